From an optimization exercise on the open Yosys and OpenROAD flow, aimed at small area, a short achievable clock period and few clock cycles per item; shortcuts taken in it are not production practice.
Where RTL was checked, it was by simulation tests only, not by an equivalence proof against the original.
Order is by start time. A run may have started before the one above it ended, and the first run may already hold edits.
Some runs may be left out. An edit can pass the tests and still lose a function that they never use.
No functional check of the RTL was part of run 3.
No activity file was given, so power comes from the tool's default toggle rates.

**flow/constraint.sdc**
```tcl
create_clock -name core_clock -period 30.0 [get_ports {clk}]
set_input_delay 6.0000 -clock core_clock [delete_from_list [all_inputs] [get_ports {clk}]]
set_output_delay 6.0000 -clock core_clock [all_outputs]
set_load 0.01 [all_outputs]
```
**flow/run.sh**
```bash
#!/bin/bash
# synth_recipe.tcl (not shown) runs the flow's synth.tcl, then flattens the netlist and writes it again
# the make line also repeats each setting of config.mk as NAME=value (left out here)
make -C /OpenROAD-flow-scripts/flow DESIGN_CONFIG=/design/flow/config.mk WORK_HOME=/design/flow/orfs CLKGATE_MAP_FILE= SYNTH_SCRIPT=/design/flow/synth_recipe.tcl finish
```
**flow/config.mk**
```make
export PLATFORM = sky130hd
export DESIGN_NAME = sv_force_lane
export DESIGN_NICKNAME = sv_force_lane
export VERILOG_FILES = /design/flow/design.v
export SDC_FILE = /design/flow/constraint.sdc
export NUM_CORES = 4
export LEC_CHECK = 0
export CAP_MARGIN = 20
export CORE_MARGIN = 2
export CORE_UTILIZATION = 40
export PLACE_DENSITY = 0.6
export SLEW_MARGIN = 20
```
**flow/design.v**
```verilog
module svl_round_sat (
    input  wire [47:0] acc,
    output wire [19:0] q,
    output wire        sat
);
    wire signed [48:0] biased  = $signed({acc[47], acc}) + 49'sd524288;    
    wire signed [28:0] rounded = biased[48:20];                            
    wire               too_hi  = (rounded > 29'sd524287);
    wire               too_lo  = (rounded < -29'sd524288);
    assign q   = too_hi ? 20'h7FFFF : too_lo ? 20'h80000 : rounded[19:0];
    assign sat = too_hi | too_lo;
endmodule
module svl_mac (
    input  wire [47:0] acc,        
    input  wire        clr,        
    input  wire        skip,       
    input  wire        use_mul,    
    input  wire [19:0] a,          
    input  wire [20:0] b,          
    input  wire [5:0]  e,          
    input  wire        neg,        
    input  wire [47:0] raw,        
    output wire [47:0] acc_next,
    output wire        ovf         
);
    wire signed [40:0] prod     = $signed(a) * $signed(b);
    wire signed [55:0] prod_ext = prod;
    wire signed [5:0]  es       = $signed(e);
    wire [5:0]         e_neg    = -e;
    wire signed [55:0] shifted  = es[5] ? (prod_ext >>> e_neg) : (prod_ext <<< e);
    wire signed [55:0] addend   = use_mul ? shifted : {{8{raw[47]}}, raw};
    wire signed [55:0] term     = neg ? -addend : addend;
    wire signed [55:0] base     = clr ? 56'sd0 : {{8{acc[47]}}, acc};
    wire signed [55:0] sum      = base + term;
    wire               out_rng  = (sum[55:47] != {9{1'b0}}) && (sum[55:47] != {9{1'b1}});
    assign ovf      = !skip && out_rng;
    assign acc_next = skip    ? acc :
                      out_rng ? (term[55] ? 48'h8000_0000_0000 : 48'h7FFF_FFFF_FFFF) :
                                sum[47:0];
endmodule
module sv_force_lane (
    input  wire        clk,
    input  wire        rst,           
    input  wire        start,         
    input  wire        first,         
    output wire        ready,
    output reg         done,
    input  wire        vel_valid,
    input  wire [19:0] v_cmd,
    input  wire [19:0] v_act,
    input  wire [19:0] aff,
    input  wire [19:0] inj_f,
    input  wire [19:0] k_m,
    input  wire        obs_en,
    input  wire [3:0]  bq_en,
    input  wire [3:0]  ash,
    input  wire [19:0] flim_pos,
    input  wire [19:0] flim_neg,
    input  wire [19:0] kvp_m,
    input  wire [4:0]  kvp_sh,
    input  wire [19:0] kvi_m,
    input  wire [4:0]  kvi_sh,
    input  wire [19:0] kaw_m,
    input  wire [4:0]  kaw_sh,
    input  wire [19:0] km_m,
    input  wire [4:0]  km_sh,
    input  wire [19:0] kob_m,
    input  wire [4:0]  kob_sh,
    input  wire [19:0] koc_m,
    input  wire [4:0]  koc_sh,
    input  wire [19:0] kaf_m,
    input  wire [4:0]  kaf_sh,
    input  wire [19:0] foff,
    input  wire [79:0] bq_b0,
    input  wire [79:0] bq_b1,
    input  wire [79:0] bq_b2,
    input  wire [79:0] bq_a1,
    input  wire [79:0] bq_a2,
    output reg  [19:0] f_out,
    output reg  [19:0] f_sum,
    output reg  [19:0] u_out,
    output reg  [19:0] y_bq,
    output reg  [19:0] d_hat,
    output reg  [39:0] i_vel,
    output reg  [11:0] flags          
);
    reg        busy;
    reg [5:0]  st;               
    reg [47:0] acc;
    reg        sum_ovf;          
    reg [20:0] w;                
    reg [19:0] f_out2;           
    reg [19:0] v_act_prev;       
    reg [1:0]  vv_cnt;           
    reg [79:0] bq_x1, bq_x2, bq_y1, bq_y2;
    reg [19:0] x_cur;            
    reg [19:0] r_obs;            
    reg [19:0] cap_pos, cap_neg;
    assign ready = !busy && !rst;
    wire accept = start && ready;
    wire signed [20:0] ev_diff = $signed({v_cmd[19], v_cmd}) - $signed({v_act[19], v_act});
    wire               ev_hi   = ev_diff > 21'sd524287;
    wire               ev_lo   = ev_diff < -21'sd524288;
    wire        [19:0] ev_satd = ev_hi ? 20'h7FFFF : ev_lo ? 20'h80000 : ev_diff[19:0];
    wire        [19:0] ev      = vel_valid ? ev_satd : 20'd0;
    wire               ev_sat  = vel_valid && (ev_hi || ev_lo);
    wire signed [20:0] dv      = $signed({v_act[19], v_act}) - $signed({v_act_prev[19], v_act_prev});
    wire signed [35:0] dv_sh   = $signed({{15{dv[20]}}, dv}) <<< ash;
    wire        [19:0] a_est   = (dv_sh > 36'sd524287)  ? 20'h7FFFF :
                                 (dv_sh < -36'sd524288) ? 20'h80000 : dv_sh[19:0];
    wire obs_held = !(vel_valid && vv_cnt != 2'd0);
    wire obs_act  = obs_en && !obs_held;
    reg [1:0] bk;
    reg [2:0] bs;
    always @* begin
        if (st < 6'd10)      begin bk = 2'd0; bs = st - 6'd5;  end
        else if (st < 6'd15) begin bk = 2'd1; bs = st - 6'd10; end
        else if (st < 6'd20) begin bk = 2'd2; bs = st - 6'd15; end
        else                 begin bk = 2'd3; bs = st - 6'd20; end
    end
    wire [19:0] b0_k = bq_b0[bk*20 +: 20];
    wire [19:0] b1_k = bq_b1[bk*20 +: 20];
    wire [19:0] b2_k = bq_b2[bk*20 +: 20];
    wire [19:0] a1_k = bq_a1[bk*20 +: 20];
    wire [19:0] a2_k = bq_a2[bk*20 +: 20];
    wire [19:0] x1_k = bq_x1[bk*20 +: 20];
    wire [19:0] x2_k = bq_x2[bk*20 +: 20];
    wire [19:0] y1_k = bq_y1[bk*20 +: 20];
    wire [19:0] y2_k = bq_y2[bk*20 +: 20];
    reg        op_clr, op_mul, op_neg;
    reg [19:0] op_a;
    reg [20:0] op_b;
    reg [5:0]  op_e;
    reg [47:0] op_raw;
    always @* begin
        op_clr = 1'b0;
        op_mul = 1'b1;
        op_neg = 1'b0;
        op_a   = 20'd0;
        op_b   = 21'd0;
        op_e   = 6'd0;
        op_raw = 48'd0;
        case (st)
            6'd0:  begin op_clr = 1'b1; op_mul = 1'b0; op_raw = {{8{i_vel[39]}}, i_vel}; end
            6'd1:  begin op_a = kvi_m; op_b = {ev[19], ev}; op_e = {kvi_sh[4], kvi_sh} + 6'd1; end
            6'd2:  begin op_a = kaw_m; op_b = w;            op_e = {kaw_sh[4], kaw_sh} + 6'd1; end
            6'd3:  begin op_clr = 1'b1; op_a = kvp_m; op_b = {ev[19], ev}; op_e = {kvp_sh[4], kvp_sh} + 6'd1; end
            6'd4:  begin op_mul = 1'b0; op_raw = {{8{i_vel[39]}}, i_vel}; end
            6'd25: begin op_clr = 1'b1; op_mul = 1'b0; op_raw = {{8{f_out2[19]}}, f_out2, 20'd0}; end
            6'd26: begin op_neg = 1'b1; op_a = km_m; op_b = {a_est[19], a_est}; op_e = {km_sh[4], km_sh} + 6'd1; end
            6'd27: begin op_clr = 1'b1; op_mul = 1'b0; op_raw = {{8{d_hat[19]}}, d_hat, 20'd0}; end
            6'd28: begin op_a = kob_m; op_b = {r_obs[19], r_obs}; op_e = {kob_sh[4], kob_sh} + 6'd1; end
            6'd29: begin op_neg = 1'b1; op_a = kob_m; op_b = {d_hat[19], d_hat}; op_e = {kob_sh[4], kob_sh} + 6'd1; end
            6'd30: begin op_clr = 1'b1; op_mul = 1'b0; op_raw = {{8{x_cur[19]}}, x_cur, 20'd0}; end
            6'd31: begin op_a = kaf_m; op_b = {aff[19], aff}; op_e = {kaf_sh[4], kaf_sh} + 6'd1; end
            6'd32: begin op_mul = 1'b0; op_raw = {{8{foff[19]}}, foff, 20'd0}; end
            6'd33: begin op_neg = 1'b1; op_a = obs_act ? koc_m : 20'd0; op_b = {d_hat[19], d_hat};
                         op_e = {koc_sh[4], koc_sh} + 6'd1; end
            6'd34: begin op_mul = 1'b0; op_raw = {{8{inj_f[19]}}, inj_f, 20'd0}; end
            6'd35: begin op_clr = 1'b1; op_a = k_m; op_b = {1'b0, flim_pos}; op_e = 6'd1; end
            6'd36: begin op_clr = 1'b1; op_a = k_m; op_b = {1'b0, flim_neg}; op_e = 6'd1; end
            6'd37: begin op_mul = 1'b0; end
            default: begin
                op_e = 6'd2;
                case (bs)
                    3'd0: begin op_clr = 1'b1; op_a = b0_k; op_b = {x_cur[19], x_cur}; end
                    3'd1: begin op_a = b1_k; op_b = {x1_k[19], x1_k}; end
                    3'd2: begin op_a = b2_k; op_b = {x2_k[19], x2_k}; end
                    3'd3: begin op_neg = 1'b1; op_a = a1_k; op_b = {y1_k[19], y1_k}; end
                    default: begin op_neg = 1'b1; op_a = a2_k; op_b = {y2_k[19], y2_k}; end
                endcase
            end
        endcase
    end
    wire [47:0] acc_next;
    wire        step_ovf;
    svl_mac u_mac (
        .acc(acc), .clr(op_clr), .skip(sum_ovf && !op_clr), .use_mul(op_mul),
        .a(op_a), .b(op_b), .e(op_e), .neg(op_neg), .raw(op_raw),
        .acc_next(acc_next), .ovf(step_ovf)
    );
    wire        sum_ovf_next = step_ovf || (sum_ovf && !op_clr);
    wire [19:0] rs_q;
    wire        rs_sat;
    svl_round_sat u_rs (.acc(acc_next), .q(rs_q), .sat(rs_sat));
    wire        i_hi   = !acc_next[47] && (acc_next[46:39] != 8'd0);
    wire        i_lo   =  acc_next[47] && (acc_next[46:39] != 8'hFF);
    wire [39:0] i_next = i_hi ? 40'h7F_FFFF_FFFF : i_lo ? 40'h80_0000_0000 : acc_next[39:0];
    wire signed [20:0] fs     = $signed({f_sum[19], f_sum});
    wire               cap_up = !v_act[19] && (v_act != 20'd0) && (cap_pos < flim_pos);
    wire               cap_lo =  v_act[19] && (cap_neg < flim_neg);
    wire signed [20:0] upper  = cap_up ? $signed({1'b0, cap_pos}) : $signed({1'b0, flim_pos});
    wire signed [20:0] lower  = cap_lo ? -$signed({1'b0, cap_neg}) : -$signed({1'b0, flim_neg});
    wire               clamp_hi = fs > upper;
    wire               clamp_lo = !clamp_hi && (fs < lower);
    wire signed [20:0] f_lim  = clamp_hi ? upper : clamp_lo ? lower : fs;
    always @(posedge clk) begin
        if (rst) begin
            busy       <= 1'b0;
            done       <= 1'b0;
            st         <= 6'd0;
            acc        <= 48'd0;
            sum_ovf    <= 1'b0;
            w          <= 21'd0;
            f_out      <= 20'd0;
            f_out2     <= 20'd0;
            f_sum      <= 20'd0;
            u_out      <= 20'd0;
            y_bq       <= 20'd0;
            d_hat      <= 20'd0;
            i_vel      <= 40'd0;
            flags      <= 12'd0;
            v_act_prev <= 20'd0;
            vv_cnt     <= 2'd0;
            bq_x1      <= 80'd0;
            bq_x2      <= 80'd0;
            bq_y1      <= 80'd0;
            bq_y2      <= 80'd0;
            x_cur      <= 20'd0;
            r_obs      <= 20'd0;
            cap_pos    <= 20'd0;
            cap_neg    <= 20'd0;
        end else begin
            done <= 1'b0;
            if (accept) begin
                busy    <= 1'b1;
                st      <= 6'd0;
                flags   <= 12'd0;
                sum_ovf <= 1'b0;
                if (first) begin
                    i_vel      <= 40'd0;
                    w          <= 21'd0;
                    d_hat      <= 20'd0;
                    f_out      <= 20'd0;
                    f_out2     <= 20'd0;
                    v_act_prev <= 20'd0;
                    vv_cnt     <= 2'd0;
                    bq_x1      <= 80'd0;
                    bq_x2      <= 80'd0;
                    bq_y1      <= 80'd0;
                    bq_y2      <= 80'd0;
                end
            end else if (busy) begin
                acc     <= acc_next;
                sum_ovf <= sum_ovf_next;
                st      <= st + 6'd1;
                case (st)
                    6'd2: if (vel_valid) begin
                        i_vel    <= i_next;
                        flags[6] <= flags[6] | step_ovf | sum_ovf_next;
                    end
                    6'd4: begin
                        u_out     <= rs_q;
                        x_cur     <= rs_q;
                        flags[11] <= flags[11] | rs_sat | ev_sat;
                        flags[6]  <= flags[6] | sum_ovf_next;
                    end
                    6'd26: r_obs <= rs_q;
                    6'd29: if (obs_act) begin
                        d_hat    <= rs_q;
                        flags[1] <= sum_ovf_next;
                    end
                    6'd34: begin
                        f_sum    <= rs_q;
                        y_bq     <= x_cur;
                        flags[0] <= sum_ovf_next;
                    end
                    6'd35: cap_pos <= rs_q;
                    6'd36: cap_neg <= rs_q;
                    6'd37: begin
                        f_out2     <= f_out;
                        f_out      <= f_lim[19:0];
                        w          <= f_lim - fs;
                        flags[10]  <= (i_vel == 40'h7F_FFFF_FFFF) || (i_vel == 40'h80_0000_0000);
                        flags[9]   <= clamp_hi || clamp_lo;
                        flags[8]   <= (clamp_hi && cap_up) || (clamp_lo && cap_lo);
                        flags[7]   <= obs_held;
                        v_act_prev <= v_act;
                        if (vel_valid && vv_cnt != 2'd2) vv_cnt <= vv_cnt + 2'd1;
                        busy       <= 1'b0;
                        done       <= 1'b1;
                    end
                    default: ;
                endcase
                if (st >= 6'd5 && st <= 6'd24 && bs == 3'd4) begin
                    if (bq_en[bk]) begin
                        bq_x2[bk*20 +: 20] <= x1_k;
                        bq_x1[bk*20 +: 20] <= x_cur;
                        bq_y2[bk*20 +: 20] <= y1_k;
                        bq_y1[bk*20 +: 20] <= rs_q;
                        x_cur              <= rs_q;
                        flags[11]          <= flags[11] | rs_sat;
                        flags[2 + bk]      <= sum_ovf_next;
                    end else begin
                        bq_x2[bk*20 +: 20] <= 20'd0;
                        bq_x1[bk*20 +: 20] <= 20'd0;
                        bq_y2[bk*20 +: 20] <= 20'd0;
                        bq_y1[bk*20 +: 20] <= 20'd0;
                    end
                end
            end
        end
    end
endmodule
```
==> results.json, run 1 <==
{
  "crit_path_start_kind": "primary input",
  "seqPwrFrac_pct": 11.5,
  "clkSinkCount": 672,
  "power_leakage_nw": 36.9,
  "syn_area_per_cell_um2": 7.50,
  "portBuffers": 902,
  "worstPathMaxFanout": 16,
  "tritoncts": "built",
  "comb_power_share_pct": 74.8,
  "dieArea_um2": 194000,
  "cts.clk_slew.worst_paths_ps": 70,
  "ir_worst_vdd_mv": 0.0839,
  "yosys.area.top_type": "dfxtp_1",
  "clk_root_buffer_cell": "clkbuf_16",
  "syn_inst": 10100,
  "ys.flop_type": "dfxtp_1",
  "nets": 12300,
  "clockBufferDepth": 3,
  "grt_pass1_wl_mm": 644,
  "rsz0062_at_grt": "no",
  "post-route-period-util_pct": 96.3,
  "min_path_type": "reg2reg",
  "setup_viol": 0,
  "critPathRequiredTime_ps": 30650,
  "synth_top_area_share_pct": 17.7,
  "fp.coreArea_um2": 190000,
  "routed_wirelength_mm": 467,
  "synth.distinct_cells": 130,
  "pin_count": 903,
  "fin_crit_ps": 28890,
  "cpPeakStageDelay_ps": 830,
  "hold_depth": 2,
  "intPower_w": 0.00366,
  "layout_commonest_cell": "nand2_1",
  "switching_share_pct": 55.6,
  "drtAntennaViolNets": 0,
  "die_x_um": 440,
  "drv_cap": 0,
  "routed_via_density": 6.67,
  "drtIter0Drc": 13300,
  "start_util_pct": 40.1,
  "crit_type": "in2reg",
  "dp_cells": 13200,
  "die_y_um": 440,
  "post-dp-hpwl_mm": 366,
  "synth-edff-count": 0,
  "path_depth": 77,
  "cts_made_buffers": 81,
  "ys_seq_area_share_pct": 17.7,
  "finalInstanceArea_um2": 92300,
  "critPathTopFamily": "compound AO/OA/AOI/OAI gates",
  "slew_violations": 0,
  "critPathBufInv": 9,
  "final_cell_mix": "1366 x nand2_1, 920 x nor2_1, 901 x clkdlybuf4s50_1, 836 x a21oi_1, 696 x inv_1",
  "antenna_found_initial": 100,
  "drt_pass1_iterations": 11,
  "rows": 160,
  "insertion_delay_ps": 770,
  "gp_congestion": 1.09,
  "cts_max_level": 3,
  "p_clk_share_pct": 13.6,
  "syn-cell-area_um2": 76100,
  "grt_max_degree": 101,
  "status": "no timing/DRC/antenna violations",
  "endpoint_kind": "register",
  "grt_use_total_pct": 46.2,
  "slew_headroom_pct": 7.05,
  "cp.arrival_ps": 29540,
  "vias": 89800,
  "critPathSlowestCell": "o32ai_4",
  "grt_overflow": 0,
  "tightest_slew_ps": 1390,
  "yosysWarnings": 1,
  "fmax_mhz": 34.6,
  "routedWlPerCell_um": 34.7,
  "areaGrowthSynthToFinish_pct": 21.4,
  "ys_top_cells_by_area": "dfxtp_1 18%, fa_1 12%, nand2_1 6.8%, a21oi_1 5.6%, ha_1 5.2%",
  "powerDensity_nw_per_um2": 89.2,
  "clock_skew_ps": 65.3,
  "fin_cells": 13500,
  "drive_above_1_share_pct": 9.01,
  "setup-tns-final_ps": 0,
  "syn-num-nets": 11600,
  "drc": 0,
  "dpl_cell_area_um2": 89100,
  "r2r_cells": 81,
  "synthArstFlopShare_pct": 0,
  "hold_viol": 0,
  "ys_ff_latch": 672,
  "grt_pass1_vias": 83900,
  "power_switching_w": 0.00458
}
power by group through the flow:
stage	Combinational, W	Sequential [W]	Clock (W)
5_1_grt	0.00649	0.000951	0.00115
6_report	0.00616	0.000949	0.00112
3_3_place_gp	0.00591	0.000966	0
3_5_place_dp	0.00590	0.000967	0
4_1_cts	0.00593	0.000947	0.00111
2_1_floorplan	0.00353	0.000953	0
layer usage:
metal	track usage, %	vias to the layer above	routed length (µm)
met1	58.6	43800	179000
met2	63.8	6616	185000
met3	19.1	1556	65400
li1	-	37800	-
met4	29.5	60	36900
met5	2.58	-	884
flip-flops by register name, indices dropped and copies added, names as in the netlist, named ones only:
name,count
f_out,20
done,1
bq_x2,80
r_obs,20
cap_neg,20
acc,48
busy,1
d_hat,20
f_sum,20
f_out2,20
flags,9
sum_ovf,1
cap_pos,20
w,21
v_act_prev,20
bq_y2,80
x_cur,20
vv_cnt,2
st,6
y_bq,20
bq_y1,80
i_vel,40
u_out,20
bq_x1,80
timing repair:
| action | in CTS | in global routing |
|---|---|---|
| gates resized for setup | 0 | 8 |
| setup buffers | 0 | 0 |
| hold buffers | 0 | 0 |
| endpoints found under the setup margin | 0 | 161 |
cell families (layout without fill, tap and decap cells):
family | Yosys count | count (layout) | share of synthesized area, %
mux | 310 | 310 | 5.23
xor+xnor | 246 | 246 | 2.85
flops | 672 | 672 | 17.7
fa+ha+maj | 762 | 762 | 16.9
simple gates | 3457 | 3457 | 20.7
compound gates | 3194 | 3194 | 28.6
other cells | 0 | 81 | 0
buf+inv | 1496 | 2230 | 7.99
cells in the mapped netlist (all sizes together), types with 79 or more instances:
library cell,number
a211oi,149
a22oi,407
buf,207
a21o,143
nand4,79
nand3,213
a21oi,870
inv,703
nand2b,91
nor2,938
fa,443
nor2b,97
a222oi,87
xnor2,173
a31oi,124
o21ai,476
nand2,1371
o22ai,96
dfxtp,672
and2,227
clkbuf,583
ha,319
mux2i,190
a221oi,113
and3,86
nor3,121
o211ai,83
final cells by class:
| class | count | area [µm²] |
|---|---|---|
| well taps | 2511 | 3140 |
| fillers | 18800 | 97300 |
| clock inverters | 43 | 651 |
| diodes | 81 | 203 |
| inverters | 706 | 2660 |
| repair buffers | 1374 | 12700 |
| multi-input cells | 7969 | 57200 |
| clock buffers | 107 | 2270 |
| flip-flops and latches | 672 | 13500 |
tightest hold or removal path, cell delays in order, from the launching register on:
cell     delay (ps)
dfxtp_1         310
nand2_1          50
a21oi_1          50
path summary, 6_finish.rpt:
check,startpoint,to,slack (ps)
setup / recovery,v_act[9],bq_y1[45],1110
hold / removal,bq_y2[5],bq_y2[5],450
setup reg to reg,st[1],bq_y1[45],4240
hold reg to reg,bq_y2[5],bq_y2[5],450
per-stage QoR:
| stage | util (%) | total power [W] | hold WS (ps) | setup slack [ps] |
|---|---|---|---|---|
| detailed placement | 47.0 | 0.00687 | 443 | 609 |
| floorplan | - | 0.00449 | 424 | 4390 |
| CTS | 48.5 | 0.00799 | 452 | 1250 |
| global route | 48.6 | 0.00858 | 471 | 5.20 |
| finish | 48.7 | 0.00823 | 451 | 1110 |
| global placement | 47.0 | 0.00687 | 435 | 734 |
Testbench counts, summed over its fixed seeds: cycles 312,000, items 8,000.
==> inputs of run 2 (changes only) <==
==> flow/design.v (replaced) <==
module svl_round_sat (
    input  wire [47:0] acc,
    input  wire        ovf,
    input  wire        dir,
    output wire [19:0] q,
    output wire        sat
);
    wire        too_hi = ovf ? !dir : !acc[47] && ((acc[46:39] != 8'd0) || (&acc[38:19]));
    wire        too_lo = ovf ?  dir :  acc[47] && !((acc[46:39] == 8'hFF) || ((acc[46:39] == 8'hFE) && (&acc[38:19])));
    wire [19:0] rnd    = acc[39:20] + {19'd0, acc[19]};
    assign q   = too_hi ? 20'h7FFFF : too_lo ? 20'h80000 : rnd;
    assign sat = too_hi | too_lo;
endmodule
module svl_mac (
    input  wire [40:0] prod,
    input  wire [4:0]  s,
    input  wire        neg,
    input  wire        tfirst,
    input  wire [47:0] base,
    output wire [47:0] sum_out,
    output wire        ovf,
    output wire        dir
);
    wire signed [49:0] pre  = {prod, 9'd0};
    wire signed [49:0] t    = pre >>> s;
    wire        [50:0] tx   = {t[49], t} ^ {51{neg}};
    wire        [50:0] sum  = {{3{base[47]}}, base} + tx + {50'd0, neg};
    wire               t_or = tfirst && (t[49:47] != 3'b000) && (t[49:47] != 3'b111);
    wire               s_or = (sum[50:47] != 4'b0000) && (sum[50:47] != 4'b1111);
    assign ovf     = t_or | s_or;
    assign dir     = t_or ? t[49] : sum[50];
    assign sum_out = sum[47:0];
endmodule
module sv_force_lane (
    input  wire        clk,
    input  wire        rst,           
    input  wire        start,         
    input  wire        first,         
    output reg         ready,
    output reg         done,
    input  wire        vel_valid,
    input  wire [19:0] v_cmd,
    input  wire [19:0] v_act,
    input  wire [19:0] aff,
    input  wire [19:0] inj_f,
    input  wire [19:0] k_m,
    input  wire        obs_en,
    input  wire [3:0]  bq_en,
    input  wire [3:0]  ash,
    input  wire [19:0] flim_pos,
    input  wire [19:0] flim_neg,
    input  wire [19:0] kvp_m,
    input  wire [4:0]  kvp_sh,
    input  wire [19:0] kvi_m,
    input  wire [4:0]  kvi_sh,
    input  wire [19:0] kaw_m,
    input  wire [4:0]  kaw_sh,
    input  wire [19:0] km_m,
    input  wire [4:0]  km_sh,
    input  wire [19:0] kob_m,
    input  wire [4:0]  kob_sh,
    input  wire [19:0] koc_m,
    input  wire [4:0]  koc_sh,
    input  wire [19:0] kaf_m,
    input  wire [4:0]  kaf_sh,
    input  wire [19:0] foff,
    input  wire [79:0] bq_b0,
    input  wire [79:0] bq_b1,
    input  wire [79:0] bq_b2,
    input  wire [79:0] bq_a1,
    input  wire [79:0] bq_a2,
    output reg  [19:0] f_out,
    output reg  [19:0] f_sum,
    output reg  [19:0] u_out,
    output reg  [19:0] y_bq,
    output reg  [19:0] d_hat,
    output reg  [39:0] i_vel,
    output reg  [11:0] flags          
);
    localparam [3:0] P_R1 = 4'd0, P_I1 = 4'd1, P_I2 = 4'd2, P_D1 = 4'd3, P_D2 = 4'd4,
                     P_U1 = 4'd5, P_BQ = 4'd6, P_F1 = 4'd7, P_F2 = 4'd8, P_F3 = 4'd9,
                     P_F4 = 4'd10, P_END = 4'd11;
    localparam [2:0] B_ACC = 3'd0, B_ZERO = 3'd1, B_IVEL = 3'd2, B_FOUT2 = 3'd3,
                     B_DHAT = 3'd4, B_CLAMPI = 3'd5, B_RS = 3'd6;
    localparam [2:0] W_NONE = 3'd0, W_I = 3'd1, W_D = 3'd2, W_CAP = 3'd3,
                     W_CHAIN = 3'd4, W_FS = 3'd5;
    reg        busy, go;
    reg [3:0]  pc;
    reg [1:0]  bk;
    reg [2:0]  bs;
    reg        first_q, obs_q, vv_q, hold_q, foffnz_q, injnz_q;
    reg [19:0] v_cmd_q, v_act_q;
    reg [3:0]  ash_q;
    reg [19:0] up_q, lo_q;            
    reg        capup_q, caplo_q;      
    reg [20:0] w;
    reg [19:0] f_out2, v_act_prev;
    reg        seen_vv;
    reg [3:0]  en1, en2;              
    reg [19:0] s1_1, s1_2, s1_3;
    reg [19:0] s2_0, s2_1, s2_2, s2_3, s2_4;
    reg [19:0] op_a;
    reg [20:0] op_b;
    reg [4:0]  m_sh, a_s;
    reg        m_v, m_neg, m_tf, a_neg, a_tf;
    reg [2:0]  m_base, a_base, m_wb, a_wb, w_wb;
    reg [2:0]  m_lo, a_lo, w_lo;
    reg [40:0] prod;
    reg [47:0] acc;
    reg        sovf, sdir;            
    wire accept = start && !busy && !rst;
    wire [19:0] rs_q;
    wire        rs_sat;
    svl_round_sat u_rs (.acc(acc), .ovf(sovf), .dir(sdir), .q(rs_q), .sat(rs_sat));
    wire        i_hi   = sovf ? !sdir : !acc[47] && (acc[46:39] != 8'd0);
    wire        i_lo   = sovf ?  sdir :  acc[47] && (acc[46:39] != 8'hFF);
    wire [39:0] i_clmp = i_hi ? 40'h7F_FFFF_FFFF : i_lo ? 40'h80_0000_0000 : acc[39:0];
    wire signed [20:0] ev_diff = $signed({v_cmd_q[19], v_cmd_q}) - $signed({v_act_q[19], v_act_q});
    wire               ev_hi   = ev_diff > 21'sd524287;
    wire               ev_lo   = ev_diff < -21'sd524288;
    wire        [19:0] ev_q    = !vv_q ? 20'd0 : ev_hi ? 20'h7FFFF : ev_lo ? 20'h80000 : ev_diff[19:0];
    wire               evsat_q = vv_q && (ev_hi || ev_lo);
    wire               vneg_q  = v_act_q[19];
    wire               vnz_q   = (v_act_q != 20'd0);
    wire signed [20:0] dv_q    = $signed({v_act_q[19], v_act_q}) - $signed({v_act_prev[19], v_act_prev});
    wire signed [35:0] dv_sh   = $signed({{15{dv_q[20]}}, dv_q}) <<< ash_q;
    wire        [19:0] a_est   = (dv_sh > 36'sd524287)  ? 20'h7FFFF :
                                 (dv_sh < -36'sd524288) ? 20'h80000 : dv_sh[19:0];
    wire obs_in  = obs_en && vel_valid && seen_vv && !first;
    wire vnz_in  = (v_act != 20'd0);
    wire [19:0] S1 [0:4];
    wire [19:0] S2 [0:4];
    assign S1[0] = u_out; assign S1[1] = s1_1; assign S1[2] = s1_2; assign S1[3] = s1_3; assign S1[4] = y_bq;
    assign S2[0] = s2_0;  assign S2[1] = s2_1; assign S2[2] = s2_2; assign S2[3] = s2_3; assign S2[4] = s2_4;
    wire [19:0] b0_k = bq_b0[bk*20 +: 20];
    wire [19:0] b1_k = bq_b1[bk*20 +: 20];
    wire [19:0] b2_k = bq_b2[bk*20 +: 20];
    wire [19:0] a1_k = bq_a1[bk*20 +: 20];
    wire [19:0] a2_k = bq_a2[bk*20 +: 20];
    wire [19:0] x1_k = en1[bk] ? S1[bk]        : 20'd0;
    wire [19:0] x2_k = en2[bk] ? S2[bk]        : 20'd0;
    wire [19:0] y1_k = en1[bk] ? S1[bk + 3'd1] : 20'd0;
    wire [19:0] y2_k = en2[bk] ? S2[bk + 3'd1] : 20'd0;
    function [2:0] nxt_bq(input [2:0] k, input [3:0] en);
        begin
            if      (k <= 3'd0 && en[0]) nxt_bq = 3'd0;
            else if (k <= 3'd1 && en[1]) nxt_bq = 3'd1;
            else if (k <= 3'd2 && en[2]) nxt_bq = 3'd2;
            else if (k <= 3'd3 && en[3]) nxt_bq = 3'd3;
            else                         nxt_bq = 3'd4;
        end
    endfunction
    reg        f_v, f_neg, f_tf;
    reg [19:0] f_a;
    reg [20:0] f_b;
    reg [4:0]  f_sh;
    reg [2:0]  f_base, f_wb, f_lo;
    reg [3:0]  pc_n;
    reg [1:0]  bk_n;
    reg [2:0]  bs_n;
    reg [2:0]  nb;
    wire [3:0] after_f1 = foffnz_q ? P_F2 : obs_q ? P_F3 : injnz_q ? P_F4 : P_END;
    wire [3:0] after_f2 = obs_q ? P_F3 : injnz_q ? P_F4 : P_END;
    wire [3:0] after_f3 = injnz_q ? P_F4 : P_END;
    always @* begin
        f_v = 1'b0; f_neg = 1'b0; f_tf = 1'b0;
        f_a = 20'd0; f_b = 21'd0; f_sh = 5'd1;
        f_base = B_ACC; f_wb = W_NONE; f_lo = 3'd0;
        pc_n = pc; bk_n = bk; bs_n = bs; nb = 3'd4;
        if (!busy) begin
            f_v = vnz_in; f_a = k_m; f_b = {1'b0, v_act[19] ? flim_neg : flim_pos};
            f_sh = 5'd0; f_base = B_ZERO; f_wb = W_CAP;
            pc_n = obs_in ? P_R1 : vel_valid ? P_I1 : P_U1;
        end else begin
            case (pc)
                P_R1: begin   
                    f_v = 1'b1; f_a = km_m; f_b = {a_est[19], a_est}; f_sh = km_sh;
                    f_neg = 1'b1; f_base = B_FOUT2; pc_n = P_I1;
                end
                P_I1: begin   
                    f_v = 1'b1; f_a = kvi_m; f_b = {ev_q[19], ev_q}; f_sh = kvi_sh;
                    f_base = B_IVEL; pc_n = P_I2;
                end
                P_I2: begin   
                    f_v = 1'b1; f_a = kaw_m; f_b = w; f_sh = kaw_sh;
                    f_wb = W_I; pc_n = obs_q ? P_D1 : P_U1;
                end
                P_D1: begin   
                    f_v = 1'b1; f_a = kob_m; f_b = {rs_q[19], rs_q}; f_sh = kob_sh;
                    f_base = B_DHAT; pc_n = P_D2;
                end
                P_D2: begin   
                    f_v = 1'b1; f_a = kob_m; f_b = {d_hat[19], d_hat}; f_sh = kob_sh;
                    f_neg = 1'b1; f_wb = W_D; pc_n = P_U1;
                end
                P_U1: begin   
                    f_v = 1'b1; f_a = kvp_m; f_b = {ev_q[19], ev_q}; f_sh = kvp_sh;
                    f_tf = 1'b1; f_base = (vv_q && !obs_q) ? B_CLAMPI : B_IVEL;
                    f_wb = W_CHAIN; f_lo = 3'd0;
                    nb = nxt_bq(3'd0, bq_en);
                    if (nb[2]) pc_n = P_F1;
                    else begin pc_n = P_BQ; bk_n = nb[1:0]; bs_n = 3'd0; end
                end
                P_BQ: begin   
                    f_v = 1'b1; f_sh = 5'd1; bs_n = bs + 3'd1;
                    case (bs)
                        3'd0: begin f_a = b1_k; f_b = {x1_k[19], x1_k}; f_base = B_ZERO; end
                        3'd1: begin f_a = b2_k; f_b = {x2_k[19], x2_k}; end
                        3'd2: begin f_a = b0_k; f_b = {rs_q[19], rs_q}; end
                        3'd3: begin f_a = a1_k; f_b = {y1_k[19], y1_k}; f_neg = 1'b1; end
                        default: begin
                            f_a = a2_k; f_b = {y2_k[19], y2_k}; f_neg = 1'b1;
                            f_wb = W_CHAIN; f_lo = {1'b0, bk} + 3'd1;
                            nb = nxt_bq({1'b0, bk} + 3'd1, bq_en);
                            if (nb[2]) pc_n = P_F1;
                            else begin bk_n = nb[1:0]; bs_n = 3'd0; end
                        end
                    endcase
                end
                P_F1: begin   
                    f_v = 1'b1; f_a = kaf_m; f_b = {aff[19], aff}; f_sh = kaf_sh;
                    f_base = B_RS; pc_n = after_f1;
                    if (after_f1 == P_END) f_wb = W_FS;
                end
                P_F2: begin   
                    f_v = 1'b1; f_a = 20'h40000; f_b = {foff[19], foff}; f_sh = 5'd1;
                    pc_n = after_f2;
                    if (after_f2 == P_END) f_wb = W_FS;
                end
                P_F3: begin   
                    f_v = 1'b1; f_a = koc_m; f_b = {d_hat[19], d_hat}; f_sh = koc_sh;
                    f_neg = 1'b1; pc_n = after_f3;
                    if (after_f3 == P_END) f_wb = W_FS;
                end
                P_F4: begin   
                    f_v = 1'b1; f_a = 20'h40000; f_b = {inj_f[19], inj_f}; f_sh = 5'd1;
                    f_wb = W_FS; pc_n = P_END;
                end
                default: ;
            endcase
        end
    end
    reg [47:0] a_base_v;
    always @* begin
        case (a_base)
            B_ZERO:   a_base_v = 48'd0;
            B_IVEL:   a_base_v = {{8{i_vel[39]}}, i_vel};
            B_FOUT2:  a_base_v = {{8{f_out2[19]}}, f_out2, 20'd0};
            B_DHAT:   a_base_v = {{8{d_hat[19]}}, d_hat, 20'd0};
            B_CLAMPI: a_base_v = {{8{i_clmp[39]}}, i_clmp};
            B_RS:     a_base_v = {{8{rs_q[19]}}, rs_q, 20'd0};
            default:  a_base_v = acc;
        endcase
    end
    wire [47:0] mac_sum;
    wire        mac_ovf, mac_dir;
    svl_mac u_mac (
        .prod(prod), .s(a_s), .neg(a_neg), .tfirst(a_tf), .base(a_base_v),
        .sum_out(mac_sum), .ovf(mac_ovf), .dir(mac_dir)
    );
    wire a_clr  = (a_base != B_ACC);
    wire signed [21:0] fs       = $signed({{2{rs_q[19]}}, rs_q});
    wire signed [21:0] d_hi     = $signed({2'b00, up_q}) - fs;       
    wire signed [21:0] d_lo     = -$signed({2'b00, lo_q}) - fs;      
    wire               clamp_hi = d_hi[21];
    wire               clamp_lo = !clamp_hi && !d_lo[21] && (d_lo != 22'd0);
    wire        [20:0] w_new    = clamp_hi ? d_hi[20:0] : clamp_lo ? d_lo[20:0] : 21'd0;
    wire        [19:0] f_lim    = clamp_hi ? up_q : clamp_lo ? (20'd0 - lo_q) : rs_q;
    wire [2:0] upd_hi = nxt_bq(w_lo, bq_en);
    always @(posedge clk) begin
        if (!busy) begin
            first_q  <= first;
            obs_q    <= obs_in;
            vv_q     <= vel_valid;
            hold_q   <= !(vel_valid && seen_vv && !first);
            foffnz_q <= (foff != 20'd0);
            injnz_q  <= (inj_f != 20'd0);
            v_cmd_q  <= v_cmd;
            v_act_q  <= v_act;
            ash_q    <= ash;
            up_q     <= flim_pos;
            lo_q     <= flim_neg;
            capup_q  <= 1'b0;
            caplo_q  <= 1'b0;
        end
        op_a   <= f_a;
        op_b   <= f_b;
        m_sh   <= f_sh;
        m_neg  <= f_neg;
        m_tf   <= f_tf;
        m_base <= f_base;
        m_wb   <= f_wb;
        m_lo   <= f_lo;
        prod   <= $signed(op_a) * $signed(op_b);
        a_s    <= 5'd8 - m_sh;
        a_neg  <= m_neg;
        a_tf   <= m_tf;
        a_base <= m_base;
        a_wb   <= m_v ? m_wb : W_NONE;
        a_lo   <= m_lo;
        acc <= mac_sum;
        if (a_clr || !sovf) begin
            sovf <= mac_ovf;
            sdir <= mac_dir;
        end
        w_wb <= a_wb;
        w_lo <= a_lo;
        case (w_wb)
            W_I: begin
                i_vel    <= i_clmp;
                flags[6] <= flags[6] | sovf;
            end
            W_D: begin
                d_hat    <= rs_q;
                flags[1] <= sovf;
            end
            W_CAP:    
                if (!vneg_q) begin
                    if (rs_q < up_q) begin up_q <= rs_q; capup_q <= 1'b1; end
                end else begin
                    if (rs_q < lo_q) begin lo_q <= rs_q; caplo_q <= 1'b1; end
                end
            W_CHAIN: begin
                flags[11] <= flags[11] | rs_sat | (w_lo == 3'd0 && evsat_q);
                if (w_lo == 3'd0) flags[6] <= flags[6] | sovf;
                else              flags[w_lo + 3'd1] <= sovf;
                if (w_lo <= 3'd0 && upd_hi >= 3'd0) begin s2_0 <= u_out; u_out <= rs_q; end
                if (w_lo <= 3'd1 && upd_hi >= 3'd1) begin s2_1 <= s1_1;  s1_1  <= rs_q; end
                if (w_lo <= 3'd2 && upd_hi >= 3'd2) begin s2_2 <= s1_2;  s1_2  <= rs_q; end
                if (w_lo <= 3'd3 && upd_hi >= 3'd3) begin s2_3 <= s1_3;  s1_3  <= rs_q; end
                if (w_lo <= 3'd4 && upd_hi >= 3'd4) begin s2_4 <= y_bq;  y_bq  <= rs_q; end
            end
            W_FS: begin
                f_sum      <= rs_q;
                f_out2     <= f_out;
                f_out      <= f_lim;
                w          <= w_new;
                flags[0]   <= sovf;
                flags[10]  <= (i_vel == 40'h7F_FFFF_FFFF) || (i_vel == 40'h80_0000_0000);
                flags[9]   <= clamp_hi || clamp_lo;
                flags[8]   <= (clamp_hi && capup_q) || (clamp_lo && caplo_q);
                flags[7]   <= hold_q;
                v_act_prev <= v_act_q;
                seen_vv    <= seen_vv | vv_q;
                en2        <= en1 & bq_en;
                en1        <= bq_en;
            end
            default: ;
        endcase
        if (go) begin
            flags <= 12'd0;
            if (first_q) begin
                i_vel      <= 40'd0;
                w          <= 21'd0;
                d_hat      <= 20'd0;
                f_out      <= 20'd0;
                f_out2     <= 20'd0;
                v_act_prev <= 20'd0;
                seen_vv    <= 1'b0;
                en1        <= 4'd0;
                en2        <= 4'd0;
            end
        end
        go   <= accept;
        done <= (w_wb == W_FS);
        if (accept) begin
            busy  <= 1'b1;
            ready <= 1'b0;
        end else if (w_wb == W_FS) begin
            busy  <= 1'b0;
            ready <= 1'b1;
        end
        if (!busy || f_v) begin
            pc <= pc_n; bk <= bk_n; bs <= bs_n;
        end
        m_v <= busy ? f_v : (accept && vnz_in);
        if (rst) begin
            busy       <= 1'b0;
            ready      <= 1'b1;
            go         <= 1'b0;
            done       <= 1'b0;
            m_v        <= 1'b0;
            a_wb       <= W_NONE;
            w_wb       <= W_NONE;
            i_vel      <= 40'd0;
            w          <= 21'd0;
            d_hat      <= 20'd0;
            f_out      <= 20'd0;
            f_out2     <= 20'd0;
            v_act_prev <= 20'd0;
            seen_vv    <= 1'b0;
            en1        <= 4'd0;
            en2        <= 4'd0;
        end
    end
endmodule
==> run 2 against run 1 <==
  * Clock skew grew 21 ps
  * Sequential share of layout area up 7.3 points
  * Area after synthesis down 22%
  * Still clean on timing, DRC and antenna
  * Hold slack worse by 130 ps
  * Setup slack gained 21000 ps
  * Fmax rose to 3.6 times the previous value
  * First-iteration DRC count shrank 52%
  * Critical endpoint is now prod[39]
  * Die area is 22% lower
  * Flip-flop and latch count fell by 14
==> results.json, run 2 <==
{
  "status": "no timing/DRC/antenna violations",
  "cts_setup_buffers": 0,
  "post-route-period-util_pct": 27.1,
  "clk_root_buffer_cell": "clkbuf_16",
  "synth_top_area_share_pct": 15.0,
  "top_usage_layer": "met2",
  "gp_congestion": 1.01,
  "largest_reg_flops": 48,
  "syn-cell-area_um2": 59100,
  "cp.arrival_ps": 8680,
  "yosys.area.top_type": "fa_1",
  "clkSinkCount": 658,
  "drtAntennaViolNets": 0,
  "post-dp-hpwl_mm": 222,
  "routed_via_density": 6.08,
  "cts_resized": 0,
  "dp_cells": 9123,
  "fin_cells": 9314,
  "antenna_found_initial": 64,
  "clock_skew_ps": 86.7,
  "synth-edff-count": 281,
  "ys_ff_latch": 658,
  "setup_viol": 0,
  "reg2reg_slack_ps": 21870,
  "tritoncts": "built",
  "critPathRequiredTime_ps": 30550,
  "start_util_pct": 40.2,
  "drive_above_1_share_pct": 5.83,
  "syn-num-nets": 8097,
  "cts_made_buffers": 79,
  "fmax_mhz": 123,
  "fp.coreArea_um2": 147000,
  "syn_inst": 6593,
  "dieArea_um2": 151000,
  "vias": 56700,
  "rsz0062_at_grt": "no",
  "slew_headroom_pct": 21.8,
  "use_met1_pct": 43.4,
  "setup-tns-final_ps": 0,
  "final_cell_mix": "901 x clkdlybuf4s50_1, 674 x inv_1, 638 x nand2_1, 443 x fa_1, 396 x a21oi_1",
  "hold_depth": 0,
  "grt_use_total_pct": 36.4,
  "ys_top_cells_by_area": "fa_1 15%, edfxtp_1 14%, dfxtp_1 13%, ha_1 6.6%, inv_1 4.3%",
  "nets": 8781,
  "routed_wirelength_mm": 282,
  "regToRegStartpoint": "op_a[3]",
  "synth.distinct_cells": 96,
  "largest-register": "acc",
  "routedWlPerCell_um": 30.3,
  "min_to": "a_lo[1]",
  "min_path_type": "reg2reg",
  "tightest_slew_ps": 1170,
  "clockBufferDepth": 3,
  "insertion_delay_ps": 750,
  "critPathSlowestCell": "dfxtp_1",
  "grt_overflow": 0,
  "grt_use_met3_pct": 9.91,
  "ys_seq_area_share_pct": 27.1,
  "pin_count": 903,
  "synthArstFlopShare_pct": 0,
  "yosysMostFrequentCell": "inv_1",
  "slew_violations": 0,
  "crit_path_start_kind": "register",
  "cpPeakStageDelay_ps": 930,
  "r2r_end": "prod[39]",
  "ctsHoldBuffers": 0,
  "worstPathMaxFanout": 21,
  "die_x_um": 388,
  "grt_max_degree": 90,
  "endpoint_kind": "register",
  "rows": 141,
  "grt_pass1_wl_mm": 396,
  "layout_setup_ws_ps": 21870,
  "yosysWarnings": 1,
  "die_y_um": 388,
  "ys.flop_type": "dfxtp_1",
  "drc": 0,
  "hold_viol": 0,
  "portBuffers": 902,
  "syn_area_per_cell_um2": 8.96,
  "grt_pass1_vias": 55300,
  "drt_pass1_iterations": 9,
  "reg_top3": "acc (48), prod (41), i_vel (40)",
  "areaGrowthSynthToFinish_pct": 23.7,
  "layout_commonest_cell": "clkdlybuf4s50_1",
  "use_met2_pct": 56.6,
  "r2r_cells": 28,
  "nFillCells": 13900,
  "min_from": "m_lo[1]",
  "crit_type": "reg2reg",
  "drv_cap": 0,
  "drtIter0Drc": 6329,
  "cts.clk_slew.worst_paths_ps": 60,
  "fin_crit_ps": 8130,
  "crit_top_cell": "fa_1",
  "place_ws_ps": 21400,
  "ys_top_cells_by_count": "676 x inv_1, 639 x nand2_1, 443 x fa_1",
  "cts_max_level": 3
}
## run 2: changes by cell type after synthesis, moves of 71 or more
cell	delta
nor2_1	-582
nand3_1	-113
edfxtp_1	+281
dfxtp_1	-295
a211oi_1	-85
a21oi_1	-457
nand2_1	-731
a22oi_1	-109
o21ai_0	-71
clkbuf_1	-196
## run 2: cell type report
class	instances	area [µm²]	area share, %
Antenna cell	41	103	0.140
Sequential cell	658	16000	21.9
Timing Repair Buffer	1041	10100	13.8
Inverter	683	2570	3.51
Tap cell	1930	2410	3.30
Clock inverter	46	759	1.04
Multi-Input combinational cell	4814	39100	53.5
Clock buffer	101	2120	2.90
## run 2: worst max-delay path by stage
stage,depth (start not counted),to,slack [ps],from
2_1_floorplan,2,s1_1[0],16830,bq_en[0]
3_3_place_gp,8,op_a[9],20920,bq_a1[9]
3_5_place_dp,8,op_a[11],21400,bq_a1[11]
4_1_cts,1,d_hat[14],21900,d_hat[14]
5_1_grt,28,prod[39],21430,op_a[2]
6_report,28,prod[39],21870,op_a[3]
## run 2: through the flow
step                      hold WS [ps]  cell area, µm²  util, %
after CTS                          327           73000     49.6
final                              325           73100     49.7
after floorplan                    310           59100        -
after detailed placement           312           70100     47.7
after global placement             311           70100     47.6
after global routing               327           73100     49.7
## run 2: logic make-up (layout without fill, tap and decap cells)
family                     after synthesis  in the layout  share of synthesized area [%]
xor gates and xnor gates               243            243                           3.60
DFF                                    658            658                           27.1
other                                    0             41                              0
buffers and inverters                 1121           1871                           7.21
AOI/OAI and AO/OA                     1895           1895                           21.8
and+or+nand+nor                       1685           1685                           13.5
muxes                                  236            236                           5.22
adders and majority gates              755            755                           21.6
## run 2: critical path: cells and delay by family (launching register included)
family	cells	cell delay (ps)
adder cells (fa/ha/maj)	8	3730
AO/OA/AOI/OAI	9	2210
flip-flops	1	930
AND/OR/NAND/NOR	4	630
XOR/XNOR	1	180
buffers and inverters	6	300
## run 2: per-layer routing
| metal | up-vias | wire [µm] |
|---|---|---|
| met1 | 27900 | 105000 |
| li1 | 24900 | - |
| met5 | - | 214 |
| met3 | 662 | 28300 |
| met4 | 32 | 23000 |
| met2 | 3206 | 126000 |
Testbench counts for the RTL of run 2, summed over its fixed seeds: cycles 180,127, items 8,000.
Power of run 2 is left out: the tool's default activity adds up to more than one toggle a clock period on the data nets, which glitch-free logic cannot reach.
==> inputs of run 3 (changes only) <==
--- a/flow/design.v
+++ b/flow/design.v
@@ -31,6 +31,45 @@
     assign dir     = t_or ? t[49] : sum[50];
     assign sum_out = sum[47:0];
 endmodule
+module svl_mul (
+    input  wire [19:0] a,
+    input  wire [20:0] b,
+    output wire [40:0] p
+);
+    wire [22:0] bx = {b[20], b, 1'b0};           
+    wire [20:0] a1 = {a[19], a};
+    wire [20:0] a2 = {a, 1'b0};
+    reg  [20:0] row [0:10];
+    reg  [40:0] negv;
+    reg  [40:0] sum;
+    integer i;
+    always @* begin
+        negv = 41'd0;
+        sum  = 41'd0;
+        for (i = 0; i < 11; i = i + 1) begin : g
+            row[i] = (bx[2*i+1] ^ bx[2*i]) ? a1 :
+                     (( bx[2*i+2] & ~bx[2*i+1] & ~bx[2*i]) |
+                      (~bx[2*i+2] &  bx[2*i+1] &  bx[2*i])) ? a2 : 21'd0;
+            row[i] = row[i] ^ {21{bx[2*i+2]}};
+            negv[2*i] = bx[2*i+2];
+        end
+    end
+    localparam [40:0] K = -(41'h00000100000 + 41'h00000400000 + 41'h00001000000 + 41'h00004000000 +
+                            41'h00010000000 + 41'h00040000000 + 41'h00100000000 + 41'h00400000000 +
+                            41'h01000000000 + 41'h04000000000 + 41'h10000000000);
+    wire [40:0] r0  = {20'd0, ~row[0][20],  row[0][19:0]};
+    wire [40:0] r1  = {18'd0, ~row[1][20],  row[1][19:0],  2'd0};
+    wire [40:0] r2  = {16'd0, ~row[2][20],  row[2][19:0],  4'd0};
+    wire [40:0] r3  = {14'd0, ~row[3][20],  row[3][19:0],  6'd0};
+    wire [40:0] r4  = {12'd0, ~row[4][20],  row[4][19:0],  8'd0};
+    wire [40:0] r5  = {10'd0, ~row[5][20],  row[5][19:0], 10'd0};
+    wire [40:0] r6  = { 8'd0, ~row[6][20],  row[6][19:0], 12'd0};
+    wire [40:0] r7  = { 6'd0, ~row[7][20],  row[7][19:0], 14'd0};
+    wire [40:0] r8  = { 4'd0, ~row[8][20],  row[8][19:0], 16'd0};
+    wire [40:0] r9  = { 2'd0, ~row[9][20],  row[9][19:0], 18'd0};
+    wire [40:0] r10 = {       ~row[10][20], row[10][19:0], 20'd0};
+    assign p = r0 + r1 + r2 + r3 + r4 + r5 + r6 + r7 + r8 + r9 + r10 + negv + K;
+endmodule
 module sv_force_lane (
     input  wire        clk,
     input  wire        rst,           
@@ -252,6 +291,8 @@
             default:  a_base_v = acc;
         endcase
     end
+    wire [40:0] mul_p;
+    svl_mul u_mul (.a(op_a), .b(op_b), .p(mul_p));
     wire [47:0] mac_sum;
     wire        mac_ovf, mac_dir;
     svl_mac u_mac (
@@ -291,7 +332,7 @@
         m_base <= f_base;
         m_wb   <= f_wb;
         m_lo   <= f_lo;
-        prod   <= $signed(op_a) * $signed(op_b);
+        prod   <= mul_p;
         a_s    <= 5'd8 - m_sh;
         a_neg  <= m_neg;
         a_tf   <= m_tf;
==> flow/flow/run.sh (new file) <==
#!/bin/bash
# The standard layout flow (standard.sh: standard synthesis, floorplan, placement, CTS,
# routing), with one change: the buffers that the flow puts on every input and output port are
# the smallest plain buffer cell rather than the cell buffer_ports picks by default.
# make's full output goes to standard_flow.log; each tool's own log is under orfs/logs/.
set -euo pipefail
export BUFFER_PORTS_ARGS="-buffer_cell sky130_fd_sc_hd__buf_1"
bash standard.sh > standard_flow.log 2>&1
==> flow/standard.sh (new file) <==
#!/bin/bash
# synth_recipe.tcl (not shown) runs the flow's synth.tcl, then flattens the netlist and writes it again
# the make line also repeats each setting of config.mk as NAME=value (left out here)
make -C /OpenROAD-flow-scripts/flow DESIGN_CONFIG=/design/flow/config.mk WORK_HOME=/design/flow/orfs CLKGATE_MAP_FILE= SYNTH_SCRIPT=/design/flow/synth_recipe.tcl "${@:-finish}"
removed: flow/run.sh
==> run 3 against run 2 <==
  * Global-route usage is 2.1 points higher
  * Utilization is 3.7 points lower
  * Synthesized cell count is 5.9% higher
  * Cell area is 9.5% lower
  * Flip-flop and latch count stayed put
  * Setup slack worse by 35 ps
  * Register-to-register slack worse by 40 ps
  * Fmax is 0.43% lower
  * Hold slack better by 1.1 ps
  * First-iteration DRC count is 36% higher
  * Via count is 9.6% higher
  * Area after synthesis is 1.5% lower
  * Critical endpoint is now prod[40]
==> results.json, run 3 <==
{
  "cts.clk_slew.worst_paths_ps": 70,
  "cts_made_buffers": 81,
  "synth_compound_area_share_pct": 29.0,
  "ys_seq_area_share_pct": 27.5,
  "gp_congestion": 1.04,
  "post_synth_and_or_nand_nor_area_fraction_pct": 13.9,
  "critPathBufInv": 7,
  "routed_via_density": 6.49,
  "post-route-period-util_pct": 27.2,
  "fin_crit_ps": 8170,
  "final_cell_mix": "901 x buf_1, 676 x nand2_1, 591 x a21oi_1, 430 x nor2_1, 430 x o21ai_0",
  "synth_comb_area_leader": "compound AO/OA/AOI/OAI gates",
  "setup-tns-final_ps": 0,
  "setup_viol": 0,
  "tightest_slew_ps": 1260,
  "syn_inst": 6984,
  "cp-startpoint": "op_b[12]",
  "hold_viol": 0,
  "syn-num-nets": 8225,
  "min_from": "m_tf",
  "antenna_found_initial": 85,
  "largest_reg_flops": 48,
  "clk_root_buffer_cell": "clkbuf_16",
  "slew_headroom_pct": 14.8,
  "cts_resized": 0,
  "nets": 8776,
  "crit_path_start_kind": "register",
  "min_path_type": "reg2reg",
  "tritoncts": "built",
  "synthXorXnorAreaFrac_pct": 3.69,
  "critPathTopFamily": "adder cells",
  "dieArea_um2": 149000,
  "grt_pass1_vias": 55300,
  "endpoint_kind": "register",
  "fp.coreArea_um2": 144000,
  "ys_top_cells_by_area": "edfxtp_1 15%, dfxtp_1 13%, ha_1 7.1%, fa_1 5.5%, a21oi_1 5.1%",
  "clkSinkCount": 658,
  "synth.distinct_cells": 100,
  "clockBufferDepth": 3,
  "rsz0062_at_grt": "no",
  "ys_top_cells_by_count": "676 x nand2_1, 593 x a21oi_1, 483 x clkbuf_1",
  "grt_use_total_pct": 38.5,
  "regToRegStartpoint": "op_b[12]",
  "drtAntennaViolNets": 0,
  "cts_max_level": 3,
  "drv_cap": 0,
  "rows": 139,
  "yosysMostFrequentCell": "nand2_1",
  "drt_pass1_iterations": 10,
  "critPathSlowestCell": "nor2_1",
  "status": "no timing/DRC/antenna violations",
  "worstPathMaxFanout": 35,
  "synth_fa_ha_area_share_pct": 14.3,
  "routed_wirelength_mm": 300,
  "grt_overflow": 0,
  "post-dp-hpwl_mm": 232,
  "ys.flop_type": "dfxtp_1",
  "reg_top3": "acc (48), prod (41), i_vel (40)",
  "routedWlPerCell_um": 31.4,
  "clock_skew_ps": 57.6,
  "yosysWarnings": 3,
  "drive_above_1_share_pct": 6.19,
  "fmax_mhz": 122,
  "areaGrowthSynthToFinish_pct": 13.8,
  "insertion_delay_ps": 730,
  "synthMuxAreaShare_pct": 5.10,
  "yosys.area.top_type": "edfxtp_1",
  "syn-cell-area_um2": 58200,
  "critPathRequiredTime_ps": 30630,
  "ctsHoldBuffers": 0,
  "slew_violations": 0,
  "synth_top_area_share_pct": 14.5,
  "drc": 0,
  "crit_type": "reg2reg",
  "portBuffers": 902,
  "syn_area_per_cell_um2": 8.33,
  "ys_ff_latch": 658,
  "grt_pass1_wl_mm": 412,
  "cts_setup_buffers": 0,
  "grt_max_degree": 84,
  "synth-edff-count": 281,
  "largest-register": "acc",
  "synthArstFlopShare_pct": 0,
  "pin_count": 903,
  "cpPeakStageDelay_ps": 620,
  "drtIter0Drc": 8584,
  "start_util_pct": 40.4,
  "die_y_um": 385,
  "cp.arrival_ps": 8800,
  "die_x_um": 385,
  "layout_commonest_cell": "buf_1",
  "vias": 62100
}
-- run 3: metrics by stage --
stage                     area (µm²)  util (%)  hold slack [ps]  setup slack, ps  instances
after floorplan                58200         -              310            17010       6984
after global placement         63200      43.9              310            21560       9355
after detailed placement       63200      43.9              312            21440       9355
after CTS                      66000      45.9              323            21900       9506
after global routing           66100      45.9              334            21370       9539
final                          66200      46.0              326            21830       9562
-- run 3: layout make-up --
cell class / instances / area (µm²)
fillers: 14400 / 77800
multi-input cells: 5318 / 38600
flip-flops and latches: 658 / 16000
repair buffers: 1070 / 4650
well taps: 1903 / 2380
clock buffers: 98 / 2150
inverters: 406 / 1530
clock inverters: 53 / 679
diodes: 56 / 140
-- run 3: cells by family (layout without fill, tap and decap cells) --
kind of cell	count (synthesis)	after routing
muxes	239	239
adders and majority gates	589	589
buffers and inverters	1008	1627
other	0	56
AOI/OAI and AO/OA	2488	2488
DFF	658	658
xor gates and xnor gates	245	245
and+or+nand+nor	1757	1757
-- run 3: per-layer routing --
layer  wire length (µm)  share of wire [%]  global-route usage, %
met2             128000                 43                   57.0
met5                255              0.085                  0.520
met4              21900                7.3                   24.3
met3              36600                 12                   12.5
met1             113000                 38                   48.1
-- run 3: final timing paths --
check              to  slack, ps  depth (start not counted)
min reg2reg      a_tf        330                          0
max          prod[40]      21830                         30
max reg2reg  prod[40]      21830                         30
min              a_tf        330                          0
Power of run 3 is left out for the same reason.
==> inputs of run 4 (changes only) <==
--- a/flow/design.v
+++ b/flow/design.v
@@ -309,16 +309,16 @@
     wire        [19:0] f_lim    = clamp_hi ? up_q : clamp_lo ? (20'd0 - lo_q) : rs_q;
     wire [2:0] upd_hi = nxt_bq(w_lo, bq_en);
     always @(posedge clk) begin
+        first_q  <= first;
+        obs_q    <= obs_in;
+        vv_q     <= vel_valid;
+        hold_q   <= !(vel_valid && seen_vv && !first);
+        foffnz_q <= (foff != 20'd0);
+        injnz_q  <= (inj_f != 20'd0);
+        v_cmd_q  <= v_cmd;
+        v_act_q  <= v_act;
+        ash_q    <= ash;
         if (!busy) begin
-            first_q  <= first;
-            obs_q    <= obs_in;
-            vv_q     <= vel_valid;
-            hold_q   <= !(vel_valid && seen_vv && !first);
-            foffnz_q <= (foff != 20'd0);
-            injnz_q  <= (inj_f != 20'd0);
-            v_cmd_q  <= v_cmd;
-            v_act_q  <= v_act;
-            ash_q    <= ash;
             up_q     <= flim_pos;
             lo_q     <= flim_neg;
             capup_q  <= 1'b0;
==> flow/flow/run.sh (replaced) <==
#!/bin/bash
# The standard layout flow (standard.sh: standard synthesis, floorplan, placement, CTS,
# routing) with two changes in how the layout is made:
#  - the buffers the flow puts on every input and output port are the smallest plain buffer
#    cell rather than the cell buffer_ports picks by default;
#  - ORFS's repair_timing aims for 22.6 ns of setup slack at the design's 30 ns clock (the
#    constraints are unchanged), so it sizes the logic for a ~7.4 ns cycle.
# make's full output goes to standard_flow.log; each tool's own log is under orfs/logs/.
set -euo pipefail
export BUFFER_PORTS_ARGS="-buffer_cell sky130_fd_sc_hd__buf_1"
export SETUP_SLACK_MARGIN=22.6
bash standard.sh > standard_flow.log 2>&1
--- a/flow/config.mk
+++ b/flow/config.mk
@@ -8,5 +8,7 @@
 export CAP_MARGIN = 20
 export CORE_MARGIN = 2
 export CORE_UTILIZATION = 40
+export CTS_CLUSTER_DIAMETER = 120
+export CTS_CLUSTER_SIZE = 20
 export PLACE_DENSITY = 0.6
 export SLEW_MARGIN = 20
==> run 4 against run 3 <==
  * Fmax is 8.6% higher
  * Clock skew is 2.5 ps higher
  * Register-to-register slack better by 950 ps
  * Count of clock-buffer cells in the layout is 40 lower
  * Setup slack better by 640 ps
  * Sequential share of layout area hardly changed
  * Area after synthesis is 1.4% lower
  * Final cell count is 0.33% lower
  * Critical path depth is 22 lower
  * Critical path type is now in2reg
==> results.json, run 4 <==
{
  "status": "no timing/DRC/antenna violations",
  "tritoncts": "built",
  "routed_via_density": 6.35,
  "clkSinkCount": 658,
  "crit_path_start_kind": "primary input",
  "largest-register": "acc",
  "die_x_um": 383,
  "drc": 0,
  "syn_inst": 7075,
  "cp.arrival_ps": 8090,
  "worstPathMaxFanout": 2,
  "vias": 60600,
  "setup_viol": 0,
  "reg_top3": "acc (48), prod (41), i_vel (40)",
  "drtAntennaViolNets": 0,
  "cp-startpoint": "inj_f[19]",
  "cts.clk_slew.worst_paths_ps": 100,
  "fp.coreArea_um2": 142000,
  "grt_pass1_vias": 54500,
  "hold_viol": 0,
  "ys_top_cells_by_count": "722 x nand2_1, 683 x a21oi_1, 561 x nor2_1",
  "syn-num-nets": 8316,
  "min_from": "a_lo[2]",
  "antenna_found_initial": 47,
  "fin_crit_ps": 7520,
  "rows": 138,
  "routedWlPerCell_um": 29.2,
  "cts_max_level": 2,
  "slew_violations": 0,
  "ys_seq_area_share_pct": 27.0,
  "drive_above_1_share_pct": 6.93,
  "tightest_slew_ps": 1170,
  "finalInstanceArea_um2": 64300,
  "clockBufferDepth": 3,
  "routed_wirelength_mm": 278,
  "syn-cell-area_um2": 57400,
  "start_util_pct": 40.4,
  "largest_reg_flops": 48,
  "dieArea_um2": 146000,
  "synth.distinct_cells": 98,
  "layout_commonest_cell": "buf_1",
  "regToRegStartpoint": "op_b[13]",
  "yosysMostFrequentCell": "nand2_1",
  "cts_made_buffers": 43,
  "drv_cap": 0,
  "fmax_mhz": 133,
  "pin_count": 903,
  "rsz0062_at_grt": "yes",
  "final_cell_mix": "870 x buf_1, 715 x nand2_1, 672 x a21oi_1, 541 x nor2_1, 489 x o21ai_0",
  "areaGrowthSynthToFinish_pct": 12.1,
  "yosys.area.top_type": "dfxtp_1",
  "syn_area_per_cell_um2": 8.11,
  "insertion_delay_ps": 700,
  "dpl_cell_area_um2": 62300,
  "critPathRequiredTime_ps": 30570,
  "post-route-period-util_pct": 25.1,
  "drt_pass1_iterations": 9,
  "nFillCells": 14400,
  "min_path_type": "reg2reg",
  "grt_pass1_wl_mm": 391,
  "reg2reg_slack_ps": 22780,
  "post-dp-hpwl_mm": 215,
  "grt_overflow": 0,
  "portBuffers": 902,
  "synth-edff-count": 231,
  "nets": 8824,
  "die_y_um": 383,
  "grt_max_degree": 84,
  "gp_congestion": 1.04,
  "clock_skew_ps": 60.1,
  "yosysWarnings": 3,
  "setup-tns-final_ps": 0,
  "ys_top_cells_by_area": "dfxtp_1 15%, edfxtp_1 12%, ha_1 7.2%, a21oi_1 6.0%, fa_1 5.6%",
  "clk_root_buffer_cell": "clkbuf_16",
  "grt_use_total_pct": 35.9,
  "ys_ff_latch": 658,
  "drtIter0Drc": 7313,
  "endpoint_kind": "register",
  "ys.flop_type": "dfxtp_1",
  "slew_headroom_pct": 21.6,
  "synthArstFlopShare_pct": 0,
  "synth_top_area_share_pct": 14.9,
  "crit_type": "in2reg"
}
-- run 4: cell count changes after synthesis, moves of 43 or more --
cell | before | now
a21oi_1 | 593 | 683
dfxtp_1 | 377 | 427
edfxtp_1 | 281 | 231
maj3_1 | 97 | 41
nand2_1 | 676 | 722
nand3_1 | 152 | 97
nor2_1 | 441 | 561
nor2b_1 | 127 | 84
o21ai_0 | 436 | 496
xnor2_1 | 186 | 142
xor2_1 | 59 | 122
-- run 4: metal layers --
| layer | track usage [%] | vias to the layer above | wire length [µm] |
|---|---|---|---|
| met4 | 15.8 | 20 | 14300 |
| met3 | 7.46 | 520 | 27700 |
| met2 | 52.8 | 3535 | 118000 |
| li1 | - | 27100 | - |
| met1 | 50.6 | 29400 | 118000 |
| met5 | 0 | - | 115 |
-- run 4: worst max-delay path: stages --
cell	delay, ps
buf_6	90
a222oi_1	920
o211ai_1	220
a221oi_2	270
o21ai_1	130
nor2_2	180
a21boi_2	180
o22ai_1	90
-- run 4: path summary, 6_finish.rpt --
check | endpoint | cells after the start
worst max-delay path | op_b[19] | 8
worst min-delay path | w_lo[2] | 0
worst max register to register | prod[39] | 24
worst min register to register | w_lo[2] | 0
-- run 4: cell type report --
class | instances | area, µm² | area share (%)
Sequential cell | 658 | 15600 | 24.2
Inverter | 397 | 1490 | 2.32
Clock buffer | 58 | 1130 | 1.76
Timing Repair Buffer | 1068 | 4800 | 7.45
Antenna cell | 31 | 77.6 | 0.121
Multi-Input combinational cell | 5415 | 38700 | 60.1
Tap cell | 1890 | 2360 | 3.68
Clock inverter | 13 | 221 | 0.344
-- run 4: stage by stage --
stage          setup WS [ps]  hold slack (ps)  util (%)  std cells
3_5_place_dp           21460              313      43.9       9414
6_report               22480              321      45.3       9530
5_1_grt                22430              333      45.3       9514
3_3_place_gp           21490              313      43.9       9414
2_1_floorplan          21610              310         -       7075
4_1_cts                22530              327      45.1       9493
-- run 4: cells by family after synthesis --
group | count (synthesis) | synth area share [%]
fa+ha+maj | 533 | 13.5
compound gates | 2524 | 29.0
simple gates | 1845 | 14.4
mux | 248 | 5.46
flops | 658 | 27.0
xor+xnor | 265 | 4.06
buf+inv | 1002 | 6.60
-- run 4: timing repair --
action	CTS	global route
pin swaps	4	7
endpoints found under the hold margin	0	0
cloned	1	0
setup endpoints to repair	96	82
resized for setup	117	59
hold buffers	0	0
setup buffers	7	6
Testbench counts for the RTL of run 4, summed over its fixed seeds: cycles 180,127, items 8,000.
Power of run 4 is left out for the same reason.
==> inputs of run 5 (changes only) <==
--- a/flow/config.mk
+++ b/flow/config.mk
@@ -5,6 +5,7 @@
 export SDC_FILE = /design/flow/constraint.sdc
 export NUM_CORES = 4
 export LEC_CHECK = 0
+export ABC_AREA = 1
 export CAP_MARGIN = 20
 export CORE_MARGIN = 2
 export CORE_UTILIZATION = 40
==> run 5 against run 4 <==
  * Still clean
  * Global-route usage is 4.0 points higher
  * Final cell count is 8.1% higher
  * Clock skew is 1.4 ps lower
  * Via count is 2.0% higher
  * Sequential share of layout area is 0.59 points higher
  * Register-to-register slack better by 170 ps
  * Count of clock-buffer cells in the layout stayed put
  * Die area is 3.0% lower
  * Synthesized cell count is 9.8% higher
  * Setup slack better by 74 ps
  * Cell area is 2.8% lower
  * Wire length is 6.1% higher
  * Critical endpoint is now y_bq[2]
==> results.json, run 5 <==
{
  "min_path_type": "reg2reg",
  "rsz0062_at_grt": "no",
  "worst_hold_slack_ps": 331,
  "synth.distinct_cells": 70,
  "post-dp-hpwl_mm": 232,
  "drc": 0,
  "dieArea_um2": 142000,
  "cts_made_buffers": 41,
  "cpPeakStageDelay_ps": 510,
  "grt_overflow": 0,
  "reg_top3": "acc (48), prod (41), i_vel (40)",
  "clk_root_buffer_cell": "clkbuf_16",
  "fmax_mhz": 134,
  "syn_area_per_cell_um2": 7.16,
  "clkSinkCount": 658,
  "grt_pass1_vias": 57600,
  "fin_crit_ps": 7450,
  "cp.arrival_ps": 1450,
  "critPathTopFamily": "flip-flops",
  "hold_depth": 0,
  "nFillCells": 14400,
  "critPathBufInv": 1,
  "syn-num-nets": 9010,
  "slew_violations": 0,
  "drive_above_1_share_pct": 4.29,
  "die_x_um": 377,
  "largest_reg_flops": 48,
  "slew_headroom_pct": 21.7,
  "critPathSlowestCell": "edfxtp_1",
  "start_util_pct": 40.4,
  "multi_input_area_um2": 35400,
  "ys_ff_latch": 658,
  "use_met1_pct": 51.1,
  "grt_max_degree": 80,
  "layout_commonest_cell": "nand2_1",
  "yosys.area.top_type": "dfxtp_1",
  "ys.flop_type": "dfxtp_1",
  "clock_skew_ps": 58.7,
  "critPathRequiredTime_ps": 24000,
  "gp_congestion": 1.07,
  "cts.clk_slew.worst_paths_ps": 90,
  "grt_pass1_wl_mm": 412,
  "pin_count": 903,
  "yosysWarnings": 3,
  "areaGrowthSynthToFinish_pct": 12.4,
  "synthArstFlopShare_pct": 0,
  "syn_inst": 7769,
  "routed_wirelength_mm": 295,
  "path_depth": 1,
  "status": "no timing/DRC/antenna violations",
  "fp.coreArea_um2": 138000,
  "tritoncts": "built",
  "drtAntennaViolNets": 0,
  "largest-register": "acc",
  "insertion_delay_ps": 700,
  "drv_cap": 0,
  "rows": 136,
  "nets": 9701,
  "worstPathMaxFanout": 3,
  "r2r_cells": 30,
  "post-route-period-util_pct": 24.8,
  "routedWlPerCell_um": 28.6,
  "syn-cell-area_um2": 55600,
  "crit_chain": "buf_1",
  "final_cell_mix": "1668 x nand2_1, 876 x buf_1, 867 x inv_1, 673 x o21ai_0, 603 x a21oi_1",
  "hold_viol": 0,
  "synth-edff-count": 231,
  "tightest_slew_ps": 1170,
  "crit_type": "reg2out",
  "top_usage_layer": "met2",
  "setup_viol": 0,
  "drt_pass1_iterations": 7,
  "portBuffers": 902,
  "setup-tns-final_ps": 0,
  "ys_top_cells_by_area": "dfxtp_1 15%, edfxtp_1 12%, nand2_1 11%, ha_1 7.5%, o21ai_0 6.1%",
  "ys_top_cells_by_count": "1669 x nand2_1, 871 x inv_1, 683 x o21ai_0",
  "die_y_um": 377,
  "clockBufferDepth": 3,
  "ys_seq_area_share_pct": 27.8,
  "yosysMostFrequentCell": "nand2_1",
  "use_met2_pct": 60.2,
  "seq_area_um2": 15500,
  "grt_use_total_pct": 39.9,
  "synth_top_area_share_pct": 15.4,
  "antenna_found_initial": 41,
  "drtIter0Drc": 7847,
  "cts_max_level": 2,
  "crit_path_start_kind": "register",
  "routed_via_density": 6.00,
  "grt_use_met3_pct": 9.62,
  "vias": 61800,
  "endpoint_kind": "output port"
}
run 5: cell type report:
cell class	count	area share [%]
repair buffers	1065	7.44
clock inverters	11	0.234
well taps	1794	3.59
diodes	22	0.0880
inverters	911	5.51
multi-input cells	5783	56.5
clock buffers	58	1.77
flip-flops and latches	658	24.8
run 5: cells by family (layout without fill, tap and decap cells):
| logic type | after synthesis | in the layout | share of synthesized area [%] |
|---|---|---|---|
| buf+inv | 1328 | 2045 | 9.07 |
| fa+ha+maj | 492 | 492 | 13.2 |
| simple gates | 2791 | 2791 | 20.9 |
| other cells | 0 | 22 | 0 |
| mux | 23 | 23 | 0.414 |
| compound gates | 2076 | 2076 | 22.2 |
| xor+xnor | 401 | 401 | 6.31 |
| flops | 658 | 658 | 27.8 |
run 5: layer usage:
metal,share of wire (%),vias to the layer above
li1,-,27800
met1,39,29400
met2,42,3734
met3,11,775
met4,7.8,30
met5,0.097,-
run 5: per-stage QoR:
step	std cells	area (µm²)	utilization (%)	setup WS, ps
3_3_place_gp	10200	60900	44.2	21810
3_5_place_dp	10200	60900	44.2	21890
4_1_cts	10300	62400	45.2	22600
5_1_grt	10300	62500	45.4	22580
6_report	10300	62500	45.4	22550
2_1_floorplan	7769	55700	-	22550
run 5: final timing paths:
path,start,endpoint,slack (ps)
worst max-delay path,y_bq[2],y_bq[2],22550
worst min-delay path,m_base[2],a_base[2],330
worst max register to register,op_b[1],prod[34],22950
worst min register to register,m_base[2],a_base[2],330
run 5: repair_timing:
item / in CTS / in global routing
hold endpoints to repair: 0 / 0
hold buffers: 0 / 0
setup endpoints to repair: 65 / 109
setup buffers: 21 / 5
resized for setup: 43 / 36
pin swaps: 0 / 1
Power of run 5 is left out for the same reason.
==> inputs of run 6 (changes only) <==
--- a/flow/design.v
+++ b/flow/design.v
@@ -24,7 +24,8 @@
     wire signed [49:0] pre  = {prod, 9'd0};
     wire signed [49:0] t    = pre >>> s;
     wire        [50:0] tx   = {t[49], t} ^ {51{neg}};
-    wire        [50:0] sum  = {{3{base[47]}}, base} + tx + {50'd0, neg};
+    wire        [50:0] sum;
+    svl_add51 u_add (.a({{3{base[47]}}, base}), .b(tx), .ci(neg), .s(sum));
     wire               t_or = tfirst && (t[49:47] != 3'b000) && (t[49:47] != 3'b111);
     wire               s_or = (sum[50:47] != 4'b0000) && (sum[50:47] != 4'b1111);
     assign ovf     = t_or | s_or;
@@ -36,39 +37,720 @@
     input  wire [20:0] b,
     output wire [40:0] p
 );
-    wire [22:0] bx = {b[20], b, 1'b0};           
+    wire [22:0] bx = {b[20], b, 1'b0};
     wire [20:0] a1 = {a[19], a};
     wire [20:0] a2 = {a, 1'b0};
-    reg  [20:0] row [0:10];
-    reg  [40:0] negv;
-    reg  [40:0] sum;
-    integer i;
-    always @* begin
-        negv = 41'd0;
-        sum  = 41'd0;
-        for (i = 0; i < 11; i = i + 1) begin : g
-            row[i] = (bx[2*i+1] ^ bx[2*i]) ? a1 :
-                     (( bx[2*i+2] & ~bx[2*i+1] & ~bx[2*i]) |
-                      (~bx[2*i+2] &  bx[2*i+1] &  bx[2*i])) ? a2 : 21'd0;
-            row[i] = row[i] ^ {21{bx[2*i+2]}};
-            negv[2*i] = bx[2*i+2];
-        end
-    end
-    localparam [40:0] K = -(41'h00000100000 + 41'h00000400000 + 41'h00001000000 + 41'h00004000000 +
-                            41'h00010000000 + 41'h00040000000 + 41'h00100000000 + 41'h00400000000 +
-                            41'h01000000000 + 41'h04000000000 + 41'h10000000000);
-    wire [40:0] r0  = {20'd0, ~row[0][20],  row[0][19:0]};
-    wire [40:0] r1  = {18'd0, ~row[1][20],  row[1][19:0],  2'd0};
-    wire [40:0] r2  = {16'd0, ~row[2][20],  row[2][19:0],  4'd0};
-    wire [40:0] r3  = {14'd0, ~row[3][20],  row[3][19:0],  6'd0};
-    wire [40:0] r4  = {12'd0, ~row[4][20],  row[4][19:0],  8'd0};
-    wire [40:0] r5  = {10'd0, ~row[5][20],  row[5][19:0], 10'd0};
-    wire [40:0] r6  = { 8'd0, ~row[6][20],  row[6][19:0], 12'd0};
-    wire [40:0] r7  = { 6'd0, ~row[7][20],  row[7][19:0], 14'd0};
-    wire [40:0] r8  = { 4'd0, ~row[8][20],  row[8][19:0], 16'd0};
-    wire [40:0] r9  = { 2'd0, ~row[9][20],  row[9][19:0], 18'd0};
-    wire [40:0] r10 = {       ~row[10][20], row[10][19:0], 20'd0};
-    assign p = r0 + r1 + r2 + r3 + r4 + r5 + r6 + r7 + r8 + r9 + r10 + negv + K;
+    wire one0 = bx[1] ^ bx[0];
+    wire two0 = (bx[2] & ~bx[1] & ~bx[0]) | (~bx[2] & bx[1] & bx[0]);
+    wire neg0 = bx[2];
+    wire [20:0] r0 = (({21{one0}} & a1) | ({21{two0}} & a2)) ^ {21{neg0}};
+    wire one1 = bx[3] ^ bx[2];
+    wire two1 = (bx[4] & ~bx[3] & ~bx[2]) | (~bx[4] & bx[3] & bx[2]);
+    wire neg1 = bx[4];
+    wire [20:0] r1 = (({21{one1}} & a1) | ({21{two1}} & a2)) ^ {21{neg1}};
+    wire one2 = bx[5] ^ bx[4];
+    wire two2 = (bx[6] & ~bx[5] & ~bx[4]) | (~bx[6] & bx[5] & bx[4]);
+    wire neg2 = bx[6];
+    wire [20:0] r2 = (({21{one2}} & a1) | ({21{two2}} & a2)) ^ {21{neg2}};
+    wire one3 = bx[7] ^ bx[6];
+    wire two3 = (bx[8] & ~bx[7] & ~bx[6]) | (~bx[8] & bx[7] & bx[6]);
+    wire neg3 = bx[8];
+    wire [20:0] r3 = (({21{one3}} & a1) | ({21{two3}} & a2)) ^ {21{neg3}};
+    wire one4 = bx[9] ^ bx[8];
+    wire two4 = (bx[10] & ~bx[9] & ~bx[8]) | (~bx[10] & bx[9] & bx[8]);
+    wire neg4 = bx[10];
+    wire [20:0] r4 = (({21{one4}} & a1) | ({21{two4}} & a2)) ^ {21{neg4}};
+    wire one5 = bx[11] ^ bx[10];
+    wire two5 = (bx[12] & ~bx[11] & ~bx[10]) | (~bx[12] & bx[11] & bx[10]);
+    wire neg5 = bx[12];
+    wire [20:0] r5 = (({21{one5}} & a1) | ({21{two5}} & a2)) ^ {21{neg5}};
+    wire one6 = bx[13] ^ bx[12];
+    wire two6 = (bx[14] & ~bx[13] & ~bx[12]) | (~bx[14] & bx[13] & bx[12]);
+    wire neg6 = bx[14];
+    wire [20:0] r6 = (({21{one6}} & a1) | ({21{two6}} & a2)) ^ {21{neg6}};
+    wire one7 = bx[15] ^ bx[14];
+    wire two7 = (bx[16] & ~bx[15] & ~bx[14]) | (~bx[16] & bx[15] & bx[14]);
+    wire neg7 = bx[16];
+    wire [20:0] r7 = (({21{one7}} & a1) | ({21{two7}} & a2)) ^ {21{neg7}};
+    wire one8 = bx[17] ^ bx[16];
+    wire two8 = (bx[18] & ~bx[17] & ~bx[16]) | (~bx[18] & bx[17] & bx[16]);
+    wire neg8 = bx[18];
+    wire [20:0] r8 = (({21{one8}} & a1) | ({21{two8}} & a2)) ^ {21{neg8}};
+    wire one9 = bx[19] ^ bx[18];
+    wire two9 = (bx[20] & ~bx[19] & ~bx[18]) | (~bx[20] & bx[19] & bx[18]);
+    wire neg9 = bx[20];
+    wire [20:0] r9 = (({21{one9}} & a1) | ({21{two9}} & a2)) ^ {21{neg9}};
+    wire one10 = bx[21] ^ bx[20];
+    wire two10 = (bx[22] & ~bx[21] & ~bx[20]) | (~bx[22] & bx[21] & bx[20]);
+    wire neg10 = bx[22];
+    wire [20:0] r10 = (({21{one10}} & a1) | ({21{two10}} & a2)) ^ {21{neg10}};
+    wire s1 = r0[16] ^ r1[14];
+    wire c2 = r0[16] & r1[14];
+    wire s3 = r0[17] ^ r1[15];
+    wire c4 = r0[17] & r1[15];
+    wire s5 = r0[18] ^ r1[16] ^ r2[14];
+    wire c6 = (r0[18] & r1[16]) | (r0[18] & r2[14]) | (r1[16] & r2[14]);
+    wire s7 = r3[12] ^ r4[10];
+    wire c8 = r3[12] & r4[10];
+    wire s9 = r0[19] ^ r1[17] ^ r2[15];
+    wire c10 = (r0[19] & r1[17]) | (r0[19] & r2[15]) | (r1[17] & r2[15]);
+    wire s11 = r3[13] ^ r4[11];
+    wire c12 = r3[13] & r4[11];
+    wire s13 = ~(~r0[20] ^ r1[18]);
+    wire c14 = ~r0[20] | r1[18];
+    wire s15 = r2[16] ^ r3[14] ^ r4[12];
+    wire c16 = (r2[16] & r3[14]) | (r2[16] & r4[12]) | (r3[14] & r4[12]);
+    wire s17 = r5[10] ^ r6[8] ^ r7[6];
+    wire c18 = (r5[10] & r6[8]) | (r5[10] & r7[6]) | (r6[8] & r7[6]);
+    wire s19 = ~(r1[19] ^ r2[17]);
+    wire c20 = r1[19] | r2[17];
+    wire s21 = r3[15] ^ r4[13] ^ r5[11];
+    wire c22 = (r3[15] & r4[13]) | (r3[15] & r5[11]) | (r4[13] & r5[11]);
+    wire s23 = r6[9] ^ r7[7];
+    wire c24 = r6[9] & r7[7];
+    wire s25 = ~r1[20] ^ r2[18] ^ r3[16];
+    wire c26 = (~r1[20] & r2[18]) | (~r1[20] & r3[16]) | (r2[18] & r3[16]);
+    wire s27 = r4[14] ^ r5[12] ^ r6[10];
+    wire c28 = (r4[14] & r5[12]) | (r4[14] & r6[10]) | (r5[12] & r6[10]);
+    wire s29 = ~(r2[19] ^ r3[17]);
+    wire c30 = r2[19] | r3[17];
+    wire s31 = r4[15] ^ r5[13];
+    wire c32 = r4[15] & r5[13];
+    wire s33 = ~r2[20] ^ r3[18] ^ r4[16];
+    wire c34 = (~r2[20] & r3[18]) | (~r2[20] & r4[16]) | (r3[18] & r4[16]);
+    wire s35 = ~r3[19];
+    wire c36 = r3[19];
+    wire s37 = r0[10] ^ r1[8];
+    wire c38 = r0[10] & r1[8];
+    wire s39 = r0[11] ^ r1[9];
+    wire c40 = r0[11] & r1[9];
+    wire s41 = r0[12] ^ r1[10] ^ r2[8];
+    wire c42 = (r0[12] & r1[10]) | (r0[12] & r2[8]) | (r1[10] & r2[8]);
+    wire s43 = r3[6] ^ r4[4];
+    wire c44 = r3[6] & r4[4];
+    wire s45 = r0[13] ^ r1[11] ^ r2[9];
+    wire c46 = (r0[13] & r1[11]) | (r0[13] & r2[9]) | (r1[11] & r2[9]);
+    wire s47 = r3[7] ^ r4[5];
+    wire c48 = r3[7] & r4[5];
+    wire s49 = r0[14] ^ r1[12] ^ r2[10];
+    wire c50 = (r0[14] & r1[12]) | (r0[14] & r2[10]) | (r1[12] & r2[10]);
+    wire s51 = r3[8] ^ r4[6] ^ r5[4];
+    wire c52 = (r3[8] & r4[6]) | (r3[8] & r5[4]) | (r4[6] & r5[4]);
+    wire s53 = r6[2] ^ r7[0];
+    wire c54 = r6[2] & r7[0];
+    wire s55 = r0[15] ^ r1[13] ^ r2[11];
+    wire c56 = (r0[15] & r1[13]) | (r0[15] & r2[11]) | (r1[13] & r2[11]);
+    wire s57 = r3[9] ^ r4[7] ^ r5[5];
+    wire c58 = (r3[9] & r4[7]) | (r3[9] & r5[5]) | (r4[7] & r5[5]);
+    wire s59 = r6[3] ^ r7[1];
+    wire c60 = r6[3] & r7[1];
+    wire s61 = s1 ^ r2[12] ^ r3[10];
+    wire c62 = (s1 & r2[12]) | (s1 & r3[10]) | (r2[12] & r3[10]);
+    wire s63 = r4[8] ^ r5[6] ^ r6[4];
+    wire c64 = (r4[8] & r5[6]) | (r4[8] & r6[4]) | (r5[6] & r6[4]);
+    wire s65 = r7[2] ^ r8[0] ^ neg8;
+    wire c66 = (r7[2] & r8[0]) | (r7[2] & neg8) | (r8[0] & neg8);
+    wire s67 = c2 ^ s3 ^ r2[13];
+    wire c68 = (c2 & s3) | (c2 & r2[13]) | (s3 & r2[13]);
+    wire s69 = r3[11] ^ r4[9] ^ r5[7];
+    wire c70 = (r3[11] & r4[9]) | (r3[11] & r5[7]) | (r4[9] & r5[7]);
+    wire s71 = r6[5] ^ r7[3] ^ r8[1];
+    wire c72 = (r6[5] & r7[3]) | (r6[5] & r8[1]) | (r7[3] & r8[1]);
+    wire s73 = c4 ^ s5 ^ s7;
+    wire c74 = (c4 & s5) | (c4 & s7) | (s5 & s7);
+    wire s75 = r5[8] ^ r6[6] ^ r7[4];
+    wire c76 = (r5[8] & r6[6]) | (r5[8] & r7[4]) | (r6[6] & r7[4]);
+    wire s77 = r8[2] ^ r9[0] ^ neg9;
+    wire c78 = (r8[2] & r9[0]) | (r8[2] & neg9) | (r9[0] & neg9);
+    wire s79 = c6 ^ c8 ^ s9;
+    wire c80 = (c6 & c8) | (c6 & s9) | (c8 & s9);
+    wire s81 = s11 ^ r5[9] ^ r6[7];
+    wire c82 = (s11 & r5[9]) | (s11 & r6[7]) | (r5[9] & r6[7]);
+    wire s83 = r7[5] ^ r8[3] ^ r9[1];
+    wire c84 = (r7[5] & r8[3]) | (r7[5] & r9[1]) | (r8[3] & r9[1]);
+    wire s85 = c10 ^ c12 ^ s13;
+    wire c86 = (c10 & c12) | (c10 & s13) | (c12 & s13);
+    wire s87 = s15 ^ s17 ^ r8[4];
+    wire c88 = (s15 & s17) | (s15 & r8[4]) | (s17 & r8[4]);
+    wire s89 = r9[2] ^ r10[0] ^ neg10;
+    wire c90 = (r9[2] & r10[0]) | (r9[2] & neg10) | (r10[0] & neg10);
+    wire s91 = c14 ^ c16 ^ c18;
+    wire c92 = (c14 & c16) | (c14 & c18) | (c16 & c18);
+    wire s93 = s19 ^ s21 ^ s23;
+    wire c94 = (s19 & s21) | (s19 & s23) | (s21 & s23);
+    wire s95 = r8[5] ^ r9[3] ^ r10[1];
+    wire c96 = (r8[5] & r9[3]) | (r8[5] & r10[1]) | (r9[3] & r10[1]);
+    wire s97 = c20 ^ c22 ^ c24;
+    wire c98 = (c20 & c22) | (c20 & c24) | (c22 & c24);
+    wire s99 = s25 ^ s27 ^ r7[8];
+    wire c100 = (s25 & s27) | (s25 & r7[8]) | (s27 & r7[8]);
+    wire s101 = r8[6] ^ r9[4] ^ r10[2];
+    wire c102 = (r8[6] & r9[4]) | (r8[6] & r10[2]) | (r9[4] & r10[2]);
+    wire s103 = c26 ^ c28 ^ s29;
+    wire c104 = (c26 & c28) | (c26 & s29) | (c28 & s29);
+    wire s105 = s31 ^ r6[11] ^ r7[9];
+    wire c106 = (s31 & r6[11]) | (s31 & r7[9]) | (r6[11] & r7[9]);
+    wire s107 = r8[7] ^ r9[5] ^ r10[3];
+    wire c108 = (r8[7] & r9[5]) | (r8[7] & r10[3]) | (r9[5] & r10[3]);
+    wire s109 = c30 ^ c32 ^ s33;
+    wire c110 = (c30 & c32) | (c30 & s33) | (c32 & s33);
+    wire s111 = r5[14] ^ r6[12] ^ r7[10];
+    wire c112 = (r5[14] & r6[12]) | (r5[14] & r7[10]) | (r6[12] & r7[10]);
+    wire s113 = r8[8] ^ r9[6] ^ r10[4];
+    wire c114 = (r8[8] & r9[6]) | (r8[8] & r10[4]) | (r9[6] & r10[4]);
+    wire s115 = c34 ^ s35 ^ r4[17];
+    wire c116 = (c34 & s35) | (c34 & r4[17]) | (s35 & r4[17]);
+    wire s117 = r5[15] ^ r6[13] ^ r7[11];
+    wire c118 = (r5[15] & r6[13]) | (r5[15] & r7[11]) | (r6[13] & r7[11]);
+    wire s119 = r8[9] ^ r9[7] ^ r10[5];
+    wire c120 = (r8[9] & r9[7]) | (r8[9] & r10[5]) | (r9[7] & r10[5]);
+    wire s121 = c36 ^ ~r3[20] ^ r4[18];
+    wire c122 = (c36 & ~r3[20]) | (c36 & r4[18]) | (~r3[20] & r4[18]);
+    wire s123 = r5[16] ^ r6[14] ^ r7[12];
+    wire c124 = (r5[16] & r6[14]) | (r5[16] & r7[12]) | (r6[14] & r7[12]);
+    wire s125 = r8[10] ^ r9[8] ^ r10[6];
+    wire c126 = (r8[10] & r9[8]) | (r8[10] & r10[6]) | (r9[8] & r10[6]);
+    wire s127 = ~(r4[19] ^ r5[17]);
+    wire c128 = r4[19] | r5[17];
+    wire s129 = r6[15] ^ r7[13] ^ r8[11];
+    wire c130 = (r6[15] & r7[13]) | (r6[15] & r8[11]) | (r7[13] & r8[11]);
+    wire s131 = r9[9] ^ r10[7];
+    wire c132 = r9[9] & r10[7];
+    wire s133 = ~r4[20] ^ r5[18] ^ r6[16];
+    wire c134 = (~r4[20] & r5[18]) | (~r4[20] & r6[16]) | (r5[18] & r6[16]);
+    wire s135 = r7[14] ^ r8[12] ^ r9[10];
+    wire c136 = (r7[14] & r8[12]) | (r7[14] & r9[10]) | (r8[12] & r9[10]);
+    wire s137 = ~(r5[19] ^ r6[17]);
+    wire c138 = r5[19] | r6[17];
+    wire s139 = r7[15] ^ r8[13];
+    wire c140 = r7[15] & r8[13];
+    wire s141 = ~r5[20] ^ r6[18] ^ r7[16];
+    wire c142 = (~r5[20] & r6[18]) | (~r5[20] & r7[16]) | (r6[18] & r7[16]);
+    wire s143 = ~r6[19];
+    wire c144 = r6[19];
+    wire s145 = r0[6] ^ r1[4];
+    wire c146 = r0[6] & r1[4];
+    wire s147 = r0[7] ^ r1[5];
+    wire c148 = r0[7] & r1[5];
+    wire s149 = r0[8] ^ r1[6] ^ r2[4];
+    wire c150 = (r0[8] & r1[6]) | (r0[8] & r2[4]) | (r1[6] & r2[4]);
+    wire s151 = r3[2] ^ r4[0];
+    wire c152 = r3[2] & r4[0];
+    wire s153 = r0[9] ^ r1[7] ^ r2[5];
+    wire c154 = (r0[9] & r1[7]) | (r0[9] & r2[5]) | (r1[7] & r2[5]);
+    wire s155 = r3[3] ^ r4[1];
+    wire c156 = r3[3] & r4[1];
+    wire s157 = s37 ^ r2[6] ^ r3[4];
+    wire c158 = (s37 & r2[6]) | (s37 & r3[4]) | (r2[6] & r3[4]);
+    wire s159 = r4[2] ^ r5[0] ^ neg5;
+    wire c160 = (r4[2] & r5[0]) | (r4[2] & neg5) | (r5[0] & neg5);
+    wire s161 = c38 ^ s39 ^ r2[7];
+    wire c162 = (c38 & s39) | (c38 & r2[7]) | (s39 & r2[7]);
+    wire s163 = r3[5] ^ r4[3] ^ r5[1];
+    wire c164 = (r3[5] & r4[3]) | (r3[5] & r5[1]) | (r4[3] & r5[1]);
+    wire s165 = c40 ^ s41 ^ s43;
+    wire c166 = (c40 & s41) | (c40 & s43) | (s41 & s43);
+    wire s167 = r5[2] ^ r6[0] ^ neg6;
+    wire c168 = (r5[2] & r6[0]) | (r5[2] & neg6) | (r6[0] & neg6);
+    wire s169 = c42 ^ c44 ^ s45;
+    wire c170 = (c42 & c44) | (c42 & s45) | (c44 & s45);
+    wire s171 = s47 ^ r5[3] ^ r6[1];
+    wire c172 = (s47 & r5[3]) | (s47 & r6[1]) | (r5[3] & r6[1]);
+    wire s173 = c46 ^ c48 ^ s49;
+    wire c174 = (c46 & c48) | (c46 & s49) | (c48 & s49);
+    wire s175 = s51 ^ s53 ^ neg7;
+    wire c176 = (s51 & s53) | (s51 & neg7) | (s53 & neg7);
+    wire s177 = c50 ^ c52 ^ c54;
+    wire c178 = (c50 & c52) | (c50 & c54) | (c52 & c54);
+    wire s179 = s55 ^ s57 ^ s59;
+    wire c180 = (s55 & s57) | (s55 & s59) | (s57 & s59);
+    wire s181 = c56 ^ c58 ^ c60;
+    wire c182 = (c56 & c58) | (c56 & c60) | (c58 & c60);
+    wire s183 = s61 ^ s63 ^ s65;
+    wire c184 = (s61 & s63) | (s61 & s65) | (s63 & s65);
+    wire s185 = c62 ^ c64 ^ c66;
+    wire c186 = (c62 & c64) | (c62 & c66) | (c64 & c66);
+    wire s187 = s67 ^ s69 ^ s71;
+    wire c188 = (s67 & s69) | (s67 & s71) | (s69 & s71);
+    wire s189 = c68 ^ c70 ^ c72;
+    wire c190 = (c68 & c70) | (c68 & c72) | (c70 & c72);
+    wire s191 = s73 ^ s75 ^ s77;
+    wire c192 = (s73 & s75) | (s73 & s77) | (s75 & s77);
+    wire s193 = c74 ^ c76 ^ c78;
+    wire c194 = (c74 & c76) | (c74 & c78) | (c76 & c78);
+    wire s195 = s79 ^ s81 ^ s83;
+    wire c196 = (s79 & s81) | (s79 & s83) | (s81 & s83);
+    wire s197 = c80 ^ c82 ^ c84;
+    wire c198 = (c80 & c82) | (c80 & c84) | (c82 & c84);
+    wire s199 = s85 ^ s87 ^ s89;
+    wire c200 = (s85 & s87) | (s85 & s89) | (s87 & s89);
+    wire s201 = c86 ^ c88 ^ c90;
+    wire c202 = (c86 & c88) | (c86 & c90) | (c88 & c90);
+    wire s203 = s91 ^ s93 ^ s95;
+    wire c204 = (s91 & s93) | (s91 & s95) | (s93 & s95);
+    wire s205 = c92 ^ c94 ^ c96;
+    wire c206 = (c92 & c94) | (c92 & c96) | (c94 & c96);
+    wire s207 = s97 ^ s99 ^ s101;
+    wire c208 = (s97 & s99) | (s97 & s101) | (s99 & s101);
+    wire s209 = c98 ^ c100 ^ c102;
+    wire c210 = (c98 & c100) | (c98 & c102) | (c100 & c102);
+    wire s211 = s103 ^ s105 ^ s107;
+    wire c212 = (s103 & s105) | (s103 & s107) | (s105 & s107);
+    wire s213 = c104 ^ c106 ^ c108;
+    wire c214 = (c104 & c106) | (c104 & c108) | (c106 & c108);
+    wire s215 = s109 ^ s111 ^ s113;
+    wire c216 = (s109 & s111) | (s109 & s113) | (s111 & s113);
+    wire s217 = c110 ^ c112 ^ c114;
+    wire c218 = (c110 & c112) | (c110 & c114) | (c112 & c114);
+    wire s219 = s115 ^ s117 ^ s119;
+    wire c220 = (s115 & s117) | (s115 & s119) | (s117 & s119);
+    wire s221 = c116 ^ c118 ^ c120;
+    wire c222 = (c116 & c118) | (c116 & c120) | (c118 & c120);
+    wire s223 = s121 ^ s123 ^ s125;
+    wire c224 = (s121 & s123) | (s121 & s125) | (s123 & s125);
+    wire s225 = c122 ^ c124 ^ c126;
+    wire c226 = (c122 & c124) | (c122 & c126) | (c124 & c126);
+    wire s227 = s127 ^ s129 ^ s131;
+    wire c228 = (s127 & s129) | (s127 & s131) | (s129 & s131);
+    wire s229 = c128 ^ c130 ^ c132;
+    wire c230 = (c128 & c130) | (c128 & c132) | (c130 & c132);
+    wire s231 = s133 ^ s135 ^ r10[8];
+    wire c232 = (s133 & s135) | (s133 & r10[8]) | (s135 & r10[8]);
+    wire s233 = c134 ^ c136 ^ s137;
+    wire c234 = (c134 & c136) | (c134 & s137) | (c136 & s137);
+    wire s235 = s139 ^ r9[11] ^ r10[9];
+    wire c236 = (s139 & r9[11]) | (s139 & r10[9]) | (r9[11] & r10[9]);
+    wire s237 = c138 ^ c140 ^ s141;
+    wire c238 = (c138 & c140) | (c138 & s141) | (c140 & s141);
+    wire s239 = r8[14] ^ r9[12] ^ r10[10];
+    wire c240 = (r8[14] & r9[12]) | (r8[14] & r10[10]) | (r9[12] & r10[10]);
+    wire s241 = c142 ^ s143 ^ r7[17];
+    wire c242 = (c142 & s143) | (c142 & r7[17]) | (s143 & r7[17]);
+    wire s243 = r8[15] ^ r9[13] ^ r10[11];
+    wire c244 = (r8[15] & r9[13]) | (r8[15] & r10[11]) | (r9[13] & r10[11]);
+    wire s245 = c144 ^ ~r6[20] ^ r7[18];
+    wire c246 = (c144 & ~r6[20]) | (c144 & r7[18]) | (~r6[20] & r7[18]);
+    wire s247 = r8[16] ^ r9[14] ^ r10[12];
+    wire c248 = (r8[16] & r9[14]) | (r8[16] & r10[12]) | (r9[14] & r10[12]);
+    wire s249 = ~(r7[19] ^ r8[17]);
+    wire c250 = r7[19] | r8[17];
+    wire s251 = r9[15] ^ r10[13];
+    wire c252 = r9[15] & r10[13];
+    wire s253 = ~r7[20] ^ r8[18] ^ r9[16];
+    wire c254 = (~r7[20] & r8[18]) | (~r7[20] & r9[16]) | (r8[18] & r9[16]);
+    wire s255 = ~r8[19];
+    wire c256 = r8[19];
+    wire s257 = r0[4] ^ r1[2];
+    wire c258 = r0[4] & r1[2];
+    wire s259 = r0[5] ^ r1[3];
+    wire c260 = r0[5] & r1[3];
+    wire s261 = s145 ^ r2[2] ^ r3[0];
+    wire c262 = (s145 & r2[2]) | (s145 & r3[0]) | (r2[2] & r3[0]);
+    wire s263 = c146 ^ s147 ^ r2[3];
+    wire c264 = (c146 & s147) | (c146 & r2[3]) | (s147 & r2[3]);
+    wire s265 = c148 ^ s149 ^ s151;
+    wire c266 = (c148 & s149) | (c148 & s151) | (s149 & s151);
+    wire s267 = c150 ^ c152 ^ s153;
+    wire c268 = (c150 & c152) | (c150 & s153) | (c152 & s153);
+    wire s269 = c154 ^ c156 ^ s157;
+    wire c270 = (c154 & c156) | (c154 & s157) | (c156 & s157);
+    wire s271 = c158 ^ c160 ^ s161;
+    wire c272 = (c158 & c160) | (c158 & s161) | (c160 & s161);
+    wire s273 = c162 ^ c164 ^ s165;
+    wire c274 = (c162 & c164) | (c162 & s165) | (c164 & s165);
+    wire s275 = c166 ^ c168 ^ s169;
+    wire c276 = (c166 & c168) | (c166 & s169) | (c168 & s169);
+    wire s277 = c170 ^ c172 ^ s173;
+    wire c278 = (c170 & c172) | (c170 & s173) | (c172 & s173);
+    wire s279 = c174 ^ c176 ^ s177;
+    wire c280 = (c174 & c176) | (c174 & s177) | (c176 & s177);
+    wire s281 = c178 ^ c180 ^ s181;
+    wire c282 = (c178 & c180) | (c178 & s181) | (c180 & s181);
+    wire s283 = c182 ^ c184 ^ s185;
+    wire c284 = (c182 & c184) | (c182 & s185) | (c184 & s185);
+    wire s285 = c186 ^ c188 ^ s189;
+    wire c286 = (c186 & c188) | (c186 & s189) | (c188 & s189);
+    wire s287 = c190 ^ c192 ^ s193;
+    wire c288 = (c190 & c192) | (c190 & s193) | (c192 & s193);
+    wire s289 = c194 ^ c196 ^ s197;
+    wire c290 = (c194 & c196) | (c194 & s197) | (c196 & s197);
+    wire s291 = c198 ^ c200 ^ s201;
+    wire c292 = (c198 & c200) | (c198 & s201) | (c200 & s201);
+    wire s293 = c202 ^ c204 ^ s205;
+    wire c294 = (c202 & c204) | (c202 & s205) | (c204 & s205);
+    wire s295 = c206 ^ c208 ^ s209;
+    wire c296 = (c206 & c208) | (c206 & s209) | (c208 & s209);
+    wire s297 = c210 ^ c212 ^ s213;
+    wire c298 = (c210 & c212) | (c210 & s213) | (c212 & s213);
+    wire s299 = c214 ^ c216 ^ s217;
+    wire c300 = (c214 & c216) | (c214 & s217) | (c216 & s217);
+    wire s301 = c218 ^ c220 ^ s221;
+    wire c302 = (c218 & c220) | (c218 & s221) | (c220 & s221);
+    wire s303 = c222 ^ c224 ^ s225;
+    wire c304 = (c222 & c224) | (c222 & s225) | (c224 & s225);
+    wire s305 = c226 ^ c228 ^ s229;
+    wire c306 = (c226 & c228) | (c226 & s229) | (c228 & s229);
+    wire s307 = c230 ^ c232 ^ s233;
+    wire c308 = (c230 & c232) | (c230 & s233) | (c232 & s233);
+    wire s309 = c234 ^ c236 ^ s237;
+    wire c310 = (c234 & c236) | (c234 & s237) | (c236 & s237);
+    wire s311 = c238 ^ c240 ^ s241;
+    wire c312 = (c238 & c240) | (c238 & s241) | (c240 & s241);
+    wire s313 = c242 ^ c244 ^ s245;
+    wire c314 = (c242 & c244) | (c242 & s245) | (c244 & s245);
+    wire s315 = c246 ^ c248 ^ s249;
+    wire c316 = (c246 & c248) | (c246 & s249) | (c248 & s249);
+    wire s317 = c250 ^ c252 ^ s253;
+    wire c318 = (c250 & c252) | (c250 & s253) | (c252 & s253);
+    wire s319 = c254 ^ s255 ^ r9[17];
+    wire c320 = (c254 & s255) | (c254 & r9[17]) | (s255 & r9[17]);
+    wire s321 = c256 ^ ~r8[20] ^ r9[18];
+    wire c322 = (c256 & ~r8[20]) | (c256 & r9[18]) | (~r8[20] & r9[18]);
+    wire s323 = ~r9[19];
+    wire c324 = r9[19];
+    wire s325 = r0[2] ^ r1[0];
+    wire c326 = r0[2] & r1[0];
+    wire s327 = r0[3] ^ r1[1];
+    wire c328 = r0[3] & r1[1];
+    wire s329 = s257 ^ r2[0] ^ neg2;
+    wire c330 = (s257 & r2[0]) | (s257 & neg2) | (r2[0] & neg2);
+    wire s331 = c258 ^ s259 ^ r2[1];
+    wire c332 = (c258 & s259) | (c258 & r2[1]) | (s259 & r2[1]);
+    wire s333 = c260 ^ s261 ^ neg3;
+    wire c334 = (c260 & s261) | (c260 & neg3) | (s261 & neg3);
+    wire s335 = c262 ^ s263 ^ r3[1];
+    wire c336 = (c262 & s263) | (c262 & r3[1]) | (s263 & r3[1]);
+    wire s337 = c264 ^ s265 ^ neg4;
+    wire c338 = (c264 & s265) | (c264 & neg4) | (s265 & neg4);
+    wire s339 = c266 ^ s267 ^ s155;
+    wire c340 = (c266 & s267) | (c266 & s155) | (s267 & s155);
+    wire s341 = c268 ^ s269 ^ s159;
+    wire c342 = (c268 & s269) | (c268 & s159) | (s269 & s159);
+    wire s343 = c270 ^ s271 ^ s163;
+    wire c344 = (c270 & s271) | (c270 & s163) | (s271 & s163);
+    wire s345 = c272 ^ s273 ^ s167;
+    wire c346 = (c272 & s273) | (c272 & s167) | (s273 & s167);
+    wire s347 = c274 ^ s275 ^ s171;
+    wire c348 = (c274 & s275) | (c274 & s171) | (s275 & s171);
+    wire s349 = c276 ^ s277 ^ s175;
+    wire c350 = (c276 & s277) | (c276 & s175) | (s277 & s175);
+    wire s351 = c278 ^ s279 ^ s179;
+    wire c352 = (c278 & s279) | (c278 & s179) | (s279 & s179);
+    wire s353 = c280 ^ s281 ^ s183;
+    wire c354 = (c280 & s281) | (c280 & s183) | (s281 & s183);
+    wire s355 = c282 ^ s283 ^ s187;
+    wire c356 = (c282 & s283) | (c282 & s187) | (s283 & s187);
+    wire s357 = c284 ^ s285 ^ s191;
+    wire c358 = (c284 & s285) | (c284 & s191) | (s285 & s191);
+    wire s359 = c286 ^ s287 ^ s195;
+    wire c360 = (c286 & s287) | (c286 & s195) | (s287 & s195);
+    wire s361 = c288 ^ s289 ^ s199;
+    wire c362 = (c288 & s289) | (c288 & s199) | (s289 & s199);
+    wire s363 = c290 ^ s291 ^ s203;
+    wire c364 = (c290 & s291) | (c290 & s203) | (s291 & s203);
+    wire s365 = c292 ^ s293 ^ s207;
+    wire c366 = (c292 & s293) | (c292 & s207) | (s293 & s207);
+    wire s367 = c294 ^ s295 ^ s211;
+    wire c368 = (c294 & s295) | (c294 & s211) | (s295 & s211);
+    wire s369 = c296 ^ s297 ^ s215;
+    wire c370 = (c296 & s297) | (c296 & s215) | (s297 & s215);
+    wire s371 = c298 ^ s299 ^ s219;
+    wire c372 = (c298 & s299) | (c298 & s219) | (s299 & s219);
+    wire s373 = c300 ^ s301 ^ s223;
+    wire c374 = (c300 & s301) | (c300 & s223) | (s301 & s223);
+    wire s375 = c302 ^ s303 ^ s227;
+    wire c376 = (c302 & s303) | (c302 & s227) | (s303 & s227);
+    wire s377 = c304 ^ s305 ^ s231;
+    wire c378 = (c304 & s305) | (c304 & s231) | (s305 & s231);
+    wire s379 = c306 ^ s307 ^ s235;
+    wire c380 = (c306 & s307) | (c306 & s235) | (s307 & s235);
+    wire s381 = c308 ^ s309 ^ s239;
+    wire c382 = (c308 & s309) | (c308 & s239) | (s309 & s239);
+    wire s383 = c310 ^ s311 ^ s243;
+    wire c384 = (c310 & s311) | (c310 & s243) | (s311 & s243);
+    wire s385 = c312 ^ s313 ^ s247;
+    wire c386 = (c312 & s313) | (c312 & s247) | (s313 & s247);
+    wire s387 = c314 ^ s315 ^ s251;
+    wire c388 = (c314 & s315) | (c314 & s251) | (s315 & s251);
+    wire s389 = c316 ^ s317 ^ r10[14];
+    wire c390 = (c316 & s317) | (c316 & r10[14]) | (s317 & r10[14]);
+    wire s391 = c318 ^ s319 ^ r10[15];
+    wire c392 = (c318 & s319) | (c318 & r10[15]) | (s319 & r10[15]);
+    wire s393 = c320 ^ s321 ^ r10[16];
+    wire c394 = (c320 & s321) | (c320 & r10[16]) | (s321 & r10[16]);
+    wire s395 = c322 ^ s323 ^ r10[17];
+    wire c396 = (c322 & s323) | (c322 & r10[17]) | (s323 & r10[17]);
+    wire s397 = c324 ^ ~r9[20] ^ r10[18];
+    wire c398 = (c324 & ~r9[20]) | (c324 & r10[18]) | (~r9[20] & r10[18]);
+    wire s399 = ~r10[19];
+    wire c400 = r10[19];
+    wire [40:0] x0 = {c400, c398, c396, c394, c392, c390, c388, c386, c384, c382, c380, c378, c376, c374, c372, c370, c368, c366, c364, c362, c360, c358, c356, c354, c352, c350, c348, c346, c344, c342, c340, c338, c336, c334, c332, c330, c328, c326, s325, r0[1], r0[0]};
+    wire [40:0] x1 = {~r10[20], s399, s397, s395, s393, s391, s389, s387, s385, s383, s381, s379, s377, s375, s373, s371, s369, s367, s365, s363, s361, s359, s357, s355, s353, s351, s349, s347, s345, s343, s341, s339, s337, s335, s333, s331, s329, s327, neg1, 1'b0, neg0};
+    svl_add41 u_add (.a(x0), .b(x1), .ci(1'b0), .s(p));
+endmodule
+module svl_add41 (
+    input  wire [40:0] a,
+    input  wire [40:0] b,
+    input  wire        ci,
+    output wire [40:0] s
+);
+    wire [40:0] p = a ^ b;
+    wire [40:0] g = a & b;
+    wire g0c = g[0] | (p[0] & ci);
+    wire G1 = g[1] | (p[1] & g0c);
+    wire G2 = g[3] | (p[3] & g[2]);
+    wire P2 = p[3] & p[2];
+    wire G3 = g[5] | (p[5] & g[4]);
+    wire P3 = p[5] & p[4];
+    wire G4 = g[7] | (p[7] & g[6]);
+    wire P4 = p[7] & p[6];
+    wire G5 = g[9] | (p[9] & g[8]);
+    wire P5 = p[9] & p[8];
+    wire G6 = g[11] | (p[11] & g[10]);
+    wire P6 = p[11] & p[10];
+    wire G7 = g[13] | (p[13] & g[12]);
+    wire P7 = p[13] & p[12];
+    wire G8 = g[15] | (p[15] & g[14]);
+    wire P8 = p[15] & p[14];
+    wire G9 = g[17] | (p[17] & g[16]);
+    wire P9 = p[17] & p[16];
+    wire G10 = g[19] | (p[19] & g[18]);
+    wire P10 = p[19] & p[18];
+    wire G11 = g[21] | (p[21] & g[20]);
+    wire P11 = p[21] & p[20];
+    wire G12 = g[23] | (p[23] & g[22]);
+    wire P12 = p[23] & p[22];
+    wire G13 = g[25] | (p[25] & g[24]);
+    wire P13 = p[25] & p[24];
+    wire G14 = g[27] | (p[27] & g[26]);
+    wire P14 = p[27] & p[26];
+    wire G15 = g[29] | (p[29] & g[28]);
+    wire P15 = p[29] & p[28];
+    wire G16 = g[31] | (p[31] & g[30]);
+    wire P16 = p[31] & p[30];
+    wire G17 = g[33] | (p[33] & g[32]);
+    wire P17 = p[33] & p[32];
+    wire G18 = g[35] | (p[35] & g[34]);
+    wire P18 = p[35] & p[34];
+    wire G19 = g[37] | (p[37] & g[36]);
+    wire P19 = p[37] & p[36];
+    wire G20 = g[39] | (p[39] & g[38]);
+    wire P20 = p[39] & p[38];
+    wire G21 = G2 | (P2 & G1);
+    wire G22 = G4 | (P4 & G3);
+    wire P22 = P4 & P3;
+    wire G23 = G6 | (P6 & G5);
+    wire P23 = P6 & P5;
+    wire G24 = G8 | (P8 & G7);
+    wire P24 = P8 & P7;
+    wire G25 = G10 | (P10 & G9);
+    wire P25 = P10 & P9;
+    wire G26 = G12 | (P12 & G11);
+    wire P26 = P12 & P11;
+    wire G27 = G14 | (P14 & G13);
+    wire P27 = P14 & P13;
+    wire G28 = G16 | (P16 & G15);
+    wire P28 = P16 & P15;
+    wire G29 = G18 | (P18 & G17);
+    wire P29 = P18 & P17;
+    wire G30 = G20 | (P20 & G19);
+    wire P30 = P20 & P19;
+    wire G31 = G22 | (P22 & G21);
+    wire G32 = G24 | (P24 & G23);
+    wire P32 = P24 & P23;
+    wire G33 = G26 | (P26 & G25);
+    wire P33 = P26 & P25;
+    wire G34 = G28 | (P28 & G27);
+    wire P34 = P28 & P27;
+    wire G35 = G30 | (P30 & G29);
+    wire P35 = P30 & P29;
+    wire G36 = G32 | (P32 & G31);
+    wire G37 = G34 | (P34 & G33);
+    wire P37 = P34 & P33;
+    wire G38 = G37 | (P37 & G36);
+    wire G39 = G33 | (P33 & G36);
+    wire G40 = G35 | (P35 & G38);
+    wire G41 = G23 | (P23 & G31);
+    wire G42 = G25 | (P25 & G36);
+    wire G43 = G27 | (P27 & G39);
+    wire G44 = G29 | (P29 & G38);
+    wire G45 = G3 | (P3 & G21);
+    wire G46 = G5 | (P5 & G31);
+    wire G47 = G7 | (P7 & G41);
+    wire G48 = G9 | (P9 & G36);
+    wire G49 = G11 | (P11 & G42);
+    wire G50 = G13 | (P13 & G39);
+    wire G51 = G15 | (P15 & G43);
+    wire G52 = G17 | (P17 & G38);
+    wire G53 = G19 | (P19 & G44);
+    wire G54 = g[2] | (p[2] & G1);
+    wire G55 = g[4] | (p[4] & G21);
+    wire G56 = g[6] | (p[6] & G45);
+    wire G57 = g[8] | (p[8] & G31);
+    wire G58 = g[10] | (p[10] & G46);
+    wire G59 = g[12] | (p[12] & G41);
+    wire G60 = g[14] | (p[14] & G47);
+    wire G61 = g[16] | (p[16] & G36);
+    wire G62 = g[18] | (p[18] & G48);
+    wire G63 = g[20] | (p[20] & G42);
+    wire G64 = g[22] | (p[22] & G49);
+    wire G65 = g[24] | (p[24] & G39);
+    wire G66 = g[26] | (p[26] & G50);
+    wire G67 = g[28] | (p[28] & G43);
+    wire G68 = g[30] | (p[30] & G51);
+    wire G69 = g[32] | (p[32] & G38);
+    wire G70 = g[34] | (p[34] & G52);
+    wire G71 = g[36] | (p[36] & G44);
+    wire G72 = g[38] | (p[38] & G53);
+    wire G73 = g[40] | (p[40] & G40);
+    wire [40:0] c = {G40, G72, G53, G71, G44, G70, G52, G69, G38, G68, G51, G67, G43, G66, G50, G65, G39, G64, G49, G63, G42, G62, G48, G61, G36, G60, G47, G59, G41, G58, G46, G57, G31, G56, G45, G55, G21, G54, G1, g0c, ci};
+    assign s = p ^ c;
+endmodule
+module svl_add51 (
+    input  wire [50:0] a,
+    input  wire [50:0] b,
+    input  wire        ci,
+    output wire [50:0] s
+);
+    wire [50:0] p = a ^ b;
+    wire [50:0] g = a & b;
+    wire g0c = g[0] | (p[0] & ci);
+    wire G1 = g[1] | (p[1] & g0c);
+    wire G2 = g[3] | (p[3] & g[2]);
+    wire P2 = p[3] & p[2];
+    wire G3 = g[5] | (p[5] & g[4]);
+    wire P3 = p[5] & p[4];
+    wire G4 = g[7] | (p[7] & g[6]);
+    wire P4 = p[7] & p[6];
+    wire G5 = g[9] | (p[9] & g[8]);
+    wire P5 = p[9] & p[8];
+    wire G6 = g[11] | (p[11] & g[10]);
+    wire P6 = p[11] & p[10];
+    wire G7 = g[13] | (p[13] & g[12]);
+    wire P7 = p[13] & p[12];
+    wire G8 = g[15] | (p[15] & g[14]);
+    wire P8 = p[15] & p[14];
+    wire G9 = g[17] | (p[17] & g[16]);
+    wire P9 = p[17] & p[16];
+    wire G10 = g[19] | (p[19] & g[18]);
+    wire P10 = p[19] & p[18];
+    wire G11 = g[21] | (p[21] & g[20]);
+    wire P11 = p[21] & p[20];
+    wire G12 = g[23] | (p[23] & g[22]);
+    wire P12 = p[23] & p[22];
+    wire G13 = g[25] | (p[25] & g[24]);
+    wire P13 = p[25] & p[24];
+    wire G14 = g[27] | (p[27] & g[26]);
+    wire P14 = p[27] & p[26];
+    wire G15 = g[29] | (p[29] & g[28]);
+    wire P15 = p[29] & p[28];
+    wire G16 = g[31] | (p[31] & g[30]);
+    wire P16 = p[31] & p[30];
+    wire G17 = g[33] | (p[33] & g[32]);
+    wire P17 = p[33] & p[32];
+    wire G18 = g[35] | (p[35] & g[34]);
+    wire P18 = p[35] & p[34];
+    wire G19 = g[37] | (p[37] & g[36]);
+    wire P19 = p[37] & p[36];
+    wire G20 = g[39] | (p[39] & g[38]);
+    wire P20 = p[39] & p[38];
+    wire G21 = g[41] | (p[41] & g[40]);
+    wire P21 = p[41] & p[40];
+    wire G22 = g[43] | (p[43] & g[42]);
+    wire P22 = p[43] & p[42];
+    wire G23 = g[45] | (p[45] & g[44]);
+    wire P23 = p[45] & p[44];
+    wire G24 = g[47] | (p[47] & g[46]);
+    wire P24 = p[47] & p[46];
+    wire G25 = g[49] | (p[49] & g[48]);
+    wire P25 = p[49] & p[48];
+    wire G26 = G2 | (P2 & G1);
+    wire G27 = G4 | (P4 & G3);
+    wire P27 = P4 & P3;
+    wire G28 = G6 | (P6 & G5);
+    wire P28 = P6 & P5;
+    wire G29 = G8 | (P8 & G7);
+    wire P29 = P8 & P7;
+    wire G30 = G10 | (P10 & G9);
+    wire P30 = P10 & P9;
+    wire G31 = G12 | (P12 & G11);
+    wire P31 = P12 & P11;
+    wire G32 = G14 | (P14 & G13);
+    wire P32 = P14 & P13;
+    wire G33 = G16 | (P16 & G15);
+    wire P33 = P16 & P15;
+    wire G34 = G18 | (P18 & G17);
+    wire P34 = P18 & P17;
+    wire G35 = G20 | (P20 & G19);
+    wire P35 = P20 & P19;
+    wire G36 = G22 | (P22 & G21);
+    wire P36 = P22 & P21;
+    wire G37 = G24 | (P24 & G23);
+    wire P37 = P24 & P23;
+    wire G38 = G27 | (P27 & G26);
+    wire G39 = G29 | (P29 & G28);
+    wire P39 = P29 & P28;
+    wire G40 = G31 | (P31 & G30);
+    wire P40 = P31 & P30;
+    wire G41 = G33 | (P33 & G32);
+    wire P41 = P33 & P32;
+    wire G42 = G35 | (P35 & G34);
+    wire P42 = P35 & P34;
+    wire G43 = G37 | (P37 & G36);
+    wire P43 = P37 & P36;
+    wire G44 = G39 | (P39 & G38);
+    wire G45 = G41 | (P41 & G40);
+    wire P45 = P41 & P40;
+    wire G46 = G43 | (P43 & G42);
+    wire P46 = P43 & P42;
+    wire G47 = G45 | (P45 & G44);
+    wire G48 = G46 | (P46 & G47);
+    wire G49 = G40 | (P40 & G44);
+    wire G50 = G42 | (P42 & G47);
+    wire G51 = G28 | (P28 & G38);
+    wire G52 = G30 | (P30 & G44);
+    wire G53 = G32 | (P32 & G49);
+    wire G54 = G34 | (P34 & G47);
+    wire G55 = G36 | (P36 & G50);
+    wire G56 = G3 | (P3 & G26);
+    wire G57 = G5 | (P5 & G38);
+    wire G58 = G7 | (P7 & G51);
+    wire G59 = G9 | (P9 & G44);
+    wire G60 = G11 | (P11 & G52);
+    wire G61 = G13 | (P13 & G49);
+    wire G62 = G15 | (P15 & G53);
+    wire G63 = G17 | (P17 & G47);
+    wire G64 = G19 | (P19 & G54);
+    wire G65 = G21 | (P21 & G50);
+    wire G66 = G23 | (P23 & G55);
+    wire G67 = G25 | (P25 & G48);
+    wire G68 = g[2] | (p[2] & G1);
+    wire G69 = g[4] | (p[4] & G26);
+    wire G70 = g[6] | (p[6] & G56);
+    wire G71 = g[8] | (p[8] & G38);
+    wire G72 = g[10] | (p[10] & G57);
+    wire G73 = g[12] | (p[12] & G51);
+    wire G74 = g[14] | (p[14] & G58);
+    wire G75 = g[16] | (p[16] & G44);
+    wire G76 = g[18] | (p[18] & G59);
+    wire G77 = g[20] | (p[20] & G52);
+    wire G78 = g[22] | (p[22] & G60);
+    wire G79 = g[24] | (p[24] & G49);
+    wire G80 = g[26] | (p[26] & G61);
+    wire G81 = g[28] | (p[28] & G53);
+    wire G82 = g[30] | (p[30] & G62);
+    wire G83 = g[32] | (p[32] & G47);
+    wire G84 = g[34] | (p[34] & G63);
+    wire G85 = g[36] | (p[36] & G54);
+    wire G86 = g[38] | (p[38] & G64);
+    wire G87 = g[40] | (p[40] & G50);
+    wire G88 = g[42] | (p[42] & G65);
+    wire G89 = g[44] | (p[44] & G55);
+    wire G90 = g[46] | (p[46] & G66);
+    wire G91 = g[48] | (p[48] & G48);
+    wire G92 = g[50] | (p[50] & G67);
+    wire [50:0] c = {G67, G91, G48, G90, G66, G89, G55, G88, G65, G87, G50, G86, G64, G85, G54, G84, G63, G83, G47, G82, G62, G81, G53, G80, G61, G79, G49, G78, G60, G77, G52, G76, G59, G75, G44, G74, G58, G73, G51, G72, G57, G71, G38, G70, G56, G69, G26, G68, G1, g0c, ci};
+    assign s = p ^ c;
 endmodule
 module sv_force_lane (
     input  wire        clk,
==> run 6 against run 5 <==
  * Utilization up 0.27 points
  * Sequential share of layout area up 0.70 points
  * Hold slack about the same
  * Setup slack worse by 29 ps
  * Critical path depth unchanged
  * Non-clock buffer count down 12
  * Global-route usage up 0.46 points
  * Register-to-register slack worse by 100 ps
  * Area after synthesis down 3.1%
  * Flip-flop and latch count unchanged
  * Synthesized cell count down 6.2%
  * First-iteration DRC count up 0.64%
==> results.json, run 6 <==
{
  "status": "no timing/DRC/antenna violations",
  "dieArea_um2": 138000,
  "routed_wirelength_mm": 290,
  "ys_ff_latch": 658,
  "synth_compound_area_share_pct": 22.6,
  "synth-edff-count": 231,
  "drt_pass1_iterations": 7,
  "largest-register": "acc",
  "drc": 0,
  "synth_comb_area_leader": "compound AO/OA/AOI/OAI gates",
  "r2r_end": "f_out[13]",
  "hold_depth": 0,
  "syn-num-nets": 8539,
  "post-route-period-util_pct": 24.9,
  "syn_inst": 7291,
  "synth_top_area_share_pct": 15.9,
  "drive_above_1_share_pct": 5.46,
  "clock_skew_ps": 77.9,
  "ys_top_cells_by_count": "1647 x nand2_1, 897 x inv_1, 673 x o21ai_0",
  "post-dp-hpwl_mm": 226,
  "ys_seq_area_share_pct": 28.7,
  "rows": 134,
  "clkSinkCount": 658,
  "slew_headroom_pct": 7.63,
  "grt_overflow": 0,
  "endpoint_kind": "output port",
  "cts.clk_slew.worst_paths_ps": 90,
  "fp.coreArea_um2": 134000,
  "clk_root_buffer_cell": "clkbuf_16",
  "crit_path_start_kind": "register",
  "yosysWarnings": 1,
  "portBuffers": 902,
  "synthXorXnorAreaFrac_pct": 6.23,
  "tightest_slew_ps": 1390,
  "critPathSlowestCell": "edfxtp_1",
  "layout_commonest_cell": "nand2_1",
  "fin_crit_ps": 7480,
  "crit_chain": "buf_6",
  "drtIter0Drc": 7897,
  "largest_reg_flops": 48,
  "critPathTopFamily": "flip-flops",
  "reg_top3": "acc (48), prod (41), i_vel (40)",
  "nFillCells": 13900,
  "min_from": "a_lo[1]",
  "final_cell_mix": "1631 x nand2_1, 888 x inv_1, 864 x buf_1, 659 x o21ai_0, 470 x a21oi_1",
  "drv_cap": 0,
  "nets": 9192,
  "ys_top_cells_by_area": "dfxtp_1 16%, edfxtp_1 13%, nand2_1 11%, fa_1 7.7%, ha_1 6.8%",
  "clockBufferDepth": 3,
  "min_to": "w_lo[1]",
  "die_y_um": 371,
  "hold_viol": 0,
  "multi_input_area_um2": 33700,
  "ctsHoldBuffers": 0,
  "routedWlPerCell_um": 29.7,
  "regToRegStartpoint": "acc[19]",
  "seq_area_um2": 15600,
  "synth.distinct_cells": 67,
  "setup_viol": 0,
  "vias": 58500,
  "grt_max_degree": 102,
  "grt_pass1_wl_mm": 398,
  "gp_congestion": 1.14,
  "tritoncts": "built",
  "cp.arrival_ps": 1480,
  "r2r_cells": 30,
  "syn_area_per_cell_um2": 7.39,
  "synth_fa_ha_area_share_pct": 14.5,
  "antenna_found_initial": 65,
  "cts_made_buffers": 43,
  "yosysMostFrequentCell": "nand2_1",
  "reg2reg_slack_ps": 22850,
  "critPathBufInv": 1,
  "slew_violations": 0,
  "rsz0062_at_grt": "yes",
  "areaGrowthSynthToFinish_pct": 13.2,
  "drtAntennaViolNets": 0,
  "worstPathMaxFanout": 2,
  "pin_count": 903,
  "synthMuxAreaShare_pct": 0.337,
  "start_util_pct": 40.3,
  "min_path_type": "reg2reg",
  "cts_max_level": 2,
  "crit_type": "reg2out",
  "post_synth_and_or_nand_nor_area_fraction_pct": 18.0,
  "yosys.area.top_type": "dfxtp_1",
  "insertion_delay_ps": 710,
  "ys.flop_type": "dfxtp_1",
  "setup-tns-final_ps": 0,
  "synthArstFlopShare_pct": 0,
  "cpPeakStageDelay_ps": 570,
  "critPathRequiredTime_ps": 24000,
  "grt_use_total_pct": 40.4,
  "routed_via_density": 5.99,
  "die_x_um": 371,
  "grt_pass1_vias": 53300,
  "fmax_mhz": 134,
  "syn-cell-area_um2": 53900
}
==> run 6: cell count changes after synthesis, moves of 34 or more <==
cell,delta
nor2_1,-273
a21oi_1,-131
o211ai_1,-74
a41oi_1,+67
o22ai_1,+60
nand3_1,-50
a211oi_1,+49
fa_1,+48
nand4_1,-46
ha_1,-41
a22oi_1,+34
==> run 6: cell type report <==
type / count / area share (%)
diodes: 39 / 0.160
clock buffers: 59 / 1.86
clock inverters: 12 / 0.324
inverters: 927 / 5.74
multi-input cells: 5260 / 55.2
flip-flops and latches: 658 / 25.5
well taps: 1768 / 3.63
repair buffers: 1053 / 7.56
repair inverters: 1 / 0.00821
==> run 6: how the worst max path moves through the flow <==
| stage | start | slack (ps) | to | cells past startpoint |
|---|---|---|---|---|
| floorplan | bq_en[1] | 21850 | s2_4[0] | 3 |
| global placement | bq_a1[13] | 21370 | op_a[13] | 10 |
| detailed placement | bq_a1[13] | 21360 | op_a[13] | 10 |
| CTS | bq_a1[13] | 22420 | op_a[13] | 10 |
| global route | y_bq[3] | 22510 | y_bq[3] | 1 |
| finish | y_bq[3] | 22520 | y_bq[3] | 1 |
==> run 6: what timing repair did <==
action                                  CTS  global route
pin swaps                                 3            12
hold endpoints to repair                  0             0
cloned                                    0             1
setup buffers                            11            14
endpoints found under the setup margin   70            63
resized for setup                        82            70
==> run 6: stage by stage <==
| step | instances | util [%] | instance area (µm²) | hold slack [ps] | setup WS, ps |
|---|---|---|---|---|---|
| detailed placement | 9641 | 44.1 | 59000 | 314 | 21360 |
| CTS | 9723 | 45.3 | 60600 | 333 | 22420 |
| global placement | 9637 | 44.1 | 58900 | 312 | 21370 |
| finish | 9777 | 45.6 | 61000 | 332 | 22520 |
| floorplan | 7291 | - | 53900 | 310 | 21850 |
| global route | 9762 | 45.6 | 60900 | 338 | 22510 |
==> run 6: routing by layer <==
layer / share of wire [%] / track usage, % / up-vias
met5: 0.070 / 0 / -
met4: 6.9 / 25.7 / 34
met3: 12 / 12.1 / 669
met2: 41 / 57.3 / 3724
met1: 40 / 53.2 / 28000
li1: - / - / 26100
==> run 6: logic make-up after synthesis <==
family / count (synthesis)
AND/OR/NAND/NOR: 2361
multiplexers: 18
XOR/XNOR: 381
flip-flops: 658
buffers and inverters: 1373
adder cells (fa/ha/maj): 499
AO/OA/AOI/OAI: 2001
Testbench counts for the RTL of run 6, summed over its fixed seeds: cycles 180,127, items 8,000.
Power of run 6 is not shown: the default activity estimate is doubtful for this run.
==> inputs of run 7 (changes only) <==
--- a/flow/design.v
+++ b/flow/design.v
@@ -814,7 +814,7 @@
     reg [3:0]  ash_q;
     reg [19:0] up_q, lo_q;            
     reg        capup_q, caplo_q;      
-    reg [20:0] w;
+    wire [20:0] w = {f_out[19], f_out} - {f_sum[19], f_sum};
     reg [19:0] f_out2, v_act_prev;
     reg        seen_vv;
     reg [3:0]  en1, en2;              
@@ -853,15 +853,28 @@
     wire [19:0] S2 [0:4];
     assign S1[0] = u_out; assign S1[1] = s1_1; assign S1[2] = s1_2; assign S1[3] = s1_3; assign S1[4] = y_bq;
     assign S2[0] = s2_0;  assign S2[1] = s2_1; assign S2[2] = s2_2; assign S2[3] = s2_3; assign S2[4] = s2_4;
-    wire [19:0] b0_k = bq_b0[bk*20 +: 20];
-    wire [19:0] b1_k = bq_b1[bk*20 +: 20];
-    wire [19:0] b2_k = bq_b2[bk*20 +: 20];
-    wire [19:0] a1_k = bq_a1[bk*20 +: 20];
-    wire [19:0] a2_k = bq_a2[bk*20 +: 20];
-    wire [19:0] x1_k = en1[bk] ? S1[bk]        : 20'd0;
-    wire [19:0] x2_k = en2[bk] ? S2[bk]        : 20'd0;
-    wire [19:0] y1_k = en1[bk] ? S1[bk + 3'd1] : 20'd0;
-    wire [19:0] y2_k = en2[bk] ? S2[bk + 3'd1] : 20'd0;
+    wire        in_bq = busy && (pc == P_BQ);
+    wire [3:0]  bkh   = 4'd1 << bk;
+    wire [4:0]  bsh   = 5'd1 << bs;
+    reg  [19:0] coef_k, st_k;
+    integer q;
+    always @* begin
+        coef_k = 20'd0;
+        st_k   = 20'd0;
+        for (q = 0; q < 4; q = q + 1) begin
+            coef_k = coef_k | ({20{bkh[q] & bsh[0]}} & bq_b1[q*20 +: 20])
+                            | ({20{bkh[q] & bsh[1]}} & bq_b2[q*20 +: 20])
+                            | ({20{bkh[q] & bsh[2]}} & bq_b0[q*20 +: 20])
+                            | ({20{bkh[q] & bsh[3]}} & bq_a1[q*20 +: 20])
+                            | ({20{bkh[q] & bsh[4]}} & bq_a2[q*20 +: 20]);
+        end
+        for (q = 0; q < 5; q = q + 1) begin
+            st_k = st_k | ({20{(q < 4 && bkh[q & 3] && bsh[0] && en1[q & 3]) ||
+                               (q > 0 && bkh[(q - 1) & 3] && bsh[3] && en1[(q - 1) & 3])}} & S1[q])
+                        | ({20{(q < 4 && bkh[q & 3] && bsh[1] && en2[q & 3]) ||
+                               (q > 0 && bkh[(q - 1) & 3] && bsh[4] && en2[(q - 1) & 3])}} & S2[q]);
+        end
+    end
     function [2:0] nxt_bq(input [2:0] k, input [3:0] en);
         begin
             if      (k <= 3'd0 && en[0]) nxt_bq = 3'd0;
@@ -924,19 +937,16 @@
                 end
                 P_BQ: begin   
                     f_v = 1'b1; f_sh = 5'd1; bs_n = bs + 3'd1;
-                    case (bs)
-                        3'd0: begin f_a = b1_k; f_b = {x1_k[19], x1_k}; f_base = B_ZERO; end
-                        3'd1: begin f_a = b2_k; f_b = {x2_k[19], x2_k}; end
-                        3'd2: begin f_a = b0_k; f_b = {rs_q[19], rs_q}; end
-                        3'd3: begin f_a = a1_k; f_b = {y1_k[19], y1_k}; f_neg = 1'b1; end
-                        default: begin
-                            f_a = a2_k; f_b = {y2_k[19], y2_k}; f_neg = 1'b1;
-                            f_wb = W_CHAIN; f_lo = {1'b0, bk} + 3'd1;
-                            nb = nxt_bq({1'b0, bk} + 3'd1, bq_en);
-                            if (nb[2]) pc_n = P_F1;
-                            else begin bk_n = nb[1:0]; bs_n = 3'd0; end
-                        end
-                    endcase
+                    f_a = coef_k;
+                    f_b = (bs == 3'd2) ? {rs_q[19], rs_q} : {st_k[19], st_k};
+                    f_neg = bs[1] & bs[0] | bs[2];
+                    if (bs == 3'd0) f_base = B_ZERO;
+                    if (bs == 3'd4) begin
+                        f_wb = W_CHAIN; f_lo = {1'b0, bk} + 3'd1;
+                        nb = nxt_bq({1'b0, bk} + 3'd1, bq_en);
+                        if (nb[2]) pc_n = P_F1;
+                        else begin bk_n = nb[1:0]; bs_n = 3'd0; end
+                    end
                 end
                 P_F1: begin   
                     f_v = 1'b1; f_a = kaf_m; f_b = {aff[19], aff}; f_sh = kaf_sh;
@@ -987,7 +997,6 @@
     wire signed [21:0] d_lo     = -$signed({2'b00, lo_q}) - fs;      
     wire               clamp_hi = d_hi[21];
     wire               clamp_lo = !clamp_hi && !d_lo[21] && (d_lo != 22'd0);
-    wire        [20:0] w_new    = clamp_hi ? d_hi[20:0] : clamp_lo ? d_lo[20:0] : 21'd0;
     wire        [19:0] f_lim    = clamp_hi ? up_q : clamp_lo ? (20'd0 - lo_q) : rs_q;
     wire [2:0] upd_hi = nxt_bq(w_lo, bq_en);
     always @(posedge clk) begin
@@ -1057,7 +1066,6 @@
                 f_sum      <= rs_q;
                 f_out2     <= f_out;
                 f_out      <= f_lim;
-                w          <= w_new;
                 flags[0]   <= sovf;
                 flags[10]  <= (i_vel == 40'h7F_FFFF_FFFF) || (i_vel == 40'h80_0000_0000);
                 flags[9]   <= clamp_hi || clamp_lo;
@@ -1074,9 +1082,9 @@
             flags <= 12'd0;
             if (first_q) begin
                 i_vel      <= 40'd0;
-                w          <= 21'd0;
                 d_hat      <= 20'd0;
                 f_out      <= 20'd0;
+                f_sum      <= 20'd0;
                 f_out2     <= 20'd0;
                 v_act_prev <= 20'd0;
                 seen_vv    <= 1'b0;
@@ -1106,9 +1114,9 @@
             a_wb       <= W_NONE;
             w_wb       <= W_NONE;
             i_vel      <= 40'd0;
-            w          <= 21'd0;
             d_hat      <= 20'd0;
             f_out      <= 20'd0;
+            f_sum      <= 20'd0;
             f_out2     <= 20'd0;
             v_act_prev <= 20'd0;
             seen_vv    <= 1'b0;
==> run 7 against run 6 <==
  * Still clean on timing, DRC and antenna
  * Critical path depth grew 7
  * Final cell count shrank 5.1%
  * Register-to-register slack is essentially flat
  * Global-route usage shrank 1.2 points
  * Area after synthesis shrank 4.2%
  * Sequential share of layout area shrank 0.052 points
  * Synthesized cell count shrank 6.0%
  * Count of clock-buffer cells in the layout shrank 6
  * Hold slack lost 21 ps
==> results.json, run 7 <==
{
  "status": "no timing/DRC/antenna violations",
  "start_util_pct": 40.4,
  "grt_overflow": 0,
  "synth_comb_area_leader": "compound AO/OA/AOI/OAI gates",
  "drtAntennaViolNets": 0,
  "post_synth_and_or_nand_nor_area_fraction_pct": 18.4,
  "ys_top_cells_by_count": "1364 x nand2_1, 913 x inv_1, 574 x o21ai_0",
  "cts.clk_slew.worst_paths_ps": 80,
  "endpoint_kind": "register",
  "slew_violations": 0,
  "synthXorXnorAreaFrac_pct": 6.26,
  "clkSinkCount": 637,
  "tightest_slew_ps": 1240,
  "yosysMostFrequentCell": "nand2_1",
  "synth_compound_area_share_pct": 21.1,
  "worstPathMaxFanout": 1,
  "die_x_um": 363,
  "drtIter0Drc": 7180,
  "setup_viol": 0,
  "synthArstFlopShare_pct": 0,
  "routed_wirelength_mm": 269,
  "ys.flop_type": "dfxtp_1",
  "drive_above_1_share_pct": 5.73,
  "drv_cap": 0,
  "gp_congestion": 1.01,
  "synthMuxAreaShare_pct": 0.390,
  "clock_skew_ps": 31.5,
  "seq_area_um2": 14900,
  "drt_pass1_iterations": 9,
  "synth.distinct_cells": 70,
  "layout_commonest_cell": "nand2_1",
  "fmax_mhz": 134,
  "yosysWarnings": 1,
  "synth_fa_ha_area_share_pct": 15.3,
  "rows": 131,
  "clockBufferDepth": 3,
  "syn_inst": 6856,
  "dieArea_um2": 132000,
  "critPathRequiredTime_ps": 30500,
  "syn-cell-area_um2": 51600,
  "clk_root_buffer_cell": "clkbuf_16",
  "grt_max_degree": 84,
  "portBuffers": 902,
  "setup-tns-final_ps": 0,
  "grt_pass1_vias": 51300,
  "hold_viol": 0,
  "fp.coreArea_um2": 128000,
  "min_path_type": "reg2reg",
  "grt_use_total_pct": 39.2,
  "routedWlPerCell_um": 29.0,
  "ys_ff_latch": 637,
  "cts_made_buffers": 40,
  "areaGrowthSynthToFinish_pct": 13.6,
  "ys_top_cells_by_area": "dfxtp_1 17%, edfxtp_1 12%, nand2_1 9.9%, fa_1 8.1%, ha_1 7.2%",
  "pin_count": 903,
  "synth-edff-count": 211,
  "crit_type": "in2reg",
  "nets": 8829,
  "crit_path_start_kind": "primary input",
  "largest-register": "acc",
  "tritoncts": "built",
  "grt_pass1_wl_mm": 372,
  "nFillCells": 13100,
  "largest_reg_flops": 48,
  "multi_input_area_um2": 32200,
  "synth_top_area_share_pct": 16.5,
  "final_cell_mix": "1357 x nand2_1, 905 x inv_1, 896 x buf_1, 561 x o21ai_0, 418 x a21oi_1",
  "reg_top3": "acc (48), prod (41), i_vel (40)",
  "syn_area_per_cell_um2": 7.53,
  "fin_crit_ps": 7470,
  "cp.arrival_ps": 7970,
  "die_y_um": 363,
  "insertion_delay_ps": 660,
  "ys_seq_area_share_pct": 28.8,
  "slew_headroom_pct": 16.4,
  "rsz0062_at_grt": "yes",
  "cts_max_level": 2,
  "post-route-period-util_pct": 24.9,
  "routed_via_density": 5.96,
  "antenna_found_initial": 45,
  "drc": 0,
  "vias": 55300,
  "yosys.area.top_type": "dfxtp_1",
  "syn-num-nets": 8110,
  "post-dp-hpwl_mm": 214
}
[run 7: cell count changes after synthesis, sizes merged, moves of 24 or more]
cell	previous run	this run
a21oi	483	425
a22o	23	55
nand3	259	312
a211oi	92	28
nand2	1650	1385
a41oi	73	6
o211ai	71	38
inv	919	948
a22oi	61	85
o21ai	698	604
clkbuf	377	297
nand4	76	114
a221oi	90	129
[run 7: routing by layer]
metal	vias up	global-route usage, %	routed length (µm)	share of wire, %
li1	24800	-	-	-
met1	26700	50.2	105000	39
met2	3219	58.9	116000	43
met3	592	11.8	31500	12
met4	28	20.5	16200	6.0
met5	-	2.18	436	0.16
[run 7: cell families after synthesis]
kind of cell / count (synthesis)
buf+inv: 1326
simple gates: 2219
flops: 637
compound gates: 1780
fa+ha+maj: 505
xor+xnor: 369
mux: 20
[run 7: cell type report]
cell class                      instances  area share, %
Clock inverter                         10          0.282
Multi-Input combinational cell       4893           55.0
Tap cell                             1662           3.55
Inverter                              957           6.18
Clock buffer                           53           1.79
Timing Repair Buffer                 1044           7.63
Timing Repair inverter                  2         0.0171
Antenna cell                           25          0.107
Sequential cell                       637           25.5
[run 7: final timing paths]
path / slack (ps) / end / from / cells after the start
max: 22530 / op_a[3] / bq_b1[63] / 8
min: 310 / a_lo[1] / m_lo[1] / 0
max reg2reg: 22840 / prod[39] / op_b[13] / 25
min reg2reg: 310 / a_lo[1] / m_lo[1] / 0
[run 7: metrics by stage]
stage	util [%]	area [µm²]	hold slack, ps	setup slack (ps)	std cells
6_report	45.8	58600	311	22530	9283
3_5_place_dp	44.4	56800	312	21400	9178
2_1_floorplan	-	51700	310	22230	6856
3_3_place_gp	44.4	56800	311	20780	9176
5_1_grt	45.8	58600	316	22550	9276
4_1_cts	45.5	58200	313	22580	9241
[run 7: timing repair]
item / 4_1_cts / 5_1_grt
pin swaps: 1 / 18
cloned: 0 / 2
gates resized for setup: 66 / 52
hold buffers: 0 / 0
endpoints found under the setup margin: 69 / 66
setup buffers: 0 / 14
[run 7: critical path, cell delays in order]
cell,delay (ps)
buf_1,130
a22o_1,370
a221oi_1,260
nand4_1,190
nor3_1,480
o2111ai_1,170
a21oi_1,240
o21ai_0,120
Testbench counts for the RTL of run 7, summed over its fixed seeds: cycles 180,127, items 8,000.
Power of run 7 is not shown: default switching activity piles up to over one toggle a cycle in this logic, so the estimate is an artifact.
==> inputs of run 8 (changes only) <==
--- a/flow/design.v
+++ b/flow/design.v
@@ -815,6 +815,7 @@
     reg [19:0] up_q, lo_q;            
     reg        capup_q, caplo_q;      
     wire [20:0] w = {f_out[19], f_out} - {f_sum[19], f_sum};
+    wire        w_nz = (f_out != f_sum);
     reg [19:0] f_out2, v_act_prev;
     reg        seen_vv;
     reg [3:0]  en1, en2;              
@@ -837,23 +838,29 @@
     wire        i_lo   = sovf ?  sdir :  acc[47] && (acc[46:39] != 8'hFF);
     wire [39:0] i_clmp = i_hi ? 40'h7F_FFFF_FFFF : i_lo ? 40'h80_0000_0000 : acc[39:0];
     wire signed [20:0] ev_diff = $signed({v_cmd_q[19], v_cmd_q}) - $signed({v_act_q[19], v_act_q});
-    wire               ev_hi   = ev_diff > 21'sd524287;
-    wire               ev_lo   = ev_diff < -21'sd524288;
+    wire               ev_hi   = !ev_diff[20] &&  ev_diff[19];
+    wire               ev_lo   =  ev_diff[20] && !ev_diff[19];
     wire        [19:0] ev_q    = !vv_q ? 20'd0 : ev_hi ? 20'h7FFFF : ev_lo ? 20'h80000 : ev_diff[19:0];
     wire               evsat_q = vv_q && (ev_hi || ev_lo);
     wire               vneg_q  = v_act_q[19];
     wire               vnz_q   = (v_act_q != 20'd0);
     wire signed [20:0] dv_q    = $signed({v_act_q[19], v_act_q}) - $signed({v_act_prev[19], v_act_prev});
-    wire signed [35:0] dv_sh   = $signed({{15{dv_q[20]}}, dv_q}) <<< ash_q;
-    wire        [19:0] a_est   = (dv_sh > 36'sd524287)  ? 20'h7FFFF :
-                                 (dv_sh < -36'sd524288) ? 20'h80000 : dv_sh[19:0];
+    wire        [19:0] dv_eq   = dv_q[19:0] ~^ {20{dv_q[20]}};
+    reg         [19:0] dv_run;                   
+    integer            r;
+    always @* begin
+        dv_run[19] = dv_eq[19];
+        for (r = 18; r >= 0; r = r - 1) dv_run[r] = dv_run[r + 1] & dv_eq[r];
+    end
+    wire               a_fit   = (ash_q <= 4'd15) && dv_run[5'd19 - {1'b0, ash_q}];
+    wire        [19:0] dv_shl  = dv_q[19:0] << ash_q;
+    wire        [19:0] a_est   = a_fit ? dv_shl : dv_q[20] ? 20'h80000 : 20'h7FFFF;
     wire obs_in  = obs_en && vel_valid && seen_vv && !first;
     wire vnz_in  = (v_act != 20'd0);
     wire [19:0] S1 [0:4];
     wire [19:0] S2 [0:4];
     assign S1[0] = u_out; assign S1[1] = s1_1; assign S1[2] = s1_2; assign S1[3] = s1_3; assign S1[4] = y_bq;
     assign S2[0] = s2_0;  assign S2[1] = s2_1; assign S2[2] = s2_2; assign S2[3] = s2_3; assign S2[4] = s2_4;
-    wire        in_bq = busy && (pc == P_BQ);
     wire [3:0]  bkh   = 4'd1 << bk;
     wire [4:0]  bsh   = 5'd1 << bs;
     reg  [19:0] coef_k, st_k;
@@ -913,7 +920,9 @@
                 end
                 P_I1: begin   
                     f_v = 1'b1; f_a = kvi_m; f_b = {ev_q[19], ev_q}; f_sh = kvi_sh;
-                    f_base = B_IVEL; pc_n = P_I2;
+                    f_base = B_IVEL;
+                    if (obs_q || w_nz) pc_n = P_I2;
+                    else begin f_wb = W_I; pc_n = P_U1; end
                 end
                 P_I2: begin   
                     f_v = 1'b1; f_a = kaw_m; f_b = w; f_sh = kaw_sh;
==> run 8 against run 7 <==
  * Utilization about the same
  * Largest cell class unchanged
  * Flip-flop and latch count unchanged
  * Critical path depth unchanged
  * Critical path type unchanged
  * Wire length down 1.1%
  * Via count up 0.15%
  * First-iteration DRC count up 3.0%
==> results.json, run 8 <==
{
  "grt_use_total_pct": 38.9,
  "clockBufferDepth": 3,
  "routedWlPerCell_um": 28.8,
  "ys.flop_type": "dfxtp_1",
  "start_util_pct": 40.3,
  "yosysMostFrequentCell": "nand2_1",
  "cpPeakStageDelay_ps": 710,
  "crit_chain": "buf_1 > a32o_1 > a221oi_4 > nand4_1 > o31ai_4 > nand4_1 > a21oi_2 > o21ai_4",
  "yosys.area.top_type": "dfxtp_1",
  "cts.clk_slew.worst_paths_ps": 80,
  "endpoint_kind": "register",
  "critPathRequiredTime_ps": 30500,
  "cp.arrival_ps": 8320,
  "nets": 8805,
  "drc": 0,
  "clkSinkCount": 637,
  "syn-num-nets": 8086,
  "grt_overflow": 0,
  "routed_via_density": 5.98,
  "drtIter0Drc": 7394,
  "synth-edff-count": 211,
  "drv_cap": 0,
  "syn_area_per_cell_um2": 7.54,
  "min_path_type": "reg2reg",
  "drive_above_1_share_pct": 5.53,
  "synth_top_area_share_pct": 16.6,
  "layout_commonest_cell": "nand2_1",
  "nFillCells": 13100,
  "syn_inst": 6829,
  "drtAntennaViolNets": 0,
  "pin_count": 903,
  "grt_max_degree": 88,
  "gp_congestion": 1.03,
  "ys_seq_area_share_pct": 28.9,
  "synth.distinct_cells": 73,
  "largest-register": "acc",
  "status": "no timing/DRC/antenna violations",
  "clk_root_buffer_cell": "clkbuf_16",
  "critPathTopFamily": "compound AO/OA/AOI/OAI gates",
  "antenna_found_initial": 45,
  "insertion_delay_ps": 680,
  "final_cell_mix": "1352 x nand2_1, 888 x buf_1, 863 x inv_1, 613 x o21ai_0, 392 x a21oi_1",
  "grt_pass1_vias": 50600,
  "syn-cell-area_um2": 51500,
  "synthArstFlopShare_pct": 0,
  "routed_wirelength_mm": 266,
  "hold_viol": 0,
  "vias": 55400,
  "largest_reg_flops": 48,
  "die_y_um": 363,
  "tritoncts": "built",
  "post-dp-hpwl_mm": 209,
  "reg_top3": "acc (48), prod (41), i_vel (40)",
  "dp_cells": 9155,
  "setup-tns-final_ps": 0,
  "crit_type": "in2reg",
  "worstPathMaxFanout": 1,
  "drt_pass1_iterations": 6,
  "slew_headroom_pct": 6.90,
  "cts_max_level": 2,
  "ys_top_cells_by_count": "1357 x nand2_1, 871 x inv_1, 630 x o21ai_0",
  "areaGrowthSynthToFinish_pct": 13.7,
  "fin_cells": 9254,
  "slew_violations": 0,
  "rows": 131,
  "ys_top_cells_by_area": "dfxtp_1 17%, edfxtp_1 12%, nand2_1 9.9%, fa_1 8.1%, ha_1 7.3%",
  "clock_skew_ps": 49.9,
  "seq_area_um2": 14900,
  "rsz0062_at_grt": "yes",
  "critPathSlowestCell": "o31ai_4",
  "setup_viol": 0,
  "ys_ff_latch": 637,
  "cts_made_buffers": 40,
  "critPathBufInv": 1,
  "post-route-period-util_pct": 26.0,
  "fp.coreArea_um2": 128000,
  "crit_path_start_kind": "primary input",
  "yosysWarnings": 1,
  "tightest_slew_ps": 1380,
  "crit_top_cell": "nand4_1",
  "dieArea_um2": 132000,
  "fmax_mhz": 128,
  "portBuffers": 902,
  "die_x_um": 363,
  "fin_crit_ps": 7810,
  "grt_pass1_wl_mm": 371,
  "multi_input_area_um2": 32300
}
## run 8: cell count changes after synthesis, sizes merged, moves of 21 or more
| cell | previous run | this run |
|---|---|---|
| a21oi | 425 | 396 |
| a22o | 55 | 34 |
| inv | 948 | 891 |
| nand3 | 312 | 259 |
| nor2 | 278 | 315 |
| o21ai | 604 | 653 |
## run 8: kinds of logic after synthesis
kind of cell               Yosys count  share of synthesized area [%]
AOI/OAI and AO/OA                 1818                           21.5
xor gates and xnor gates           357                           6.07
adders and majority gates          508                           15.4
buffers and inverters             1273                           9.45
DFF                                637                           28.9
muxes                               19                          0.372
and+or+nand+nor                   2217                           18.3
## run 8: layer usage
metal  track usage, %  wire length (µm)
met5                0               140
met4             22.8             18100
met3             9.74             30600
met2             57.4            112000
met1             51.4            105000
## run 8: cell type report
type,instances,share of cell area [%]
multi-input combinational,4919,55.2
sequential,637,25.5
timing repair buffer,1050,7.74
inverter,899,5.83
tap,1662,3.55
clock buffer,60,1.88
clock inverter,8,0.257
antenna,18,0.0770
timing repair inverter,1,0.00855
## run 8: repair_timing
item,4_1_cts,5_1_grt
gates resized for setup,56,58
endpoints found under the setup margin,96,58
cloned,0,1
pin swaps,6,5
hold buffers,0,0
setup buffers,5,7
## run 8: metrics by stage
step                worst slack, ps  hold WS (ps)  util, %  instance area (µm²)
detailed placement            20680           314     44.5                56800
global route                  22160           334     45.8                58500
CTS                           22210           331     45.6                58200
global placement              20220           311     44.5                56800
floorplan                     22310           310        -                51500
finish                        22190           329     45.8                58500
## run 8: final timing paths
check	slack, ps	start	to	cells past startpoint
setup reg to reg	22800	op_b[11]	prod[38]	25
setup / recovery	22190	bq_a1[7]	op_a[7]	8
hold / removal	330	m_neg	a_neg	0
hold reg to reg	330	m_neg	a_neg	0
Testbench counts for the RTL of run 8, summed over its fixed seeds: cycles 177,286, items 8,000.
Power of run 8 is left out for the same reason.
==> inputs of run 9 (changes only) <==
--- a/flow/design.v
+++ b/flow/design.v
@@ -903,6 +903,7 @@
     wire [3:0] after_f1 = foffnz_q ? P_F2 : obs_q ? P_F3 : injnz_q ? P_F4 : P_END;
     wire [3:0] after_f2 = obs_q ? P_F3 : injnz_q ? P_F4 : P_END;
     wire [3:0] after_f3 = injnz_q ? P_F4 : P_END;
+    wire [19:0] dhat_f   = (bq_en == 4'd0 && !foffnz_q) ? rs_q : d_hat;
     always @* begin
         f_v = 1'b0; f_neg = 1'b0; f_tf = 1'b0;
         f_a = 20'd0; f_b = 21'd0; f_sh = 5'd1;
@@ -968,7 +969,7 @@
                     if (after_f2 == P_END) f_wb = W_FS;
                 end
                 P_F3: begin   
-                    f_v = 1'b1; f_a = koc_m; f_b = {d_hat[19], d_hat}; f_sh = koc_sh;
+                    f_v = 1'b1; f_a = koc_m; f_b = {dhat_f[19], dhat_f}; f_sh = koc_sh;
                     f_neg = 1'b1; pc_n = after_f3;
                     if (after_f3 == P_END) f_wb = W_FS;
                 end
==> run 9 against run 8 <==
  * Cell area is 0.61% higher
  * Fmax grew 4.0%
  * Final cell count rose by 0.33%
  * Global-route usage up 3.9 points
  * Non-clock buffer count rose by 9
  * Utilization up 0.28 points
  * Register-to-register slack better by 120 ps
  * Count of clock-buffer cells in the layout unchanged
  * Setup slack gained 300 ps
  * Synthesized cell count about the same
  * Clock skew shrank 16 ps
  * Critical endpoint is now op_a[11]
==> results.json, run 9 <==
{
  "seq_area_um2": 14900,
  "routed_via_density": 6.11,
  "yosysWarnings": 1,
  "critPathRequiredTime_ps": 30580,
  "final_cell_mix": "1329 x nand2_1, 882 x buf_1, 861 x inv_1, 644 x o21ai_0, 408 x a21oi_1",
  "syn_area_per_cell_um2": 7.55,
  "use_met1_pct": 53.8,
  "fp.coreArea_um2": 128000,
  "post-route-period-util_pct": 25.1,
  "clk_root_buffer_cell": "clkbuf_16",
  "min_path_type": "reg2reg",
  "synth-edff-count": 211,
  "routed_wirelength_mm": 293,
  "drc": 0,
  "start_util_pct": 40.4,
  "clockBufferDepth": 3,
  "worst_hold_slack_ps": 325,
  "ys_seq_area_share_pct": 28.8,
  "nets": 8804,
  "pin_count": 903,
  "critPathSlowestCell": "a221oi_4",
  "worstPathMaxFanout": 1,
  "crit_path_start_kind": "primary input",
  "grt_max_degree": 91,
  "yosys.area.top_type": "dfxtp_1",
  "cts_made_buffers": 41,
  "ys_ff_latch": 637,
  "synth_comb_area_leader": "compound AO/OA/AOI/OAI gates",
  "die_y_um": 363,
  "vias": 56700,
  "layout_commonest_cell": "nand2_1",
  "syn-cell-area_um2": 51500,
  "synthArstFlopShare_pct": 0,
  "setup-tns-final_ps": 0,
  "hold_viol": 0,
  "synth_top_area_share_pct": 16.5,
  "largest_reg_flops": 48,
  "slew_headroom_pct": 21.6,
  "synthMuxAreaShare_pct": 0.449,
  "post_synth_and_or_nand_nor_area_fraction_pct": 17.6,
  "grt_use_total_pct": 42.8,
  "antenna_found_initial": 72,
  "rows": 131,
  "areaGrowthSynthToFinish_pct": 14.3,
  "cts.clk_slew.worst_paths_ps": 100,
  "tritoncts": "built",
  "reg_top3": "acc (48), prod (41), i_vel (40)",
  "synth_fa_ha_area_share_pct": 15.4,
  "grt_pass1_wl_mm": 398,
  "crit_chain": "buf_1 > a221oi_4 > nand3_1 > o21ai_0 > a31oi_1 > a21o_1",
  "drt_pass1_iterations": 8,
  "endpoint_kind": "register",
  "final_core_util_pct": 46.1,
  "drv_cap": 0,
  "die_x_um": 363,
  "synth_compound_area_share_pct": 22.2,
  "rsz0062_at_grt": "yes",
  "cp.arrival_ps": 8100,
  "synthXorXnorAreaFrac_pct": 6.10,
  "portBuffers": 902,
  "routedWlPerCell_um": 31.6,
  "slew_violations": 0,
  "ys_top_cells_by_count": "1339 x nand2_1, 872 x inv_1, 654 x o21ai_0",
  "largest-register": "acc",
  "use_met2_pct": 62.4,
  "gp_congestion": 1.06,
  "nFillCells": 13300,
  "fmax_mhz": 133,
  "synth.distinct_cells": 65,
  "clock_skew_ps": 34.1,
  "cpPeakStageDelay_ps": 570,
  "grt_pass1_vias": 52000,
  "insertion_delay_ps": 670,
  "setup_viol": 0,
  "fin_crit_ps": 7520,
  "status": "no timing/DRC/antenna violations",
  "drtIter0Drc": 7223,
  "drtAntennaViolNets": 0,
  "clkSinkCount": 637,
  "syn_inst": 6825,
  "grt_use_met3_pct": 15.7,
  "cts_max_level": 2,
  "top_usage_layer": "met2",
  "crit_type": "in2reg",
  "ys_top_cells_by_area": "dfxtp_1 17%, edfxtp_1 12%, nand2_1 9.8%, fa_1 8.1%, ha_1 7.3%",
  "dieArea_um2": 132000,
  "drive_above_1_share_pct": 5.72,
  "tightest_slew_ps": 1170,
  "ys.flop_type": "dfxtp_1",
  "post-dp-hpwl_mm": 232,
  "multi_input_area_um2": 32400,
  "yosysMostFrequentCell": "nand2_1",
  "syn-num-nets": 8082,
  "grt_overflow": 0
}
[run 9: worst max-delay path: cells and delay by family]
kind	cells	cell delay [ps]
AO/OA/AOI/OAI	4	1380
buffers and inverters	1	250
AND/OR/NAND/NOR	1	440
[run 9: kinds of logic (layout without fill, tap and decap cells)]
logic type                 count (synthesis)  count (layout)
and+or+nand+nor                         2137            2137
AOI/OAI and AO/OA                       1878            1878
buffers and inverters                   1283            2033
DFF                                      637             637
adders and majority gates                508             508
xor gates and xnor gates                 359             359
muxes                                     23              23
other                                      0              48
[run 9: what timing repair did]
item,CTS,global route
hold buffers,0,0
gates resized for setup,88,49
endpoints found under the setup margin,120,81
setup buffers,4,26
pin swaps,5,16
[run 9: worst paths after layout]
path	cells past startpoint	endpoint	slack, ps	start
max	6	op_a[11]	22480	bq_b0[31]
min	0	a_lo[2]	320	m_lo[2]
max reg2reg	25	prod[38]	22920	op_b[15]
min reg2reg	0	a_lo[2]	320	m_lo[2]
[run 9: through the flow]
stage,instance area [µm²],cells,setup WS [ps]
final,58900,9285,22480
after global routing,58800,9265,22240
after CTS,58400,9211,22510
after detailed placement,56800,9136,21230
after global placement,56800,9136,21230
after floorplan,51600,6825,21900
[run 9: routing by layer]
metal  vias up  share of wire (%)  wire (µm)
met2      3668                 41     121000
met1     27400                 39     113000
met3       742                 13      37200
met4        44                7.2      21200
li1      24900                  -          -
met5         -               0.23        679
[run 9: layout make-up]
type / count / share of cell area, %
inverters: 903 / 5.79
clock buffers: 60 / 1.88
diodes: 48 / 0.204
clock inverters: 11 / 0.338
flip-flops and latches: 637 / 25.4
multi-input cells: 4905 / 55.0
well taps: 1662 / 3.53
repair buffers: 1059 / 7.86
Testbench counts for the RTL of run 9, summed over its fixed seeds: cycles 177,286, items 8,000.
Power of run 9 is left out for the same reason.
==> inputs of run 10 (changes only) <==
--- a/flow/design.v
+++ b/flow/design.v
@@ -892,9 +892,6 @@
         end
     endfunction
     reg        f_v, f_neg, f_tf;
-    reg [19:0] f_a;
-    reg [20:0] f_b;
-    reg [4:0]  f_sh;
     reg [2:0]  f_base, f_wb, f_lo;
     reg [3:0]  pc_n;
     reg [1:0]  bk_n;
@@ -906,39 +903,38 @@
     wire [19:0] dhat_f   = (bq_en == 4'd0 && !foffnz_q) ? rs_q : d_hat;
     always @* begin
         f_v = 1'b0; f_neg = 1'b0; f_tf = 1'b0;
-        f_a = 20'd0; f_b = 21'd0; f_sh = 5'd1;
         f_base = B_ACC; f_wb = W_NONE; f_lo = 3'd0;
         pc_n = pc; bk_n = bk; bs_n = bs; nb = 3'd4;
         if (!busy) begin
-            f_v = vnz_in; f_a = k_m; f_b = {1'b0, v_act[19] ? flim_neg : flim_pos};
-            f_sh = 5'd0; f_base = B_ZERO; f_wb = W_CAP;
+            f_v = vnz_in;
+            f_base = B_ZERO; f_wb = W_CAP;
             pc_n = obs_in ? P_R1 : vel_valid ? P_I1 : P_U1;
         end else begin
             case (pc)
                 P_R1: begin   
-                    f_v = 1'b1; f_a = km_m; f_b = {a_est[19], a_est}; f_sh = km_sh;
+                    f_v = 1'b1;
                     f_neg = 1'b1; f_base = B_FOUT2; pc_n = P_I1;
                 end
                 P_I1: begin   
-                    f_v = 1'b1; f_a = kvi_m; f_b = {ev_q[19], ev_q}; f_sh = kvi_sh;
+                    f_v = 1'b1;
                     f_base = B_IVEL;
                     if (obs_q || w_nz) pc_n = P_I2;
                     else begin f_wb = W_I; pc_n = P_U1; end
                 end
                 P_I2: begin   
-                    f_v = 1'b1; f_a = kaw_m; f_b = w; f_sh = kaw_sh;
+                    f_v = 1'b1;
                     f_wb = W_I; pc_n = obs_q ? P_D1 : P_U1;
                 end
                 P_D1: begin   
-                    f_v = 1'b1; f_a = kob_m; f_b = {rs_q[19], rs_q}; f_sh = kob_sh;
+                    f_v = 1'b1;
                     f_base = B_DHAT; pc_n = P_D2;
                 end
                 P_D2: begin   
-                    f_v = 1'b1; f_a = kob_m; f_b = {d_hat[19], d_hat}; f_sh = kob_sh;
+                    f_v = 1'b1;
                     f_neg = 1'b1; f_wb = W_D; pc_n = P_U1;
                 end
                 P_U1: begin   
-                    f_v = 1'b1; f_a = kvp_m; f_b = {ev_q[19], ev_q}; f_sh = kvp_sh;
+                    f_v = 1'b1;
                     f_tf = 1'b1; f_base = (vv_q && !obs_q) ? B_CLAMPI : B_IVEL;
                     f_wb = W_CHAIN; f_lo = 3'd0;
                     nb = nxt_bq(3'd0, bq_en);
@@ -946,9 +942,7 @@
                     else begin pc_n = P_BQ; bk_n = nb[1:0]; bs_n = 3'd0; end
                 end
                 P_BQ: begin   
-                    f_v = 1'b1; f_sh = 5'd1; bs_n = bs + 3'd1;
-                    f_a = coef_k;
-                    f_b = (bs == 3'd2) ? {rs_q[19], rs_q} : {st_k[19], st_k};
+                    f_v = 1'b1; bs_n = bs + 3'd1;
                     f_neg = bs[1] & bs[0] | bs[2];
                     if (bs == 3'd0) f_base = B_ZERO;
                     if (bs == 3'd4) begin
@@ -959,28 +953,54 @@
                     end
                 end
                 P_F1: begin   
-                    f_v = 1'b1; f_a = kaf_m; f_b = {aff[19], aff}; f_sh = kaf_sh;
+                    f_v = 1'b1;
                     f_base = B_RS; pc_n = after_f1;
                     if (after_f1 == P_END) f_wb = W_FS;
                 end
                 P_F2: begin   
-                    f_v = 1'b1; f_a = 20'h40000; f_b = {foff[19], foff}; f_sh = 5'd1;
+                    f_v = 1'b1;
                     pc_n = after_f2;
                     if (after_f2 == P_END) f_wb = W_FS;
                 end
                 P_F3: begin   
-                    f_v = 1'b1; f_a = koc_m; f_b = {dhat_f[19], dhat_f}; f_sh = koc_sh;
+                    f_v = 1'b1;
                     f_neg = 1'b1; pc_n = after_f3;
                     if (after_f3 == P_END) f_wb = W_FS;
                 end
                 P_F4: begin   
-                    f_v = 1'b1; f_a = 20'h40000; f_b = {inj_f[19], inj_f}; f_sh = 5'd1;
+                    f_v = 1'b1;
                     f_wb = W_FS; pc_n = P_END;
                 end
                 default: ;
             endcase
         end
     end
+    wire st_r1  = busy && (pc == P_R1);
+    wire st_i1  = busy && (pc == P_I1);
+    wire st_i2  = busy && (pc == P_I2);
+    wire st_d1  = busy && (pc == P_D1);
+    wire st_d2  = busy && (pc == P_D2);
+    wire st_u1  = busy && (pc == P_U1);
+    wire st_bq  = busy && (pc == P_BQ);
+    wire st_f1  = busy && (pc == P_F1);
+    wire st_f2  = busy && (pc == P_F2);
+    wire st_f3  = busy && (pc == P_F3);
+    wire st_f4  = busy && (pc == P_F4);
+    wire [19:0] f_a = ({20{!busy}} & k_m) | ({20{st_r1}} & km_m) | ({20{st_i1}} & kvi_m) |
+                      ({20{st_i2}} & kaw_m) | ({20{st_d1 | st_d2}} & kob_m) | ({20{st_u1}} & kvp_m) |
+                      ({20{st_f1}} & kaf_m) | ({20{st_f3}} & koc_m) |
+                      ({20{st_f2 | st_f4}} & 20'h40000) | ({20{st_bq}} & coef_k);
+    wire [19:0] f_b20 = ({20{!busy && !v_act[19]}} & flim_pos) | ({20{!busy && v_act[19]}} & flim_neg) |
+                        ({20{st_r1}} & a_est) | ({20{st_i1 | st_u1}} & ev_q) |
+                        ({20{st_d1 | (st_bq && bs == 3'd2)}} & rs_q) | ({20{st_d2}} & d_hat) |
+                        ({20{st_f3}} & dhat_f) | ({20{st_f1}} & aff) | ({20{st_f2}} & foff) |
+                        ({20{st_f4}} & inj_f) | ({20{st_bq && bs != 3'd2}} & st_k) |
+                        ({20{st_i2}} & w[19:0]);
+    wire [20:0] f_b   = {st_i2 ? w[20] : (busy & f_b20[19]), f_b20};
+    wire [4:0]  f_sh  = ({5{st_r1}} & km_sh) | ({5{st_i1}} & kvi_sh) | ({5{st_i2}} & kaw_sh) |
+                        ({5{st_d1 | st_d2}} & kob_sh) | ({5{st_u1}} & kvp_sh) |
+                        ({5{st_f1}} & kaf_sh) | ({5{st_f3}} & koc_sh) |
+                        {4'd0, st_bq | st_f2 | st_f4};
     reg [47:0] a_base_v;
     always @* begin
         case (a_base)
==> run 10 against run 9 <==
  * Hold slack improved by 6.8 ps
  * Global-route usage decreased by 0.36 points
  * Register-to-register slack got worse by 60 ps
  * Die area decreased by 0.79%
==> results.json, run 10 <==
{
  "status": "no timing/DRC/antenna violations",
  "grt_overflow": 0,
  "place_ws_ps": 21510,
  "synth.distinct_cells": 66,
  "vias": 55100,
  "rsz0062_at_grt": "yes",
  "syn_inst": 6782,
  "portBuffers": 902,
  "ys.flop_type": "dfxtp_1",
  "fmax_mhz": 135,
  "clk_root_buffer_cell": "clkbuf_16",
  "clockBufferDepth": 3,
  "synthArstFlopShare_pct": 0,
  "routedWlPerCell_um": 31.3,
  "min_from": "a_lo[2]",
  "hold_viol": 0,
  "grt_pass1_wl_mm": 393,
  "final_cell_mix": "1320 x nand2_1, 896 x inv_1, 867 x buf_1, 633 x o21ai_0, 437 x a21oi_1",
  "endpoint_kind": "output port",
  "areaGrowthSynthToFinish_pct": 13.8,
  "crit_type": "reg2out",
  "crit_chain": "buf_2",
  "dieArea_um2": 131000,
  "die_x_um": 361,
  "critPathTopFamily": "flip-flops",
  "post-dp-hpwl_mm": 236,
  "pin_count": 903,
  "cts.clk_slew.worst_paths_ps": 80,
  "setup-tns-final_ps": 0,
  "crit_path_start_kind": "register",
  "yosysMostFrequentCell": "nand2_1",
  "cp-startpoint": "flags[3]",
  "ys_seq_area_share_pct": 29.1,
  "yosys.area.top_type": "dfxtp_1",
  "layout_setup_ws_ps": 22610,
  "setup_viol": 0,
  "grt_max_degree": 82,
  "syn-num-nets": 8039,
  "syn_area_per_cell_um2": 7.54,
  "ys_ff_latch": 637,
  "syn-cell-area_um2": 51100,
  "routed_wirelength_mm": 289,
  "tritoncts": "built",
  "insertion_delay_ps": 680,
  "cp.arrival_ps": 1390,
  "yosysWarnings": 1,
  "clkSinkCount": 637,
  "ctsHoldBuffers": 0,
  "nets": 8761,
  "drc": 0,
  "fin_crit_ps": 7390,
  "regToRegStartpoint": "op_b[5]",
  "min_path_type": "reg2reg",
  "ys_top_cells_by_area": "dfxtp_1 17%, edfxtp_1 12%, nand2_1 9.7%, fa_1 8.1%, ha_1 7.3%",
  "path_depth": 1,
  "slew_headroom_pct": 22.6,
  "drtIter0Drc": 7289,
  "hold_depth": 0,
  "die_y_um": 361,
  "drtAntennaViolNets": 0,
  "slew_violations": 0,
  "r2r_cells": 23,
  "synth-edff-count": 211,
  "cts_max_level": 2,
  "drt_pass1_iterations": 8,
  "synth_top_area_share_pct": 16.7,
  "cpPeakStageDelay_ps": 490,
  "drv_cap": 0,
  "antenna_found_initial": 77,
  "largest-register": "acc",
  "critPathSlowestCell": "dfxtp_2",
  "gp_congestion": 1.07,
  "routed_via_density": 5.97,
  "cts_made_buffers": 41,
  "worstPathMaxFanout": 2,
  "post-route-period-util_pct": 24.6,
  "reg_top3": "acc (48), prod (41), i_vel (40)",
  "rows": 131,
  "tightest_slew_ps": 1160,
  "grt_pass1_vias": 50900,
  "critPathRequiredTime_ps": 24000,
  "clock_skew_ps": 42.6,
  "grt_use_total_pct": 42.5,
  "fp.coreArea_um2": 127000,
  "ys_top_cells_by_count": "1324 x nand2_1, 897 x inv_1, 634 x o21ai_0",
  "start_util_pct": 40.2,
  "dp_cells": 9109,
  "fin_cells": 9228,
  "critPathBufInv": 1,
  "layout_commonest_cell": "nand2_1",
  "drive_above_1_share_pct": 5.56,
  "largest_reg_flops": 48
}
==> run 10: path summary, 6_finish.rpt <==
kind	endpoint	slack (ps)
setup / recovery	flags[3]	22610
hold reg to reg	w_lo[2]	330
setup reg to reg	prod[39]	22860
hold / removal	w_lo[2]	330
==> run 10: layout make-up <==
type / count / area (µm²)
fill: 13300 / 69000
multi-input combinational: 4850 / 31700
clock buffer: 56 / 1080
sequential: 637 / 15000
timing repair buffer: 1042 / 4530
clock inverter: 13 / 216
antenna: 36 / 90.1
tap: 1662 / 2080
inverter: 932 / 3510
==> run 10: kinds of logic (layout without fill, tap and decap cells) <==
| group | Yosys count | after routing | share of synthesized area, % |
|---|---|---|---|
| compound gates | 1817 | 1817 | 21.5 |
| xor+xnor | 366 | 366 | 6.27 |
| fa+ha+maj | 508 | 508 | 15.5 |
| buf+inv | 1296 | 2043 | 9.59 |
| flops | 637 | 637 | 29.1 |
| mux | 14 | 14 | 0.277 |
| other cells | 0 | 36 | 0 |
| simple gates | 2144 | 2145 | 17.7 |
==> run 10: timing repair <==
item                       4_1_cts  5_1_grt
gates resized for setup         94       36
setup buffers                    8        5
setup endpoints to repair       81       55
gates cloned                     0        1
pin swaps                        0        1
==> run 10: layer usage <==
layer	share of wire, %	track usage (%)	up-vias
met4	4.9	17.7	34
li1	-	-	24600
met2	40	58.6	3303
met3	14	18.3	506
met1	41	57.3	26700
met5	0.073	0	-
==> run 10: stage by stage <==
step | hold slack [ps] | instance area, µm² | util (%)
after global routing | 338 | 58200 | 45.7
final | 332 | 58200 | 45.7
after detailed placement | 314 | 56400 | 44.4
after global placement | 312 | 56400 | 44.4
after CTS | 334 | 57900 | 45.6
after floorplan | 310 | 51200 | -
Testbench counts for the RTL of run 10, summed over its fixed seeds: cycles 177,286, items 8,000.
Power of run 10 is left out for the same reason.
==> inputs of run 11 (changes only) <==
--- a/flow/design.v
+++ b/flow/design.v
@@ -990,13 +990,13 @@
                       ({20{st_i2}} & kaw_m) | ({20{st_d1 | st_d2}} & kob_m) | ({20{st_u1}} & kvp_m) |
                       ({20{st_f1}} & kaf_m) | ({20{st_f3}} & koc_m) |
                       ({20{st_f2 | st_f4}} & 20'h40000) | ({20{st_bq}} & coef_k);
-    wire [19:0] f_b20 = ({20{!busy && !v_act[19]}} & flim_pos) | ({20{!busy && v_act[19]}} & flim_neg) |
-                        ({20{st_r1}} & a_est) | ({20{st_i1 | st_u1}} & ev_q) |
+    wire [19:0] f_b20 = ({20{st_r1}} & a_est) | ({20{st_i1 | st_u1}} & ev_q) |
                         ({20{st_d1 | (st_bq && bs == 3'd2)}} & rs_q) | ({20{st_d2}} & d_hat) |
                         ({20{st_f3}} & dhat_f) | ({20{st_f1}} & aff) | ({20{st_f2}} & foff) |
                         ({20{st_f4}} & inj_f) | ({20{st_bq && bs != 3'd2}} & st_k) |
                         ({20{st_i2}} & w[19:0]);
-    wire [20:0] f_b   = {st_i2 ? w[20] : (busy & f_b20[19]), f_b20};
+    wire [19:0] flim_sel = v_act[19] ? flim_neg : flim_pos;
+    wire [20:0] f_b   = busy ? {st_i2 ? w[20] : f_b20[19], f_b20} : {1'b0, flim_sel};
     wire [4:0]  f_sh  = ({5{st_r1}} & km_sh) | ({5{st_i1}} & kvi_sh) | ({5{st_i2}} & kaw_sh) |
                         ({5{st_d1 | st_d2}} & kob_sh) | ({5{st_u1}} & kvp_sh) |
                         ({5{st_f1}} & kaf_sh) | ({5{st_f3}} & koc_sh) |
==> run 11 against run 10 <==
  * Wire length is 2.7% lower
  * First-iteration DRC count grew 4.7%
  * Synthesized cell count shrank 0.34%
  * Via count grew 0.48%
  * Area after synthesis increased by 0.11%
  * Die area up 0.11%
  * Non-clock buffer count shrank 5
  * Highest routed layer unchanged
  * Final cell count fell by 0.41%
  * Flip-flop and latch count did not move
  * Count of clock-buffer cells in the layout rose by 3
==> results.json, run 11 <==
{
  "synthArstFlopShare_pct": 0,
  "grt_overflow": 0,
  "portBuffers": 902,
  "routedWlPerCell_um": 30.6,
  "drtAntennaViolNets": 0,
  "setup_viol": 0,
  "routed_via_density": 6.02,
  "largest-register": "acc",
  "ys_ff_latch": 637,
  "cts.clk_slew.worst_paths_ps": 90,
  "dieArea_um2": 131000,
  "grt_pass1_wl_mm": 386,
  "top_usage_layer": "met2",
  "r2r_end": "prod[39]",
  "slew_headroom_pct": 18.7,
  "fp.coreArea_um2": 127000,
  "nets": 8726,
  "die_x_um": 362,
  "yosys.area.top_type": "dfxtp_1",
  "areaGrowthSynthToFinish_pct": 13.6,
  "grt_use_total_pct": 41.2,
  "routed_wirelength_mm": 281,
  "grt_pass1_vias": 50700,
  "antenna_found_initial": 69,
  "cts_made_buffers": 42,
  "drive_above_1_share_pct": 5.43,
  "use_met1_pct": 54.3,
  "yosysWarnings": 1,
  "cts_max_level": 2,
  "critPathRequiredTime_ps": 30530,
  "gp_congestion": 1.05,
  "status": "no timing/DRC/antenna violations",
  "clkSinkCount": 637,
  "hold_viol": 0,
  "crit_type": "in2reg",
  "endpoint_kind": "register",
  "die_y_um": 362,
  "grt_max_degree": 79,
  "largest_reg_flops": 48,
  "min_to": "a_base[1]",
  "cp.arrival_ps": 7970,
  "hold_depth": 0,
  "fin_crit_ps": 7450,
  "reg2reg_slack_ps": 22780,
  "drc": 0,
  "final_cell_mix": "1268 x nand2_1, 882 x buf_1, 870 x inv_1, 607 x o21ai_0, 446 x a21oi_1",
  "layout_commonest_cell": "nand2_1",
  "ys_top_cells_by_area": "dfxtp_1 17%, edfxtp_1 12%, nand2_1 9.4%, fa_1 8.1%, ha_1 7.3%",
  "pin_count": 903,
  "insertion_delay_ps": 700,
  "drv_cap": 0,
  "seq_area_um2": 14900,
  "tritoncts": "built",
  "reg_top3": "acc (48), prod (41), i_vel (40)",
  "tightest_slew_ps": 1220,
  "finalInstanceArea_um2": 58100,
  "critPathSlowestCell": "o31ai_1",
  "use_met2_pct": 58.7,
  "min_path_type": "reg2reg",
  "r2r_cells": 25,
  "drtIter0Drc": 7630,
  "syn-cell-area_um2": 51200,
  "crit_path_start_kind": "primary input",
  "drt_pass1_iterations": 6,
  "min_from": "m_base[1]",
  "syn-num-nets": 8016,
  "yosysMostFrequentCell": "nand2_1",
  "post-route-period-util_pct": 24.8,
  "multi_input_area_um2": 31800,
  "start_util_pct": 40.2,
  "synth.distinct_cells": 68,
  "crit_chain": "buf_1 > a32o_1 > a221oi_1 > nand4_1 > o31ai_1 > nand3_1",
  "grt_use_met3_pct": 17.6,
  "syn_inst": 6759,
  "post-dp-hpwl_mm": 227,
  "dpl_cell_area_um2": 56300,
  "fmax_mhz": 134,
  "cpPeakStageDelay_ps": 820,
  "nFillCells": 13200,
  "vias": 55300,
  "ys_seq_area_share_pct": 29.0,
  "regToRegStartpoint": "op_b[5]",
  "ys_top_cells_by_count": "1278 x nand2_1, 875 x inv_1, 609 x o21ai_0",
  "setup-tns-final_ps": 0,
  "worstPathMaxFanout": 1,
  "rows": 131,
  "rsz0062_at_grt": "yes",
  "syn_area_per_cell_um2": 7.57,
  "clockBufferDepth": 3,
  "clock_skew_ps": 51.7,
  "ys.flop_type": "dfxtp_1",
  "slew_violations": 0,
  "synth-edff-count": 211,
  "synth_top_area_share_pct": 16.7,
  "clk_root_buffer_cell": "clkbuf_16"
}
## run 11: logic make-up (layout without fill, tap and decap cells)
logic type               after synthesis  count (layout)  synth area share (%)
XOR/XNOR                             359             359                  6.14
AND/OR/NAND/NOR                     2147            2147                  17.9
other                                  0              30                     0
multiplexers                          19              19                 0.374
flip-flops                           637             637                  29.0
AO/OA/AOI/OAI                       1811            1811                  21.5
adder cells (fa/ha/maj)              508             508                  15.5
buffers and inverters               1278            2017                  9.52
## run 11: critical path, delay by kind of cell
kind	cells	cell delay, ps
compound gates	3	1330
simple gates	2	450
buf+inv	1	170
## run 11: worst max-delay path by stage
stage,from,endpoint,slack (ps),depth (start not counted)
6_report,bq_b2[75],op_a[15],22550,6
5_1_grt,op_b[7],prod[39],22490,25
4_1_cts,bq_en[0],op_b[3],22500,10
3_5_place_dp,bq_en[0],op_b[20],21700,9
3_3_place_gp,bq_a1[51],op_a[11],21760,6
2_1_floorplan,bq_en[0],s1_1[0],22230,3
## run 11: stage by stage
step / std cells / hold slack (ps) / setup WS [ps] / util (%)
global route: 9180 / 340 / 22490 / 45.7
floorplan: 6759 / 310 / 22230 / -
CTS: 9144 / 326 / 22500 / 45.5
global placement: 9064 / 312 / 21760 / 44.3
finish: 9190 / 323 / 22550 / 45.7
detailed placement: 9066 / 312 / 21700 / 44.3
## run 11: layout make-up
class	instances	share of cell area, %
multi-input combinational	4844	54.7
sequential	637	25.7
timing repair buffer	1037	7.65
inverter	907	5.92
tap	1662	3.58
clock buffer	59	1.94
clock inverter	14	0.353
antenna	30	0.129
## run 11: repair_timing
item,CTS,global route
pin swaps,1,4
resized for setup,76,24
hold buffers,0,0
setup endpoints to repair,72,84
setup buffers,5,13
## run 11: layer usage
layer | vias up | routed length [µm]
met4 | 58 | 13600
met1 | 26700 | 113000
li1 | 24600 | -
met3 | 568 | 39600
met5 | - | 380
met2 | 3419 | 114000
Testbench counts for the RTL of run 11, summed over its fixed seeds: cycles 177,286, items 8,000.
Power of run 11 is left out for the same reason.
==> inputs of run 12 (changes only) <==
==> flow/flow/run.sh (replaced) <==
#!/bin/bash
# The standard layout flow (standard.sh: standard synthesis, floorplan, placement, CTS,
# routing) with two changes in how the layout is made:
#  - the buffers the flow puts on every input and output port are the smallest plain buffer
#    cell rather than the cell buffer_ports picks by default;
#  - ORFS's repair_timing aims for 22.75 ns of setup slack at the design's 30 ns clock (the
#    constraints are unchanged), so it sizes the logic for a ~7.25 ns cycle.
# make's full output goes to standard_flow.log; each tool's own log is under orfs/logs/.
set -euo pipefail
export BUFFER_PORTS_ARGS="-buffer_cell sky130_fd_sc_hd__buf_1"
export SETUP_SLACK_MARGIN=22.75
bash standard.sh > standard_flow.log 2>&1
==> run 12 against run 11 <==
  * Highest routed layer unchanged
  * Synthesized cell count stayed put
  * Largest cell class unchanged
  * Utilization is 0.83 points higher
  * First-iteration DRC count is 0.79% lower
  * Critical path type unchanged
==> results.json, run 12 <==
{
  "cp.arrival_ps": 7870,
  "post-dp-hpwl_mm": 220,
  "crit_type": "in2reg",
  "grt_overflow": 0,
  "antenna_found_initial": 52,
  "drive_above_1_share_pct": 8.32,
  "synthArstFlopShare_pct": 0,
  "routed_via_density": 6.04,
  "gp_congestion": 1.04,
  "drtAntennaViolNets": 0,
  "slew_headroom_pct": 11.8,
  "grt_use_total_pct": 40.2,
  "fin_crit_ps": 7510,
  "syn-num-nets": 8016,
  "insertion_delay_ps": 680,
  "final_cell_mix": "1270 x nand2_1, 870 x inv_1, 789 x buf_1, 606 x o21ai_0, 447 x a21oi_1",
  "nets": 8810,
  "clkSinkCount": 637,
  "ys_ff_latch": 637,
  "dieArea_um2": 131000,
  "yosysMostFrequentCell": "nand2_1",
  "ys_top_cells_by_count": "1278 x nand2_1, 875 x inv_1, 609 x o21ai_0",
  "slew_violations": 0,
  "crit_end": "op_a[3]",
  "vias": 56000,
  "critPathSlowestCell": "nand4_1",
  "cts.clk_slew.worst_paths_ps": 80,
  "clk_root_buffer_cell": "clkbuf_16",
  "grt_pass1_wl_mm": 378,
  "synth-edff-count": 211,
  "min_path_type": "reg2reg",
  "largest_reg_flops": 48,
  "post-route-period-util_pct": 25.0,
  "drc": 0,
  "layout_commonest_cell": "nand2_1",
  "drt_pass1_iterations": 6,
  "cpPeakStageDelay_ps": 480,
  "dpl_cell_area_um2": 56500,
  "endpoint_kind": "register",
  "cp-startpoint": "bq_b1[63]",
  "regToRegStartpoint": "op_b[11]",
  "pin_count": 903,
  "critPathRequiredTime_ps": 30360,
  "cts_made_buffers": 42,
  "r2r_cells": 27,
  "cts_max_level": 2,
  "grt_max_degree": 83,
  "setup-tns-final_ps": 0,
  "die_x_um": 362,
  "r2r_end": "prod[39]",
  "fp.coreArea_um2": 127000,
  "rsz0062_at_grt": "yes",
  "tightest_slew_ps": 1310,
  "routedWlPerCell_um": 29.8,
  "yosysWarnings": 1,
  "clock_skew_ps": 26.8,
  "critPathBufInv": 1,
  "crit_path_start_kind": "primary input",
  "yosys.area.top_type": "dfxtp_1",
  "die_y_um": 362,
  "routed_wirelength_mm": 276,
  "start_util_pct": 40.2,
  "rows": 131,
  "syn_area_per_cell_um2": 7.57,
  "setup_viol": 0,
  "synth_top_area_share_pct": 16.7,
  "path_depth": 6,
  "grt_pass1_vias": 50900,
  "reg_top3": "acc (48), prod (41), i_vel (40)",
  "status": "no timing/DRC/antenna violations",
  "clockBufferDepth": 3,
  "fmax_mhz": 133,
  "syn_inst": 6759,
  "synth.distinct_cells": 68,
  "areaGrowthSynthToFinish_pct": 15.7,
  "worstPathMaxFanout": 1,
  "reg2reg_slack_ps": 22950,
  "crit_top_cell": "nand4_1",
  "hold_viol": 0,
  "ys_seq_area_share_pct": 29.0,
  "ys_top_cells_by_area": "dfxtp_1 17%, edfxtp_1 12%, nand2_1 9.4%, fa_1 8.1%, ha_1 7.3%",
  "portBuffers": 902,
  "finalInstanceArea_um2": 59200,
  "drv_cap": 0,
  "drtIter0Drc": 7570,
  "crit_chain": "buf_1 > a32o_1 > a221oi_2 > nand4_1 > o21ai_4 > nand4_1",
  "ys.flop_type": "dfxtp_1",
  "critPathTopFamily": "simple AND/OR/NAND/NOR gates",
  "tritoncts": "built",
  "syn-cell-area_um2": 51200,
  "largest-register": "acc"
}
## run 12: cell counts after synthesis
No cell type changed its count.
## run 12: kinds of logic after synthesis
logic type	Yosys count	synth area share, %
adder cells (fa/ha/maj)	508	15.5
XOR/XNOR	359	6.14
multiplexers	19	0.374
buffers and inverters	1278	9.52
flip-flops	637	29.0
AO/OA/AOI/OAI	1811	21.5
AND/OR/NAND/NOR	2147	17.9
## run 12: worst min path at each step
stage	end	slack (ps)	cells after the start	from
2_1_floorplan	a_base[0]	310	0	m_base[0]
3_3_place_gp	a_tf	310	0	m_tf
3_5_place_dp	w_lo[1]	310	0	a_lo[1]
4_1_cts	w_lo[0]	330	0	a_lo[0]
5_1_grt	w_lo[1]	340	0	a_lo[1]
6_report	w_lo[0]	330	0	a_lo[0]
## run 12: worst reg2reg max path, cell delays in order (launching register included)
cell	delay (ps)
dfxtp_2	480
clkinvlp_4	230
buf_4	270
o21ai_2	160
buf_4	300
o22ai_1	130
xor2_1	200
fa_1	550
inv_1	60
fa_1	400
inv_1	110
fa_1	450
fa_1	550
inv_1	50
fa_1	550
ha_1	350
nand2_1	70
nor2_1	40
a211oi_1	170
o21ai_0	190
a2111oi_1	400
nand2_1	170
nand3_1	110
o21ai_0	180
nand3_1	120
nand2_1	80
fa_1	440
xor2_1	150
## run 12: repair_timing
| action | 4_1_cts | 5_1_grt |
|---|---|---|
| pin swaps | 2 | 6 |
| hold buffers | 0 | 0 |
| endpoints found under the hold margin | 0 | 0 |
| setup buffers | 68 | 19 |
| setup endpoints to repair | 209 | 134 |
| resized for setup | 242 | 84 |
## run 12: layer usage
metal	wire length [µm]	track usage (%)
met1	111000	53.7
met4	12900	15.0
met3	39200	16.6
met2	112000	57.6
met5	302	0
## run 12: cell type report
type / instances / area [µm²]
antenna: 24 / 60.1
clock buffer: 58 / 1110
clock inverter: 13 / 178
sequential: 637 / 15100
fill: 13200 / 68000
multi-input combinational: 4844 / 31900
timing repair buffer: 1121 / 5330
inverter: 907 / 3440
tap: 1662 / 2080
## run 12: through the flow
step | hold WS, ps | utilization, % | worst slack (ps) | instances
CTS | 333 | 46.2 | 22650 | 9219
global route | 342 | 46.5 | 22610 | 9257
detailed placement | 312 | 44.4 | 21420 | 9080
floorplan | 310 | - | 22230 | 6759
global placement | 311 | 44.4 | 21340 | 9080
finish | 331 | 46.5 | 22490 | 9266
Power of run 12 is left out for the same reason.
==> inputs of run 13 (changes only) <==
--- a/flow/design.v
+++ b/flow/design.v
@@ -806,6 +806,7 @@
     localparam [2:0] W_NONE = 3'd0, W_I = 3'd1, W_D = 3'd2, W_CAP = 3'd3,
                      W_CHAIN = 3'd4, W_FS = 3'd5;
     reg        busy, go;
+    reg        rst_q;                 
     reg [3:0]  pc;
     reg [1:0]  bk;
     reg [2:0]  bs;
@@ -821,7 +822,8 @@
     reg [3:0]  en1, en2;              
     reg [19:0] s1_1, s1_2, s1_3;
     reg [19:0] s2_0, s2_1, s2_2, s2_3, s2_4;
-    reg [19:0] op_a;
+    reg [19:0] op_ag, op_ac;
+    wire [19:0] op_a = op_ag | op_ac;
     reg [20:0] op_b;
     reg [4:0]  m_sh, a_s;
     reg        m_v, m_neg, m_tf, a_neg, a_tf;
@@ -830,7 +832,7 @@
     reg [40:0] prod;
     reg [47:0] acc;
     reg        sovf, sdir;            
-    wire accept = start && !busy && !rst;
+    wire accept = start && ready && !rst;
     wire [19:0] rs_q;
     wire        rs_sat;
     svl_round_sat u_rs (.acc(acc), .ovf(sovf), .dir(sdir), .q(rs_q), .sat(rs_sat));
@@ -986,10 +988,11 @@
     wire st_f2  = busy && (pc == P_F2);
     wire st_f3  = busy && (pc == P_F3);
     wire st_f4  = busy && (pc == P_F4);
-    wire [19:0] f_a = ({20{!busy}} & k_m) | ({20{st_r1}} & km_m) | ({20{st_i1}} & kvi_m) |
-                      ({20{st_i2}} & kaw_m) | ({20{st_d1 | st_d2}} & kob_m) | ({20{st_u1}} & kvp_m) |
-                      ({20{st_f1}} & kaf_m) | ({20{st_f3}} & koc_m) |
-                      ({20{st_f2 | st_f4}} & 20'h40000) | ({20{st_bq}} & coef_k);
+    wire [19:0] f_ag = ({20{!busy}} & k_m) | ({20{st_r1}} & km_m) | ({20{st_i1}} & kvi_m) |
+                       ({20{st_i2}} & kaw_m) | ({20{st_d1 | st_d2}} & kob_m) | ({20{st_u1}} & kvp_m) |
+                       ({20{st_f1}} & kaf_m) | ({20{st_f3}} & koc_m) |
+                       ({20{st_f2 | st_f4}} & 20'h40000);
+    wire [19:0] f_ac = {20{st_bq}} & coef_k;
     wire [19:0] f_b20 = ({20{st_r1}} & a_est) | ({20{st_i1 | st_u1}} & ev_q) |
                         ({20{st_d1 | (st_bq && bs == 3'd2)}} & rs_q) | ({20{st_d2}} & d_hat) |
                         ({20{st_f3}} & dhat_f) | ({20{st_f1}} & aff) | ({20{st_f2}} & foff) |
@@ -1045,7 +1048,8 @@
             capup_q  <= 1'b0;
             caplo_q  <= 1'b0;
         end
-        op_a   <= f_a;
+        op_ag  <= f_ag;
+        op_ac  <= f_ac;
         op_b   <= f_b;
         m_sh   <= f_sh;
         m_neg  <= f_neg;
@@ -1108,26 +1112,25 @@
             end
             default: ;
         endcase
-        if (go) begin
-            flags <= 12'd0;
-            if (first_q) begin
-                i_vel      <= 40'd0;
-                d_hat      <= 20'd0;
-                f_out      <= 20'd0;
-                f_sum      <= 20'd0;
-                f_out2     <= 20'd0;
-                v_act_prev <= 20'd0;
-                seen_vv    <= 1'b0;
-                en1        <= 4'd0;
-                en2        <= 4'd0;
-            end
+        if (go) flags <= 12'd0;
+        if ((go && first_q) || rst_q) begin
+            i_vel      <= 40'd0;
+            d_hat      <= 20'd0;
+            f_out      <= 20'd0;
+            f_sum      <= 20'd0;
+            f_out2     <= 20'd0;
+            v_act_prev <= 20'd0;
+            seen_vv    <= 1'b0;
+            en1        <= 4'd0;
+            en2        <= 4'd0;
         end
-        go   <= accept;
+        go    <= accept;
+        rst_q <= rst;
         done <= (w_wb == W_FS);
         if (accept) begin
             busy  <= 1'b1;
             ready <= 1'b0;
-        end else if (w_wb == W_FS) begin
+        end else if (w_wb == W_FS || rst_q) begin
             busy  <= 1'b0;
             ready <= 1'b1;
         end
@@ -1137,21 +1140,12 @@
         m_v <= busy ? f_v : (accept && vnz_in);
         if (rst) begin
             busy       <= 1'b0;
-            ready      <= 1'b1;
+            ready      <= 1'b0;
             go         <= 1'b0;
             done       <= 1'b0;
             m_v        <= 1'b0;
             a_wb       <= W_NONE;
             w_wb       <= W_NONE;
-            i_vel      <= 40'd0;
-            d_hat      <= 20'd0;
-            f_out      <= 20'd0;
-            f_sum      <= 20'd0;
-            f_out2     <= 20'd0;
-            v_act_prev <= 20'd0;
-            seen_vv    <= 1'b0;
-            en1        <= 4'd0;
-            en2        <= 4'd0;
         end
     end
 endmodule
==> flow/flow/run.sh (replaced) <==
#!/bin/bash
# The standard layout flow (standard.sh: standard synthesis, floorplan, placement, CTS,
# routing) with two changes in how the layout is made:
#  - the buffers the flow puts on every input and output port are the smallest plain buffer
#    cell rather than the cell buffer_ports picks by default;
#  - ORFS's repair_timing aims for 22.6 ns of setup slack at the design's 30 ns clock (the
#    constraints are unchanged), so it sizes the logic for a ~7.4 ns cycle.
# make's full output goes to standard_flow.log; each tool's own log is under orfs/logs/.
set -euo pipefail
export BUFFER_PORTS_ARGS="-buffer_cell sky130_fd_sc_hd__buf_1"
export SETUP_SLACK_MARGIN=22.6
bash standard.sh > standard_flow.log 2>&1
==> run 13 against run 12 <==
  * Die area increased by 1.0%
  * Highest routed layer unchanged
  * Sequential share of layout area increased by 0.68 points
  * Critical endpoint is now flags[1]
  * Clock skew increased by 34 ps
==> results.json, run 13 <==
{
  "synth-edff-count": 211,
  "syn_area_per_cell_um2": 7.67,
  "syn-num-nets": 7997,
  "ys_ff_latch": 658,
  "cts_max_level": 2,
  "drtIter0Drc": 6436,
  "tightest_slew_ps": 1250,
  "routed_via_density": 5.97,
  "grt_overflow": 0,
  "slew_violations": 0,
  "cts.clk_slew.worst_paths_ps": 90,
  "ys_top_cells_by_count": "1215 x nand2_1, 807 x inv_1, 590 x o21ai_0",
  "endpoint_kind": "output port",
  "fp.coreArea_um2": 128000,
  "cpPeakStageDelay_ps": 390,
  "grt_pass1_vias": 50200,
  "drive_above_1_share_pct": 5.40,
  "tritoncts": "built",
  "yosysMostFrequentCell": "nand2_1",
  "grt_pass1_wl_mm": 360,
  "routedWlPerCell_um": 28.2,
  "setup_viol": 0,
  "slew_headroom_pct": 16.7,
  "rsz0062_at_grt": "yes",
  "die_y_um": 363,
  "syn-cell-area_um2": 51700,
  "reg_top3": "acc (48), prod (41), i_vel (40)",
  "layout_setup_ws_ps": 22600,
  "crit_type": "reg2out",
  "clkSinkCount": 658,
  "ys.flop_type": "dfxtp_1",
  "areaGrowthSynthToFinish_pct": 13.4,
  "critPathSlowestCell": "dfxtp_1",
  "hold_viol": 0,
  "status": "no timing/DRC/antenna violations",
  "drtAntennaViolNets": 0,
  "synth_top_area_share_pct": 17.3,
  "dieArea_um2": 132000,
  "fin_crit_ps": 7400,
  "drc": 0,
  "final_cell_mix": "1211 x nand2_1, 895 x buf_1, 798 x inv_1, 588 x o21ai_0, 410 x dfxtp_1",
  "place_ws_ps": 21490,
  "clock_skew_ps": 61.1,
  "largest_reg_flops": 48,
  "post-route-period-util_pct": 24.7,
  "min_path_type": "reg2reg",
  "clockBufferDepth": 3,
  "pin_count": 903,
  "insertion_delay_ps": 700,
  "post-dp-hpwl_mm": 206,
  "drt_pass1_iterations": 8,
  "synthArstFlopShare_pct": 0,
  "synth.distinct_cells": 69,
  "cts_made_buffers": 41,
  "rows": 131,
  "layout_commonest_cell": "nand2_1",
  "critPathTopFamily": "flip-flops",
  "critPathBufInv": 1,
  "critPathRequiredTime_ps": 24000,
  "die_x_um": 363,
  "crit_chain": "buf_1",
  "routed_wirelength_mm": 259,
  "setup-tns-final_ps": 0,
  "vias": 54800,
  "cp.arrival_ps": 1400,
  "ys_seq_area_share_pct": 29.6,
  "largest-register": "acc",
  "start_util_pct": 40.4,
  "grt_max_degree": 92,
  "clk_root_buffer_cell": "clkbuf_16",
  "yosysWarnings": 1,
  "syn_inst": 6736,
  "fmax_mhz": 135,
  "ys_top_cells_by_area": "dfxtp_1 17%, edfxtp_1 12%, nand2_1 8.8%, fa_1 8.1%, ha_1 7.4%",
  "nets": 8720,
  "portBuffers": 902,
  "crit_path_start_kind": "register",
  "gp_congestion": 1.03,
  "drv_cap": 0,
  "grt_use_total_pct": 37.6,
  "worstPathMaxFanout": 3,
  "antenna_found_initial": 53,
  "yosys.area.top_type": "dfxtp_1"
}
==> run 13: changes by cell type in the layout (fill, tap and decap cells not counted), sizes merged, moves of 15 or more <==
cell,delta
xor2,+15
nor2,+99
a31oi,+17
o221ai,-21
o21bai,+46
inv,-76
clkbuf,-33
dfxtp,+21
o211ai,-18
nand2,-65
buf,-36
a21oi,-49
==> run 13: logic make-up after synthesis <==
kind of cell,Yosys count,share of synthesized area (%)
compound gates,1798,21.4
fa+ha+maj,512,15.4
xor+xnor,371,6.29
simple gates,2175,18.1
mux,18,0.349
flops,658,29.6
buf+inv,1204,8.89
==> run 13: final timing paths <==
path / startpoint / end / slack (ps) / cells past startpoint
hold / removal: m_neg / a_neg / 330 / 0
setup / recovery: flags[1] / flags[1] / 22600 / 1
hold reg to reg: m_neg / a_neg / 330 / 0
setup reg to reg: op_b[3] / prod[27] / 22820 / 21
==> run 13: timing repair <==
action                     in CTS  in global routing
pin swaps                       0                  1
resized for setup              49                 22
gates cloned                    0                  1
hold buffers                    0                  0
setup buffers                   2                  5
setup endpoints to repair      53                 33
==> run 13: routing by layer <==
metal	global-route usage (%)	routed length (µm)	part of all wire, %
met1	49.3	104000	40
met3	10.8	29100	11
met5	0	222	0.086
met2	56.1	110000	43
met4	19.4	14600	5.6
==> run 13: final cells by class <==
class,instances,area [µm²]
flip-flops and latches,658,15400
clock inverters,10,151
fillers,13200,69200
inverters,830,3150
repair buffers,1053,4530
clock buffers,57,1130
multi-input cells,4874,32100
diodes,34,85.1
well taps,1662,2080
repair inverters,1,5.00
==> run 13: through the flow <==
| stage | utilization (%) | instances | hold slack, ps | cell area, µm² |
|---|---|---|---|---|
| 2_1_floorplan | - | 6736 | 310 | 51800 |
| 3_5_place_dp | 44.6 | 9068 | 312 | 57000 |
| 5_1_grt | 45.8 | 9167 | 335 | 58600 |
| 3_3_place_gp | 44.6 | 9067 | 311 | 57000 |
| 4_1_cts | 45.7 | 9137 | 333 | 58400 |
| 6_report | 45.8 | 9179 | 332 | 58600 |
Testbench counts for the RTL of run 13, summed over its fixed seeds: cycles 177,286, items 8,000.
Power of run 13 is not shown: the default activity estimate is doubtful for this run.
==> inputs of run 14 (changes only) <==
--- a/flow/design.v
+++ b/flow/design.v
@@ -810,7 +810,7 @@
     reg [3:0]  pc;
     reg [1:0]  bk;
     reg [2:0]  bs;
-    reg        first_q, obs_q, vv_q, hold_q, foffnz_q, injnz_q;
+    reg        first_q, obs_q, vv_q, hold_q, injnz_q;
     reg [19:0] v_cmd_q, v_act_q;
     reg [3:0]  ash_q;
     reg [19:0] up_q, lo_q;            
@@ -899,10 +899,8 @@
     reg [1:0]  bk_n;
     reg [2:0]  bs_n;
     reg [2:0]  nb;
-    wire [3:0] after_f1 = foffnz_q ? P_F2 : obs_q ? P_F3 : injnz_q ? P_F4 : P_END;
     wire [3:0] after_f2 = obs_q ? P_F3 : injnz_q ? P_F4 : P_END;
     wire [3:0] after_f3 = injnz_q ? P_F4 : P_END;
-    wire [19:0] dhat_f   = (bq_en == 4'd0 && !foffnz_q) ? rs_q : d_hat;
     always @* begin
         f_v = 1'b0; f_neg = 1'b0; f_tf = 1'b0;
         f_base = B_ACC; f_wb = W_NONE; f_lo = 3'd0;
@@ -956,8 +954,7 @@
                 end
                 P_F1: begin   
                     f_v = 1'b1;
-                    f_base = B_RS; pc_n = after_f1;
-                    if (after_f1 == P_END) f_wb = W_FS;
+                    f_base = B_RS; pc_n = P_F2;
                 end
                 P_F2: begin   
                     f_v = 1'b1;
@@ -995,7 +992,7 @@
     wire [19:0] f_ac = {20{st_bq}} & coef_k;
     wire [19:0] f_b20 = ({20{st_r1}} & a_est) | ({20{st_i1 | st_u1}} & ev_q) |
                         ({20{st_d1 | (st_bq && bs == 3'd2)}} & rs_q) | ({20{st_d2}} & d_hat) |
-                        ({20{st_f3}} & dhat_f) | ({20{st_f1}} & aff) | ({20{st_f2}} & foff) |
+                        ({20{st_f3}} & d_hat) | ({20{st_f1}} & aff) | ({20{st_f2}} & foff) |
                         ({20{st_f4}} & inj_f) | ({20{st_bq && bs != 3'd2}} & st_k) |
                         ({20{st_i2}} & w[19:0]);
     wire [19:0] flim_sel = v_act[19] ? flim_neg : flim_pos;
@@ -1037,7 +1034,6 @@
         obs_q    <= obs_in;
         vv_q     <= vel_valid;
         hold_q   <= !(vel_valid && seen_vv && !first);
-        foffnz_q <= (foff != 20'd0);
         injnz_q  <= (inj_f != 20'd0);
         v_cmd_q  <= v_cmd;
         v_act_q  <= v_act;
==> run 14 against run 13 <==
  * Still clean on timing, DRC and antenna
  * Area after synthesis decreased by 1.2%
  * Via count increased by 0.66%
  * Setup slack improved by 18 ps
  * Flip-flop and latch count decreased by 1
  * Highest routed layer unchanged
==> results.json, run 14 <==
{
  "setup-tns-final_ps": 0,
  "seqPwrFrac_pct": 16.8,
  "rsz0062_at_grt": "no",
  "cts_made_buffers": 43,
  "antenna_found_initial": 76,
  "rows": 131,
  "endpoint_kind": "output port",
  "yosys.area.top_type": "dfxtp_1",
  "drt_pass1_iterations": 6,
  "areaGrowthSynthToFinish_pct": 13.8,
  "topRoutingLayerUsed": "met5",
  "cp.arrival_ps": 1390,
  "synth_comb_area_leader": "compound AO/OA/AOI/OAI gates",
  "critPathBufInv": 1,
  "drc": 0,
  "critPathTopFamily": "flip-flops",
  "reg_top3": "acc (48), prod (41), i_vel (40)",
  "worst_hold_slack_ps": 331,
  "min_from": "m_tf",
  "grt_use_total_pct": 41.6,
  "routedWlPerCell_um": 31.0,
  "ys.flop_type": "dfxtp_1",
  "hold_depth": 0,
  "worstPathMaxFanout": 4,
  "intPower_w": 0.00331,
  "dieArea_um2": 131000,
  "synthXorXnorAreaFrac_pct": 6.26,
  "critPathSlowestCell": "dfxtp_1",
  "cts_max_level": 2,
  "yosysWarnings": 1,
  "largest-register": "acc",
  "hold_viol": 0,
  "fmax_mhz": 135,
  "ys_seq_area_share_pct": 29.9,
  "ir_worst_vdd_mv": 0.239,
  "ys_ff_latch": 657,
  "synth_top_area_share_pct": 17.5,
  "syn_area_per_cell_um2": 7.64,
  "synth.distinct_cells": 67,
  "r2r_cells": 27,
  "fp.coreArea_um2": 127000,
  "slew_violations": 0,
  "nFillCells": 13100,
  "power_leakage_nw": 25.1,
  "synthMuxAreaShare_pct": 0.392,
  "grt_pass1_vias": 50100,
  "routed_wirelength_mm": 284,
  "synth_fa_ha_area_share_pct": 15.5,
  "crit_chain": "buf_1",
  "syn-num-nets": 7941,
  "post-dp-hpwl_mm": 229,
  "powerDensity_nw_per_um2": 123,
  "largest_reg_flops": 48,
  "post-route-period-util_pct": 24.6,
  "drv_cap": 0,
  "cp-startpoint": "i_vel[34]",
  "post_synth_and_or_nand_nor_area_fraction_pct": 17.4,
  "syn-cell-area_um2": 51100,
  "clockBufferDepth": 3,
  "grt_overflow": 0,
  "p_clk_share_pct": 9.3,
  "power_switching_w": 0.00384,
  "portBuffers": 902,
  "die_x_um": 361,
  "synthArstFlopShare_pct": 0,
  "ctsHoldBuffers": 0,
  "syn_inst": 6684,
  "fin_cells": 9147,
  "min_path_type": "reg2reg",
  "grt_max_degree": 86,
  "tightest_slew_ps": 1230,
  "final_cell_mix": "1235 x nand2_1, 884 x buf_1, 853 x inv_1, 570 x o21ai_0, 416 x dfxtp_1",
  "drtAntennaViolNets": 0,
  "die_y_um": 361,
  "nets": 8677,
  "cpPeakStageDelay_ps": 500,
  "switching_share_pct": 53.7,
  "wl_met1_mm": 116,
  "path_depth": 1,
  "status": "no timing/DRC/antenna violations",
  "comb_power_share_pct": 73.8,
  "synth-edff-count": 211,
  "vias": 55100,
  "critPathRequiredTime_ps": 24000,
  "cts.clk_slew.worst_paths_ps": 100,
  "pin_count": 903,
  "wl_met3_mm": 41.3,
  "ys_top_cells_by_count": "1242 x nand2_1, 858 x inv_1, 572 x o21ai_0",
  "crit_type": "reg2out",
  "clk_root_buffer_cell": "clkbuf_16",
  "regToRegStartpoint": "op_b[9]",
  "slew_headroom_pct": 16.0,
  "crit_path_start_kind": "register",
  "start_util_pct": 40.2,
  "routed_via_density": 6.03,
  "fin_crit_ps": 7390,
  "insertion_delay_ps": 690,
  "yosysMostFrequentCell": "nand2_1",
  "clock_skew_ps": 41.5,
  "gp_congestion": 1.11,
  "clkSinkCount": 657,
  "dp_cells": 9031,
  "wl_met2_mm": 111,
  "grt_pass1_wl_mm": 386,
  "drtIter0Drc": 8002,
  "ys_top_cells_by_area": "dfxtp_1 17%, edfxtp_1 12%, nand2_1 9.1%, fa_1 8.1%, ha_1 7.3%",
  "synth_compound_area_share_pct": 21.3,
  "setup_viol": 0,
  "tritoncts": "built",
  "drive_above_1_share_pct": 5.15,
  "layout_commonest_cell": "nand2_1"
}
-- run 14: cell types whose count changed in the layout (fill, tap and decap cells not counted), sizes merged, moves of 9 or more --
cell     change
a21o        +10
a2111oi      +9
a211oi       -9
nand2       +19
nor2        -17
o21bai      -23
o22ai       +16
nand4       -12
nand3       -50
inv         +61
a31oi       -16
-- run 14: repair_timing --
action                     in CTS  in global routing
setup endpoints to repair      38                 23
gates resized for setup        43                 27
setup buffers                   3                  3
cloned                          0                  0
-- run 14: worst paths after layout --
kind              slack (ps)        end
setup / recovery       22610  i_vel[34]
hold / removal           330       a_tf
setup reg to reg       22890   prod[39]
hold reg to reg          330       a_tf
-- run 14: area by class of cell --
cell class,count,area [µm²],area share (%)
diodes,35,87.6,0.151
clock buffers,62,1190,2.04
clock inverters,13,189,0.325
inverters,889,3360,5.78
multi-input cells,4777,31400,54.0
flip-flops and latches,657,15300,26.3
well taps,1662,2080,3.58
repair buffers,1052,4540,7.80
-- run 14: per-layer routing --
metal,track usage (%),vias to the layer above
li1,-,24300
met1,56.4,26500
met2,57.3,3665
met3,16.8,627
met4,18.7,66
met5,0,-
-- run 14: power groups by stage --
stage	combinational, W	clock, W	sequential (W)
after global placement	0.00506	0	0.00122
after CTS	0.00515	0.000668	0.00120
after floorplan	0.00339	0	0.00119
after detailed placement	0.00512	0	0.00122
final	0.00528	0.000668	0.00120
after global routing	0.00583	0.000697	0.00121
-- run 14: kinds of logic (layout without fill, tap and decap cells) --
family / Yosys count / after routing
compound gates: 1768 / 1768
mux: 20 / 20
simple gates: 2116 / 2116
flops: 657 / 657
buf+inv: 1250 / 2016
xor+xnor: 365 / 365
fa+ha+maj: 508 / 508
other cells: 0 / 35
-- run 14: stage by stage --
stage               setup slack (ps)  cell area [µm²]  power, W  utilization (%)
global placement               22030            56500   0.00628             44.4
finish                         22610            58200   0.00715             45.7
global route                   22600            58100   0.00774             45.7
detailed placement             21970            56500   0.00634             44.4
CTS                            22520            58000   0.00702             45.6
floorplan                      22220            51200   0.00458                -
Testbench counts for the RTL of run 14, summed over its fixed seeds: cycles 177,286, items 8,000.

[what the ideal ports hide]
In the flow no input, the clock included, has a driving cell. The finished layouts below were timed again as built, in two steps. Step 1 assumes that a clkbuf_16 drives the clock port and a buf_2 every other input. Step 2 also shifts input and output timing later by t, the mid clock arrival at the registers, as if the neighbouring blocks saw the same clock. Three values: no drivers, after step 1, after step 2; two values: the first two.
run	t, ns	slack for setup (ns)	worst data-port slew with drivers (ns)
run 1	0.806	1.110 / 1.162 / 0.355	0.49
run 2	0.794	21.870 / 21.817 / 21.270	0.42
run 3	0.799	21.835 / 21.835 / 21.333	0.40
run 4	0.740	22.479 / 22.518 / 21.778	0.25
run 5	0.756	22.553 / 22.471 / 21.840	0.36
run 6	0.768	22.523 / 22.432 / 21.818	0.29
run 7	0.727	22.527 / 22.516 / 21.861	0.21
run 8	0.740	22.186 / 22.237 / 21.497	0.26
run 9	0.742	22.485 / 22.495 / 21.801	0.23
run 10	0.748	22.609 / 22.525 / 21.940	0.39
run 11	0.744	22.553 / 22.527 / 21.856	0.30
run 12	0.740	22.493 / 22.533 / 21.792	0.25
run 13	0.748	22.596 / 22.519 / 21.900	0.33
run 14	0.747	22.614 / 22.537 / 21.933	0.34
After both steps setup and hold are still met in every run listed. For run 1, which loses most, drivers alone change the setup slack by +0.052 ns; drivers and shift together by -0.755 ns.
